This design comes from an exercise in tuning for small area and few clock cycles per item on the open sky130 flow, not from production work.
Where RTL was checked, it was by simulation tests only, not by an equivalence proof against the original.
Order is by start time. A run may have started before the one above it ended, and the first run may already hold edits.
Some runs may be left out. An edit can pass the tests and still lose a function that they never use.
No functional check of the RTL was part of runs 5, 8, 14, 17 and 19.

### design/flow/design.v
module aes_sbox (
    input  wire [7:0] in,
    output wire [7:0] out
);
    wire U0 = in[7], U1 = in[6], U2 = in[5], U3 = in[4];
    wire U4 = in[3], U5 = in[2], U6 = in[1], U7 = in[0];
    wire S0, S1, S2, S3, S4, S5, S6, S7;
    wire T1, T2, T3, T4, T5, T6, T7, T8, T9, T10, T11, T12;
    wire T13, T14, T15, T16, T17, T18, T19, T20, T21, T22, T23, T24;
    wire T25, T26, T27, M1, M2, M3, M4, M5, M6, M7, M8, M9;
    wire M10, M11, M12, M13, M14, M15, M16, M17, M18, M19, M20, M21;
    wire M22, M23, M24, M25, M26, M27, M28, M29, M30, M31, M32, M33;
    wire M34, M35, M36, M37, M38, M39, M40, M41, M42, M43, M44, M45;
    wire M46, M47, M48, M49, M50, M51, M52, M53, M54, M55, M56, M57;
    wire M58, M59, M60, M61, M62, M63, L0, L1, L2, L3, L4, L5;
    wire L6, L7, L8, L9, L10, L11, L12, L13, L14, L15, L16, L17;
    wire L18, L19, L20, L21, L22, L23, L24, L25, L26, L27, L28, L29;
    assign T1 = U0 ^ U3;
    assign T2 = U0 ^ U5;
    assign T3 = U0 ^ U6;
    assign T4 = U3 ^ U5;
    assign T5 = U4 ^ U6;
    assign T6 = T1 ^ T5;
    assign T7 = U1 ^ U2;
    assign T8 = U7 ^ T6;
    assign T9 = U7 ^ T7;
    assign T10 = T6 ^ T7;
    assign T11 = U1 ^ U5;
    assign T12 = U2 ^ U5;
    assign T13 = T3 ^ T4;
    assign T14 = T6 ^ T11;
    assign T15 = T5 ^ T11;
    assign T16 = T5 ^ T12;
    assign T17 = T9 ^ T16;
    assign T18 = U3 ^ U7;
    assign T19 = T7 ^ T18;
    assign T20 = T1 ^ T19;
    assign T21 = U6 ^ U7;
    assign T22 = T7 ^ T21;
    assign T23 = T2 ^ T22;
    assign T24 = T2 ^ T10;
    assign T25 = T20 ^ T17;
    assign T26 = T3 ^ T16;
    assign T27 = T1 ^ T12;
    assign M1 = T13 & T6;
    assign M2 = T23 & T8;
    assign M3 = T14 ^ M1;
    assign M4 = T19 & U7;
    assign M5 = M4 ^ M1;
    assign M6 = T3 & T16;
    assign M7 = T22 & T9;
    assign M8 = T26 ^ M6;
    assign M9 = T20 & T17;
    assign M10 = M9 ^ M6;
    assign M11 = T1 & T15;
    assign M12 = T4 & T27;
    assign M13 = M12 ^ M11;
    assign M14 = T2 & T10;
    assign M15 = M14 ^ M11;
    assign M16 = M3 ^ M2;
    assign M17 = M5 ^ T24;
    assign M18 = M8 ^ M7;
    assign M19 = M10 ^ M15;
    assign M20 = M16 ^ M13;
    assign M21 = M17 ^ M15;
    assign M22 = M18 ^ M13;
    assign M23 = M19 ^ T25;
    assign M24 = M22 ^ M23;
    assign M25 = M22 & M20;
    assign M26 = M21 ^ M25;
    assign M27 = M20 ^ M21;
    assign M28 = M23 ^ M25;
    assign M29 = M28 & M27;
    assign M30 = M26 & M24;
    assign M31 = M20 & M23;
    assign M32 = M27 & M31;
    assign M33 = M27 ^ M25;
    assign M34 = M21 & M22;
    assign M35 = M24 & M34;
    assign M36 = M24 ^ M25;
    assign M37 = M21 ^ M29;
    assign M38 = M32 ^ M33;
    assign M39 = M23 ^ M30;
    assign M40 = M35 ^ M36;
    assign M41 = M38 ^ M40;
    assign M42 = M37 ^ M39;
    assign M43 = M37 ^ M38;
    assign M44 = M39 ^ M40;
    assign M45 = M42 ^ M41;
    assign M46 = M44 & T6;
    assign M47 = M40 & T8;
    assign M48 = M39 & U7;
    assign M49 = M43 & T16;
    assign M50 = M38 & T9;
    assign M51 = M37 & T17;
    assign M52 = M42 & T15;
    assign M53 = M45 & T27;
    assign M54 = M41 & T10;
    assign M55 = M44 & T13;
    assign M56 = M40 & T23;
    assign M57 = M39 & T19;
    assign M58 = M43 & T3;
    assign M59 = M38 & T22;
    assign M60 = M37 & T20;
    assign M61 = M42 & T1;
    assign M62 = M45 & T4;
    assign M63 = M41 & T2;
    assign L0 = M61 ^ M62;
    assign L1 = M50 ^ M56;
    assign L2 = M46 ^ M48;
    assign L3 = M47 ^ M55;
    assign L4 = M54 ^ M58;
    assign L5 = M49 ^ M61;
    assign L6 = M62 ^ L5;
    assign L7 = M46 ^ L3;
    assign L8 = M51 ^ M59;
    assign L9 = M52 ^ M53;
    assign L10 = M53 ^ L4;
    assign L11 = M60 ^ L2;
    assign L12 = M48 ^ M51;
    assign L13 = M50 ^ L0;
    assign L14 = M52 ^ M61;
    assign L15 = M55 ^ L1;
    assign L16 = M56 ^ L0;
    assign L17 = M57 ^ L1;
    assign L18 = M58 ^ L8;
    assign L19 = M63 ^ L4;
    assign L20 = L0 ^ L1;
    assign L21 = L1 ^ L7;
    assign L22 = L3 ^ L12;
    assign L23 = L18 ^ L2;
    assign L24 = L15 ^ L9;
    assign L25 = L6 ^ L10;
    assign L26 = L7 ^ L9;
    assign L27 = L8 ^ L10;
    assign L28 = L11 ^ L14;
    assign L29 = L11 ^ L17;
    assign S0 = L6 ^ L24;
    assign S1 = ~(L16 ^ L26);
    assign S2 = ~(L19 ^ L28);
    assign S3 = L6 ^ L21;
    assign S4 = L20 ^ L22;
    assign S5 = L25 ^ L29;
    assign S6 = ~(L13 ^ L27);
    assign S7 = ~(L6 ^ L23);
    assign out = {S0, S1, S2, S3, S4, S5, S6, S7};
endmodule
module aes128_enc (
    input  wire         clk,
    input  wire         rst,         
    input  wire         start,
    input  wire [127:0] key,
    input  wire [127:0] block_in,
    output wire         ready,
    output reg          done,
    output wire [127:0] block_out
);
    reg  [3:0]  phase;               
    reg [127:0] state;               
    reg [127:0] round_key;           
    wire idle = (phase == 4'd0);
    assign ready     = idle;
    assign block_out = state ^ round_key;
    reg [7:0] rcon;
    always @(*) begin
        case (phase)
            4'd0:    rcon = 8'h01;
            4'd1:    rcon = 8'h02;
            4'd2:    rcon = 8'h04;
            4'd3:    rcon = 8'h08;
            4'd4:    rcon = 8'h10;
            4'd5:    rcon = 8'h20;
            4'd6:    rcon = 8'h40;
            4'd7:    rcon = 8'h80;
            4'd8:    rcon = 8'h1b;
            default: rcon = 8'h36;
        endcase
    end
    wire last = (phase == 4'd9);     
    wire [127:0] s0 = idle ? block_in : state;
    wire [127:0] k0 = idle ? key      : round_key;
    wire [127:0] s1, k1;
    aes_round u_round (.s(s0), .k(k0), .rcon(rcon), .mix(!last), .s_out(s1), .k_out(k1));
    always @(posedge clk) begin
        if (rst) begin
            phase <= 4'd0;
            done  <= 1'b0;
        end else begin
            done <= 1'b0;
            if (idle) begin
                if (start) phase <= 4'd1;
            end else if (last) begin
                phase <= 4'd0;
                done  <= 1'b1;
            end else begin
                phase <= phase + 4'd1;
            end
        end
    end
    always @(posedge clk) begin
        state     <= s1;
        round_key <= k1;
    end
endmodule
module aes_round (
    input  wire [127:0] s,
    input  wire [127:0] k,
    input  wire [7:0]   rcon,
    input  wire         mix,
    output wire [127:0] s_out,
    output wire [127:0] k_out
);
    wire [31:0] w0 = k[127:96];
    wire [31:0] w1 = k[95:64];
    wire [31:0] w2 = k[63:32];
    wire [31:0] w3 = k[31:0];
    wire [31:0] sub_rot;
    aes_sbox u_ks0 (.in(w3[23:16]), .out(sub_rot[31:24]));
    aes_sbox u_ks1 (.in(w3[15:8]),  .out(sub_rot[23:16]));
    aes_sbox u_ks2 (.in(w3[7:0]),   .out(sub_rot[15:8]));
    aes_sbox u_ks3 (.in(w3[31:24]), .out(sub_rot[7:0]));
    wire [31:0] n0 = w0 ^ sub_rot ^ {rcon, 24'h000000};
    wire [31:0] n1 = w1 ^ n0;
    wire [31:0] n2 = w2 ^ n1;
    wire [31:0] n3 = w3 ^ n2;
    assign k_out = {n0, n1, n2, n3};
    wire [127:0] x = s ^ k;
    wire [127:0] sub;
    genvar i;
    generate
        for (i = 0; i < 16; i = i + 1) begin : g_sbox
            aes_sbox u_sbox (.in(x[127-8*i -: 8]), .out(sub[127-8*i -: 8]));
        end
    endgenerate
    wire [127:0] shifted;
    genvar r, c;
    generate
        for (c = 0; c < 4; c = c + 1) begin : g_col
            for (r = 0; r < 4; r = r + 1) begin : g_row
                assign shifted[127-8*(4*c+r) -: 8] = sub[127-8*(4*(((c+r)%4))+r) -: 8];
            end
        end
    endgenerate
    function [7:0] xtime;
        input [7:0] a;
        xtime = {a[6:0], 1'b0} ^ (a[7] ? 8'h1b : 8'h00);
    endfunction
    generate
        for (c = 0; c < 4; c = c + 1) begin : g_mix
            wire [7:0] a0 = shifted[127-32*c -: 8];
            wire [7:0] a1 = shifted[119-32*c -: 8];
            wire [7:0] a2 = shifted[111-32*c -: 8];
            wire [7:0] a3 = shifted[103-32*c -: 8];
            wire [7:0] p01 = a0 ^ a1;
            wire [7:0] p12 = a1 ^ a2;
            wire [7:0] p23 = a2 ^ a3;
            wire [7:0] p30 = a3 ^ a0;
            wire [7:0] t   = p01 ^ p23;
            wire [7:0] m   = {8{mix}};
            assign s_out[127-32*c -: 8] = a0 ^ (m & (t ^ xtime(p01)));
            assign s_out[119-32*c -: 8] = a1 ^ (m & (t ^ xtime(p12)));
            assign s_out[111-32*c -: 8] = a2 ^ (m & (t ^ xtime(p23)));
            assign s_out[103-32*c -: 8] = a3 ^ (m & (t ^ xtime(p30)));
        end
    endgenerate
endmodule
### design/flow/run.sh
#!/bin/bash
# synth_recipe.tcl (not shown) runs the flow's synth.tcl, then flattens the netlist and writes it again
# the make line also repeats each setting of config.mk as NAME=value (left out here)
make -C /OpenROAD-flow-scripts/flow DESIGN_CONFIG=/design/flow/config.mk WORK_HOME=/design/flow/orfs CLKGATE_MAP_FILE= SYNTH_SCRIPT=/design/flow/synth_recipe.tcl finish
### design/flow/config.mk
export PLATFORM = sky130hd
export DESIGN_NAME = aes128_enc
export DESIGN_NICKNAME = aes128_enc
export VERILOG_FILES = /design/flow/design.v
export SDC_FILE = /design/flow/constraint.sdc
export NUM_CORES = 4
export LEC_CHECK = 0
export CAP_MARGIN = 20
export CELL_PAD_IN_SITES_DETAIL_PLACEMENT = 2
export CELL_PAD_IN_SITES_GLOBAL_PLACEMENT = 4
export CORE_MARGIN = 2
export CORE_UTILIZATION = 25
export SLEW_MARGIN = 20
### design/flow/constraint.sdc
create_clock -name core_clock -period 8.0 [get_ports {clk}]
set_input_delay 1.6000 -clock core_clock [delete_from_list [all_inputs] [get_ports {clk}]]
set_output_delay 1.6000 -clock core_clock [all_outputs]
set_load 0.01 [all_outputs]
==> impl_metrics.ini, run 1 <==
[run_status]
run_status = complete, no violations

[synth]
post_synthesis_cell_area_sq_mm = 0.05935
syn-instance-count = 7584
postSynthNetCount = 7886
yosys_register_bits = 269
synth_warnings = 2
ys_top_cells_by_area = xnor2_1, dfxtp_1, xor2_1
ys_async_sr_fraction_pct = 0
distinct_cell_type_count_of_the_synthesized_netlist = 124
synth_enable_flop_cells = 0
share_of_the_yosys_chip_area_belonging_to_registers_pct = 9.074
synth_top_cell_by_area = xnor2_1
post_synth.cell_area_avg_sq_um = 7.825
top_ff_cell_synth = dfxtp_1
synth_top_cell_area_share_pct = 23.18

[clock_tree]
cts_tree = done
worst_skew_pair.late_latency_ns = 0.67
cts_setup_buffers = 0
cts_max_level = 2
cts.hold.buffers_added = 0
tritoncts.num_buffers = 42
clock_sink_count = 269
clkTransAtPathRegs_ns = 0.05
ctsResizeCount = 0
clk_path_buf_depth = 3
clk_root_buffer_cell = clkbuf_16

[critical_path]
timing.critical_path.from_type = input pin
worstPathRequired_ns = 8.50
critical_path_arrival_ns = 8.14
path_class = in2reg
largest_driver_fanout_on_the_critical_path = 4
timing.critical_path.to_type = flop

[drt]
initial_drt_pass_iterations = 5
detailedRoute.firstIterationViolations = 3074
drcViolationCount = 0
route.antenna.remaining_nets = 0
viasPerCell = 5.189
routed_wirelength_um = 332500
vias = 62840
drt-wirelength-per-cell_um = 27.46

[floorplan]
initial_core_util_pct = 25.19
placementRows = 178
fp.dieW_um = 491.2
ios = 389
design.core.area_sq_mm = 0.2356
die_h_um = 491.2
floorplan.die_area_sq_mm = 0.2413

[placement]
hpwl_um = 281200
numPortBuffers = 388
globalplace.congestion = 0.9120
place_ws_ns = -0.4509

[global_routing]
first_global_vias = 66950
grt_antenna_before_repair = 10
globalRouteOverflowTotal = 0
grt_max_degree = 73
grt_first_pass_wirelength_um = 486000
grt_util_all_layers_pct = 26.71

[layout]
most_common_cell_after_layout_fill_and_taps_aside = xnor2_1
area_growth_syn_to_fin_pct = 29.83
num-fill-cells = 27280
finalNetCount = 9231
area.sequential_sq_mm = 0.005385
multi_input_comb_area_sq_mm = 0.05157
post_route_cells_drive_above_1_share_pct = 19.02
most-common-layout-cells = xnor2_1, buf_4, nand2_1

[sta]
max-slew-margin-rel_pct = 21.30
timing.final.max_slew_violations = 0
worst_pin_slew_ns = 1.172
report.final.hold_viol_count = 0
period_minus_slack_ns = 7.632
share_of_the_cycle_needed_by_the_critical_path_after_routing_pct = 95.40
clock.fmax_ghz = 0.1310
unrepaired_setup_endpoints_after_global_routing = false
layout_setup_ws_ns = 0.3677
report.final.setup_viol = 0
timing.clock.skew_ns = 0.04744

[flow_run]
cap_viol_max_count = 0

[hold_path]
hold_path.class = reg2reg
-- worst paths after layout --
kind                                     from             to  slack, ns  depth (start not counted)
worst min register to register  round_key[35]  round_key[35]       0.64                          2
worst max-delay path                  key[42]      state[99]       0.37                         25
worst max register to register       phase[1]     state[116]       0.58                         25
worst min-delay path            round_key[35]  round_key[35]       0.64                          2
-- synth_stat cells, drive strengths merged, types with 43 or more instances --
library cell,number
xnor2,1638
nand2,641
nor2,632
xor2,588
a21oi,465
o21ai,445
mux2i,415
dfxtp,269
buf,200
inv,191
nand3,183
nor3,172
clkbuf,170
xnor3,143
o22ai,112
a211oi,91
o211ai,82
mux2,65
a22oi,60
a31oi,52
o31ai,47
and2,45
nor4,45
ha,43
-- sequential cells by signal, summed over array words and instances, names as in the netlist --
register,flops
done,1
phase,4
round_key,128
state,128
u_round.rcon,8
-- final cells by class --
class | count | share of cell area [%]
Multi-Input combinational cell | 6753 | 66.93
Timing Repair Buffer | 1671 | 18.08
Sequential cell | 269 | 6.989
Tap cell | 3150 | 5.115
Clock buffer | 52 | 1.452
Inverter | 192 | 0.9451
Clock inverter | 21 | 0.4807
Antenna cell | 2 | 0.006496
-- through the flow --
step | cell area, sq um | setup TNS [ns] | hold slack [ns] | instances | utilization, %
6_report | 77050 | 0 | 0.6401 | 12110 | 32.70
2_1_floorplan | 59350 | 0 | 0.5693 | 7584 | -
3_5_place_dp | 75450 | -6.772 | 0.6305 | 12030 | 32.02
5_1_grt | 77050 | 0 | 0.6715 | 12110 | 32.70
4_1_cts | 76940 | 0 | 0.6448 | 12110 | 32.65
3_3_place_gp | 75430 | -4.350 | 0.6086 | 12030 | 32.01
-- critical path, stage by stage --
cell and delay (ns):
clkdlybuf4s50_1 0.52, xnor2_1 0.50, mux2i_1 0.23, xnor2_1 0.34
xor2_1 0.28, xnor2_1 0.20, inv_1 0.12, ha_1 0.20
xor2_1 0.17, xnor2_1 0.14, xor3_1 0.54, nor2_1 0.16
a22oi_1 0.40, o22ai_1 0.16, a211oi_2 0.28, buf_4 0.19
xnor2_1 0.10, buf_4 0.16, xnor2_1 0.51, xnor3_1 0.47
buf_4 0.17, xor2_1 0.23, xnor2_1 0.16, nand2_1 0.11
xnor2_1 0.19
-- kinds of logic (layout without fill, tap and decap cells) --
family,after synthesis,after routing,share of synthesized area [%]
fa+ha+maj,48,48,0.9909
mux,481,481,8.730
simple gates,1971,1971,15.05
xor+xnor,2401,2401,40.88
other cells,0,2,0
flops,269,269,9.074
compound gates,1852,1852,20.92
buf+inv,562,1936,4.364
-- layer usage --
layer,wire length (um),share of wire [%],track usage (%)
met1,165200,50,38.60
met2,150900,45,43.47
met3,8700,2.6,1.517
met4,7633,2.3,5.486
met5,43,0.013,0
Testbench counts, summed over its fixed seeds: cycles 16,008, blocks 1,600.
Power of run 1 is left out: the tool's default activity adds up to more than one toggle a clock period on the data nets, which glitch-free logic cannot reach.
==> inputs of run 2 (changes only) <==
==> design/flow/flow/run.sh (new file) <==
#!/bin/bash
# Own layout flow: the standard flow (standard.sh) unchanged except for
# ABC's technology mapping in synthesis, which uses flow/abc_map.script
# (area-oriented mapping) in place of ORFS's speed script. Yosys's passes,
# register names, floorplan, placement, CTS, routing and finish are the
# standard flow's. Run in the standard flow's work folder: bash flow/run.sh
set -euo pipefail
W=$(pwd)
F=$W/flow

# Synthesis script: synth_recipe.tcl with the abc call's -script replaced.
{
  head -n 1 synth_recipe.tcl
  cat <<TCL
proc abc {args} {
  set i [lsearch -exact \$args -script]
  if {\$i >= 0} { lset args [expr {\$i + 1}] $F/abc_map.script }
  yosys abc {*}\$args
}
TCL
  tail -n +2 synth_recipe.tcl
} > my_synth.tcl

sed "s#$W/synth_recipe.tcl#$W/my_synth.tcl#g" standard.sh > my_standard.sh
grep -q "my_synth.tcl" my_standard.sh

# Port buffers: the smallest buffer instead of the one buffer_ports picks.
bash my_standard.sh BUFFER_PORTS_ARGS="-buffer_cell sky130_fd_sc_hd__buf_1" finish > flow_make.log 2>&1
==> design/flow/flow/abc_map.script (new file) <==
&get -n
&dch
&nf -R 1000
&put
==> design/flow/standard.sh (new file) <==
#!/bin/bash
# synth_recipe.tcl (not shown) runs the flow's synth.tcl, then flattens the netlist and writes it again
# the make line also repeats each setting of config.mk as NAME=value (left out here)
make -C /OpenROAD-flow-scripts/flow DESIGN_CONFIG=/design/flow/config.mk WORK_HOME=/design/flow/orfs CLKGATE_MAP_FILE= SYNTH_SCRIPT=/design/flow/synth_recipe.tcl "${@:-finish}"
==> design/flow/config.mk (replaced) <==
export PLATFORM = sky130hd
export DESIGN_NAME = aes128_enc
export DESIGN_NICKNAME = aes128_enc
export VERILOG_FILES = /design/flow/design.v
export SDC_FILE = /design/flow/constraint.sdc
export NUM_CORES = 4
export LEC_CHECK = 0
export CAP_MARGIN = 20
export CELL_PAD_IN_SITES_DETAIL_PLACEMENT = 0
export CELL_PAD_IN_SITES_GLOBAL_PLACEMENT = 1
export CORE_MARGIN = 2
export CORE_UTILIZATION = 50
export CTS_BUF_LIST = sky130_fd_sc_hd__clkbuf_4 sky130_fd_sc_hd__clkbuf_8
export SLEW_MARGIN = 20
removed: design/flow/run.sh
==> run 2 against run 1 <==
Compared with the run above:
- clock-buffer cell count up 23
- critical endpoint is now round_key[19]
- still clean on timing, DRC and antenna
- critical path type is now reg2reg
- first-iteration DRC count down 57%
- global-route usage up 3.5 points
- highest routed layer is now met4
- core utilization up 28 points
- cell count down 53%
- non-clock buffer count down 1012
- die area down 71%
==> impl_metrics.ini, run 2 <==
[clock_tree]
cts_max_level = 2
clk_path_buf_depth = 3
worst_skew_pair.late_latency_ns = 0.68
cts.hold.buffers_added = 0
tritoncts.num_buffers = 55
cts_tree = done
clk_root_buffer_cell = clkbuf_8
clkTransAtPathRegs_ns = 0.06
clock_sink_count = 269

[critical_path]
path_cells = clkinv_1 > ha_1 > nand2_8 > buf_12 > mux2i_1 > buf_4 > xor2_1 > xnor2_1 > xor2_1 > ha_1 > xnor2_1 > xnor2_1 > xnor2_1 > nor2_1 > a31oi_1 > xor2_1 > xnor2_1 > nand2_1 > xnor2_1 > xnor2_1 > xnor2_1 > xnor2_1 > xnor2_1 > xnor2_1
critical_path_arrival_ns = 8.20
cp_slowest_stage_delay_ns = 0.82
cpMaxStageDelayCell = xnor2_1
worstPathRequired_ns = 8.60
cp_top_family = XOR/XNOR gates
largest_driver_fanout_on_the_critical_path = 36
timing.critical_path.to_type = flop
path_class = reg2reg
timing.critical_path.from_type = flop
worstPathBufferInverterCount = 3
crit_path_frequent_cell = xnor2_1

[global_routing]
grt_max_degree = 61
grt_antenna_before_repair = 3
globalRouteOverflowTotal = 0
grt_first_pass_wirelength_um = 162600
first_global_vias = 28120
grt_util_all_layers_pct = 30.16

[layout]
final_cells = 5650
most_common_cell_after_layout_fill_and_taps_aside = xnor2_1
most-common-layout-cells = xnor2_1, xor2_1, buf_1
finalNetCount = 5040
area_growth_syn_to_fin_pct = 20.23
post_route_cells_drive_above_1_share_pct = 10.53

[drt]
routed_wirelength_um = 109400
initial_drt_pass_iterations = 5
detailedRoute.firstIterationViolations = 1331
vias = 28110
drcViolationCount = 0
viasPerCell = 4.975
drt-wirelength-per-cell_um = 19.37
route.antenna.remaining_nets = 0

[floorplan]
floorplan.die_area_sq_mm = 0.07030
fp.dieW_um = 265.1
ios = 389
die_h_um = 265.1
design.core.area_sq_mm = 0.06740
initial_core_util_pct = 50.59
placementRows = 95

[sta]
unrepaired_setup_endpoints_after_global_routing = true
worst_pin_slew_ns = 0.9750
timing.clock.skew_ns = 0.02202
period_minus_slack_ns = 7.597
report.final.setup_viol = 0
clock.fmax_ghz = 0.1316
layout_setup_ws_ns = 0.4031
max-slew-margin-rel_pct = 34.53
setup-tns-final_ns = 0
report.final.hold_viol_count = 0
share_of_the_cycle_needed_by_the_critical_path_after_routing_pct = 94.96
timing.final.max_slew_violations = 0
hold_ws_ns = 0.6560

[placement]
placed_cells = 5552
hpwl_um = 93150
numPortBuffers = 388
place_ws_ns = -0.1246
globalplace.congestion = 0.9620

[synth]
distinct_cell_type_count_of_the_synthesized_netlist = 43
yosys_register_bits = 269
synth_warnings = 2
top_ff_cell_synth = dfxtp_1
ys_async_sr_fraction_pct = 0
synth_top_cell_by_area = xnor2_1
post_synth.cell_area_avg_sq_um = 8.478
share_of_the_yosys_chip_area_belonging_to_registers_pct = 15.79
synth_enable_flop_cells = 0
synthMostInstantiatedCell = xnor2_1
synth_top_cell_area_share_pct = 38.84
post_synthesis_cell_area_sq_mm = 0.03410
syn-instance-count = 4022
postSynthNetCount = 4324
ys_top_cells_by_area = xnor2_1, xor2_1, dfxtp_1
synth_top_cells_by_count = xnor2_1, xor2_1, nand2_1, nor2_1, dfxtp_1

[hold_path]
hold_path.class = reg2reg

[flow_run]
cap_viol_max_count = 0

[run_status]
run_status = complete, no violations
## run 2: changes by cell type in the layout (fill, tap and decap cells not counted), sizes merged, moves of 167 or more
cell and change:
nor2 -347, o21ai -320, nor3 -167, nand2 -354, inv -190, a21oi -347
buf -624, xor2 +223, clkdlybuf4s50 -388, nand3 -178
## run 2: cell type report
type                            instances  area [sq um]
Inverter                               80         326.6
Clock buffer                           75         957.2
Fill cell                            6412         26400
Multi-Input combinational cell       3673         29450
Clock inverter                         19         217.7
Sequential cell                       269          5385
Timing Repair Buffer                  659          3566
Tap cell                              873          1092
Antenna cell                            2         5.005
## run 2: path summary, 6_finish.rpt
kind | from | endpoint | slack, ns | depth (start not counted)
worst max-delay path | phase[0] | round_key[19] | 0.40 | 24
worst min register to register | u_round.rcon[7] | round_key[127] | 0.66 | 2
worst max register to register | phase[0] | round_key[19] | 0.40 | 24
worst min-delay path | u_round.rcon[7] | round_key[127] | 0.66 | 2
## run 2: routing by layer
layer | GRT usage (%) | vias up | part of all wire (%)
li1 | - | 14250 | -
met4 | 10.70 | 0 | 3.9
met2 | 52.02 | 599 | 48
met5 | 0 | - | 0
met3 | 4.481 | 178 | 4.8
met1 | 38.15 | 13080 | 44
## run 2: kinds of logic (layout without fill, tap and decap cells)
logic type | after synthesis | count (layout) | share of synthesized area [%]
compound gates | 309 | 309 | 5.079
flops | 269 | 269 | 15.79
simple gates | 740 | 740 | 9.353
xor+xnor | 2325 | 2325 | 59.80
fa+ha+maj | 43 | 43 | 1.578
other cells | 0 | 2 | 0
mux | 256 | 256 | 7.515
buf+inv | 80 | 833 | 0.8807
## run 2: tightest hold or removal path, delay by kind of cell, from the launching register on
kind | cells | cell delay [ns]
xor+xnor | 2 | 0.27
flops | 1 | 0.32
## run 2: stage by stage
step	util (%)	area [sq um]
4_1_cts	59.36	40000
3_5_place_dp	57.57	38800
3_3_place_gp	57.57	38800
2_1_floorplan	-	34150
5_1_grt	60.82	40990
6_report	60.83	41000
## run 2: repair_timing
item,in CTS,in global routing
gates resized for setup,4,132
setup buffers,0,2
gates cloned,0,0
endpoints found under the setup margin,16,129
pin swaps,0,4
Power of run 2 is left out for the same reason.
==> inputs of run 3 (changes only) <==
--- a/design/flow/design.v
+++ b/design/flow/design.v
@@ -155,12 +155,12 @@
     output reg          done,
     output wire [127:0] block_out
 );
+    reg         idle;                
     reg  [3:0]  phase;               
     reg [127:0] state;               
     reg [127:0] round_key;           
-    wire idle = (phase == 4'd0);
     assign ready     = idle;
-    assign block_out = state ^ round_key;
+    assign block_out = state;
     reg [7:0] rcon;
     always @(*) begin
         case (phase)
@@ -183,13 +183,18 @@
     aes_round u_round (.s(s0), .k(k0), .rcon(rcon), .mix(!last), .s_out(s1), .k_out(k1));
     always @(posedge clk) begin
         if (rst) begin
+            idle  <= 1'b1;
             phase <= 4'd0;
             done  <= 1'b0;
         end else begin
             done <= 1'b0;
             if (idle) begin
-                if (start) phase <= 4'd1;
+                if (start) begin
+                    idle  <= 1'b0;
+                    phase <= 4'd1;
+                end
             end else if (last) begin
+                idle  <= 1'b1;
                 phase <= 4'd0;
                 done  <= 1'b1;
             end else begin
@@ -256,11 +261,10 @@
             wire [7:0] p23 = a2 ^ a3;
             wire [7:0] p30 = a3 ^ a0;
             wire [7:0] t   = p01 ^ p23;
-            wire [7:0] m   = {8{mix}};
-            assign s_out[127-32*c -: 8] = a0 ^ (m & (t ^ xtime(p01)));
-            assign s_out[119-32*c -: 8] = a1 ^ (m & (t ^ xtime(p12)));
-            assign s_out[111-32*c -: 8] = a2 ^ (m & (t ^ xtime(p23)));
-            assign s_out[103-32*c -: 8] = a3 ^ (m & (t ^ xtime(p30)));
+            assign s_out[127-32*c -: 8] = a0 ^ (mix ? t ^ xtime(p01) : k_out[127-32*c -: 8]);
+            assign s_out[119-32*c -: 8] = a1 ^ (mix ? t ^ xtime(p12) : k_out[119-32*c -: 8]);
+            assign s_out[111-32*c -: 8] = a2 ^ (mix ? t ^ xtime(p23) : k_out[111-32*c -: 8]);
+            assign s_out[103-32*c -: 8] = a3 ^ (mix ? t ^ xtime(p30) : k_out[103-32*c -: 8]);
         end
     endgenerate
 endmodule
--- a/design/flow/flow/run.sh
+++ b/design/flow/flow/run.sh
@@ -25,4 +25,5 @@
 grep -q "my_synth.tcl" my_standard.sh
 
 # Port buffers: the smallest buffer instead of the one buffer_ports picks.
-bash my_standard.sh BUFFER_PORTS_ARGS="-buffer_cell sky130_fd_sc_hd__buf_1" finish > flow_make.log 2>&1
+# No extraction of half adders before ABC (ADDER_MAP_FILE empty).
+bash my_standard.sh ADDER_MAP_FILE= BUFFER_PORTS_ARGS="-buffer_cell sky130_fd_sc_hd__buf_1" finish > flow_make.log 2>&1
==> run 3 against run 2 <==
Compared with the run above:
- hold slack lost 0.054 ns
- core utilization up 1.9 points
- setup slack worse by 0.0054 ns
- critical endpoint is now state[122]
- highest routed layer unchanged
==> impl_metrics.ini, run 3 <==
[sta]
clock.fmax_ghz = 0.1315
report.final.hold_viol_count = 0
unrepaired_setup_endpoints_after_global_routing = false
period_minus_slack_ns = 7.602
setup-tns-final_ns = 0
timing.clock.skew_ns = 0.02765
layout_setup_ws_ns = 0.3977
share_of_the_cycle_needed_by_the_critical_path_after_routing_pct = 95.03
worst_pin_slew_ns = 1.183
timing.final.max_slew_violations = 0
report.final.setup_viol = 0
max-slew-margin-rel_pct = 20.59

[global_routing]
grt_util_all_layers_pct = 33.03
first_global_vias = 27960
grt_max_degree = 81
globalRouteOverflowTotal = 0
grt_antenna_before_repair = 3
grt_first_pass_wirelength_um = 169800

[clock_tree]
clk_root_buffer_cell = clkbuf_8
cts_tree = done
cts_max_level = 2
cts.hold.buffers_added = 0
worst_skew_pair.late_latency_ns = 0.65
tritoncts.num_buffers = 50
clkTransAtPathRegs_ns = 0.06
clk_path_buf_depth = 3
clock_sink_count = 270

[critical_path]
crit_path_frequent_cell = xnor2_1
reg2reg_to = state[122]
critical_path_arrival_ns = 8.11
path_class = reg2reg
cp_slowest_stage_delay_ns = 0.64
crit_path_start = idle
r2r-start = idle
crit_end = state[122]
number_of_cells_on_the_worst_reg_to_reg_path = 28
cpMaxStageDelayCell = dfxtp_4
reg2reg_slack_ns = 0.40
worstPathRequired_ns = 8.50
timing.critical_path.to_type = flop
timing.critical_path.from_type = flop
largest_driver_fanout_on_the_critical_path = 35

[drt]
viasPerCell = 5.038
vias = 28600
routed_wirelength_um = 116300
initial_drt_pass_iterations = 5
drt-wirelength-per-cell_um = 20.48
drcViolationCount = 0
detailedRoute.firstIterationViolations = 1786
route.antenna.remaining_nets = 0

[floorplan]
initial_core_util_pct = 50.53
die_h_um = 261.8
placementRows = 94
fp.dieW_um = 261.8
design.core.area_sq_mm = 0.06575
floorplan.die_area_sq_mm = 0.06852
ios = 389

[layout]
area_growth_syn_to_fin_pct = 24.04
finalNetCount = 5029
final_core_util_pct = 62.68
most_common_cell_after_layout_fill_and_taps_aside = xnor2_1
most-common-layout-cells = xnor2_1, xor2_1, nor2_1
post_route_cells_drive_above_1_share_pct = 13.78

[synth]
share_of_the_yosys_chip_area_belonging_to_registers_pct = 16.27
ys_top_cells_by_area = xnor2_1, dfxtp_1, xor2_1
distinct_cell_type_count_of_the_synthesized_netlist = 37
syn-instance-count = 4000
synth_top_cell_area_share_pct = 43.92
synth_top_cell_by_area = xnor2_1
post_synth.cell_area_avg_sq_um = 8.305
yosys_register_bits = 270
synth_enable_flop_cells = 0
postSynthNetCount = 4259
synth_top_cells_by_count = xnor2_1, xor2_1, nor2_1, dfxtp_1, mux2i_1
ys_async_sr_fraction_pct = 0
synthMostInstantiatedCell = xnor2_1
top_ff_cell_synth = dfxtp_1
synth_warnings = 2
post_synthesis_cell_area_sq_mm = 0.03322

[flow_run]
cap_viol_max_count = 0

[placement]
numPortBuffers = 388
globalplace.congestion = 0.9366
place_ws_ns = -0.1191
hpwl_um = 99720

[hold_path]
hold_path.class = reg2reg

[run_status]
run_status = complete, no violations
==> run 3: logic make-up (layout without fill, tap and decap cells) <==
kind of cell | Yosys count | after routing | synth area share [%]
XOR/XNOR | 2244 | 2244 | 59.38
AND/OR/NAND/NOR | 876 | 876 | 11.02
AO/OA/AOI/OAI | 290 | 290 | 4.776
flip-flops | 270 | 270 | 16.27
multiplexers | 262 | 262 | 7.898
buffers and inverters | 58 | 869 | 0.6553
other | 0 | 1 | 0
==> run 3: per-layer routing <==
layer	track usage (%)	wire length [um]
met5	0	0
met2	54.69	53330
met3	3.202	5893
met1	44.49	52340
met4	12.31	4703
==> run 3: cell type report <==
class | count | area (sq um)
inverter | 58 | 217.7
clock inverter | 18 | 200.2
antenna | 1 | 2.502
fill | 6149 | 24540
clock buffer | 75 | 957.2
timing repair buffer | 718 | 4009
tap | 864 | 1081
multi-input combinational | 3672 | 29330
sequential | 270 | 5409
==> run 3: how the worst min path moves through the flow <==
stage	start	to	slack (ns)	cells past startpoint
after floorplan	round_key[92]	round_key[92]	0.61	2
after global placement	round_key[5]	round_key[5]	0.58	2
after detailed placement	round_key[5]	round_key[5]	0.59	2
after CTS	round_key[5]	round_key[5]	0.61	2
after global routing	round_key[5]	round_key[5]	0.65	2
final	round_key[5]	round_key[5]	0.60	2
==> run 3: stage by stage <==
step	instances	cell area, sq um	hold slack, ns
after floorplan	4000	34910	0.6082
after global placement	5581	39990	0.5848
after detailed placement	5581	39990	0.5949
after CTS	5674	41150	0.6096
after global routing	5676	41210	0.6505
final	5676	41210	0.6017
==> run 3: repair_timing <==
action,in CTS,in global routing
resized for setup,0,6
setup buffers,0,1
setup endpoints to repair,0,33
==> run 3: critical path, delay by kind of cell (launching register included) <==
| family | cells | cell delay, ns |
|---|---|---|
| compound gates | 4 | 0.72 |
| xor+xnor | 16 | 3.89 |
| simple gates | 3 | 0.66 |
| buf+inv | 4 | 0.89 |
| mux | 1 | 0.62 |
| flops | 1 | 0.64 |
Testbench counts for the RTL of run 3, summed over its fixed seeds: cycles 16,008, blocks 1,600.
Power of run 3 is left out for the same reason.
==> inputs of run 4 (changes only) <==
--- a/design/flow/flow/run.sh
+++ b/design/flow/flow/run.sh
@@ -26,4 +26,4 @@
 
 # Port buffers: the smallest buffer instead of the one buffer_ports picks.
 # No extraction of half adders before ABC (ADDER_MAP_FILE empty).
-bash my_standard.sh ADDER_MAP_FILE= BUFFER_PORTS_ARGS="-buffer_cell sky130_fd_sc_hd__buf_1" finish > flow_make.log 2>&1
+bash my_standard.sh ADDER_MAP_FILE= RECOVER_POWER=100 BUFFER_PORTS_ARGS="-buffer_cell sky130_fd_sc_hd__buf_1" finish > flow_make.log 2>&1
--- a/design/flow/config.mk
+++ b/design/flow/config.mk
@@ -9,6 +9,6 @@
 export CELL_PAD_IN_SITES_DETAIL_PLACEMENT = 0
 export CELL_PAD_IN_SITES_GLOBAL_PLACEMENT = 1
 export CORE_MARGIN = 2
-export CORE_UTILIZATION = 50
+export CORE_UTILIZATION = 65
 export CTS_BUF_LIST = sky130_fd_sc_hd__clkbuf_4 sky130_fd_sc_hd__clkbuf_8
 export SLEW_MARGIN = 20
==> run 4 against run 3 <==
Compared with the run above:
- now fails the layout checks on capacitance limit, slew limit
- via count increased by 3.0%
- register-to-register slack got worse by 0.10 ns
- hold slack improved by 0.054 ns
- clock-buffer cell count decreased by 4
- non-clock buffer count decreased by 99
- cell count decreased by 5.1%
- core utilization increased by 17 points
- flip-flop and latch count unchanged
- critical path type unchanged
==> impl_metrics.ini, run 4 <==
[critical_path]
timing.critical_path.to_type = flop
cpMaxStageDelayCell = dfxtp_4
path_class = reg2reg
crit_path_frequent_cell = xnor2_1
worstPathRequired_ns = 8.59
timing.critical_path.from_type = flop
cp_slowest_stage_delay_ns = 0.59
critical_path_arrival_ns = 8.30
largest_driver_fanout_on_the_critical_path = 28

[global_routing]
grt_antenna_before_repair = 1
grt_max_degree = 87
grt_util_all_layers_pct = 40.69
first_global_vias = 29040
globalRouteOverflowTotal = 0
grt_first_pass_wirelength_um = 166000

[synth]
syn-instance-count = 4000
synthMostInstantiatedCell = xnor2_1
post_synthesis_cell_area_sq_mm = 0.03322
synth_top_cell_area_share_pct = 43.92
distinct_cell_type_count_of_the_synthesized_netlist = 37
ys_top_cells_by_area = xnor2_1, dfxtp_1, xor2_1
synth_warnings = 2
yosys_register_bits = 270
postSynthNetCount = 4259
synth_top_cells_by_count = xnor2_1, xor2_1, nor2_1, dfxtp_1, mux2i_1
ys_async_sr_fraction_pct = 0
share_of_the_yosys_chip_area_belonging_to_registers_pct = 16.27
synth_top_cell_by_area = xnor2_1
synth_enable_flop_cells = 0
top_ff_cell_synth = dfxtp_1
post_synth.cell_area_avg_sq_um = 8.305

[placement]
numPortBuffers = 388
hpwl_um = 92590
globalplace.congestion = 1.090

[floorplan]
placementRows = 82
floorplan.die_area_sq_mm = 0.05293
die_h_um = 230.1
design.core.area_sq_mm = 0.05027
fp.dieW_um = 230.1
ios = 389
initial_core_util_pct = 66.08

[clock_tree]
cts_tree = done
clock_sink_count = 270
clkTransAtPathRegs_ns = 0.07
cts.hold.buffers_added = 0
clk_root_buffer_cell = clkbuf_8
cts_max_level = 2
clk_path_buf_depth = 3
tritoncts.num_buffers = 51
worst_skew_pair.late_latency_ns = 0.68

[sta]
setup-tns-final_ns = 0
report.final.hold_viol_count = 0
max-slew-margin-rel_pct = -31.03
share_of_the_cycle_needed_by_the_critical_path_after_routing_pct = 96.30
clock.fmax_ghz = 0.1298
worst_pin_slew_ns = 1.960
unrepaired_setup_endpoints_after_global_routing = false
timing.final.max_slew_violations = 32
period_minus_slack_ns = 7.704
timing.clock.skew_ns = 0.04677
report.final.setup_viol = 0

[drt]
route.antenna.remaining_nets = 0
detailedRoute.firstIterationViolations = 2370
vias = 29450
viasPerCell = 5.467
routed_wirelength_um = 110500
drt-wirelength-per-cell_um = 20.51
drcViolationCount = 0
initial_drt_pass_iterations = 5

[layout]
area_growth_syn_to_fin_pct = 19.94
most-common-layout-cells = xnor2_1, xor2_1, nor2_1
most_common_cell_after_layout_fill_and_taps_aside = xnor2_1
finalNetCount = 4931
post_route_cells_drive_above_1_share_pct = 10.51

[run_status]
check.faults = capacitance limit, slew limit
run_status = complete, but fails checks

[flow_run]
cap_viol_max_count = 1

[hold_path]
hold_path.class = reg2reg
run 4: cell counts after synthesis:
No cell type changed its count.
run 4: final cells by class:
type,count,area [sq um]
Multi-Input combinational cell,3672,29090
Fill cell,3734,10430
Sequential cell,270,5409
Timing Repair Buffer,619,3100
Clock buffer,71,927.1
Tap cell,672,840.8
Clock inverter,22,257.7
Inverter,58,217.7
Antenna cell,2,5.005
run 4: stage by stage:
step / hold slack (ns) / setup WS (ns) / cells / utilization (%) / area [sq um]
3_5_place_dp: 0.6249 / 0.03105 / 5291 / 77.59 / 39010
3_3_place_gp: 0.6054 / 0.1223 / 5291 / 77.59 / 39010
5_1_grt: 0.6848 / 0.003527 / 5385 / 79.25 / 39840
4_1_cts: 0.6582 / 0.6076 / 5384 / 79.95 / 40190
2_1_floorplan: 0.6082 / -0.6258 / 4000 / - / 34910
6_report: 0.6558 / 0.2958 / 5386 / 79.26 / 39840
run 4: worst max-delay path: cells and delay by family (launching register included):
family / cells / cell delay [ns]
AOI/OAI and AO/OA: 1 / 0.26
xor gates and xnor gates: 16 / 4.33
and+or+nand+nor: 3 / 0.70
DFF: 1 / 0.59
muxes: 2 / 0.82
buffers and inverters: 3 / 0.88
run 4: final timing paths:
kind,from,end,slack (ns),cells past startpoint
setup / recovery,idle,state[51],0.30,25
hold / removal,round_key[34],round_key[34],0.66,2
setup reg to reg,idle,state[51],0.30,25
hold reg to reg,round_key[34],round_key[34],0.66,2
run 4: timing repair:
item                                    CTS  global route
setup buffers                             0             0
endpoints found under the setup margin    0             1
endpoints found under the hold margin     0             0
resized for setup                         0             1
run 4: cells by family after synthesis:
family | after synthesis | synth area share, %
AOI/OAI and AO/OA | 290 | 4.776
xor gates and xnor gates | 2244 | 59.38
buffers and inverters | 58 | 0.6553
DFF | 270 | 16.27
muxes | 262 | 7.898
and+or+nand+nor | 876 | 11.02
run 4: routing by layer:
layer  vias up  GRT usage [%]  share of wire [%]
li1      14020              -                  -
met1     13820          52.39                 41
met2      1304          64.37                 44
met3       294          6.287                8.6
met4         0          24.21                7.0
met5         -              0                  0
Power of run 4 is left out for the same reason.
==> inputs of run 5 (changes only) <==
--- a/design/flow/design.v
+++ b/design/flow/design.v
@@ -155,7 +155,8 @@
     output reg          done,
     output wire [127:0] block_out
 );
-    reg         idle;                
+    reg  [7:0]  idle_q;
+    wire        idle = idle_q[0];
     reg  [3:0]  phase;               
     reg [127:0] state;               
     reg [127:0] round_key;           
@@ -177,24 +178,36 @@
         endcase
     end
     wire last = (phase == 4'd9);     
-    wire [127:0] s0 = idle ? block_in : state;
-    wire [127:0] k0 = idle ? key      : round_key;
+    wire [127:0] s0, k0;
+    genvar g;
+    generate
+        for (g = 0; g < 4; g = g + 1) begin : g_in
+            assign s0[127-32*g -: 32] = idle_q[g]   ? block_in[127-32*g -: 32] : state[127-32*g -: 32];
+            assign k0[127-32*g -: 32] = idle_q[g+4] ? key[127-32*g -: 32]      : round_key[127-32*g -: 32];
+        end
+    endgenerate
+    integer j;
+    always @(posedge clk) begin
+        for (j = 0; j < 8; j = j + 1) begin
+            if (rst)
+                idle_q[j] <= 1'b1;
+            else if (idle_q[j])
+                idle_q[j] <= !start;
+            else
+                idle_q[j] <= last;
+        end
+    end
     wire [127:0] s1, k1;
     aes_round u_round (.s(s0), .k(k0), .rcon(rcon), .mix(!last), .s_out(s1), .k_out(k1));
     always @(posedge clk) begin
         if (rst) begin
-            idle  <= 1'b1;
             phase <= 4'd0;
             done  <= 1'b0;
         end else begin
             done <= 1'b0;
             if (idle) begin
-                if (start) begin
-                    idle  <= 1'b0;
-                    phase <= 4'd1;
-                end
+                if (start) phase <= 4'd1;
             end else if (last) begin
-                idle  <= 1'b1;
                 phase <= 4'd0;
                 done  <= 1'b1;
             end else begin
--- a/design/flow/flow/run.sh
+++ b/design/flow/flow/run.sh
@@ -26,4 +26,4 @@
 
 # Port buffers: the smallest buffer instead of the one buffer_ports picks.
 # No extraction of half adders before ABC (ADDER_MAP_FILE empty).
-bash my_standard.sh ADDER_MAP_FILE= RECOVER_POWER=100 BUFFER_PORTS_ARGS="-buffer_cell sky130_fd_sc_hd__buf_1" finish > flow_make.log 2>&1
+bash my_standard.sh ADDER_MAP_FILE= BUFFER_PORTS_ARGS="-buffer_cell sky130_fd_sc_hd__buf_1" finish > flow_make.log 2>&1
==> run 5 against run 4 <==
Compared with the run above:
- now clean on timing, DRC and antenna
- setup slack better by 0.17 ns
- core utilization is 2.4 points lower
- synthesized area increased by 0.52%
- hold slack lost 0.052 ns
- via count grew 0.41%
- clock skew is 0.012 ns lower
- sequential share of layout area increased by 0.58 points
- final area shrank 1.5%
- cell count up 2.1%
- global-route usage decreased by 0.45 points
- critical path type unchanged
- critical endpoint is now state[3]
==> impl_metrics.ini, run 5 <==
[run_status]
run_status = complete, no violations

[synth]
ys_top_cells_by_area = xnor2_1, dfxtp_1, xor2_1
post_synthesis_cell_area_sq_mm = 0.03339
top_ff_cell_synth = dfxtp_1
postSynthNetCount = 4280
synth_warnings = 2
synth_enable_flop_cells = 0
synth_top_cells_by_count = xnor2_1, xor2_1, nor2_1, dfxtp_1, nand2_1
post_synth.cell_area_avg_sq_um = 8.305
distinct_cell_type_count_of_the_synthesized_netlist = 38
share_of_the_yosys_chip_area_belonging_to_registers_pct = 16.61
synth_top_cell_area_share_pct = 42.59
synth_top_cell_by_area = xnor2_1
ys_async_sr_fraction_pct = 0
synthMostInstantiatedCell = xnor2_1
yosys_register_bits = 277
syn-instance-count = 4021

[clock_tree]
cts_tree = done
clock_sink_count = 277
cts_setup_buffers = 0
cts_max_level = 2
clkTransAtPathRegs_ns = 0.07
clk_root_buffer_cell = clkbuf_8
worst_skew_pair.late_latency_ns = 0.68
clk_path_buf_depth = 3
tritoncts.num_buffers = 51

[layout]
insertedDiodeCount = 0
final_cells = 5498
area_growth_syn_to_fin_pct = 17.59
post_route_cells_drive_above_1_share_pct = 8.780
num-fill-cells = 4121
most_common_cell_after_layout_fill_and_taps_aside = xnor2_1
most-common-layout-cells = xnor2_1, xor2_1, nor2_1
finalNetCount = 5041

[global_routing]
first_global_vias = 28370
grt_max_degree = 92
grt_first_pass_wirelength_um = 164300
globalRouteOverflowTotal = 0
grt_util_all_layers_pct = 40.24
grt_antenna_before_repair = 1

[floorplan]
placementRows = 83
fp.dieW_um = 230.7
die_h_um = 230.7
initial_core_util_pct = 65.36
floorplan.die_area_sq_mm = 0.05320
ios = 389
design.core.area_sq_mm = 0.05109

[critical_path]
timing.critical_path.from_type = flop
worstPathRequired_ns = 8.57
critical_path_arrival_ns = 8.11
path_class = reg2reg
timing.critical_path.to_type = flop
number_of_cells_on_the_worst_reg_to_reg_path = 25
reg2reg_to = state[3]
reg2reg_slack_ns = 0.46
r2r-start = idle_q[7]
crit_path_start = idle_q[7]
crit_end = state[3]
largest_driver_fanout_on_the_critical_path = 16

[sta]
period_minus_slack_ns = 7.539
share_of_the_cycle_needed_by_the_critical_path_after_routing_pct = 94.24
max-slew-margin-rel_pct = 25.82
layout_setup_ws_ns = 0.4608
worst_pin_slew_ns = 1.113
timing.clock.skew_ns = 0.03428
hold_ws_ns = 0.6040
timing.final.max_slew_violations = 0
unrepaired_setup_endpoints_after_global_routing = false
report.final.hold_viol_count = 0
clock.fmax_ghz = 0.1326
report.final.setup_viol = 0

[drt]
routed_wirelength_um = 110200
viasPerCell = 5.378
drt-wirelength-per-cell_um = 20.05
detailedRoute.firstIterationViolations = 2147
vias = 29570
route.antenna.remaining_nets = 0
drcViolationCount = 0
initial_drt_pass_iterations = 6

[placement]
hpwl_um = 93030
placed_cells = 5409
globalplace.congestion = 1.064
numPortBuffers = 388
place_ws_ns = -0.04542

[hold_path]
hold_start = round_key[30]
hold_path.class = reg2reg

[flow_run]
cap_viol_max_count = 0
==> run 5: cell types whose count changed in the layout (fill, tap and decap cells not counted), sizes merged, moves of 7 or more <==
| cell | delta |
|---|---|
| buf | +129 |
| clkbuf | -42 |
| dfxtp | +7 |
| nand2 | +15 |
| nor2 | -15 |
| o21ai | +17 |
| xnor2 | -42 |
| xor2 | +40 |
==> run 5: cells by family (layout without fill, tap and decap cells) <==
| kind of cell | after synthesis | count (layout) | share of synthesized area [%] |
|---|---|---|---|
| flip-flops | 277 | 277 | 16.61 |
| XOR/XNOR | 2239 | 2239 | 58.81 |
| AND/OR/NAND/NOR | 886 | 886 | 11.20 |
| multiplexers | 260 | 260 | 7.793 |
| AO/OA/AOI/OAI | 306 | 306 | 5.002 |
| buffers and inverters | 53 | 850 | 0.5957 |
==> run 5: critical path, stage by stage (launching register included) <==
cell     delay (ns)
dfxtp_2        0.65
buf_4          0.37
mux2i_1        0.34
xnor2_1        0.21
buf_4          0.21
xnor2_1        0.15
xor2_1         0.23
nor2b_1        0.20
xor2_1         0.29
xnor2_1        0.18
xor2_1         0.16
buf_4          0.16
a21oi_1        0.06
o21ai_0        0.42
xor2_1         0.30
xnor2_1        0.18
nor2_1         0.07
xor2_1         0.24
buf_4          0.18
xnor2_1        0.07
xnor2_1        0.82
xnor2_1        0.45
xnor2_1        0.85
xnor2_1        0.20
a21oi_1        0.20
xor2_1         0.22
==> run 5: how the worst min path moves through the flow <==
stage	slack (ns)	cells past startpoint	end
floorplan	0.58	2	round_key[27]
global placement	0.58	1	idle_q[1]
CTS	0.61	1	idle_q[1]
finish	0.60	2	round_key[30]
detailed placement	0.60	1	idle_q[1]
global route	0.63	2	round_key[30]
==> run 5: cell type report <==
| cell class | count | area [sq um] | share of cell area (%) |
|---|---|---|---|
| tap | 680 | 850.8 | 2.167 |
| clock buffer | 69 | 893.4 | 2.275 |
| clock inverter | 20 | 196.4 | 0.5003 |
| timing repair buffer | 708 | 3859 | 9.827 |
| multi-input combinational | 3691 | 27710 | 70.57 |
| inverter | 53 | 198.9 | 0.5066 |
| sequential | 277 | 5558 | 14.15 |
==> run 5: what timing repair did <==
| action | CTS | global route |
|---|---|---|
| hold buffers | 0 | 0 |
| endpoints found under the hold margin | 0 | 0 |
| setup endpoints to repair | 0 | 12 |
| resized for setup | 0 | 5 |
==> run 5: per-layer routing <==
layer	GRT usage (%)	wire [um]
met5	0	14
met4	24.35	7777
met3	7.522	9718
met2	63.73	47960
met1	50.73	44750
==> run 5: stage by stage <==
step	util, %	TNS [ns]	cell area [sq um]
CTS	76.79	0	39230
floorplan	-	0	33400
global placement	74.65	-0.004992	38140
detailed placement	74.65	-0.05701	38140
finish	76.85	0	39270
global route	76.85	0	39270
Power of run 5 is left out for the same reason.
==> inputs of run 6 (changes only) <==
--- a/design/flow/design.v
+++ b/design/flow/design.v
@@ -155,8 +155,7 @@
     output reg          done,
     output wire [127:0] block_out
 );
-    reg  [7:0]  idle_q;
-    wire        idle = idle_q[0];
+    reg         idle;                
     reg  [3:0]  phase;               
     reg [127:0] state;               
     reg [127:0] round_key;           
@@ -178,36 +177,24 @@
         endcase
     end
     wire last = (phase == 4'd9);     
-    wire [127:0] s0, k0;
-    genvar g;
-    generate
-        for (g = 0; g < 4; g = g + 1) begin : g_in
-            assign s0[127-32*g -: 32] = idle_q[g]   ? block_in[127-32*g -: 32] : state[127-32*g -: 32];
-            assign k0[127-32*g -: 32] = idle_q[g+4] ? key[127-32*g -: 32]      : round_key[127-32*g -: 32];
-        end
-    endgenerate
-    integer j;
-    always @(posedge clk) begin
-        for (j = 0; j < 8; j = j + 1) begin
-            if (rst)
-                idle_q[j] <= 1'b1;
-            else if (idle_q[j])
-                idle_q[j] <= !start;
-            else
-                idle_q[j] <= last;
-        end
-    end
+    wire [127:0] s0 = idle ? block_in : state;
+    wire [127:0] k0 = idle ? key      : round_key;
     wire [127:0] s1, k1;
     aes_round u_round (.s(s0), .k(k0), .rcon(rcon), .mix(!last), .s_out(s1), .k_out(k1));
     always @(posedge clk) begin
         if (rst) begin
+            idle  <= 1'b1;
             phase <= 4'd0;
             done  <= 1'b0;
         end else begin
             done <= 1'b0;
             if (idle) begin
-                if (start) phase <= 4'd1;
+                if (start) begin
+                    idle  <= 1'b0;
+                    phase <= 4'd1;
+                end
             end else if (last) begin
+                idle  <= 1'b1;
                 phase <= 4'd0;
                 done  <= 1'b1;
             end else begin
==> run 6 against run 5 <==
Compared with the run above:
- sequential share of layout area is 0.70 points lower
- die area is 0.51% lower
- flip-flop and latch count is 7 lower
- critical path depth stayed put
- final area is 2.4% higher
- critical path type unchanged
- still clean on timing, DRC and antenna
- maximum frequency is 1.7% lower
- largest cell class unchanged
==> impl_metrics.ini, run 6 <==
[run_status]
run_status = complete, no violations

[layout]
most_common_cell_after_layout_fill_and_taps_aside = xnor2_1
most-common-layout-cells = xnor2_1, xor2_1, nor2_1
finalNetCount = 4931
area.sequential_sq_mm = 0.005409
final_cells = 5385
multi_input_comb_area_sq_mm = 0.02931
area_growth_syn_to_fin_pct = 21.02
num-fill-cells = 3654
post_route_cells_drive_above_1_share_pct = 11.88

[placement]
hpwl_um = 92590
globalplace.congestion = 1.090
placed_cells = 5291
numPortBuffers = 388

[clock_tree]
tritoncts.num_buffers = 51
clk_root_buffer_cell = clkbuf_8
worst_skew_pair.late_latency_ns = 0.68
cts_max_level = 2
clock_sink_count = 270
clk_path_buf_depth = 3
cts_setup_buffers = 0
clkTransAtPathRegs_ns = 0.07
cts_tree = done

[global_routing]
first_global_vias = 29040
grt_max_degree = 87
grt_util_all_layers_pct = 40.69
globalRouteOverflowTotal = 0
grt_first_pass_wirelength_um = 166000
grt_antenna_before_repair = 1

[flow_run]
cap_viol_max_count = 0

[synth]
synthMostInstantiatedCell = xnor2_1
synth_top_cells_by_count = xnor2_1, xor2_1, nor2_1, dfxtp_1, mux2i_1
synth_enable_flop_cells = 0
yosys_register_bits = 270
distinct_cell_type_count_of_the_synthesized_netlist = 37
postSynthNetCount = 4259
post_synthesis_cell_area_sq_mm = 0.03322
top_ff_cell_synth = dfxtp_1
post_synth.cell_area_avg_sq_um = 8.305
synth_warnings = 2
syn-instance-count = 4000
share_of_the_yosys_chip_area_belonging_to_registers_pct = 16.27
synth_top_cell_area_share_pct = 43.92
ys_top_cells_by_area = xnor2_1, dfxtp_1, xor2_1
synth_top_cell_by_area = xnor2_1
ys_async_sr_fraction_pct = 0

[drt]
routed_wirelength_um = 110400
route.antenna.remaining_nets = 0
detailedRoute.firstIterationViolations = 2227
drt-wirelength-per-cell_um = 20.49
drcViolationCount = 0
vias = 29480
viasPerCell = 5.475
initial_drt_pass_iterations = 5

[sta]
timing.clock.skew_ns = 0.04802
clock.fmax_ghz = 0.1304
report.final.setup_viol = 0
worst_pin_slew_ns = 1.090
report.final.hold_viol_count = 0
timing.final.max_slew_violations = 0
unrepaired_setup_endpoints_after_global_routing = false
setup-tns-final_ns = 0
period_minus_slack_ns = 7.667
max-slew-margin-rel_pct = 26.82
share_of_the_cycle_needed_by_the_critical_path_after_routing_pct = 95.84
hold_ws_ns = 0.6595

[critical_path]
timing.critical_path.to_type = flop
critical_path_arrival_ns = 8.24
timing.critical_path.from_type = flop
worstPathRequired_ns = 8.58
path_class = reg2reg
largest_driver_fanout_on_the_critical_path = 28

[floorplan]
die_h_um = 230.1
initial_core_util_pct = 66.08
fp.dieW_um = 230.1
placementRows = 82
ios = 389
design.core.area_sq_mm = 0.05027
floorplan.die_area_sq_mm = 0.05293

[hold_path]
hold_path.class = reg2reg
-- run 6: changes by cell type in the layout (fill, tap and decap cells not counted), moves of 15 or more --
cell / previous run / this run
xnor2_1: 1621 / 1515
xor2_1: 612 / 513
nand2_1: 268 / 253
xor2_2: 1 / 59
buf_4: 320 / 227
o21ai_0: 135 / 111
xnor2_2: 3 / 150
-- run 6: cell families (layout without fill, tap and decap cells) --
kind of cell / count (synthesis) / count (layout) / synth area share, %
other cells: 0 / 1 / 0
flops: 270 / 270 / 16.27
simple gates: 876 / 876 / 11.02
compound gates: 290 / 290 / 4.776
buf+inv: 58 / 770 / 0.6553
mux: 262 / 262 / 7.898
xor+xnor: 2244 / 2244 / 59.38
-- run 6: timing repair --
| action | 4_1_cts | 5_1_grt |
|---|---|---|
| endpoints found under the hold margin | 0 | 0 |
| setup endpoints to repair | 0 | 1 |
| hold buffers | 0 | 0 |
| gates resized for setup | 0 | 1 |
-- run 6: critical path, stage by stage (launching register included) --
cell and delay [ns]:
dfxtp_4 0.59, buf_12 0.28, buf_4 0.37, mux2i_1 0.43, xnor2_1 0.23, xnor2_1 0.16, xnor2_1 0.58, xnor2_1 0.24
xor2_1 0.22, nor2_1 0.08, xnor2_1 0.42, nor2_1 0.15, xnor2_1 0.19, mux2i_1 0.38, xnor2_1 0.26, xnor2_1 0.14
and2_0 0.21, xnor2_2 0.40, xnor2_1 0.15, xnor2_1 0.71, xnor2_1 0.29, xnor2_2 0.40, nor2_1 0.09, a211oi_1 0.22
a21oi_1 0.08, xnor2_1 0.28
-- run 6: cell type report --
type	instances	area share [%]
Inverter	58	0.5415
Sequential cell	270	13.45
Antenna cell	1	0.006224
Clock buffer	71	2.306
Multi-Input combinational cell	3672	72.90
Clock inverter	22	0.6411
Tap cell	672	2.091
Timing Repair Buffer	619	8.060
-- run 6: metrics by stage --
stage	area (sq um)	utilization, %	setup slack, ns
6_report	40200	79.97	0.3331
5_1_grt	40200	79.97	0.009922
4_1_cts	40190	79.95	0.6076
3_5_place_dp	39010	77.59	0.03105
3_3_place_gp	39010	77.59	0.1223
2_1_floorplan	34910	-	-0.6258
-- run 6: final timing paths --
kind | startpoint | end | slack, ns | cells after the start
worst max-delay path | idle | state[38] | 0.33 | 25
worst min-delay path | round_key[34] | round_key[34] | 0.66 | 2
worst max register to register | idle | state[38] | 0.33 | 25
worst min register to register | round_key[34] | round_key[34] | 0.66 | 2
-- run 6: metal layers --
metal,wire (um),global-route usage [%]
met3,9516,6.287
met2,48750,64.37
met4,7478,24.21
met1,44620,52.39
met5,0,0
Testbench counts for the RTL of run 6, summed over its fixed seeds: cycles 16,008, blocks 1,600.
Power of run 6 is left out for the same reason.
==> inputs of run 7 (changes only) <==
--- a/design/flow/design.v
+++ b/design/flow/design.v
@@ -155,101 +155,28 @@
     output reg          done,
     output wire [127:0] block_out
 );
-    reg         idle;                
-    reg  [3:0]  phase;               
+    reg  [7:0]  idle_q;
+    wire        idle = idle_q[0];
+    reg  [7:0]  rcon;
+    wire        last = (rcon == 8'h36);
     reg [127:0] state;               
     reg [127:0] round_key;           
-    assign ready     = idle;
-    assign block_out = state;
-    reg [7:0] rcon;
-    always @(*) begin
-        case (phase)
-            4'd0:    rcon = 8'h01;
-            4'd1:    rcon = 8'h02;
-            4'd2:    rcon = 8'h04;
-            4'd3:    rcon = 8'h08;
-            4'd4:    rcon = 8'h10;
-            4'd5:    rcon = 8'h20;
-            4'd6:    rcon = 8'h40;
-            4'd7:    rcon = 8'h80;
-            4'd8:    rcon = 8'h1b;
-            default: rcon = 8'h36;
-        endcase
-    end
-    wire last = (phase == 4'd9);     
-    wire [127:0] s0 = idle ? block_in : state;
-    wire [127:0] k0 = idle ? key      : round_key;
-    wire [127:0] s1, k1;
-    aes_round u_round (.s(s0), .k(k0), .rcon(rcon), .mix(!last), .s_out(s1), .k_out(k1));
-    always @(posedge clk) begin
-        if (rst) begin
-            idle  <= 1'b1;
-            phase <= 4'd0;
-            done  <= 1'b0;
-        end else begin
-            done <= 1'b0;
-            if (idle) begin
-                if (start) begin
-                    idle  <= 1'b0;
-                    phase <= 4'd1;
-                end
-            end else if (last) begin
-                idle  <= 1'b1;
-                phase <= 4'd0;
-                done  <= 1'b1;
-            end else begin
-                phase <= phase + 4'd1;
-            end
-        end
-    end
-    always @(posedge clk) begin
-        state     <= s1;
-        round_key <= k1;
-    end
-endmodule
-module aes_round (
-    input  wire [127:0] s,
-    input  wire [127:0] k,
-    input  wire [7:0]   rcon,
-    input  wire         mix,
-    output wire [127:0] s_out,
-    output wire [127:0] k_out
-);
-    wire [31:0] w0 = k[127:96];
-    wire [31:0] w1 = k[95:64];
-    wire [31:0] w2 = k[63:32];
-    wire [31:0] w3 = k[31:0];
-    wire [31:0] sub_rot;
-    aes_sbox u_ks0 (.in(w3[23:16]), .out(sub_rot[31:24]));
-    aes_sbox u_ks1 (.in(w3[15:8]),  .out(sub_rot[23:16]));
-    aes_sbox u_ks2 (.in(w3[7:0]),   .out(sub_rot[15:8]));
-    aes_sbox u_ks3 (.in(w3[31:24]), .out(sub_rot[7:0]));
-    wire [31:0] n0 = w0 ^ sub_rot ^ {rcon, 24'h000000};
-    wire [31:0] n1 = w1 ^ n0;
-    wire [31:0] n2 = w2 ^ n1;
-    wire [31:0] n3 = w3 ^ n2;
-    assign k_out = {n0, n1, n2, n3};
-    wire [127:0] x = s ^ k;
-    wire [127:0] sub;
-    genvar i;
-    generate
-        for (i = 0; i < 16; i = i + 1) begin : g_sbox
-            aes_sbox u_sbox (.in(x[127-8*i -: 8]), .out(sub[127-8*i -: 8]));
-        end
-    endgenerate
+    assign ready = idle;
     wire [127:0] shifted;
     genvar r, c;
     generate
         for (c = 0; c < 4; c = c + 1) begin : g_col
             for (r = 0; r < 4; r = r + 1) begin : g_row
-                assign shifted[127-8*(4*c+r) -: 8] = sub[127-8*(4*(((c+r)%4))+r) -: 8];
+                assign shifted[127-8*(4*c+r) -: 8] = state[127-8*(4*(((c+r)%4))+r) -: 8];
             end
         end
     endgenerate
+    assign block_out = shifted ^ round_key;
     function [7:0] xtime;
         input [7:0] a;
         xtime = {a[6:0], 1'b0} ^ (a[7] ? 8'h1b : 8'h00);
     endfunction
+    wire [127:0] mixed;
     generate
         for (c = 0; c < 4; c = c + 1) begin : g_mix
             wire [7:0] a0 = shifted[127-32*c -: 8];
@@ -261,10 +188,68 @@
             wire [7:0] p23 = a2 ^ a3;
             wire [7:0] p30 = a3 ^ a0;
             wire [7:0] t   = p01 ^ p23;
-            assign s_out[127-32*c -: 8] = a0 ^ (mix ? t ^ xtime(p01) : k_out[127-32*c -: 8]);
-            assign s_out[119-32*c -: 8] = a1 ^ (mix ? t ^ xtime(p12) : k_out[119-32*c -: 8]);
-            assign s_out[111-32*c -: 8] = a2 ^ (mix ? t ^ xtime(p23) : k_out[111-32*c -: 8]);
-            assign s_out[103-32*c -: 8] = a3 ^ (mix ? t ^ xtime(p30) : k_out[103-32*c -: 8]);
-        end
-    endgenerate
+            assign mixed[127-32*c -: 8] = a0 ^ t ^ xtime(p01);
+            assign mixed[119-32*c -: 8] = a1 ^ t ^ xtime(p12);
+            assign mixed[111-32*c -: 8] = a2 ^ t ^ xtime(p23);
+            assign mixed[103-32*c -: 8] = a3 ^ t ^ xtime(p30);
+        end
+    endgenerate
+    wire [127:0] s_in, k_in;
+    genvar g;
+    generate
+        for (g = 0; g < 4; g = g + 1) begin : g_in
+            assign s_in[127-32*g -: 32] = idle_q[g]   ? block_in[127-32*g -: 32] : mixed[127-32*g -: 32];
+            assign k_in[127-32*g -: 32] = idle_q[g+4] ? key[127-32*g -: 32]      : round_key[127-32*g -: 32];
+        end
+    endgenerate
+    wire [127:0] x = s_in ^ k_in;
+    wire [127:0] sub;
+    genvar i;
+    generate
+        for (i = 0; i < 16; i = i + 1) begin : g_sbox
+            aes_sbox u_sbox (.in(x[127-8*i -: 8]), .out(sub[127-8*i -: 8]));
+        end
+    endgenerate
+    wire [31:0] w0 = k_in[127:96];
+    wire [31:0] w1 = k_in[95:64];
+    wire [31:0] w2 = k_in[63:32];
+    wire [31:0] w3 = k_in[31:0];
+    wire [31:0] sub_rot;             
+    aes_sbox u_ks0 (.in(w3[23:16]), .out(sub_rot[31:24]));
+    aes_sbox u_ks1 (.in(w3[15:8]),  .out(sub_rot[23:16]));
+    aes_sbox u_ks2 (.in(w3[7:0]),   .out(sub_rot[15:8]));
+    aes_sbox u_ks3 (.in(w3[31:24]), .out(sub_rot[7:0]));
+    wire [31:0] n0 = w0 ^ sub_rot ^ {rcon, 24'h000000};
+    wire [31:0] n1 = w1 ^ n0;
+    wire [31:0] n2 = w2 ^ n1;
+    wire [31:0] n3 = w3 ^ n2;
+    integer j;
+    always @(posedge clk) begin
+        for (j = 0; j < 8; j = j + 1) begin
+            if (rst)
+                idle_q[j] <= 1'b1;
+            else if (idle_q[j])
+                idle_q[j] <= !start;
+            else
+                idle_q[j] <= last;
+        end
+    end
+    always @(posedge clk) begin
+        if (rst) begin
+            rcon <= 8'h01;
+            done <= 1'b0;
+        end else begin
+            done <= !idle && last;
+            if (idle)
+                rcon <= start ? 8'h02 : 8'h01;
+            else if (last)
+                rcon <= 8'h01;
+            else
+                rcon <= xtime(rcon);
+        end
+    end
+    always @(posedge clk) begin
+        state     <= sub;
+        round_key <= {n0, n1, n2, n3};
+    end
 endmodule
==> run 7 against run 6 <==
Compared with the run above:
- via count fell by 4.6%
- setup slack improved by 0.42 ns
- flip-flop and latch count rose by 3
- critical path type unchanged
==> impl_metrics.ini, run 7 <==
[run_status]
run_status = complete, no violations

[layout]
most-common-layout-cells = xnor2_1, xor2_1, buf_1
post_route_cells_drive_above_1_share_pct = 3.860
num-fill-cells = 4264
multi_input_comb_area_sq_mm = 0.02728
area.sequential_sq_mm = 0.005474
final_cells = 5155
finalNetCount = 4701
area_growth_syn_to_fin_pct = 12.37
postLayoutCellArea_sq_mm = 0.03703
most_common_cell_after_layout_fill_and_taps_aside = xnor2_1

[clock_tree]
cts_tree = done
cts_setup_buffers = 0
tritoncts.num_buffers = 50
clock_sink_count = 273
worst_skew_pair.late_latency_ns = 0.68
cts_max_level = 2
clk_root_buffer_cell = clkbuf_8
clk_path_buf_depth = 3
cts.hold.buffers_added = 0
ctsResizeCount = 0
clkTransAtPathRegs_ns = 0.07

[critical_path]
reg2reg_to = round_key[7]
r2r-start = idle_q[7]
cp_slowest_stage_delay_ns = 0.62
critical_path_arrival_ns = 7.84
worstPathRequired_ns = 8.59
reg2reg_slack_ns = 0.76
crit_path_frequent_cell = xnor2_1
path_cells = buf_4 > mux2i_1 > xnor2_1 > xor2_1 > xor2_1 > xnor2_1 > nor2_1 > xnor2_1 > nor2b_1 > xor2_1 > mux2i_1 > xnor2_1 > xnor2_1 > nor2_1 > xnor2_1 > xnor2_1 > xnor2_1 > xnor2_1 > xnor2_1 > xnor2_1 > xnor2_1
number_of_cells_on_the_worst_reg_to_reg_path = 21
timing.critical_path.to_type = flop
cpMaxStageDelayCell = dfxtp_2
timing.critical_path.from_type = flop
path_class = reg2reg
largest_driver_fanout_on_the_critical_path = 15

[synth]
area_fraction_in_compound_gates_after_synthesis_pct = 4.128
distinct_cell_type_count_of_the_synthesized_netlist = 40
ys_async_sr_fraction_pct = 0
syn-instance-count = 3929
ys_top_cells_by_area = xnor2_1, xor2_1, dfxtp_1
post_synth_xor_area_fraction_pct = 62.84
synth_enable_flop_cells = 0
yosys_register_bits = 273
synth_top_cell_by_area = xnor2_1
post_synthesis_cell_area_sq_mm = 0.03295
post_synth.cell_area_avg_sq_um = 8.386
postSynthNetCount = 4188
post_synthesis_simple_gate_area_fraction_pct = 10.43
post_synth_fa_ha_maj_area_fraction_pct = 0
share_of_the_yosys_chip_area_belonging_to_registers_pct = 16.59
multiplexer_fraction_of_the_synthesized_cell_area_pct = 5.385
synth_top_cells_by_count = xnor2_1, xor2_1, nor2_1, nand2_1, dfxtp_1
synth_top_cell_area_share_pct = 39.74
synth_warnings = 1
combinational_family_with_the_most_area_after_synthesis = XOR/XNOR gates
synthMostInstantiatedCell = xnor2_1
top_ff_cell_synth = dfxtp_1

[sta]
clock.fmax_ghz = 0.1381
layout_setup_ws_ns = 0.7566
timing.final.max_slew_violations = 0
setup-tns-final_ns = 0
report.final.hold_viol_count = 0
max-slew-margin-rel_pct = 27.89
worst_pin_slew_ns = 1.074
report.final.setup_viol = 0
period_minus_slack_ns = 7.243
share_of_the_cycle_needed_by_the_critical_path_after_routing_pct = 90.54
timing.clock.skew_ns = 0.04859
unrepaired_setup_endpoints_after_global_routing = false

[flow_run]
cap_viol_max_count = 0

[placement]
numPortBuffers = 388
placedInstanceArea_sq_mm = 0.03580
placed_cells = 5062
globalplace.congestion = 1.033
place_ws_ns = 0.3175
hpwl_um = 94420

[drt]
drcViolationCount = 0
routed_wirelength_um = 111600
initial_drt_pass_iterations = 5
vias = 28130
detailedRoute.firstIterationViolations = 2177
route.antenna.remaining_nets = 0
drt-wirelength-per-cell_um = 21.66
viasPerCell = 5.456

[hold_path]
worstHoldEndpoint = rcon[6]
hold_start = rcon[5]
min_delay_path_depth = 1
hold_path.class = reg2reg

[floorplan]
placementRows = 82
ios = 389
die_h_um = 229.1
fp.dieW_um = 229.1
floorplan.die_area_sq_mm = 0.05251
design.core.area_sq_mm = 0.05007
initial_core_util_pct = 65.81

[global_routing]
globalRouteOverflowTotal = 0
first_global_vias = 27520
grt_first_pass_wirelength_um = 163900
grt_antenna_before_repair = 2
grt_max_degree = 45
grt_util_all_layers_pct = 41.02
==> run 7: cell types whose count changed after synthesis, sizes merged, moves of 11 or more <==
cell    previous run  this run
o21ai            118       139
xnor2           1666      1495
nor2b             69        57
xor2             573       864
mux2i            261       175
nand2b            44        55
nor2             468       342
nand2            253       323
a21oi            118        60
==> run 7: stage by stage <==
stage / hold WS [ns] / utilization, %
floorplan: 0.4661 / -
global placement: 0.5018 / 71.51
detailed placement: 0.5157 / 71.51
CTS: 0.5166 / 73.93
global route: 0.5383 / 73.95
finish: 0.5306 / 73.95
==> run 7: worst max-delay path by stage <==
stage | startpoint | to | slack (ns) | cells after the start
finish | idle_q[7] | round_key[7] | 0.76 | 21
detailed placement | key[30] | round_key[7] | 0.32 | 21
CTS | idle_q[7] | round_key[7] | 0.93 | 21
global placement | key[30] | round_key[7] | 0.39 | 21
floorplan | key[15] | round_key[18] | 1.34 | 21
global route | idle_q[7] | round_key[7] | 0.25 | 21
==> run 7: logic make-up (layout without fill, tap and decap cells) <==
family,Yosys count,count (layout)
xor gates and xnor gates,2361,2361
other,0,1
AOI/OAI and AO/OA,247,247
muxes,177,177
and+or+nand+nor,816,816
DFF,273,273
buffers and inverters,55,608
==> run 7: layout make-up <==
cell class,count,share of cell area (%)
Timing Repair Buffer,461,5.414
Inverter,55,0.5576
Antenna cell,1,0.006759
Tap cell,672,2.271
Sequential cell,273,14.78
Clock inverter,27,0.9766
Clock buffer,65,2.298
Multi-Input combinational cell,3601,73.69
==> run 7: worst max-delay path: cells and delay by family, from the launching register on <==
family	cells	cell delay, ns
XOR/XNOR	15	4.61
buffers and inverters	1	0.36
flip-flops	1	0.62
multiplexers	2	1.00
AND/OR/NAND/NOR	3	0.55
==> run 7: layer usage <==
layer	vias up	share of wire, %	global-route usage, %
met1	13130	41	52.45
met5	-	0	0
met4	0	7.4	26.28
li1	13380	-	-
met3	325	8.1	6.760
met2	1286	43	64.09
Testbench counts for the RTL of run 7, summed over its fixed seeds: cycles 16,008, blocks 1,600.
Power of run 7 is left out for the same reason.
==> inputs of run 8 (changes only) <==
--- a/design/flow/design.v
+++ b/design/flow/design.v
@@ -186,12 +186,14 @@
             wire [7:0] p01 = a0 ^ a1;
             wire [7:0] p12 = a1 ^ a2;
             wire [7:0] p23 = a2 ^ a3;
-            wire [7:0] p30 = a3 ^ a0;
             wire [7:0] t   = p01 ^ p23;
-            assign mixed[127-32*c -: 8] = a0 ^ t ^ xtime(p01);
-            assign mixed[119-32*c -: 8] = a1 ^ t ^ xtime(p12);
-            assign mixed[111-32*c -: 8] = a2 ^ t ^ xtime(p23);
-            assign mixed[103-32*c -: 8] = a3 ^ t ^ xtime(p30);
+            wire [7:0] xt  = xtime(t);
+            wire [7:0] d0  = t ^ xtime(p01);
+            wire [7:0] d1  = t ^ xtime(p12);
+            assign mixed[127-32*c -: 8] = a0 ^ d0;
+            assign mixed[119-32*c -: 8] = a1 ^ d1;
+            assign mixed[111-32*c -: 8] = a2 ^ d0 ^ xt;
+            assign mixed[103-32*c -: 8] = a3 ^ d1 ^ xt;
         end
     endgenerate
     wire [127:0] s_in, k_in;
==> run 8 against run 7 <==
Compared with the run above:
- non-clock buffer count down 5
- flip-flop and latch count unchanged
- still clean
- clock skew down 0.011 ns
- critical path depth up 1
- first-iteration DRC count up 2.2%
- via count down 0.51%
- cell count about the same
- synthesized area about the same
==> impl_metrics.ini, run 8 <==
[drt]
initial_drt_pass_iterations = 5
vias = 27980
detailedRoute.firstIterationViolations = 2225
viasPerCell = 5.433
routed_wirelength_um = 111400
drcViolationCount = 0
route.antenna.remaining_nets = 0
drt-wirelength-per-cell_um = 21.63

[global_routing]
grt_util_all_layers_pct = 41.27
first_global_vias = 27480
grt_max_degree = 47
grt_first_pass_wirelength_um = 164900
grt_antenna_before_repair = 1
globalRouteOverflowTotal = 0

[critical_path]
crit_path_start = state[23]
path_cells = xor2_1 > xnor2_1 > xnor2_1 > xnor2_1 > o21ai_0 > xnor2_1 > xor2_1 > xnor2_1 > xor2_1 > nand2_1 > xnor2_1 > xnor2_1 > xnor2_1 > xnor2_1 > mux2i_1 > xnor2_1 > xnor2_1 > nand2_1 > xnor2_1 > xor2_1 > xnor2_1 > xnor2_1
cp_slowest_stage_delay_ns = 0.71
path_class = reg2reg
largest_driver_fanout_on_the_critical_path = 6
number_of_cells_on_the_worst_reg_to_reg_path = 22
r2r-start = state[23]
crit_path_frequent_cell = xnor2_1
worstPathRequired_ns = 8.55
cpMaxStageDelayCell = xnor2_1
timing.critical_path.to_type = flop
critical_path_arrival_ns = 8.06
reg2reg_slack_ns = 0.49
reg2reg_to = state[42]
timing.critical_path.from_type = flop
cp_top_family = XOR/XNOR gates
worstPathBufferInverterCount = 0

[sta]
unrepaired_setup_endpoints_after_global_routing = false
max-slew-margin-rel_pct = 30.14
timing.final.max_slew_violations = 0
clock.fmax_ghz = 0.1332
share_of_the_cycle_needed_by_the_critical_path_after_routing_pct = 93.85
report.final.hold_viol_count = 0
timing.clock.skew_ns = 0.03758
worst_pin_slew_ns = 1.019
setup-tns-final_ns = 0
report.final.setup_viol = 0
period_minus_slack_ns = 7.508

[clock_tree]
clk_root_buffer_cell = clkbuf_8
tritoncts.num_buffers = 53
ctsResizeCount = 0
clkTransAtPathRegs_ns = 0.07
cts_max_level = 2
cts.hold.buffers_added = 0
clock_sink_count = 273
worst_skew_pair.late_latency_ns = 0.68
cts_tree = done
cts_setup_buffers = 0
clk_path_buf_depth = 3

[run_status]
run_status = complete, no violations

[floorplan]
ios = 389
design.core.area_sq_mm = 0.05007
fp.dieW_um = 229.2
floorplan.die_area_sq_mm = 0.05253
die_h_um = 229.2
placementRows = 82
initial_core_util_pct = 65.84

[placement]
hpwl_um = 94220
globalplace.congestion = 1.053
numPortBuffers = 388
placed_cells = 5048

[synth]
post_synth.cell_area_avg_sq_um = 8.409
top_ff_cell_synth = dfxtp_1
distinct_cell_type_count_of_the_synthesized_netlist = 36
synth_top_cells_by_count = xnor2_1, xor2_1, nand2_1, nor2_1, dfxtp_1
share_of_the_yosys_chip_area_belonging_to_registers_pct = 16.58
ys_top_cells_by_area = xnor2_1, xor2_1, dfxtp_1
synth_warnings = 1
ys_async_sr_fraction_pct = 0
yosys_register_bits = 273
synth_top_cell_area_share_pct = 39.96
synth_enable_flop_cells = 0
synth_top_cell_by_area = xnor2_1
postSynthNetCount = 4179
syn-instance-count = 3920
post_synthesis_cell_area_sq_mm = 0.03296
synthMostInstantiatedCell = xnor2_1

[layout]
area.sequential_sq_mm = 0.005474
post_route_cells_drive_above_1_share_pct = 3.888
finalNetCount = 4690
most_common_cell_after_layout_fill_and_taps_aside = xnor2_1
area_growth_syn_to_fin_pct = 12.36
num-fill-cells = 4193
most-common-layout-cells = xnor2_1, xor2_1, buf_1
multi_input_comb_area_sq_mm = 0.02727
final_cells = 5150

[hold_path]
worstHoldEndpoint = rcon[6]
hold_path.class = reg2reg
min_delay_path_depth = 1
hold_start = rcon[5]

[flow_run]
cap_viol_max_count = 0
-- run 8: cell types whose count changed after synthesis, sizes merged, moves of 4 or more --
cell,delta
clkinv,+5
nor2b,+4
a31oi,-4
xor2,+6
xnor2,+9
nor2,-37
a21o,+4
nand2,+31
o21ai,-30
mux2i,+10
nor3,+8
a211oi,-4
-- run 8: routing by layer --
layer | GRT usage, % | part of all wire [%]
met1 | 53.54 | 41
met2 | 64.85 | 43
met3 | 5.839 | 8.3
met4 | 25.18 | 7.0
met5 | 0 | 0
-- run 8: kinds of logic after synthesis --
logic type	count (synthesis)	share of synthesized area [%]
buffers and inverters	60	0.6833
AO/OA/AOI/OAI	205	3.378
multiplexers	186	5.652
flip-flops	273	16.58
AND/OR/NAND/NOR	821	10.56
XOR/XNOR	2375	63.15
-- run 8: layout make-up --
class	count	area share, %
inverter	60	0.6081
clock inverter	22	0.6317
timing repair buffer	456	5.344
sequential	273	14.78
antenna	3	0.02027
multi-input combinational	3587	73.64
clock buffer	77	2.709
tap	672	2.270
-- run 8: how the worst max path moves through the flow --
stage          slack [ns]            end  cells past startpoint
2_1_floorplan        1.39   round_key[4]                     19
3_3_place_gp         0.50  round_key[18]                     22
3_5_place_dp         0.45  round_key[18]                     25
4_1_cts              0.70      state[42]                     22
5_1_grt              0.08      state[42]                     22
6_report             0.49      state[42]                     22
-- run 8: stage by stage --
stage,util [%],setup slack (ns),hold slack [ns],cell area (sq um)
CTS,73.96,0.6959,0.5151,37030
finish,73.97,0.4917,0.5186,37040
global route,73.96,0.07906,0.5230,37030
floorplan,-,1.389,0.4756,32960
detailed placement,71.49,0.4520,0.5047,35790
global placement,71.49,0.5015,0.4961,35790
Power of run 8 is left out for the same reason.
==> inputs of run 9 (changes only) <==
--- a/design/flow/design.v
+++ b/design/flow/design.v
@@ -186,14 +186,12 @@
             wire [7:0] p01 = a0 ^ a1;
             wire [7:0] p12 = a1 ^ a2;
             wire [7:0] p23 = a2 ^ a3;
+            wire [7:0] p30 = a3 ^ a0;
             wire [7:0] t   = p01 ^ p23;
-            wire [7:0] xt  = xtime(t);
-            wire [7:0] d0  = t ^ xtime(p01);
-            wire [7:0] d1  = t ^ xtime(p12);
-            assign mixed[127-32*c -: 8] = a0 ^ d0;
-            assign mixed[119-32*c -: 8] = a1 ^ d1;
-            assign mixed[111-32*c -: 8] = a2 ^ d0 ^ xt;
-            assign mixed[103-32*c -: 8] = a3 ^ d1 ^ xt;
+            assign mixed[127-32*c -: 8] = a0 ^ t ^ xtime(p01);
+            assign mixed[119-32*c -: 8] = a1 ^ t ^ xtime(p12);
+            assign mixed[111-32*c -: 8] = a2 ^ t ^ xtime(p23);
+            assign mixed[103-32*c -: 8] = a3 ^ t ^ xtime(p30);
         end
     endgenerate
     wire [127:0] s_in, k_in;
--- a/design/flow/flow/run.sh
+++ b/design/flow/flow/run.sh
@@ -24,6 +24,8 @@
 sed "s#$W/synth_recipe.tcl#$W/my_synth.tcl#g" standard.sh > my_standard.sh
 grep -q "my_synth.tcl" my_standard.sh
 
-# Port buffers: the smallest buffer instead of the one buffer_ports picks.
-# No extraction of half adders before ABC (ADDER_MAP_FILE empty).
-bash my_standard.sh ADDER_MAP_FILE= BUFFER_PORTS_ARGS="-buffer_cell sky130_fd_sc_hd__buf_1" finish > flow_make.log 2>&1
+bash my_standard.sh \
+  ADDER_MAP_FILE= \
+  BUFFER_PORTS_ARGS="-buffer_cell sky130_fd_sc_hd__buf_1" \
+  CTS_ARGS="-sink_clustering_enable -repair_clock_nets -dont_use_dummy_load -buf_list {sky130_fd_sc_hd__clkbuf_4 sky130_fd_sc_hd__clkbuf_8}" \
+  finish > flow_make.log 2>&1
==> run 9 against run 8 <==
Compared with the run above:
- still clean on timing, DRC and antenna
- die area about the same
- sequential share of layout area increased by 0.22 points
- first-iteration DRC count decreased by 2.4%
- non-clock buffer count increased by 5
- setup slack improved by 0.29 ns
- core utilization decreased by 1.1 points
- critical path depth decreased by 1
- final area decreased by 1.4%
- global-route usage decreased by 0.46 points
==> impl_metrics.ini, run 9 <==
[layout]
most-common-layout-cells = xnor2_1, xor2_1, buf_1
postLayoutCellArea_sq_mm = 0.03650
num-fill-cells = 4346
finalNetCount = 4701
post_route_cells_drive_above_1_share_pct = 2.950
area_growth_syn_to_fin_pct = 10.79
most_common_cell_after_layout_fill_and_taps_aside = xnor2_1
final_core_util_pct = 72.91
area.sequential_sq_mm = 0.005474
multi_input_comb_area_sq_mm = 0.02728

[global_routing]
grtUsageMet2_pct = 63.49
grt_util_met3_pct = 6.810
grt_util_all_layers_pct = 40.81
global_route.usage.met1_pct = 52.25
first_global_vias = 27330
grt_max_degree = 45
globalRouteOverflowTotal = 0
grt_first_pass_wirelength_um = 162900
grt_antenna_before_repair = 4
top_usage_layer = met2

[floorplan]
initial_core_util_pct = 65.81
placementRows = 82
floorplan.die_area_sq_mm = 0.05251
die_h_um = 229.1
ios = 389
design.core.area_sq_mm = 0.05007
fp.dieW_um = 229.1

[drt]
drcViolationCount = 0
viasPerCell = 5.466
initial_drt_pass_iterations = 5
vias = 27950
route.antenna.remaining_nets = 0
drt-wirelength-per-cell_um = 21.65
detailedRoute.firstIterationViolations = 2172
routed_wirelength_um = 110700

[sta]
hold_ws_ns = 0.5317
max-slew-margin-rel_pct = 28.49
clock.fmax_ghz = 0.1386
setup-tns-final_ns = 0
worst_pin_slew_ns = 1.043
timing.final.max_slew_violations = 0
timing.clock.skew_ns = 0.07242
report.final.setup_viol = 0
unrepaired_setup_endpoints_after_global_routing = false
report.final.hold_viol_count = 0
period_minus_slack_ns = 7.217
share_of_the_cycle_needed_by_the_critical_path_after_routing_pct = 90.21

[flow_run]
cap_viol_max_count = 0

[critical_path]
timing.critical_path.to_type = flop
worstPathRequired_ns = 8.55
timing.critical_path.from_type = flop
largest_driver_fanout_on_the_critical_path = 15
critical_path_arrival_ns = 7.76
path_class = reg2reg

[synth]
top_ff_cell_synth = dfxtp_1
ys_async_sr_fraction_pct = 0
yosys_register_bits = 273
distinct_cell_type_count_of_the_synthesized_netlist = 40
synth_top_cell_area_share_pct = 39.74
synth_top_cell_by_area = xnor2_1
synthMostInstantiatedCell = xnor2_1
post_synthesis_cell_area_sq_mm = 0.03295
syn-instance-count = 3929
ys_top_cells_by_area = xnor2_1, xor2_1, dfxtp_1
share_of_the_yosys_chip_area_belonging_to_registers_pct = 16.59
synth_enable_flop_cells = 0
synth_warnings = 1
synth_top_cells_by_count = xnor2_1, xor2_1, nor2_1, nand2_1, dfxtp_1
post_synth.cell_area_avg_sq_um = 8.386
postSynthNetCount = 4188

[placement]
placedInstanceArea_sq_mm = 0.03580
globalplace.congestion = 1.033
numPortBuffers = 388
hpwl_um = 94420

[clock_tree]
tritoncts.num_buffers = 50
cts_setup_buffers = 0
clock_sink_count = 273
cts_tree = done
clkTransAtPathRegs_ns = 0.07
cts_max_level = 2
clk_path_buf_depth = 3
clk_root_buffer_cell = clkbuf_8
ctsResizeCount = 0
cts.hold.buffers_added = 0
worst_skew_pair.late_latency_ns = 0.67

[run_status]
run_status = complete, no violations

[hold_path]
hold_path.class = reg2reg
==> run 9: changes by cell type in the layout (fill, tap and decap cells not counted), sizes merged, moves of 10 or more <==
cell,delta
clkbuf,-27
clkinv,-16
mux2i,-10
nand2,-31
nor2,+37
o21ai,+30
==> run 9: kinds of logic (layout without fill, tap and decap cells) <==
group                     Yosys count  after routing  synth area share (%)
xor gates and xnor gates         2361           2361                 62.84
muxes                             177            177                 5.385
AOI/OAI and AO/OA                 247            247                 4.128
other                               0              2                     0
and+or+nand+nor                   816            816                 10.43
DFF                               273            273                 16.59
buffers and inverters              55            566                0.6266
==> run 9: final cells by class <==
| cell class | instances | share of cell area, % |
|---|---|---|
| sequential | 273 | 15.00 |
| clock buffer | 50 | 1.885 |
| tap | 672 | 2.303 |
| inverter | 55 | 0.5656 |
| multi-input combinational | 3601 | 74.75 |
| timing repair buffer | 461 | 5.491 |
| antenna | 2 | 0.01371 |
==> run 9: through the flow <==
| step | std cells | worst slack, ns |
|---|---|---|
| 3_3_place_gp | 5062 | 0.3873 |
| 6_report | 5114 | 0.7832 |
| 2_1_floorplan | 3929 | 1.344 |
| 4_1_cts | 5112 | 0.9360 |
| 5_1_grt | 5114 | 0.2371 |
| 3_5_place_dp | 5062 | 0.3175 |
==> run 9: layer usage <==
metal	vias up	wire length [um]	part of all wire, %
li1	13340	-	-
met1	13040	45250	41
met4	0	8336	7.5
met3	336	9182	8.3
met5	-	0	0
met2	1235	47950	43
==> run 9: final timing paths <==
kind                            depth (start not counted)  slack, ns      endpoint      start
worst max-delay path                                   21       0.78  round_key[7]  idle_q[7]
worst min-delay path                                    1       0.53       rcon[6]    rcon[5]
worst max register to register                         21       0.78  round_key[7]  idle_q[7]
worst min register to register                          1       0.53       rcon[6]    rcon[5]
==> run 9: worst max-delay path: stages (launching register included) <==
cell,delay [ns]
dfxtp_2,0.61
buf_4,0.35
mux2i_1,0.56
xnor2_1,0.24
xor2_1,0.58
xor2_1,0.28
xnor2_1,0.18
nor2_1,0.09
xnor2_1,0.40
nor2b_1,0.39
xor2_1,0.22
mux2i_1,0.42
xnor2_1,0.22
xnor2_1,0.24
nor2_1,0.07
xnor2_1,0.51
xnor2_1,0.32
xnor2_1,0.22
xnor2_1,0.36
xnor2_1,0.24
xnor2_1,0.42
xnor2_1,0.17
Testbench counts for the RTL of run 9, summed over its fixed seeds: cycles 16,008, blocks 1,600.
Power of run 9 is left out for the same reason.
==> inputs of run 10 (changes only) <==
--- a/design/flow/flow/run.sh
+++ b/design/flow/flow/run.sh
@@ -27,5 +27,5 @@
 bash my_standard.sh \
   ADDER_MAP_FILE= \
   BUFFER_PORTS_ARGS="-buffer_cell sky130_fd_sc_hd__buf_1" \
-  CTS_ARGS="-sink_clustering_enable -repair_clock_nets -dont_use_dummy_load -buf_list {sky130_fd_sc_hd__clkbuf_4 sky130_fd_sc_hd__clkbuf_8}" \
+  CTS_ARGS="-sink_clustering_enable -repair_clock_nets -dont_use_dummy_load -sink_clustering_size 16 -sink_clustering_max_diameter 80 -buf_list {sky130_fd_sc_hd__clkbuf_4 sky130_fd_sc_hd__clkbuf_8}" \
   finish > flow_make.log 2>&1
--- a/design/flow/config.mk
+++ b/design/flow/config.mk
@@ -9,6 +9,6 @@
 export CELL_PAD_IN_SITES_DETAIL_PLACEMENT = 0
 export CELL_PAD_IN_SITES_GLOBAL_PLACEMENT = 1
 export CORE_MARGIN = 2
-export CORE_UTILIZATION = 65
+export CORE_UTILIZATION = 75
 export CTS_BUF_LIST = sky130_fd_sc_hd__clkbuf_4 sky130_fd_sc_hd__clkbuf_8
 export SLEW_MARGIN = 20
==> run 10 against run 9 <==
Compared with the run above:
- the run now fails in 3_1_place_gp_skip_io
- synthesized area is the same
- synthesized cell count is the same
==> impl_metrics.ini, run 10 <==
[floorplan]
initial_core_util_pct = 76.15
placementRows = 76
die_h_um = 213.6
fp.dieW_um = 213.6

[run_status]
failed_stage = 3_1_place_gp_skip_io
tool.error = [ERROR GPL-0301] Utilization 102.560 % exceeds 100%.
run_status = aborted with a tool error

[synth]
synth_enable_flop_cells = 0
post_synthesis_cell_area_sq_mm = 0.03295
synth_top_cells_by_count = xnor2_1, xor2_1, nor2_1, nand2_1, dfxtp_1
distinct_cell_type_count_of_the_synthesized_netlist = 40
synthMostInstantiatedCell = xnor2_1
yosys_register_bits = 273
ys_async_sr_fraction_pct = 0
synth_warnings = 1
post_synth.cell_area_avg_sq_um = 8.386
synth_top_cell_by_area = xnor2_1
share_of_the_yosys_chip_area_belonging_to_registers_pct = 16.59
post_synthesis_simple_gate_area_fraction_pct = 10.43
synth_top_cell_area_share_pct = 39.74
area_fraction_in_compound_gates_after_synthesis_pct = 4.128
post_synth_xor_area_fraction_pct = 62.84
combinational_family_with_the_most_area_after_synthesis = XOR/XNOR gates
ys_top_cells_by_area = xnor2_1, xor2_1, dfxtp_1
syn-instance-count = 3929
postSynthNetCount = 4188
top_ff_cell_synth = dfxtp_1
multiplexer_fraction_of_the_synthesized_cell_area_pct = 5.385
post_synth_fa_ha_maj_area_fraction_pct = 0
[run 10: kinds of logic after synthesis]
| group | after synthesis |
|---|---|
| flops | 273 |
| compound gates | 247 |
| xor+xnor | 2361 |
| mux | 177 |
| buf+inv | 55 |
| simple gates | 816 |
==> inputs of run 11 (changes only) <==
--- a/design/flow/config.mk
+++ b/design/flow/config.mk
@@ -9,6 +9,6 @@
 export CELL_PAD_IN_SITES_DETAIL_PLACEMENT = 0
 export CELL_PAD_IN_SITES_GLOBAL_PLACEMENT = 1
 export CORE_MARGIN = 2
-export CORE_UTILIZATION = 75
+export CORE_UTILIZATION = 65
 export CTS_BUF_LIST = sky130_fd_sc_hd__clkbuf_4 sky130_fd_sc_hd__clkbuf_8
 export SLEW_MARGIN = 20
==> run 11 against run 10 <==
Compared with the run above:
- now clean on timing, DRC and antenna
- synthesized area unchanged
- synthesized cell count unchanged
==> impl_metrics.ini, run 11 <==
[sta]
clock.fmax_ghz = 0.1396
timing.final.max_slew_violations = 0
max-slew-margin-rel_pct = 29.03
worst_pin_slew_ns = 1.057
timing.clock.skew_ns = 0.06230
share_of_the_cycle_needed_by_the_critical_path_after_routing_pct = 89.55
period_minus_slack_ns = 7.164
setup-tns-final_ns = 0
unrepaired_setup_endpoints_after_global_routing = false
report.final.setup_viol = 0
report.final.hold_viol_count = 0
hold_ws_ns = 0.5139

[critical_path]
cpMaxStageDelayCell = xor2_1
critical_path_arrival_ns = 7.71
path_class = in2reg
worst-path-stages = 21
worstPathBufferInverterCount = 1
timing.critical_path.to_type = flop
timing.critical_path.from_type = input pin
r2r-start = idle_q[7]
cp_slowest_stage_delay_ns = 0.57
worstPathRequired_ns = 8.55
number_of_cells_on_the_worst_reg_to_reg_path = 21
reg2reg_to = round_key[7]
reg2reg_slack_ns = 0.84
cp_top_family = XOR/XNOR gates
crit_end = round_key[7]
crit_path_start = key[30]
path_cells = buf_1 > mux2i_1 > xnor2_1 > xor2_1 > xor2_1 > xnor2_1 > nor2_1 > xnor2_1 > nor2b_1 > xor2_1 > mux2i_1 > xnor2_1 > xnor2_1 > nor2_1 > xnor2_1 > xnor2_1 > xnor2_1 > xnor2_1 > xnor2_1 > xnor2_1 > xnor2_1
crit_path_frequent_cell = xnor2_1
largest_driver_fanout_on_the_critical_path = 6

[drt]
routed_wirelength_um = 110400
route.antenna.remaining_nets = 0
drt-wirelength-per-cell_um = 21.70
drcViolationCount = 0
detailedRoute.firstIterationViolations = 2185
initial_drt_pass_iterations = 5
viasPerCell = 5.465
vias = 27790

[floorplan]
die_h_um = 229.1
ios = 389
floorplan.die_area_sq_mm = 0.05251
design.core.area_sq_mm = 0.05007
initial_core_util_pct = 65.81
placementRows = 82
fp.dieW_um = 229.1

[global_routing]
globalRouteOverflowTotal = 0
grt_max_degree = 45
first_global_vias = 27150
grt_util_all_layers_pct = 40.52
grt_first_pass_wirelength_um = 162300
grt_antenna_before_repair = 1

[synth]
post_synthesis_simple_gate_area_fraction_pct = 10.43
post_synth.cell_area_avg_sq_um = 8.386
post_synth_xor_area_fraction_pct = 62.84
ys_async_sr_fraction_pct = 0
synthMostInstantiatedCell = xnor2_1
top_ff_cell_synth = dfxtp_1
yosys_register_bits = 273
multiplexer_fraction_of_the_synthesized_cell_area_pct = 5.385
synth_top_cell_by_area = xnor2_1
synth_top_cell_area_share_pct = 39.74
post_synth_fa_ha_maj_area_fraction_pct = 0
syn-instance-count = 3929
distinct_cell_type_count_of_the_synthesized_netlist = 40
combinational_family_with_the_most_area_after_synthesis = XOR/XNOR gates
synth_warnings = 1
synth_top_cells_by_count = xnor2_1, xor2_1, nor2_1, nand2_1, dfxtp_1
ys_top_cells_by_area = xnor2_1, xor2_1, dfxtp_1
post_synthesis_cell_area_sq_mm = 0.03295
area_fraction_in_compound_gates_after_synthesis_pct = 4.128
share_of_the_yosys_chip_area_belonging_to_registers_pct = 16.59
synth_enable_flop_cells = 0
postSynthNetCount = 4188

[flow_run]
cap_viol_max_count = 0

[clock_tree]
clk_root_buffer_cell = clkbuf_8
clock_sink_count = 273
cts_setup_buffers = 0
tritoncts.num_buffers = 23
cts_tree = done
ctsResizeCount = 0
worst_skew_pair.late_latency_ns = 0.64
cts_max_level = 1
cts.hold.buffers_added = 0
clkTransAtPathRegs_ns = 0.11
clk_path_buf_depth = 3

[placement]
hpwl_um = 94420
globalplace.congestion = 1.033
numPortBuffers = 388
placedInstanceArea_sq_mm = 0.03580

[layout]
most-common-layout-cells = xnor2_1, xor2_1, buf_1
most_common_cell_after_layout_fill_and_taps_aside = xnor2_1
postLayoutCellArea_sq_mm = 0.03613
post_route_cells_drive_above_1_share_pct = 2.357
area_growth_syn_to_fin_pct = 9.653
finalNetCount = 4674

[run_status]
run_status = complete, no violations

[hold_path]
hold_path.class = reg2reg
run 11: cell counts after synthesis:
No cell type changed its count.
run 11: worst min-delay path by stage:
stage / endpoint / cells after the start / startpoint / slack [ns]
final: rcon[6] / 1 / rcon[5] / 0.51
after floorplan: rcon[7] / 1 / rcon[6] / 0.47
after CTS: rcon[6] / 1 / rcon[5] / 0.52
after global placement: rcon[7] / 1 / rcon[6] / 0.50
after global routing: rcon[6] / 1 / rcon[5] / 0.53
after detailed placement: rcon[6] / 1 / rcon[5] / 0.52
run 11: metal layers:
| layer | global-route usage [%] | share of wire (%) | vias up |
|---|---|---|---|
| li1 | - | - | 13280 |
| met1 | 52.38 | 41 | 12990 |
| met2 | 64.00 | 44 | 1217 |
| met3 | 6.101 | 8.3 | 304 |
| met4 | 23.92 | 6.9 | 0 |
| met5 | 0 | 0 | - |
run 11: logic make-up after synthesis:
family / Yosys count
XOR/XNOR: 2361
AND/OR/NAND/NOR: 816
multiplexers: 177
flip-flops: 273
AO/OA/AOI/OAI: 247
buffers and inverters: 55
run 11: stage by stage:
stage	cells	setup slack, ns	util, %
2_1_floorplan	3929	1.344	-
3_3_place_gp	5062	0.3873	71.51
3_5_place_dp	5062	0.3175	71.51
4_1_cts	5085	0.9310	72.14
5_1_grt	5086	0.2337	72.16
6_report	5086	0.8357	72.16
run 11: cell type report:
class | count | area [sq um]
sequential | 273 | 5474
clock buffer | 23 | 316.6
timing repair buffer | 461 | 2004
antenna | 1 | 2.502
inverter | 55 | 206.4
fill | 4395 | 13940
tap | 672 | 840.8
multi-input combinational | 3601 | 27280
Power of run 11 is left out for the same reason.
==> inputs of run 12 (changes only) <==
--- a/design/flow/config.mk
+++ b/design/flow/config.mk
@@ -11,4 +11,5 @@
 export CORE_MARGIN = 2
 export CORE_UTILIZATION = 65
 export CTS_BUF_LIST = sky130_fd_sc_hd__clkbuf_4 sky130_fd_sc_hd__clkbuf_8
+export GPL_TIMING_DRIVEN = 0
 export SLEW_MARGIN = 20
==> run 12 against run 11 <==
Compared with the run above:
- non-clock buffer count shrank 64
- clock skew grew 0.028 ns
- routed wire length shrank 5.6%
- die area is the same
- maximum frequency shrank 8.5%
- global-route usage shrank 2.1 points
- via count shrank 2.6%
- synthesized cell count is the same
==> impl_metrics.ini, run 12 <==
[sta]
share_of_the_cycle_needed_by_the_critical_path_after_routing_pct = 97.89
timing.clock.skew_ns = 0.09066
setup-tns-final_ns = 0
report.final.setup_viol = 0
report.final.hold_viol_count = 0
clock.fmax_ghz = 0.1277
unrepaired_setup_endpoints_after_global_routing = true
period_minus_slack_ns = 7.831
worst_pin_slew_ns = 1.040
max-slew-margin-rel_pct = 28.65
timing.final.max_slew_violations = 0

[layout]
finalNetCount = 4611
num-fill-cells = 4432
postLayoutCellArea_sq_mm = 0.03604
multi_input_comb_area_sq_mm = 0.02755
area_growth_syn_to_fin_pct = 9.380
area.sequential_sq_mm = 0.005475
most_common_cell_after_layout_fill_and_taps_aside = xnor2_1
post_route_cells_drive_above_1_share_pct = 1.885
most-common-layout-cells = xnor2_1, xor2_1, buf_1

[synth]
ys_top_cells_by_area = xnor2_1, xor2_1, dfxtp_1
post_synth_fa_ha_maj_area_fraction_pct = 0
distinct_cell_type_count_of_the_synthesized_netlist = 40
yosys_register_bits = 273
share_of_the_yosys_chip_area_belonging_to_registers_pct = 16.59
synth_top_cell_by_area = xnor2_1
synthMostInstantiatedCell = xnor2_1
post_synth_xor_area_fraction_pct = 62.84
postSynthNetCount = 4188
multiplexer_fraction_of_the_synthesized_cell_area_pct = 5.385
top_ff_cell_synth = dfxtp_1
synth_enable_flop_cells = 0
area_fraction_in_compound_gates_after_synthesis_pct = 4.128
syn-instance-count = 3929
ys_async_sr_fraction_pct = 0
synth_top_cells_by_count = xnor2_1, xor2_1, nor2_1, nand2_1, dfxtp_1
post_synth.cell_area_avg_sq_um = 8.386
post_synthesis_simple_gate_area_fraction_pct = 10.43
post_synthesis_cell_area_sq_mm = 0.03295
synth_warnings = 1
combinational_family_with_the_most_area_after_synthesis = XOR/XNOR gates
synth_top_cell_area_share_pct = 39.74

[hold_path]
min_delay_path_depth = 1
hold_start = rcon[5]
hold_path.class = reg2reg
worstHoldEndpoint = rcon[6]

[placement]
globalplace.congestion = 1.031
hpwl_um = 88210
numPortBuffers = 388
placedInstanceArea_sq_mm = 0.03543

[drt]
routed_wirelength_um = 104200
detailedRoute.firstIterationViolations = 1888
initial_drt_pass_iterations = 5
vias = 27070
viasPerCell = 5.389
drt-wirelength-per-cell_um = 20.74
route.antenna.remaining_nets = 0
drcViolationCount = 0

[critical_path]
reg2reg_slack_ns = 0.25
largest_driver_fanout_on_the_critical_path = 6
worstPathRequired_ns = 8.47
number_of_cells_on_the_worst_reg_to_reg_path = 22
timing.critical_path.from_type = input pin
timing.critical_path.to_type = flop
reg2reg_to = round_key[16]
critical_path_arrival_ns = 8.30
path_class = in2reg
r2r-start = idle_q[7]

[clock_tree]
cts_max_level = 1
clkTransAtPathRegs_ns = 0.10
clk_root_buffer_cell = clkbuf_8
cts_tree = done
tritoncts.num_buffers = 24
clock_sink_count = 273
clk_path_buf_depth = 3
cts.hold.buffers_added = 0
worst_skew_pair.late_latency_ns = 0.65

[global_routing]
grt_antenna_before_repair = 2
first_global_vias = 26330
grt_first_pass_wirelength_um = 155200
grt_max_degree = 39
globalRouteOverflowTotal = 0
grt_util_all_layers_pct = 38.43

[floorplan]
initial_core_util_pct = 65.81
die_h_um = 229.1
fp.dieW_um = 229.1
floorplan.die_area_sq_mm = 0.05251
design.core.area_sq_mm = 0.05007
ios = 389
placementRows = 82

[flow_run]
cap_viol_max_count = 0

[run_status]
run_status = complete, no violations
[run 12: through the flow]
step	util (%)	setup slack (ns)	cells	hold slack, ns
global placement	70.40	-1.326	4989	0.4929
detailed placement	70.77	-1.091	4997	0.5033
finish	71.98	0.1689	5023	0.4952
floorplan	-	1.344	3929	0.4661
global route	71.98	-0.1021	5022	0.5001
CTS	71.48	0.03036	5021	0.4924
[run 12: critical path, stage by stage]
cell	delay, ns
buf_1	0.07
mux2i_1	0.58
xnor2_1	0.25
xor2_1	0.61
xor2_1	0.31
xnor2_1	0.19
nor2_1	0.10
xnor2_1	0.40
nor2b_1	0.37
xor2_1	0.21
mux2i_1	0.37
xnor2_1	0.25
xnor2_1	0.19
nor2_1	0.07
xnor2_1	0.49
xnor2_1	0.31
xnor2_1	0.72
xnor2_1	0.41
xnor2_1	0.65
xnor2_1	0.14
[run 12: cells by family after synthesis]
kind of cell,Yosys count
flops,273
xor+xnor,2361
buf+inv,55
simple gates,816
compound gates,247
mux,177
[run 12: worst max-delay path by stage]
| stage | depth (start not counted) | start | slack (ns) | end |
|---|---|---|---|---|
| floorplan | 21 | key[15] | 1.34 | round_key[18] |
| global placement | 18 | idle_q[7] | -1.33 | round_key[26] |
| detailed placement | 20 | key[22] | -1.09 | round_key[26] |
| CTS | 21 | idle_q[7] | 0.03 | round_key[26] |
| global route | 20 | key[30] | -0.10 | round_key[4] |
| finish | 20 | key[30] | 0.17 | round_key[4] |
[run 12: layer usage]
layer / GRT usage (%) / vias up / part of all wire (%)
met3: 5.428 / 211 / 7.1
met1: 49.62 / 12670 / 42
met2: 62.36 / 1023 / 45
met5: 0 / - / 0.026
li1: - / 13160 / -
met4: 19.87 / 4 / 6.1
[run 12: repair_timing]
| action | in CTS | in global routing |
|---|---|---|
| resized for setup | 6 | 36 |
| setup buffers | 0 | 1 |
| pin swaps | 0 | 1 |
| endpoints found under the setup margin | 13 | 33 |
[run 12: area by class of cell]
type / instances / share of cell area (%)
Antenna cell: 1 / 0.006943
Inverter: 55 / 0.5728
Timing Repair Buffer: 397 / 4.527
Tap cell: 672 / 2.333
Multi-Input combinational cell: 3601 / 76.45
Sequential cell: 273 / 15.19
Clock buffer: 24 / 0.9165
Power of run 12 is left out for the same reason.
==> inputs of run 13 (changes only) <==
--- a/design/flow/config.mk
+++ b/design/flow/config.mk
@@ -7,9 +7,8 @@
 export LEC_CHECK = 0
 export CAP_MARGIN = 20
 export CELL_PAD_IN_SITES_DETAIL_PLACEMENT = 0
-export CELL_PAD_IN_SITES_GLOBAL_PLACEMENT = 1
+export CELL_PAD_IN_SITES_GLOBAL_PLACEMENT = 0
 export CORE_MARGIN = 2
-export CORE_UTILIZATION = 65
+export CORE_UTILIZATION = 72
 export CTS_BUF_LIST = sky130_fd_sc_hd__clkbuf_4 sky130_fd_sc_hd__clkbuf_8
-export GPL_TIMING_DRIVEN = 0
 export SLEW_MARGIN = 20
==> run 13 against run 12 <==
Compared with the run above:
- global-route usage grew 7.1 points
- setup slack gained 0.62 ns
- routed wire length grew 7.1%
- synthesized cell count is the same
- final area shrank 0.13%
- largest cell class unchanged
==> impl_metrics.ini, run 13 <==
[layout]
post_route_cells_drive_above_1_share_pct = 2.179
area_growth_syn_to_fin_pct = 9.243
multi_input_comb_area_sq_mm = 0.02728
most-common-layout-cells = xnor2_1, xor2_1, buf_1
most_common_cell_after_layout_fill_and_taps_aside = xnor2_1
finalNetCount = 4666
area.sequential_sq_mm = 0.005474
num-fill-cells = 3314

[floorplan]
fp.dieW_um = 217.9
design.core.area_sq_mm = 0.04528
die_h_um = 217.9
ios = 389
floorplan.die_area_sq_mm = 0.04749
placementRows = 78
initial_core_util_pct = 72.76

[clock_tree]
cts_max_level = 1
cts_tree = done
ctsResizeCount = 0
cts_setup_buffers = 0
clkTransAtPathRegs_ns = 0.11
tritoncts.num_buffers = 25
worst_skew_pair.late_latency_ns = 0.65
clk_root_buffer_cell = clkbuf_8
clk_path_buf_depth = 3
cts.hold.buffers_added = 0
clock_sink_count = 273

[run_status]
run_status = complete, no violations

[synth]
postSynthNetCount = 4188
top_ff_cell_synth = dfxtp_1
share_of_the_yosys_chip_area_belonging_to_registers_pct = 16.59
distinct_cell_type_count_of_the_synthesized_netlist = 40
synth_top_cell_by_area = xnor2_1
synth_top_cells_by_count = xnor2_1, xor2_1, nor2_1, nand2_1, dfxtp_1
synth_top_cell_area_share_pct = 39.74
ys_async_sr_fraction_pct = 0
synthMostInstantiatedCell = xnor2_1
post_synth.cell_area_avg_sq_um = 8.386
synth_enable_flop_cells = 0
yosys_register_bits = 273
synth_warnings = 1
syn-instance-count = 3929
post_synthesis_cell_area_sq_mm = 0.03295
ys_top_cells_by_area = xnor2_1, xor2_1, dfxtp_1

[critical_path]
cp_slowest_stage_delay_ns = 0.69
timing.critical_path.from_type = flop
worstPathRequired_ns = 8.53
reg2reg_to = round_key[6]
timing.critical_path.to_type = flop
cpMaxStageDelayCell = mux2i_1
reg2reg_slack_ns = 0.79
largest_driver_fanout_on_the_critical_path = 16
path_cells = buf_4 > mux2i_1 > xnor2_1 > xnor2_1 > nor2_1 > xnor2_1 > xnor2_1 > xnor2_1 > nor2b_1 > xor2_1 > mux2i_1 > xnor2_1 > xnor2_1 > nor2_1 > xnor2_1 > xnor2_1 > xnor2_1 > xnor2_1 > xnor2_1 > xnor2_1 > xnor2_1
number_of_cells_on_the_worst_reg_to_reg_path = 21
r2r-start = idle_q[7]
critical_path_arrival_ns = 7.74
crit_path_frequent_cell = xnor2_1
path_class = reg2reg

[global_routing]
grt_first_pass_wirelength_um = 164300
globalRouteOverflowTotal = 0
grt_max_degree = 45
first_global_vias = 27860
grt_antenna_before_repair = 1
grt_util_all_layers_pct = 45.54

[sta]
max-slew-margin-rel_pct = 36.92
share_of_the_cycle_needed_by_the_critical_path_after_routing_pct = 90.13
timing.final.max_slew_violations = 0
clock.fmax_ghz = 0.1387
period_minus_slack_ns = 7.210
hold_ws_ns = 0.5177
setup-tns-final_ns = 0
report.final.hold_viol_count = 0
report.final.setup_viol = 0
worst_pin_slew_ns = 0.9429
timing.clock.skew_ns = 0.04798
unrepaired_setup_endpoints_after_global_routing = false

[drt]
detailedRoute.firstIterationViolations = 2843
drt-wirelength-per-cell_um = 22.28
drcViolationCount = 0
routed_wirelength_um = 111500
route.antenna.remaining_nets = 0
initial_drt_pass_iterations = 5
viasPerCell = 5.698
vias = 28530

[hold_path]
worstHoldEndpoint = rcon[7]
hold_path.class = reg2reg
hold_start = rcon[6]
min_delay_path_depth = 1

[placement]
numPortBuffers = 388
hpwl_um = 95040
globalplace.congestion = 1.060

[flow_run]
cap_viol_max_count = 0
==> run 13: cell types whose count changed in the layout (fill, tap and decap cells not counted), moves of 4 or more <==
| cell | before | now |
|---|---|---|
| xnor2_1 | 1473 | 1495 |
| xnor2_2 | 22 | 0 |
| buf_12 | 7 | 0 |
| mux2i_2 | 14 | 0 |
| buf_4 | 1 | 63 |
| mux2i_1 | 157 | 175 |
| mux2i_4 | 4 | 0 |
==> run 13: layout make-up <==
| type | instances | share of cell area [%] |
|---|---|---|
| clock buffer | 25 | 0.9559 |
| inverter | 55 | 0.5736 |
| timing repair buffer | 451 | 5.360 |
| multi-input combinational | 3601 | 75.80 |
| antenna | 2 | 0.01390 |
| sequential | 273 | 15.21 |
| tap | 600 | 2.086 |
==> run 13: worst max-delay path by stage <==
stage | slack (ns) | depth (start not counted) | endpoint | start
after floorplan | 1.34 | 21 | round_key[18] | key[15]
after CTS | 0.92 | 21 | round_key[28] | idle_q[7]
after detailed placement | 0.38 | 22 | round_key[15] | key[5]
after global placement | 0.52 | 23 | state[66] | key[71]
after global routing | 0.34 | 25 | state[66] | state[95]
final | 0.79 | 21 | round_key[6] | idle_q[7]
==> run 13: per-layer routing <==
metal  global-route usage [%]  vias to the layer above  share of wire [%]
li1                         -                    13270                  -
met1                    57.17                    13360                 40
met2                    71.30                     1509                 43
met3                    8.633                      389                9.6
met4                    29.59                        0                7.9
met5                        0                        -                  0
==> run 13: worst max-delay path: cells and delay by family (launching register included) <==
kind,cells,cell delay [ns]
xor+xnor,15,4.36
buf+inv,1,0.40
flops,1,0.66
simple gates,3,0.58
mux,2,1.08
==> run 13: cells by family (layout without fill, tap and decap cells) <==
logic type             Yosys count  in the layout  share of synthesized area [%]
buffers and inverters           55            531                         0.6266
flip-flops                     273            273                          16.59
multiplexers                   177            177                          5.385
other                            0              2                              0
XOR/XNOR                      2361           2361                          62.84
AO/OA/AOI/OAI                  247            247                          4.128
AND/OR/NAND/NOR                816            816                          10.43
==> run 13: through the flow <==
stage / cell area (sq um) / worst slack, ns / util [%] / cells
finish: 35990 / 0.7896 / 79.49 / 5007
global route: 35990 / 0.3400 / 79.48 / 5005
CTS: 35980 / 0.9213 / 79.46 / 5005
detailed placement: 35640 / 0.3787 / 78.70 / 4980
global placement: 35640 / 0.5194 / 78.70 / 4980
floorplan: 32950 / 1.344 / - / 3929
Power of run 13 is left out for the same reason.
==> inputs of run 14 (changes only) <==
--- a/design/flow/design.v
+++ b/design/flow/design.v
@@ -155,8 +155,7 @@
     output reg          done,
     output wire [127:0] block_out
 );
-    reg  [7:0]  idle_q;
-    wire        idle = idle_q[0];
+    reg         idle;                
     reg  [7:0]  rcon;
     wire        last = (rcon == 8'h36);
     reg [127:0] state;               
@@ -186,22 +185,18 @@
             wire [7:0] p01 = a0 ^ a1;
             wire [7:0] p12 = a1 ^ a2;
             wire [7:0] p23 = a2 ^ a3;
-            wire [7:0] p30 = a3 ^ a0;
             wire [7:0] t   = p01 ^ p23;
-            assign mixed[127-32*c -: 8] = a0 ^ t ^ xtime(p01);
-            assign mixed[119-32*c -: 8] = a1 ^ t ^ xtime(p12);
-            assign mixed[111-32*c -: 8] = a2 ^ t ^ xtime(p23);
-            assign mixed[103-32*c -: 8] = a3 ^ t ^ xtime(p30);
+            wire [7:0] xt  = xtime(t);
+            wire [7:0] d0  = t ^ xtime(p01);
+            wire [7:0] d1  = t ^ xtime(p12);
+            assign mixed[127-32*c -: 8] = a0 ^ d0;
+            assign mixed[119-32*c -: 8] = a1 ^ d1;
+            assign mixed[111-32*c -: 8] = a2 ^ d0 ^ xt;
+            assign mixed[103-32*c -: 8] = a3 ^ d1 ^ xt;
         end
     endgenerate
-    wire [127:0] s_in, k_in;
-    genvar g;
-    generate
-        for (g = 0; g < 4; g = g + 1) begin : g_in
-            assign s_in[127-32*g -: 32] = idle_q[g]   ? block_in[127-32*g -: 32] : mixed[127-32*g -: 32];
-            assign k_in[127-32*g -: 32] = idle_q[g+4] ? key[127-32*g -: 32]      : round_key[127-32*g -: 32];
-        end
-    endgenerate
+    wire [127:0] s_in = idle ? block_in : mixed;
+    wire [127:0] k_in = idle ? key      : round_key;
     wire [127:0] x = s_in ^ k_in;
     wire [127:0] sub;
     genvar i;
@@ -223,29 +218,22 @@
     wire [31:0] n1 = w1 ^ n0;
     wire [31:0] n2 = w2 ^ n1;
     wire [31:0] n3 = w3 ^ n2;
-    integer j;
-    always @(posedge clk) begin
-        for (j = 0; j < 8; j = j + 1) begin
-            if (rst)
-                idle_q[j] <= 1'b1;
-            else if (idle_q[j])
-                idle_q[j] <= !start;
-            else
-                idle_q[j] <= last;
-        end
-    end
     always @(posedge clk) begin
         if (rst) begin
+            idle <= 1'b1;
             rcon <= 8'h01;
             done <= 1'b0;
         end else begin
             done <= !idle && last;
-            if (idle)
+            if (idle) begin
+                idle <= !start;
                 rcon <= start ? 8'h02 : 8'h01;
-            else if (last)
+            end else if (last) begin
+                idle <= 1'b1;
                 rcon <= 8'h01;
-            else
+            end else begin
                 rcon <= xtime(rcon);
+            end
         end
     end
     always @(posedge clk) begin
==> run 14 against run 13 <==
Compared with the run above:
- flip-flop and latch count fell by 7
- sequential share of layout area fell by 0.83 points
- register-to-register slack got worse by 0.09 ns
- cell count fell by 1.8%
- critical path depth rose by 3
- via count fell by 1.1%
- global-route usage rose by 0.18 points
==> impl_metrics.ini, run 14 <==
[run_status]
run_status = complete, no violations

[sta]
max-slew-margin-rel_pct = 19.76
report.final.hold_viol_count = 0
share_of_the_cycle_needed_by_the_critical_path_after_routing_pct = 91.22
period_minus_slack_ns = 7.298
layout_setup_ws_ns = 0.7024
unrepaired_setup_endpoints_after_global_routing = false
worst_pin_slew_ns = 1.170
report.final.setup_viol = 0
hold_ws_ns = 0.5230
timing.clock.skew_ns = 0.04247
timing.final.max_slew_violations = 0
clock.fmax_ghz = 0.1370

[placement]
numPortBuffers = 388
hpwl_um = 93140
globalplace.congestion = 1.088
place_ws_ns = 0.5600

[synth]
ys_top_cells_by_area = xnor2_1, xor2_1, dfxtp_1
synth_warnings = 1
area_fraction_in_compound_gates_after_synthesis_pct = 3.699
post_synth.cell_area_avg_sq_um = 8.401
ys_async_sr_fraction_pct = 0
post_synthesis_simple_gate_area_fraction_pct = 10.76
post_synthesis_cell_area_sq_mm = 0.03258
combinational_family_with_the_most_area_after_synthesis = XOR/XNOR gates
synth_top_cell_by_area = xnor2_1
top_ff_cell_synth = dfxtp_1
post_synth_fa_ha_maj_area_fraction_pct = 0
synth_enable_flop_cells = 0
multiplexer_fraction_of_the_synthesized_cell_area_pct = 5.573
syn-instance-count = 3878
synthMostInstantiatedCell = xnor2_1
synth_top_cells_by_count = xnor2_1, xor2_1, nand2_1, nor2_1, dfxtp_1
share_of_the_yosys_chip_area_belonging_to_registers_pct = 16.35
post_synth_xor_area_fraction_pct = 63.04
yosys_register_bits = 266
distinct_cell_type_count_of_the_synthesized_netlist = 32
synth_top_cell_area_share_pct = 40.00
postSynthNetCount = 4137

[clock_tree]
clk_path_buf_depth = 3
ctsResizeCount = 0
cts_setup_buffers = 0
cts.hold.buffers_added = 0
clock_sink_count = 266
clkTransAtPathRegs_ns = 0.10
cts_tree = done
worst_skew_pair.late_latency_ns = 0.63
clk_root_buffer_cell = clkbuf_8
cts_max_level = 1
tritoncts.num_buffers = 24

[drt]
initial_drt_pass_iterations = 5
route.antenna.remaining_nets = 0
drt-wirelength-per-cell_um = 22.43
detailedRoute.firstIterationViolations = 3027
viasPerCell = 5.733
routed_wirelength_um = 110300
vias = 28200
drcViolationCount = 0

[critical_path]
timing.critical_path.from_type = flop
critical_path_arrival_ns = 7.82
r2r-start = state[23]
worstPathRequired_ns = 8.52
crit_path_frequent_cell = xnor2_1
cp_slowest_stage_delay_ns = 0.64
number_of_cells_on_the_worst_reg_to_reg_path = 24
timing.critical_path.to_type = flop
path_class = reg2reg
cp_top_family = XOR/XNOR gates
cpMaxStageDelayCell = xnor2_1
worst-path-stages = 24
path_cells = xor2_1 > xnor2_1 > xnor2_1 > xor2_1 > xnor2_1 > mux2i_1 > xor2_1 > xnor2_1 > xnor2_2 > xor2_1 > clkinv_1 > nor2_2 > xnor2_2 > xor2_1 > a21oi_1 > xnor2_1 > clkinv_1 > xnor2_2 > xnor2_1 > nand2_1 > xnor2_2 > xor2_2 > xnor2_1 > xnor2_1
crit_path_start = state[23]
worstPathBufferInverterCount = 2
largest_driver_fanout_on_the_critical_path = 5

[global_routing]
grt_util_all_layers_pct = 45.72
grt_antenna_before_repair = 4
grt_first_pass_wirelength_um = 162500
globalRouteOverflowTotal = 0
grt_max_degree = 83
first_global_vias = 27670

[flow_run]
cap_viol_max_count = 0

[floorplan]
floorplan.die_area_sq_mm = 0.04696
initial_core_util_pct = 73.35
ios = 389
placementRows = 77
fp.dieW_um = 216.7
design.core.area_sq_mm = 0.04441
die_h_um = 216.7

[hold_path]
hold_start = rcon[5]
min_delay_path_depth = 1
hold_path.class = reg2reg

[layout]
area_growth_syn_to_fin_pct = 13.75
post_route_cells_drive_above_1_share_pct = 7.006
finalNetCount = 4586
most_common_cell_after_layout_fill_and_taps_aside = xnor2_1
most-common-layout-cells = xnor2_1, xor2_1, buf_1
==> run 14: cell types whose count changed after synthesis, sizes merged, moves of 8 or more <==
cell    delta
nor2      -50
o21ai     -29
nor2b     -10
nor3       +8
nand2     +29
or2        -8
nand2b    +31
a22oi      +8
==> run 14: final cells by class <==
type                    instances  area, sq um
fillers                      2832         7356
repair buffers                423         1769
multi-input cells            3562        28690
clock buffers                  24        330.3
diodes                          2        5.005
inverters                      50        196.4
flip-flops and latches        266         5329
well taps                     592        740.7
==> run 14: per-stage QoR <==
step / std cells / utilization, % / instance area (sq um) / TNS [ns]
after global routing: 4919 / 83.44 / 37060 / 0
after CTS: 4917 / 83.43 / 37050 / 0
after detailed placement: 4893 / 82.68 / 36720 / 0
final: 4919 / 83.44 / 37060 / 0
after floorplan: 3878 / - / 34210 / -99.40
after global placement: 4893 / 82.68 / 36720 / 0
==> run 14: path summary, 6_finish.rpt <==
check | endpoint | slack [ns]
max | state[42] | 0.70
min | rcon[6] | 0.52
max reg2reg | state[42] | 0.70
min reg2reg | rcon[6] | 0.52
==> run 14: per-layer routing <==
layer / part of all wire (%) / vias up / track usage, %
met5: 0.022 / - / 0
met4: 8.7 / 4 / 34.13
met3: 9.2 / 420 / 7.032
met2: 44 / 1468 / 72.14
met1: 38 / 13320 / 56.47
li1: - / 12990 / -
==> run 14: cells by family after synthesis <==
family,count (synthesis)
AO/OA/AOI/OAI,217
buffers and inverters,50
flip-flops,266
multiplexers,181
AND/OR/NAND/NOR,819
XOR/XNOR,2345
Power of run 14 is left out for the same reason.
==> inputs of run 15 (changes only) <==
==> design/flow/design.v (replaced) <==
module aes_sbox (
    input  wire [7:0] in,
    output wire [7:0] out
);
    wire g000;
    wire g001;
    wire g002;
    wire g003;
    wire g004;
    wire g005;
    wire g006;
    wire g007;
    wire g008;
    wire g009;
    wire g010;
    wire g011;
    wire g012;
    wire g013;
    wire g014;
    wire g015;
    wire g016;
    wire g017;
    wire g018;
    wire g019;
    wire g020;
    wire g021;
    wire g022;
    wire g023;
    wire g024;
    wire g025;
    wire g026;
    wire g027;
    wire g028;
    wire g029;
    wire g030;
    wire g031;
    wire g032;
    wire g033;
    wire g034;
    wire g035;
    wire g036;
    wire g037;
    wire g038;
    wire g039;
    wire g040;
    wire g041;
    wire g042;
    wire g043;
    wire g044;
    wire g045;
    wire g046;
    wire g047;
    wire g048;
    wire g049;
    wire g050;
    wire g051;
    wire g052;
    wire g053;
    wire g054;
    wire g055;
    wire g056;
    wire g057;
    wire g058;
    wire g059;
    wire g060;
    wire g061;
    wire g062;
    wire g063;
    wire g064;
    wire g065;
    wire g066;
    wire g067;
    wire g068;
    wire g069;
    wire g070;
    wire g071;
    wire g072;
    wire g073;
    wire g074;
    wire g075;
    wire g076;
    wire g077;
    wire g078;
    wire g079;
    wire g080;
    wire g081;
    wire g082;
    wire g083;
    wire g084;
    wire g085;
    wire g086;
    wire g087;
    wire g088;
    wire g089;
    wire g090;
    wire g091;
    wire g092;
    wire g093;
    wire g094;
    wire g095;
    wire g096;
    wire g097;
    wire g098;
    wire g099;
    wire g100;
    wire g101;
    wire g102;
    wire g103;
    wire g104;
    wire g105;
    wire g106;
    wire g107;
    wire g108;
    wire g109;
    wire g110;
    assign g029 = (~in[1]&~in[3]) | (in[1]&in[3]);
    assign g030 = (~in[2]&~in[5]) | (in[2]&in[5]);
    assign g031 = (~g029&~g030) | (g029&g030);
    assign g032 = (in[6]&~in[5]) | (~in[6]&in[5]);
    assign g033 = (~in[0]&~g032) | (in[0]&g032);
    assign g034 = (g031&~g033) | (~g031&g033);
    assign g035 = (in[2]&~in[7]) | (~in[2]&in[7]);
    assign g036 = (~in[4]&~in[7]) | (in[4]&in[7]);
    assign g037 = (g029&~g036) | (~g029&g036);
    assign g038 = (g032&~g037) | (~g032&g037);
    assign g039 = (g035) | (g038);
    assign g040 = (~in[4]&~g033) | (in[4]&g033);
    assign g041 = (~in[0]) | (~g040);
    assign g042 = (in[2]&~in[4]) | (~in[2]&in[4]);
    assign g043 = (~in[7]&~in[1]) | (in[7]&in[1]);
    assign g044 = (~g042&~g043) | (g042&g043);
    assign g045 = (~g037) | (~g044);
    assign g046 = (~in[2]&~in[6]) | (in[2]&in[6]);
    assign g047 = (~g029&~g046) | (g029&g046);
    assign g048 = (~g036&~g047);
    assign g049 = (~g045&~g048) | (g045&g048);
    assign g050 = (~g041&~g049) | (g041&g049);
    assign g051 = (g039&~g050) | (~g039&g050);
    assign g052 = (~g051);
    assign g053 = (in[7]) | (~g033);
    assign g054 = (~g035) | (~g038);
    assign g055 = (~g053&~g054) | (g053&g054);
    assign g056 = (~in[1]&~g033) | (in[1]&g033);
    assign g057 = (~g031&~g056);
    assign g058 = (g048&~g057) | (~g048&g057);
    assign g059 = (~g055&~g058) | (g055&g058);
    assign g060 = (~g051) | (~g059);
    assign g061 = (~g035&~g056) | (g035&g056);
    assign g062 = (~in[0]&~g037) | (in[0]&g037);
    assign g063 = (~g061&~g062);
    assign g064 = (g036&g047);
    assign g065 = (~g045&~g064) | (g045&g064);
    assign g066 = (g030&~g036) | (~g030&g036);
    assign g067 = (g042&g066);
    assign g068 = (~g065&~g067) | (g065&g067);
    assign g069 = (~g063&~g068) | (g063&g068);
    assign g070 = (~g048&~g067) | (~g039);
    assign g071 = (~in[7]) | (~g031);
    assign g072 = (~in[1]&~g034);
    assign g073 = (~g071&~g072) | (g071&g072);
    assign g074 = (~g070&~g073) | (g070&g073);
    assign g075 = (g059&~g074) | (~g059&g074);
    assign g076 = (~g051&~g075);
    assign g077 = (~g060&~g076) | (~g069&~g076);
    assign g078 = (g034&g077);
    assign g079 = (~g069&~g075);
    assign g080 = (g051&g069);
    assign g081 = (~g052&~g074);
    assign g082 = (~g060&~g080&~g081) | (~g079&~g080&~g081);
    assign g083 = (~g082&g056);
    assign g084 = (~g078&~g083) | (g078&g083);
    assign g085 = (g069) | (g081);
    assign g086 = (~g085);
    assign g087 = (~g059) | (~g085);
    assign g088 = (~g080&~g086) | (~g087);
    assign g089 = (~g031&~g088);
    assign g090 = (~g051&~g059) | (~g074);
    assign g091 = (g080&g090) | (g087&g090);
    assign g092 = (~g077&~g091) | (g077&g091);
    assign g093 = (~g052&~g059) | (~g074);
    assign g094 = (~g079&g093);
    assign g095 = (g091&g094) | (g059&g074);
    assign g096 = (g082&~g095) | (~g082&g095);
    assign g097 = (~g092&~g096) | (g092&g096);
    assign g098 = (~g042) | (~g097);
    assign g099 = (~g036&~g092);
    assign g100 = (~g098&~g099) | (g098&g099);
    assign g101 = (g089&~g100) | (~g089&g100);
    assign g102 = (g043) | (g088);
    assign g103 = (~in[0]) | (~g091);
    assign g104 = (~g037) | (~g094);
    assign g105 = (g103&~g104) | (~g103&g104);
    assign g106 = (g102&~g105) | (~g102&g105);
    assign g107 = (g084&~g106) | (~g084&g106);
    assign out[0] = (~g101&~g107) | (g101&g107);
    assign g108 = (g084&~g100) | (~g084&g100);
    assign g109 = (~g066) | (~g097);
    assign g110 = (~g038) | (~g096);
    assign g000 = (g102&~g110) | (~g102&g110);
    assign g001 = (~g109&~g000) | (g109&g000);
    assign g002 = (~g033&~g082);
    assign g003 = (~g001&~g002) | (g001&g002);
    assign out[1] = (~g108&~g003) | (g108&g003);
    assign g004 = (~g061&~g095);
    assign g005 = (g002&~g004) | (~g002&g004);
    assign g006 = (~g101&~g005) | (g101&g005);
    assign g007 = (~g040) | (~g091);
    assign g008 = (~in[7]&~g033) | (in[7]&g033);
    assign g009 = (~g077) | (~g008);
    assign g010 = (g105&~g007) | (~g105&g007);
    assign g011 = (~g001&~g009) | (g001&g009);
    assign g012 = (~g010&~g011) | (g010&g011);
    assign out[2] = (~g006&~g012) | (g006&g012);
    assign g013 = (~g078&~g103) | (g078&g103);
    assign g014 = (~g044) | (~g094);
    assign g015 = (~g062&~g095);
    assign g016 = (~g014&~g015) | (g014&g015);
    assign g017 = (~g005&~g013) | (g005&g013);
    assign g018 = (~g016&~g017) | (g016&g017);
    assign out[3] = (g100&~g018) | (~g100&g018);
    assign g019 = (~g104&~g016) | (g104&g016);
    assign out[4] = (~g006&~g019) | (g006&g019);
    assign g020 = (~g039) | (~g054) | (~g096);
    assign g021 = (g106&~g020) | (~g106&g020);
    assign g022 = (~g048&~g064&~g092);
    assign g023 = (~g009&~g022) | (g009&g022);
    assign out[5] = (~g021&~g023) | (g021&g023);
    assign g024 = (~g047&~g092);
    assign g025 = (~g109&~g024) | (g109&g024);
    assign g026 = (~g100&~g025) | (g100&g025);
    assign g027 = (~g004&~g019) | (g004&g019);
    assign out[6] = (~g026&~g027) | (g026&g027);
    assign g028 = (~g014&~g025) | (g014&g025);
    assign out[7] = (~g006&~g028) | (g006&g028);
endmodule
module aes128_enc (
    input  wire         clk,
    input  wire         rst,         
    input  wire         start,
    input  wire [127:0] key,
    input  wire [127:0] block_in,
    output wire         ready,
    output reg          done,
    output wire [127:0] block_out
);
    reg  [7:0]  idle_q;
    wire        idle = idle_q[0];
    reg  [7:0]  rcon;
    wire        last = (rcon == 8'h36);
    reg [127:0] state;               
    reg [127:0] round_key;           
    assign ready = idle;
    wire [127:0] shifted;
    genvar r, c;
    generate
        for (c = 0; c < 4; c = c + 1) begin : g_col
            for (r = 0; r < 4; r = r + 1) begin : g_row
                assign shifted[127-8*(4*c+r) -: 8] = state[127-8*(4*(((c+r)%4))+r) -: 8];
            end
        end
    endgenerate
    assign block_out = shifted ^ round_key;
    function [7:0] xtime;
        input [7:0] a;
        xtime = {a[6:0], 1'b0} ^ (a[7] ? 8'h1b : 8'h00);
    endfunction
    wire [127:0] mixed;
    generate
        for (c = 0; c < 4; c = c + 1) begin : g_mix
            wire [7:0] a0 = shifted[127-32*c -: 8];
            wire [7:0] a1 = shifted[119-32*c -: 8];
            wire [7:0] a2 = shifted[111-32*c -: 8];
            wire [7:0] a3 = shifted[103-32*c -: 8];
            wire [7:0] p01 = a0 ^ a1;
            wire [7:0] p12 = a1 ^ a2;
            wire [7:0] p23 = a2 ^ a3;
            wire [7:0] p30 = a3 ^ a0;
            wire [7:0] t   = p01 ^ p23;
            assign mixed[127-32*c -: 8] = a0 ^ t ^ xtime(p01);
            assign mixed[119-32*c -: 8] = a1 ^ t ^ xtime(p12);
            assign mixed[111-32*c -: 8] = a2 ^ t ^ xtime(p23);
            assign mixed[103-32*c -: 8] = a3 ^ t ^ xtime(p30);
        end
    endgenerate
    wire [127:0] s_in, k_in;
    genvar g;
    generate
        for (g = 0; g < 4; g = g + 1) begin : g_in
            assign s_in[127-32*g -: 32] = idle_q[g]   ? block_in[127-32*g -: 32] : mixed[127-32*g -: 32];
            assign k_in[127-32*g -: 32] = idle_q[g+4] ? key[127-32*g -: 32]      : round_key[127-32*g -: 32];
        end
    endgenerate
    wire [127:0] x = s_in ^ k_in;
    wire [127:0] sub;
    genvar i;
    generate
        for (i = 0; i < 16; i = i + 1) begin : g_sbox
            aes_sbox u_sbox (.in(x[127-8*i -: 8]), .out(sub[127-8*i -: 8]));
        end
    endgenerate
    wire [31:0] w0 = k_in[127:96];
    wire [31:0] w1 = k_in[95:64];
    wire [31:0] w2 = k_in[63:32];
    wire [31:0] w3 = k_in[31:0];
    wire [31:0] sub_rot;             
    aes_sbox u_ks0 (.in(w3[23:16]), .out(sub_rot[31:24]));
    aes_sbox u_ks1 (.in(w3[15:8]),  .out(sub_rot[23:16]));
    aes_sbox u_ks2 (.in(w3[7:0]),   .out(sub_rot[15:8]));
    aes_sbox u_ks3 (.in(w3[31:24]), .out(sub_rot[7:0]));
    wire [31:0] n0 = w0 ^ sub_rot ^ {rcon, 24'h000000};
    wire [31:0] n1 = w1 ^ n0;
    wire [31:0] n2 = w2 ^ n1;
    wire [31:0] n3 = w3 ^ n2;
    integer j;
    always @(posedge clk) begin
        for (j = 0; j < 8; j = j + 1) begin
            if (rst)
                idle_q[j] <= 1'b1;
            else if (idle_q[j])
                idle_q[j] <= !start;
            else
                idle_q[j] <= last;
        end
    end
    always @(posedge clk) begin
        if (rst) begin
            rcon <= 8'h01;
            done <= 1'b0;
        end else begin
            done <= !idle && last;
            if (idle)
                rcon <= start ? 8'h02 : 8'h01;
            else if (last)
                rcon <= 8'h01;
            else
                rcon <= xtime(rcon);
        end
    end
    always @(posedge clk) begin
        state     <= sub;
        round_key <= {n0, n1, n2, n3};
    end
endmodule
==> run 15 against run 14 <==
Compared with the run above:
- routed wire length up 2.6%
- cell count is 1.6% higher
- largest cell class unchanged
- clock-buffer cell count down 2
- critical path type is now in2reg
- final area fell by 4.4%
- flip-flop and latch count rose by 7
==> impl_metrics.ini, run 15 <==
[layout]
postLayoutCellArea_sq_mm = 0.03543
most-common-layout-cells = xnor2_1, xor2_1, buf_1
finalNetCount = 4664
final_cells = 4998
post_route_cells_drive_above_1_share_pct = 2.385
most_common_cell_after_layout_fill_and_taps_aside = xnor2_1
num-fill-cells = 3080
area.sequential_sq_mm = 0.005475
multi_input_comb_area_sq_mm = 0.02666
area_growth_syn_to_fin_pct = 9.523

[floorplan]
ios = 389
floorplan.die_area_sq_mm = 0.04664
design.core.area_sq_mm = 0.04432
fp.dieW_um = 216.0
die_h_um = 216.0
initial_core_util_pct = 72.99
placementRows = 77

[placement]
place_ws_ns = 0.1857
placedInstanceArea_sq_mm = 0.03512
numPortBuffers = 388
placed_cells = 4973
hpwl_um = 95870
globalplace.congestion = 1.071

[drt]
met2_length_um = 48010
detail_route.wirelength.met1_um = 42860
routed_wirelength_um = 113200
initial_drt_pass_iterations = 5
vias = 29270
drcViolationCount = 0
drt-wirelength-per-cell_um = 22.64
highest-signal-layer = met5
routed-wl-met3_um = 12190
detailedRoute.firstIterationViolations = 3495
route.antenna.remaining_nets = 0
viasPerCell = 5.855

[synth]
ys_async_sr_fraction_pct = 0
synth_top_cell_by_area = xnor2_1
synth_top_cell_area_share_pct = 38.88
distinct_cell_type_count_of_the_synthesized_netlist = 41
share_of_the_yosys_chip_area_belonging_to_registers_pct = 16.89
yosys_register_bits = 273
syn-instance-count = 3918
ys_top_cells_by_area = xnor2_1, xor2_1, dfxtp_1
postSynthNetCount = 4177
synth_top_cells_by_count = xnor2_1, xor2_1, nor2_1, nand2_1, dfxtp_1
post_synth.cell_area_avg_sq_um = 8.256
post_synthesis_cell_area_sq_mm = 0.03235
top_ff_cell_synth = dfxtp_1
synth_warnings = 1
synth_enable_flop_cells = 0
synthMostInstantiatedCell = xnor2_1

[sta]
worst_pin_slew_ns = 1.028
share_of_the_cycle_needed_by_the_critical_path_after_routing_pct = 90.85
setup-tns-final_ns = 0
timing.final.max_slew_violations = 0
max-slew-margin-rel_pct = 31.46
layout_setup_ws_ns = 0.7319
report.final.hold_viol_count = 0
unrepaired_setup_endpoints_after_global_routing = false
period_minus_slack_ns = 7.268
report.final.setup_viol = 0
timing.clock.skew_ns = 0.04108
clock.fmax_ghz = 0.1376

[clock_tree]
clock_sink_count = 273
worst_skew_pair.late_latency_ns = 0.60
cts_tree = done
tritoncts.num_buffers = 22
cts.hold.buffers_added = 0
ctsResizeCount = 0
clk_path_buf_depth = 3
cts_max_level = 1
clk_root_buffer_cell = clkbuf_8
cts_setup_buffers = 0
clkTransAtPathRegs_ns = 0.12

[critical_path]
path_class = in2reg
largest_driver_fanout_on_the_critical_path = 6
timing.critical_path.to_type = flop
timing.critical_path.from_type = input pin
cpMaxStageDelayCell = mux2i_1
critical_path_arrival_ns = 7.75
cp_slowest_stage_delay_ns = 0.61
cp_top_family = XOR/XNOR gates
worstPathBufferInverterCount = 2
path_cells = buf_1 > mux2i_1 > xnor2_1 > xnor2_1 > xnor2_1 > nand2_1 > xor2_1 > xnor2_1 > clkinv_1 > a21oi_1 > a31o_1 > o22ai_1 > xnor2_1 > xor2_1 > nor2b_1 > xnor2_1 > xnor2_1 > xnor2_1 > xnor2_1 > xnor2_1 > xnor2_1 > xnor2_1
worstPathRequired_ns = 8.48
crit_path_frequent_cell = xnor2_1

[hold_path]
hold_path.class = reg2reg

[global_routing]
grt_first_pass_wirelength_um = 168300
first_global_vias = 29110
globalRouteOverflowTotal = 0
grt_max_degree = 55
grt_util_all_layers_pct = 46.89
grt_antenna_before_repair = 4

[run_status]
run_status = complete, no violations

[flow_run]
cap_viol_max_count = 0
==> run 15: cells by family (layout without fill, tap and decap cells) <==
group,after synthesis,in the layout,share of synthesized area [%]
xor gates and xnor gates,2222,2222,60.16
and+or+nand+nor,938,938,12.60
DFF,273,273,16.89
AOI/OAI and AO/OA,270,270,4.850
muxes,155,155,4.796
buffers and inverters,60,545,0.6962
other,0,3,0
==> run 15: cell type report <==
class / count / share of cell area [%]
antenna: 3 / 0.02119
clock buffer: 22 / 0.8546
inverter: 60 / 0.6357
multi-input combinational: 3585 / 75.24
sequential: 273 / 15.45
tap: 592 / 2.091
timing repair buffer: 463 / 5.700
==> run 15: metal layers <==
| metal | global-route usage (%) | vias up |
|---|---|---|
| met2 | 72.93 | 1841 |
| met1 | 58.02 | 13610 |
| met3 | 8.739 | 463 |
| li1 | - | 13350 |
| met4 | 34.29 | 2 |
| met5 | 0 | - |
==> run 15: worst register-to-register path: cells and delay by family, from the launching register on <==
kind,cells,cell delay (ns)
flops,1,0.62
mux,1,0.69
xor+xnor,14,4.43
compound gates,3,0.52
simple gates,2,0.27
buf+inv,2,0.58
==> run 15: path summary, 6_finish.rpt <==
path	start	to	slack (ns)	cells after the start
worst max register to register	idle_q[7]	round_key[18]	0.77	22
worst max-delay path	key[14]	round_key[18]	0.73	22
worst min register to register	rcon[6]	rcon[7]	0.47	1
worst min-delay path	rcon[6]	rcon[7]	0.47	1
==> run 15: metrics by stage <==
| stage | hold slack [ns] | util, % |
|---|---|---|
| final | 0.4722 | 79.94 |
| after global routing | 0.4949 | 79.93 |
| after global placement | 0.4974 | 79.24 |
| after detailed placement | 0.5020 | 79.24 |
| after floorplan | 0.4751 | - |
| after CTS | 0.4796 | 79.93 |
Testbench counts for the RTL of run 15, summed over its fixed seeds: cycles 16,008, blocks 1,600.
Power of run 15 is left out for the same reason.
==> inputs of run 16 (changes only) <==
--- a/design/flow/flow/run.sh
+++ b/design/flow/flow/run.sh
@@ -27,5 +27,5 @@
 bash my_standard.sh \
   ADDER_MAP_FILE= \
   BUFFER_PORTS_ARGS="-buffer_cell sky130_fd_sc_hd__buf_1" \
-  CTS_ARGS="-sink_clustering_enable -repair_clock_nets -dont_use_dummy_load -sink_clustering_size 16 -sink_clustering_max_diameter 80 -buf_list {sky130_fd_sc_hd__clkbuf_4 sky130_fd_sc_hd__clkbuf_8}" \
+  CTS_ARGS="-sink_clustering_enable -repair_clock_nets -dont_use_dummy_load -sink_clustering_size 12 -sink_clustering_max_diameter 60 -buf_list {sky130_fd_sc_hd__clkbuf_4 sky130_fd_sc_hd__clkbuf_8}" \
   finish > flow_make.log 2>&1
==> run 16 against run 15 <==
Compared with the run above:
- still clean on timing, DRC and antenna
- global-route usage rose by 0.47 points
- maximum frequency fell by 0.18%
- setup slack got worse by 0.013 ns
- first-iteration DRC count fell by 8.2%
- die area did not move
- synthesized cell count did not move
- non-clock buffer count did not move
- register-to-register slack got worse by 0.02 ns
- synthesized area did not move
- critical path type unchanged
==> impl_metrics.ini, run 16 <==
[sta]
timing.final.max_slew_violations = 0
timing.clock.skew_ns = 0.05077
clock.fmax_ghz = 0.1373
report.final.setup_viol = 0
setup-tns-final_ns = 0
report.final.hold_viol_count = 0
share_of_the_cycle_needed_by_the_critical_path_after_routing_pct = 91.01
period_minus_slack_ns = 7.281
max-slew-margin-rel_pct = 31.62
worst_pin_slew_ns = 1.018
unrepaired_setup_endpoints_after_global_routing = false

[drt]
viasPerCell = 5.877
routed_wirelength_um = 114000
initial_drt_pass_iterations = 8
route.antenna.remaining_nets = 0
vias = 29450
detailedRoute.firstIterationViolations = 3207
drt-wirelength-per-cell_um = 22.75
drcViolationCount = 0

[global_routing]
grt_antenna_before_repair = 3
grt_util_all_layers_pct = 47.36
first_global_vias = 29210
grt_max_degree = 55
globalRouteOverflowTotal = 0
grt_first_pass_wirelength_um = 169400

[clock_tree]
cts_max_level = 2
worst_skew_pair.late_latency_ns = 0.63
clk_path_buf_depth = 3
clock_sink_count = 273
clk_root_buffer_cell = clkbuf_8
cts_setup_buffers = 0
cts.hold.buffers_added = 0
tritoncts.num_buffers = 36
clkTransAtPathRegs_ns = 0.08
cts_tree = done
ctsResizeCount = 0

[synth]
distinct_cell_type_count_of_the_synthesized_netlist = 41
synth_top_cells_by_count = xnor2_1, xor2_1, nor2_1, nand2_1, dfxtp_1
syn-instance-count = 3918
yosys_register_bits = 273
ys_async_sr_fraction_pct = 0
share_of_the_yosys_chip_area_belonging_to_registers_pct = 16.89
synth_enable_flop_cells = 0
synthMostInstantiatedCell = xnor2_1
synth_top_cell_area_share_pct = 38.88
post_synthesis_cell_area_sq_mm = 0.03235
top_ff_cell_synth = dfxtp_1
post_synth.cell_area_avg_sq_um = 8.256
ys_top_cells_by_area = xnor2_1, xor2_1, dfxtp_1
synth_top_cell_by_area = xnor2_1
postSynthNetCount = 4177
synth_warnings = 1

[critical_path]
timing.critical_path.to_type = flop
worstPathRequired_ns = 8.49
critical_path_arrival_ns = 7.77
reg2reg_slack_ns = 0.75
timing.critical_path.from_type = input pin
largest_driver_fanout_on_the_critical_path = 6
path_class = in2reg

[floorplan]
ios = 389
placementRows = 77
die_h_um = 216.0
initial_core_util_pct = 72.99
floorplan.die_area_sq_mm = 0.04664
design.core.area_sq_mm = 0.04432
fp.dieW_um = 216.0

[layout]
most-common-layout-cells = xnor2_1, xor2_1, buf_1
post_route_cells_drive_above_1_share_pct = 2.694
most_common_cell_after_layout_fill_and_taps_aside = xnor2_1
finalNetCount = 4678
area_growth_syn_to_fin_pct = 10.10

[placement]
globalplace.congestion = 1.071
hpwl_um = 95870
numPortBuffers = 388

[hold_path]
hold_path.class = reg2reg

[run_status]
run_status = complete, no violations

[flow_run]
cap_viol_max_count = 0
[run 16: cell counts after synthesis]
Identical to the previous run, type by type.
[run 16: logic make-up after synthesis]
| family | count (synthesis) | share of synthesized area [%] |
|---|---|---|
| muxes | 155 | 4.796 |
| DFF | 273 | 16.89 |
| xor gates and xnor gates | 2222 | 60.16 |
| AOI/OAI and AO/OA | 270 | 4.850 |
| buffers and inverters | 60 | 0.6962 |
| and+or+nand+nor | 938 | 12.60 |
[run 16: per-layer routing]
layer / wire length [um] / track usage, %
met1: 43510 / 58.96
met2: 48160 / 73.41
met3: 11940 / 7.865
met4: 10360 / 35.78
met5: 0 / 0
[run 16: area by class of cell]
type | instances | area [sq um]
repair buffers | 463 | 2019
fillers | 3058 | 8701
multi-input cells | 3585 | 26660
diodes | 1 | 2.502
inverters | 60 | 225.2
clock buffers | 36 | 495.5
well taps | 592 | 740.7
flip-flops and latches | 273 | 5475
[run 16: path summary, 6_finish.rpt]
check	endpoint	depth (start not counted)	start
setup / recovery	round_key[18]	22	key[14]
hold / removal	rcon[7]	1	rcon[6]
setup reg to reg	round_key[18]	22	idle_q[7]
hold reg to reg	rcon[7]	1	rcon[6]
[run 16: per-stage QoR]
step                util (%)  hold WS [ns]  setup WS [ns]  instances  cell area [sq um]
global placement       79.24        0.4974         0.4600       4973              35120
floorplan                  -        0.4751          1.439       3918              32350
CTS                    80.36        0.5157         0.8134       5009              35610
finish                 80.37        0.5178         0.7191       5010              35620
global route           80.36        0.5336         0.3000       5009              35610
detailed placement     79.24        0.5020         0.1857       4973              35120
[run 16: critical path, stage by stage]
cell      delay, ns
buf_1          0.11
mux2i_1        0.61
xnor2_1        0.24
xnor2_1        0.56
xnor2_1        0.27
nand2_1        0.11
xor2_1         0.17
xnor2_1        0.44
clkinv_1       0.20
a21oi_1        0.16
a31o_1         0.20
o22ai_1        0.16
xnor2_1        0.34
xor2_1         0.13
nor2b_1        0.16
xnor2_1        0.45
xnor2_1        0.22
xnor2_1        0.48
xnor2_1        0.22
xnor2_1        0.43
xnor2_1        0.30
xnor2_1        0.20
Power of run 16 is left out for the same reason.
==> inputs of run 17 (changes only) <==
--- a/design/flow/design.v
+++ b/design/flow/design.v
@@ -243,7 +243,7 @@
     output reg          done,
     output wire [127:0] block_out
 );
-    reg  [7:0]  idle_q;
+    reg  [3:0]  idle_q;
     wire        idle = idle_q[0];
     reg  [7:0]  rcon;
     wire        last = (rcon == 8'h36);
@@ -286,8 +286,8 @@
     genvar g;
     generate
         for (g = 0; g < 4; g = g + 1) begin : g_in
-            assign s_in[127-32*g -: 32] = idle_q[g]   ? block_in[127-32*g -: 32] : mixed[127-32*g -: 32];
-            assign k_in[127-32*g -: 32] = idle_q[g+4] ? key[127-32*g -: 32]      : round_key[127-32*g -: 32];
+            assign s_in[127-32*g -: 32] = idle_q[g/2]   ? block_in[127-32*g -: 32] : mixed[127-32*g -: 32];
+            assign k_in[127-32*g -: 32] = idle_q[g/2+2] ? key[127-32*g -: 32]      : round_key[127-32*g -: 32];
         end
     endgenerate
     wire [127:0] x = s_in ^ k_in;
@@ -313,7 +313,7 @@
     wire [31:0] n3 = w3 ^ n2;
     integer j;
     always @(posedge clk) begin
-        for (j = 0; j < 8; j = j + 1) begin
+        for (j = 0; j < 4; j = j + 1) begin
             if (rst)
                 idle_q[j] <= 1'b1;
             else if (idle_q[j])
--- a/design/flow/flow/run.sh
+++ b/design/flow/flow/run.sh
@@ -27,5 +27,5 @@
 bash my_standard.sh \
   ADDER_MAP_FILE= \
   BUFFER_PORTS_ARGS="-buffer_cell sky130_fd_sc_hd__buf_1" \
-  CTS_ARGS="-sink_clustering_enable -repair_clock_nets -dont_use_dummy_load -sink_clustering_size 12 -sink_clustering_max_diameter 60 -buf_list {sky130_fd_sc_hd__clkbuf_4 sky130_fd_sc_hd__clkbuf_8}" \
+  CTS_ARGS="-sink_clustering_enable -repair_clock_nets -dont_use_dummy_load -sink_clustering_size 16 -sink_clustering_max_diameter 80 -buf_list {sky130_fd_sc_hd__clkbuf_4 sky130_fd_sc_hd__clkbuf_8}" \
   finish > flow_make.log 2>&1
==> run 17 against run 16 <==
Compared with the run above:
- clock skew rose by 0.014 ns
- first-iteration DRC count fell by 6.8%
- largest cell class unchanged
- global-route usage fell by 1.4 points
- setup slack improved by 0.066 ns
- die area fell by 0.25%
- highest routed layer unchanged
- routed wire length fell by 3.3%
- clock-buffer cell count fell by 12
==> impl_metrics.ini, run 17 <==
[synth]
share_of_the_yosys_chip_area_belonging_to_registers_pct = 16.69
ys_async_sr_fraction_pct = 0
postSynthNetCount = 4168
yosys_register_bits = 269
synth_top_cells_by_count = xnor2_1, xor2_1, nand2_1, nor2_1, dfxtp_1
syn-instance-count = 3909
synth_top_cell_area_share_pct = 38.33
synthMostInstantiatedCell = xnor2_1
synth_top_cell_by_area = xnor2_1
top_ff_cell_synth = dfxtp_1
ys_top_cells_by_area = xnor2_1, xor2_1, dfxtp_1
synth_warnings = 1
distinct_cell_type_count_of_the_synthesized_netlist = 38
post_synth.cell_area_avg_sq_um = 8.254
synth_enable_flop_cells = 0
post_synthesis_cell_area_sq_mm = 0.03227

[layout]
insertedDiodeCount = 0
post_route_cells_drive_above_1_share_pct = 2.165
area_growth_syn_to_fin_pct = 9.439
most-common-layout-cells = xnor2_1, xor2_1, buf_1
most_common_cell_after_layout_fill_and_taps_aside = xnor2_1
finalNetCount = 4648
num-fill-cells = 3253

[placement]
globalplace.congestion = 1.085
numPortBuffers = 388
hpwl_um = 93930

[global_routing]
globalRouteOverflowTotal = 0
first_global_vias = 27540
grt_antenna_before_repair = 1
grt_util_all_layers_pct = 45.92
grt_max_degree = 88
grt_first_pass_wirelength_um = 163600

[clock_tree]
clkTransAtPathRegs_ns = 0.11
clock_sink_count = 269
cts_tree = done
ctsResizeCount = 0
clk_path_buf_depth = 3
worst_skew_pair.late_latency_ns = 0.65
cts_max_level = 1
tritoncts.num_buffers = 24
clk_root_buffer_cell = clkbuf_8
cts_setup_buffers = 0
cts.hold.buffers_added = 0

[drt]
viasPerCell = 5.756
drcViolationCount = 0
routed_wirelength_um = 110200
drt-wirelength-per-cell_um = 22.14
detailedRoute.firstIterationViolations = 2990
route.antenna.remaining_nets = 0
initial_drt_pass_iterations = 6
vias = 28660

[critical_path]
critical_path_arrival_ns = 7.74
r2r-start = idle_q[3]
worstPathRequired_ns = 8.53
crit_path_start = key[30]
reg2reg_to = round_key[6]
path_class = in2reg
timing.critical_path.from_type = input pin
number_of_cells_on_the_worst_reg_to_reg_path = 20
largest_driver_fanout_on_the_critical_path = 6
timing.critical_path.to_type = flop
reg2reg_slack_ns = 0.79

[sta]
timing.clock.skew_ns = 0.06512
report.final.setup_viol = 0
period_minus_slack_ns = 7.215
report.final.hold_viol_count = 0
share_of_the_cycle_needed_by_the_critical_path_after_routing_pct = 90.19
setup-tns-final_ns = 0
timing.final.max_slew_violations = 0
clock.fmax_ghz = 0.1386
worst_pin_slew_ns = 1.103
max-slew-margin-rel_pct = 25.94
unrepaired_setup_endpoints_after_global_routing = false

[floorplan]
die_h_um = 215.7
placementRows = 77
fp.dieW_um = 215.7
design.core.area_sq_mm = 0.04422
floorplan.die_area_sq_mm = 0.04652
initial_core_util_pct = 72.96
ios = 389

[run_status]
run_status = complete, no violations

[hold_path]
hold_start = rcon[1]
hold_path.class = reg2reg
worstHoldEndpoint = rcon[2]
min_delay_path_depth = 1

[flow_run]
cap_viol_max_count = 0
-- run 17: cell types whose count changed in the layout (fill, tap and decap cells not counted), moves of 9 or more --
| cell | change |
|---|---|
| nor2_1 | -30 |
| xor2_1 | +21 |
| xnor2_1 | -24 |
| clkbuf_8 | -12 |
| buf_4 | -9 |
| clkinv_1 | +14 |
-- run 17: per-layer routing --
metal  track usage (%)  vias up  wire [um]
met2             70.89     1687      46680
met1             59.48    13350      43210
met4             27.61        0       8184
met3             8.654      346      12150
li1                  -    13280          -
met5                 0        -          0
-- run 17: kinds of logic (layout without fill, tap and decap cells) --
logic type | after synthesis | count (layout) | synth area share, %
xor+xnor | 2220 | 2220 | 60.26
compound gates | 260 | 260 | 4.711
simple gates | 929 | 929 | 12.61
flops | 269 | 269 | 16.69
buf+inv | 74 | 552 | 0.8609
mux | 157 | 157 | 4.870
-- run 17: critical path, stage by stage --
cell	delay (ns)
buf_1	0.07
mux2i_1	0.57
xnor2_1	0.25
xor2_1	0.52
xor2_1	0.33
nand2_1	0.11
xor2_1	0.17
xnor2_1	0.42
clkinv_1	0.20
o22ai_1	0.33
o22ai_1	0.21
xor2_1	0.34
xor2_1	0.13
nor2b_1	0.16
xnor2_1	0.51
xor2_1	0.18
xnor2_1	0.37
xnor2_1	0.19
xnor2_1	0.69
xnor2_1	0.21
xnor2_1	0.17
-- run 17: worst max path at each step --
| stage | to | slack [ns] | cells past startpoint |
|---|---|---|---|
| 3_3_place_gp | state[106] | 0.49 | 22 |
| 2_1_floorplan | state[18] | 0.38 | 21 |
| 4_1_cts | state[106] | 0.74 | 23 |
| 3_5_place_dp | round_key[18] | 0.37 | 22 |
| 6_report | round_key[6] | 0.78 | 21 |
| 5_1_grt | state[111] | 0.11 | 24 |
-- run 17: stage by stage --
stage          utilization, %  instance area [sq um]  instances  setup WS (ns)  hold WS, ns
2_1_floorplan               -                  32270       3909         0.3838       0.4763
3_3_place_gp            79.09                  34970       4955         0.4906       0.4976
3_5_place_dp            79.09                  34970       4955         0.3653       0.4998
4_1_cts                 79.83                  35300       4979         0.7388       0.5194
5_1_grt                 79.85                  35310       4979         0.1051       0.5371
6_report                79.85                  35310       4979         0.7846       0.5198
-- run 17: layout make-up --
class | count | area (sq um) | share of cell area (%)
Clock buffer | 24 | 330.3 | 0.9354
Inverter | 74 | 277.8 | 0.7866
Multi-Input combinational cell | 3566 | 26610 | 75.36
Tap cell | 592 | 740.7 | 2.098
Sequential cell | 269 | 5400 | 15.29
Timing Repair Buffer | 454 | 1952 | 5.528
Power of run 17 is left out for the same reason.
==> inputs of run 18 (changes only) <==
--- a/design/flow/design.v
+++ b/design/flow/design.v
@@ -260,28 +260,11 @@
         end
     endgenerate
     assign block_out = shifted ^ round_key;
-    function [7:0] xtime;
-        input [7:0] a;
-        xtime = {a[6:0], 1'b0} ^ (a[7] ? 8'h1b : 8'h00);
-    endfunction
     wire [127:0] mixed;
-    generate
-        for (c = 0; c < 4; c = c + 1) begin : g_mix
-            wire [7:0] a0 = shifted[127-32*c -: 8];
-            wire [7:0] a1 = shifted[119-32*c -: 8];
-            wire [7:0] a2 = shifted[111-32*c -: 8];
-            wire [7:0] a3 = shifted[103-32*c -: 8];
-            wire [7:0] p01 = a0 ^ a1;
-            wire [7:0] p12 = a1 ^ a2;
-            wire [7:0] p23 = a2 ^ a3;
-            wire [7:0] p30 = a3 ^ a0;
-            wire [7:0] t   = p01 ^ p23;
-            assign mixed[127-32*c -: 8] = a0 ^ t ^ xtime(p01);
-            assign mixed[119-32*c -: 8] = a1 ^ t ^ xtime(p12);
-            assign mixed[111-32*c -: 8] = a2 ^ t ^ xtime(p23);
-            assign mixed[103-32*c -: 8] = a3 ^ t ^ xtime(p30);
-        end
-    endgenerate
+    mix_column u_mc0 (.col(shifted[127:96]), .mixed(mixed[127:96]));
+    mix_column u_mc1 (.col(shifted[95:64]),  .mixed(mixed[95:64]));
+    mix_column u_mc2 (.col(shifted[63:32]),  .mixed(mixed[63:32]));
+    mix_column u_mc3 (.col(shifted[31:0]),   .mixed(mixed[31:0]));
     wire [127:0] s_in, k_in;
     genvar g;
     generate
@@ -311,6 +294,10 @@
     wire [31:0] n1 = w1 ^ n0;
     wire [31:0] n2 = w2 ^ n1;
     wire [31:0] n3 = w3 ^ n2;
+    function [7:0] xtime;
+        input [7:0] a;
+        xtime = {a[6:0], 1'b0} ^ (a[7] ? 8'h1b : 8'h00);
+    endfunction
     integer j;
     always @(posedge clk) begin
         for (j = 0; j < 4; j = j + 1) begin
@@ -341,3 +328,180 @@
         round_key <= {n0, n1, n2, n3};
     end
 endmodule
+module mix_column (
+    input wire [31:0] col,
+    output wire [31:0] mixed
+);
+    wire g000;
+    wire g001;
+    wire g002;
+    wire g003;
+    wire g004;
+    wire g005;
+    wire g006;
+    wire g007;
+    wire g008;
+    wire g009;
+    wire g010;
+    wire g011;
+    wire g012;
+    wire g013;
+    wire g014;
+    wire g015;
+    wire g016;
+    wire g017;
+    wire g018;
+    wire g019;
+    wire g020;
+    wire g021;
+    wire g022;
+    wire g023;
+    wire g024;
+    wire g025;
+    wire g026;
+    wire g027;
+    wire g028;
+    wire g029;
+    wire g030;
+    wire g031;
+    wire g032;
+    wire g033;
+    wire g034;
+    wire g035;
+    wire g036;
+    wire g037;
+    wire g038;
+    wire g039;
+    wire g040;
+    wire g041;
+    wire g042;
+    wire g043;
+    wire g044;
+    wire g045;
+    wire g046;
+    wire g047;
+    wire g048;
+    wire g049;
+    wire g050;
+    wire g051;
+    wire g052;
+    wire g053;
+    wire g054;
+    wire g055;
+    wire g056;
+    wire g057;
+    wire g058;
+    wire g059;
+    wire g060;
+    wire g061;
+    wire g062;
+    wire g063;
+    wire g064;
+    wire g065;
+    wire g066;
+    wire g067;
+    wire g068;
+    wire g069;
+    assign g040 = (col[29]&~col[5]) | (~col[29]&col[5]);
+    assign g041 = (~col[22]&~col[14]) | (col[22]&col[14]);
+    assign g042 = (col[30]&~col[22]) | (~col[30]&col[22]);
+    assign g043 = (~col[14]&~g040) | (col[14]&g040);
+    assign mixed[6] = (~g042&~g043) | (g042&g043);
+    assign g044 = (col[28]&~col[4]) | (~col[28]&col[4]);
+    assign g045 = (col[21]&~col[13]) | (~col[21]&col[13]);
+    assign g046 = (col[21]&~col[29]) | (~col[21]&col[29]);
+    assign g047 = (~col[29]&~g045) | (col[29]&g045);
+    assign mixed[5] = (~g044&~g047) | (g044&g047);
+    assign g048 = (col[23]&~col[31]) | (~col[23]&col[31]);
+    assign g049 = (col[23]&~col[15]) | (~col[23]&col[15]);
+    assign g050 = (~col[19]&~col[11]) | (col[19]&col[11]);
+    assign g051 = (~g049&~g050) | (g049&g050);
+    assign g052 = (~col[12]&~g051) | (col[12]&g051);
+    assign g053 = (~g048&~g052) | (g048&g052);
+    assign g054 = (col[20]&~col[28]) | (~col[20]&col[28]);
+    assign g055 = (~col[11]&~g054) | (col[11]&g054);
+    assign g056 = (col[19]&~col[27]) | (~col[19]&col[27]);
+    assign g057 = (~col[3]&~g056) | (col[3]&g056);
+    assign g058 = (~col[15]&~col[7]) | (col[15]&col[7]);
+    assign g059 = (~g057&~g058) | (g057&g058);
+    assign g060 = (~g055&~g059) | (g055&g059);
+    assign mixed[4] = (~g053&~g060) | (g053&g060);
+    assign g061 = (~col[11]&~g056) | (col[11]&g056);
+    assign g062 = (~col[31]&~col[7]) | (col[31]&col[7]);
+    assign g063 = (col[26]&~col[2]) | (~col[26]&col[2]);
+    assign g064 = (~g062&~g063) | (g062&g063);
+    assign mixed[3] = (~g061&~g064) | (g061&g064);
+    assign g065 = (~col[25]&~col[1]) | (col[25]&col[1]);
+    assign g066 = (~col[18]&~col[10]) | (col[18]&col[10]);
+    assign g067 = (~col[26]&~g066) | (col[26]&g066);
+    assign mixed[2] = (~g065&~g067) | (g065&g067);
+    assign g068 = (col[16]&~col[8]) | (~col[16]&col[8]);
+    assign g069 = (~col[9]&~g049) | (col[9]&g049);
+    assign g000 = (~g068&~g069) | (g068&g069);
+    assign g001 = (col[17]&~col[25]) | (~col[17]&col[25]);
+    assign g002 = (col[16]&~col[0]) | (~col[16]&col[0]);
+    assign g003 = (~col[0]&~g068) | (col[0]&g068);
+    assign mixed[24] = (~g048&~g003) | (g048&g003);
+    assign g004 = (col[24]&~g058) | (~col[24]&g058);
+    assign g005 = (~mixed[24]&~g004) | (mixed[24]&g004);
+    assign g006 = (~g001&~g005) | (g001&g005);
+    assign mixed[1] = (~g000&~g006) | (g000&g006);
+    assign g007 = (~col[0]&~g049) | (col[0]&g049);
+    assign mixed[0] = (~g005&~g007) | (g005&g007);
+    assign g008 = (~col[30]&~col[6]) | (col[30]&col[6]);
+    assign g009 = (~col[22]&~col[13]) | (col[22]&col[13]);
+    assign g010 = (~col[5]&~g009) | (col[5]&g009);
+    assign mixed[14] = (~g008&~g010) | (g008&g010);
+    assign g011 = (col[5]&~col[12]) | (~col[5]&col[12]);
+    assign g012 = (~col[4]&~g011) | (col[4]&g011);
+    assign mixed[13] = (~g046&~g012) | (g046&g012);
+    assign g013 = (~col[4]&~g056) | (col[4]&g056);
+    assign mixed[12] = (g060&~g013) | (~g060&g013);
+    assign g014 = (col[10]&~col[2]) | (~col[10]&col[2]);
+    assign mixed[11] = (~g059&~g014) | (g059&g014);
+    assign g015 = (col[26]&~col[9]) | (~col[26]&col[9]);
+    assign g016 = (col[2]&~col[1]) | (~col[2]&col[1]);
+    assign g017 = (~col[18]&~g016) | (col[18]&g016);
+    assign mixed[10] = (~g015&~g017) | (g015&g017);
+    assign g018 = (col[1]&~col[16]) | (~col[1]&col[16]);
+    assign g019 = (~col[24]&~g018) | (col[24]&g018);
+    assign g020 = (~g048&~g019) | (g048&g019);
+    assign mixed[9] = (~g006&~g020) | (g006&g020);
+    assign mixed[8] = (~g002&~g004) | (g002&g004);
+    assign g021 = (~col[14]&~col[6]) | (col[14]&col[6]);
+    assign g022 = (g045&~g021) | (~g045&g021);
+    assign mixed[22] = (~col[30]&~g022) | (col[30]&g022);
+    assign g023 = (col[20]&~col[12]) | (~col[20]&col[12]);
+    assign g024 = (~col[13]&~g040) | (col[13]&g040);
+    assign mixed[21] = (~g023&~g024) | (g023&g024);
+    assign mixed[20] = (~g044&~g052) | (g044&g052);
+    assign g025 = (~g057&~g066) | (g057&g066);
+    assign mixed[19] = (~g051&~g025) | (g051&g025);
+    assign g026 = (~col[17]&~g014) | (col[17]&g014);
+    assign mixed[18] = (~g015&~g026) | (g015&g026);
+    assign mixed[17] = (~g065&~g000) | (g065&g000);
+    assign g027 = (col[8]&~col[24]) | (~col[8]&col[24]);
+    assign mixed[16] = (~g007&~g027) | (g007&g027);
+    assign g028 = (col[22]&~g046) | (~col[22]&g046);
+    assign mixed[30] = (~g021&~g028) | (g021&g028);
+    assign g029 = (~col[5]&~g045) | (col[5]&g045);
+    assign mixed[29] = (~g054&~g029) | (g054&g029);
+    assign g030 = (~g048&~g023) | (g048&g023);
+    assign mixed[28] = (g013&~g030) | (~g013&g030);
+    assign g031 = (~col[18]&~g048) | (col[18]&g048);
+    assign g032 = (col[3]&~col[26]) | (~col[3]&col[26]);
+    assign g033 = (~g050&~g032) | (g050&g032);
+    assign mixed[27] = (~g031&~g033) | (g031&g033);
+    assign g034 = (col[18]&~col[25]) | (~col[18]&col[25]);
+    assign mixed[26] = (~g026&~g034) | (g026&g034);
+    assign g035 = (~col[17]&~col[9]) | (col[17]&col[9]);
+    assign mixed[25] = (~g020&~g035) | (g020&g035);
+    assign g036 = (col[15]&~g048) | (~col[15]&g048);
+    assign mixed[7] = (~g008&~g036) | (g008&g036);
+    assign g037 = (col[7]&~g048) | (~col[7]&g048);
+    assign mixed[15] = (~g021&~g037) | (g021&g037);
+    assign g038 = (~col[15]&~g041) | (col[15]&g041);
+    assign mixed[23] = (~g062&~g038) | (g062&g038);
+    assign g039 = (~col[7]&~g049) | (col[7]&g049);
+    assign mixed[31] = (~g042&~g039) | (g042&g039);
+endmodule
==> run 18 against run 17 <==
Compared with the run above:
- still clean
- critical path depth is 2 lower
- final area is 0.43% lower
- core utilization hardly changed
- via count is 1.2% higher
- cell count is 0.60% lower
- flip-flop and latch count stayed put
- first-iteration DRC count is 9.2% higher
- critical endpoint is now state[90]
- largest cell class unchanged
- highest routed layer is now met5
==> impl_metrics.ini, run 18 <==
[synth]
syn-instance-count = 3865
multiplexer_fraction_of_the_synthesized_cell_area_pct = 5.067
synth_top_cell_by_area = xnor2_1
synth_warnings = 1
post_synthesis_cell_area_sq_mm = 0.03203
post_synthesis_simple_gate_area_fraction_pct = 12.34
post_synth_fa_ha_maj_area_fraction_pct = 0
combinational_family_with_the_most_area_after_synthesis = XOR/XNOR gates
top_ff_cell_synth = dfxtp_1
synth_top_cells_by_count = xnor2_1, xor2_1, nand2_1, nor2_1, dfxtp_1
ys_top_cells_by_area = xnor2_1, xor2_1, dfxtp_1
post_synth.cell_area_avg_sq_um = 8.287
ys_async_sr_fraction_pct = 0
post_synth_xor_area_fraction_pct = 60.21
synth_top_cell_area_share_pct = 39.79
postSynthNetCount = 4124
share_of_the_yosys_chip_area_belonging_to_registers_pct = 16.81
area_fraction_in_compound_gates_after_synthesis_pct = 4.918
synth_enable_flop_cells = 0
synthMostInstantiatedCell = xnor2_1
distinct_cell_type_count_of_the_synthesized_netlist = 43
yosys_register_bits = 269

[sta]
setup-tns-final_ns = 0
unrepaired_setup_endpoints_after_global_routing = false
timing.final.max_slew_violations = 0
report.final.setup_viol = 0
report.final.hold_viol_count = 0
max-slew-margin-rel_pct = 28.78
timing.clock.skew_ns = 0.07823
layout_setup_ws_ns = 0.4788
share_of_the_cycle_needed_by_the_critical_path_after_routing_pct = 94.02
clock.fmax_ghz = 0.1330
period_minus_slack_ns = 7.521
worst_pin_slew_ns = 1.039

[clock_tree]
ctsResizeCount = 0
cts_tree = done
cts_max_level = 1
worst_skew_pair.late_latency_ns = 0.65
tritoncts.num_buffers = 24
clock_sink_count = 269
cts.hold.buffers_added = 0
clk_path_buf_depth = 3
clk_root_buffer_cell = clkbuf_8
clkTransAtPathRegs_ns = 0.10
cts_setup_buffers = 0

[global_routing]
grt_max_degree = 63
grt_util_all_layers_pct = 47.65
top_usage_layer = met2
grt_first_pass_wirelength_um = 169300
globalRouteOverflowTotal = 0
grtUsageMet2_pct = 74.16
first_global_vias = 28580
grt_util_met3_pct = 10.11
global_route.usage.met1_pct = 59.27
grt_antenna_before_repair = 4

[layout]
area_growth_syn_to_fin_pct = 9.774
most_common_cell_after_layout_fill_and_taps_aside = xnor2_1
finalNetCount = 4616
final_core_util_pct = 79.86
most-common-layout-cells = xnor2_1, xor2_1, buf_1
num-fill-cells = 3162
post_route_cells_drive_above_1_share_pct = 2.434
area.sequential_sq_mm = 0.005398
multi_input_comb_area_sq_mm = 0.02644

[drt]
initial_drt_pass_iterations = 6
routed_wirelength_um = 113900
viasPerCell = 5.859
drcViolationCount = 0
detailedRoute.firstIterationViolations = 3265
drt-wirelength-per-cell_um = 23.02
vias = 29000
route.antenna.remaining_nets = 0

[flow_run]
cap_viol_max_count = 0

[floorplan]
placementRows = 77
fp.dieW_um = 214.9
floorplan.die_area_sq_mm = 0.04619
initial_core_util_pct = 72.75
design.core.area_sq_mm = 0.04403
die_h_um = 214.9
ios = 389

[critical_path]
largest_driver_fanout_on_the_critical_path = 41
worstPathRequired_ns = 8.51
critical_path_arrival_ns = 8.03
number_of_cells_on_the_worst_reg_to_reg_path = 19
crit_path_start = idle_q[2]
r2r-start = idle_q[2]
path_class = reg2reg
timing.critical_path.from_type = flop
timing.critical_path.to_type = flop

[placement]
numPortBuffers = 388
globalplace.congestion = 1.091
place_ws_ns = 0.2714
hpwl_um = 96960

[hold_path]
hold_start = rcon[6]
hold_path.class = reg2reg
min_delay_path_depth = 1

[run_status]
run_status = complete, no violations
## run 18: cell types whose count changed in the layout (fill, tap and decap cells not counted), moves of 6 or more
cell / before / now
or2_0: 21 / 31
nand2_1: 349 / 342
clkinv_1: 74 / 55
xnor2_1: 1412 / 1455
a21oi_1: 30 / 53
nor2_1: 333 / 326
xor2_1: 807 / 747
buf_4: 66 / 78
and2_0: 31 / 37
nand2b_1: 52 / 32
o211a_1: 11 / 3
o21ai_0: 155 / 143
## run 18: cell type report
cell class / instances / share of cell area [%]
multi-input cells: 3541 / 75.19
flip-flops and latches: 269 / 15.35
repair buffers: 466 / 5.808
well taps: 592 / 2.107
clock buffers: 24 / 0.9395
inverters: 55 / 0.5872
diodes: 2 / 0.01423
## run 18: path summary, 6_finish.rpt
kind	slack, ns	end
worst min register to register	0.53	rcon[7]
worst max register to register	0.48	state[90]
worst min-delay path	0.53	rcon[7]
worst max-delay path	0.48	state[90]
## run 18: worst max-delay path, cell delays in order, from the launching register on
cell and delay (ns):
dfxtp_4 0.89, buf_4 0.38, mux2i_1 0.80, xor2_1 0.39, xnor2_1 0.58, xor2_1 0.44, xnor2_1 0.19, nor2_1 0.24
xnor2_1 0.12, xnor2_1 0.44, xnor2_1 0.16, nor2b_1 0.17, a221oi_1 0.54, xnor2_1 0.29, xnor2_1 0.28, nand2_1 0.12
xnor2_1 0.52, xnor2_1 0.21, xnor2_1 0.43, xnor2_1 0.16
## run 18: through the flow
step	hold slack (ns)	area [sq um]	cells
detailed placement	0.5004	34820	4923
floorplan	0.4763	32030	3865
global placement	0.4945	34820	4923
finish	0.5252	35160	4949
CTS	0.5243	35160	4947
global route	0.5454	35160	4948
## run 18: metal layers
layer	share of wire, %	up-vias	wire [um]
li1	-	13220	-
met2	43	1819	48480
met3	11	453	12710
met1	38	13500	43420
met4	8.1	4	9276
met5	0.028	-	32
## run 18: cell families after synthesis
family / Yosys count
AOI/OAI and AO/OA: 274
xor gates and xnor gates: 2202
buffers and inverters: 55
DFF: 269
muxes: 162
and+or+nand+nor: 903
Testbench counts for the RTL of run 18, summed over its fixed seeds: cycles 16,008, blocks 1,600.
Power of run 18 is left out for the same reason.
==> inputs of run 19 (changes only) <==
--- a/design/flow/design.v
+++ b/design/flow/design.v
@@ -243,7 +243,7 @@
     output reg          done,
     output wire [127:0] block_out
 );
-    reg  [3:0]  idle_q;
+    reg  [1:0]  idle_q;
     wire        idle = idle_q[0];
     reg  [7:0]  rcon;
     wire        last = (rcon == 8'h36);
@@ -269,8 +269,8 @@
     genvar g;
     generate
         for (g = 0; g < 4; g = g + 1) begin : g_in
-            assign s_in[127-32*g -: 32] = idle_q[g/2]   ? block_in[127-32*g -: 32] : mixed[127-32*g -: 32];
-            assign k_in[127-32*g -: 32] = idle_q[g/2+2] ? key[127-32*g -: 32]      : round_key[127-32*g -: 32];
+            assign s_in[127-32*g -: 32] = idle_q[0] ? block_in[127-32*g -: 32] : mixed[127-32*g -: 32];
+            assign k_in[127-32*g -: 32] = idle_q[1] ? key[127-32*g -: 32]      : round_key[127-32*g -: 32];
         end
     endgenerate
     wire [127:0] x = s_in ^ k_in;
@@ -300,7 +300,7 @@
     endfunction
     integer j;
     always @(posedge clk) begin
-        for (j = 0; j < 4; j = j + 1) begin
+        for (j = 0; j < 2; j = j + 1) begin
             if (rst)
                 idle_q[j] <= 1'b1;
             else if (idle_q[j])
==> run 19 against run 18 <==
Compared with the run above:
- still clean
- core utilization grew 0.12 points
- setup slack gained 0.011 ns
- first-iteration DRC count shrank 8.2%
- via count grew 1.1%
- non-clock buffer count grew 10
- cell count is essentially flat
- register-to-register slack is essentially flat
==> impl_metrics.ini, run 19 <==
[synth]
distinct_cell_type_count_of_the_synthesized_netlist = 45
post_synth_xor_area_fraction_pct = 60.25
post_synth.cell_area_avg_sq_um = 8.275
combinational_family_with_the_most_area_after_synthesis = XOR/XNOR gates
top_ff_cell_synth = dfxtp_1
synthMostInstantiatedCell = xnor2_1
yosys_register_bits = 267
synth_warnings = 1
postSynthNetCount = 4115
post_synthesis_simple_gate_area_fraction_pct = 12.50
post_synth_fa_ha_maj_area_fraction_pct = 0
synth_enable_flop_cells = 0
syn-instance-count = 3856
post_synthesis_cell_area_sq_mm = 0.03191
synth_top_cell_area_share_pct = 40.02
synth_top_cell_by_area = xnor2_1
share_of_the_yosys_chip_area_belonging_to_registers_pct = 16.75
area_fraction_in_compound_gates_after_synthesis_pct = 4.815
synth_top_cells_by_count = xnor2_1, xor2_1, nor2_1, nand2_1, dfxtp_1
ys_top_cells_by_area = xnor2_1, xor2_1, dfxtp_1
multiplexer_fraction_of_the_synthesized_cell_area_pct = 4.992
ys_async_sr_fraction_pct = 0

[sta]
report.final.hold_viol_count = 0
clock.fmax_ghz = 0.1332
unrepaired_setup_endpoints_after_global_routing = false
max-slew-margin-rel_pct = 28.52
worst_pin_slew_ns = 1.069
timing.final.max_slew_violations = 0
share_of_the_cycle_needed_by_the_critical_path_after_routing_pct = 93.87
period_minus_slack_ns = 7.510
report.final.setup_viol = 0
timing.clock.skew_ns = 0.07532
setup-tns-final_ns = 0

[drt]
detailedRoute.firstIterationViolations = 2997
route.antenna.remaining_nets = 0
initial_drt_pass_iterations = 6
drcViolationCount = 0
drt-wirelength-per-cell_um = 23.33
routed_wirelength_um = 115500
viasPerCell = 5.921
vias = 29310

[clock_tree]
cts_setup_buffers = 0
cts_max_level = 1
tritoncts.num_buffers = 23
worst_skew_pair.late_latency_ns = 0.65
cts.hold.buffers_added = 0
clock_sink_count = 267
ctsResizeCount = 0
clk_root_buffer_cell = clkbuf_8
clkTransAtPathRegs_ns = 0.12
cts_tree = done
clk_path_buf_depth = 3

[critical_path]
cpMaxStageDelayCell = xor2_1
critical_path_arrival_ns = 7.95
worstPathBufferInverterCount = 1
cp_top_family = XOR/XNOR gates
largest_driver_fanout_on_the_critical_path = 6
timing.critical_path.from_type = flop
cp_slowest_stage_delay_ns = 0.84
path_cells = xor2_1 > xnor2_1 > xnor2_1 > xnor2_1 > mux2i_1 > xor2_1 > xor2_1 > xor2_1 > xor2_1 > nand2_1 > xnor2_1 > nand2b_1 > and2_0 > nor2_1 > a21oi_1 > clkinv_1 > o22ai_1 > xor2_1 > xnor2_1 > nor2_1 > xnor2_1 > xnor2_1 > xor2_1
path_class = reg2reg
worstPathRequired_ns = 8.44
reg2reg_slack_ns = 0.49
timing.critical_path.to_type = flop

[global_routing]
grt_max_degree = 122
grt_first_pass_wirelength_um = 169700
globalRouteOverflowTotal = 0
first_global_vias = 28760
grt_antenna_before_repair = 3
grt_util_all_layers_pct = 48.09

[layout]
most-common-layout-cells = xnor2_1, xor2_1, buf_1
post_route_cells_drive_above_1_share_pct = 2.618
multi_input_comb_area_sq_mm = 0.02634
most_common_cell_after_layout_fill_and_taps_aside = xnor2_1
finalNetCount = 4616
area_growth_syn_to_fin_pct = 10.11
num-fill-cells = 3019
area.sequential_sq_mm = 0.005353

[floorplan]
die_h_um = 214.5
initial_core_util_pct = 72.63
fp.dieW_um = 214.5
ios = 389
design.core.area_sq_mm = 0.04393
floorplan.die_area_sq_mm = 0.04602
placementRows = 77

[placement]
hpwl_um = 96380
globalplace.congestion = 1.080
numPortBuffers = 388

[hold_path]
hold_path.class = reg2reg

[run_status]
run_status = complete, no violations

[flow_run]
cap_viol_max_count = 0
==> run 19: cells by family after synthesis <==
logic type | Yosys count
compound gates | 266
flops | 267
mux | 159
buf+inv | 59
xor+xnor | 2195
simple gates | 910
==> run 19: metrics by stage <==
stage	utilization [%]	setup WS [ns]	hold WS [ns]	std cells	cell area, sq um
6_report	79.98	0.4903	0.5133	4950	35130
5_1_grt	79.96	0.1930	0.5384	4947	35130
4_1_cts	79.96	0.8586	0.5204	4947	35130
3_3_place_gp	79.24	0.5262	0.4966	4924	34810
3_5_place_dp	79.24	0.2789	0.5110	4924	34810
2_1_floorplan	-	0.8878	0.4751	3856	31920
==> run 19: cell type report <==
| type | instances | area share [%] |
|---|---|---|
| multi-input cells | 3530 | 74.97 |
| flip-flops and latches | 267 | 15.23 |
| repair buffers | 476 | 6.132 |
| well taps | 592 | 2.108 |
| clock buffers | 23 | 0.9010 |
| inverters | 59 | 0.6303 |
| diodes | 3 | 0.02137 |
==> run 19: final timing paths <==
| kind | startpoint | to | depth (start not counted) |
|---|---|---|---|
| worst max register to register | state[15] | state[84] | 23 |
| worst max-delay path | state[15] | state[84] | 23 |
| worst min register to register | rcon[5] | rcon[6] | 1 |
| worst min-delay path | rcon[5] | rcon[6] | 1 |
==> run 19: per-layer routing <==
metal	share of wire [%]	vias up	wire [um]	global-route usage, %
li1	-	13200	-	-
met1	37	13590	43170	59.17
met2	42	1986	48650	73.59
met3	11	532	12910	10.14
met4	9.3	2	10720	36.94
met5	0.011	-	13	0
Power of run 19 is left out for the same reason.

afterwards: timing with drivers on the ports:
How much do the figures lean on ideal ports? The routed layouts below were timed once more, with nothing changed but the port constraints.
Step 1 (the two cells are an assumption about what drives the block):
set clk [get_ports {clk}]
set_driving_cell -lib_cell sky130_fd_sc_hd__clkbuf_16 $clk
set_driving_cell -lib_cell sky130_fd_sc_hd__buf_2 [delete_from_list [all_inputs] $clk]
Step 2, shift: input delay + t, output delay - t, t = (earliest + latest rising clock arrival at the registers) / 2. This alone moves slack from input paths to output paths.
a / b / c = ideal ports / drivers / drivers and shift; a / b = the first two.
run | t, ns | setup WS [ns] | hold WS [ns] | slew at the worst register clock pin (ns) | cell pins on the clock port's net
run 1 | 0.720 | 0.368 / 0.409 / -0.312 | 0.640 / 0.640 / 0.640 | 0.07 / 0.07 | 1
run 2 | 0.730 | 0.403 / 0.403 / 0.221 | 0.656 / 0.656 / 0.656 | 0.07 / 0.07 | 1
run 3 | 0.700 | 0.398 / 0.398 / -0.056 | 0.602 / 0.602 / 0.602 | 0.08 / 0.08 | 1
run 4 | 0.718 | 0.296 / 0.296 / -0.318 | 0.656 / 0.656 / 0.656 | 0.08 / 0.08 | 1
run 5 | 0.714 | 0.461 / 0.461 / -0.221 | 0.604 / 0.604 / 0.604 | 0.07 / 0.07 | 1
run 6 | 0.718 | 0.333 / 0.333 / -0.189 | 0.660 / 0.660 / 0.660 | 0.08 / 0.08 | 1
run 7 | 0.711 | 0.757 / 0.757 / 0.143 | 0.531 / 0.531 / 0.531 | 0.07 / 0.07 | 1
run 8 | 0.724 | 0.492 / 0.492 / 0.265 | 0.519 / 0.519 / 0.519 | 0.07 / 0.07 | 1
run 9 | 0.691 | 0.783 / 0.783 / 0.136 | 0.532 / 0.532 / 0.532 | 0.07 / 0.07 | 1
run 11 | 0.659 | 0.836 / 0.844 / 0.204 | 0.514 / 0.514 / 0.514 | 0.11 / 0.11 | 1
run 12 | 0.662 | 0.169 / 0.191 / -0.471 | 0.495 / 0.495 / 0.495 | 0.12 / 0.12 | 1
run 13 | 0.679 | 0.790 / 0.790 / 0.255 | 0.518 / 0.518 / 0.518 | 0.11 / 0.11 | 1
run 14 | 0.670 | 0.702 / 0.702 / 0.421 | 0.523 / 0.523 / 0.523 | 0.11 / 0.11 | 1
run 15 | 0.643 | 0.732 / 0.772 / 0.128 | 0.472 / 0.472 / 0.472 | 0.12 / 0.12 | 1
run 16 | 0.659 | 0.719 / 0.747 / 0.094 | 0.518 / 0.518 / 0.518 | 0.09 / 0.09 | 1
run 17 | 0.661 | 0.785 / 0.790 / 0.147 | 0.520 / 0.520 / 0.520 | 0.12 / 0.12 | 1
run 18 | 0.665 | 0.479 / 0.479 / -0.018 | 0.525 / 0.525 / 0.525 | 0.11 / 0.11 | 1
run 19 | 0.670 | 0.490 / 0.490 / 0.065 | 0.513 / 0.513 / 0.513 | 0.12 / 0.12 | 1
The setup slack of run 5, which loses most, moves by 0.000 ns with the drivers and by -0.682 ns with both steps.
